Context: an optimization exercise on an open-source flow, tuned for small area and a short achievable clock period. The choices shown serve that exercise and are no tape-out recipe. Only simulation tests tie the RTL to the original design; equivalence was not proved. Order is by start time. A run may have started before the one above it ended, and the first run may already hold edits. The series may have gaps, and a smaller design here may also do less where the tests do not look. Power figures rest on the tool's default switching activity, not on a simulated workload.

--- run.sh ---
#!/bin/bash
# synth_recipe.tcl (not shown) runs the flow's synth.tcl, then flattens the netlist and writes it again
# the make line also repeats each setting of config.mk as NAME=value (left out here)
make -C /OpenROAD-flow-scripts/flow DESIGN_CONFIG=/design/flow/config.mk WORK_HOME=/design/flow/orfs CLKGATE_MAP_FILE= SYNTH_SCRIPT=/design/flow/synth_recipe.tcl finish
--- config.mk ---
export PLATFORM = sky130hd
export DESIGN_NAME = mac_unit
export DESIGN_NICKNAME = mac_unit
export VERILOG_FILES = /design/flow/design.v
export SDC_FILE = /design/flow/constraint.sdc
export NUM_CORES = 4
export LEC_CHECK = 0
export CAP_MARGIN = 20
export CORE_MARGIN = 2
export CORE_UTILIZATION = 40
export SLEW_MARGIN = 20
--- constraint.sdc ---
create_clock -name core_clock -period 25.0 [get_ports {clk}]
set_input_delay 5.0000 -clock core_clock [delete_from_list [all_inputs] [get_ports {clk}]]
set_output_delay 5.0000 -clock core_clock [all_outputs]
set_load 0.01 [all_outputs]
--- design.v ---
module mac_unit (
  input  wire        clk,
  input  wire        rst,        
  input  wire [3:0]  op,         
  input  wire [1:0]  acc,        
  input  wire [63:0] data,       
  input  wire [31:0] coef,       
  input  wire [5:0]  shift,      
  input  wire        rm,         
  input  wire        clr,        
  input  wire [1:0]  mask,       
  output wire [63:0] wb,         
  output wire        aovf,       
  output wire        dsat,       
  output wire [3:0]  ov          
);
  localparam [3:0] OP_NOP   = 4'd0,
                   OP_MAC   = 4'd1,
                   OP_MSU   = 4'd2,
                   OP_MPY   = 4'd3,
                   OP_ADDA  = 4'd4,
                   OP_LDA   = 4'd5,
                   OP_VCLR  = 4'd6,
                   OP_RND   = 4'd7,
                   OP_CLRSW = 4'd8;
  wire is_mac   = (op == OP_MAC);
  wire is_msu   = (op == OP_MSU);
  wire is_mpy   = (op == OP_MPY);
  wire is_adda  = (op == OP_ADDA);
  wire is_lda   = (op == OP_LDA);
  wire is_vclr  = (op == OP_VCLR);
  wire is_rnd   = (op == OP_RND);
  wire is_clrsw = (op == OP_CLRSW);
  wire is_shop  = is_adda | is_lda;
  wire [3:0] acc1h = 4'd1 << acc;
  wire [4:0]  k = shift[4:0];
  wire [32:0] cx = {coef, 1'b0};
  wire [15:0] bone, btwo, bneg;
  genvar j;
  generate for (j = 0; j < 16; j = j + 1) begin : g_booth
    wire c2 = cx[2*j+2], c1 = cx[2*j+1], c0 = cx[2*j];
    assign bone[j] = is_shop ? (k == 2*j)   : (c1 ^ c0);
    assign btwo[j] = is_shop ? (k == 2*j+1) : ((c2 & ~c1 & ~c0) | (~c2 & c1 & c0));
    assign bneg[j] = ~is_shop & (c2 ^ is_msu);
  end endgenerate
  wire [65:0] xd = {data[63], data, 1'b0};    
  wire [64:0] pp0, pp1, pp2, pp3, pp4, pp5, pp6, pp7,
              pp8, pp9, pp10, pp11, pp12, pp13, pp14, pp15;
  wire [64:0] ppa [0:15];
  generate for (j = 0; j < 16; j = j + 1) begin : g_pp
    assign ppa[j] = ({65{bone[j]}} & xd[65:1] | {65{btwo[j]}} & xd[64:0]) ^ {65{bneg[j]}};
  end endgenerate
  assign pp0 = ppa[0];   assign pp1 = ppa[1];   assign pp2 = ppa[2];   assign pp3 = ppa[3];
  assign pp4 = ppa[4];   assign pp5 = ppa[5];   assign pp6 = ppa[6];   assign pp7 = ppa[7];
  assign pp8 = ppa[8];   assign pp9 = ppa[9];   assign pp10 = ppa[10]; assign pp11 = ppa[11];
  assign pp12 = ppa[12]; assign pp13 = ppa[13]; assign pp14 = ppa[14]; assign pp15 = ppa[15];
  wire [112:0] ts, tc;    
  wire t1;
  wire t2;
  wire t3;
  wire t4;
  wire t5;
  wire t6;
  wire t7;
  wire t8;
  wire t9;
  wire t10;
  wire t11;
  wire t12;
  wire t13;
  wire t14;
  wire t15;
  wire t16;
  wire t17;
  wire t18;
  wire t19;
  wire t20;
  wire t21;
  wire t22;
  wire t23;
  wire t24;
  wire t25;
  wire t26;
  wire t27;
  wire t28;
  wire t29;
  wire t30;
  wire t31;
  wire t32;
  wire t33;
  wire t34;
  wire t35;
  wire t36;
  wire t37;
  wire t38;
  wire t39;
  wire t40;
  wire t41;
  wire t42;
  wire t43;
  wire t44;
  wire t45;
  wire t46;
  wire t47;
  wire t48;
  wire t49;
  wire t50;
  wire t51;
  wire t52;
  wire t53;
  wire t54;
  wire t55;
  wire t56;
  wire t57;
  wire t58;
  wire t59;
  wire t60;
  wire t61;
  wire t62;
  wire t63;
  wire t64;
  wire t65;
  wire t66;
  wire t67;
  wire t68;
  wire t69;
  wire t70;
  wire t71;
  wire t72;
  wire t73;
  wire t74;
  wire t75;
  wire t76;
  wire t77;
  wire t78;
  wire t79;
  wire t80;
  wire t81;
  wire t82;
  wire t83;
  wire t84;
  wire t85;
  wire t86;
  wire t87;
  wire t88;
  wire t89;
  wire t90;
  wire t91;
  wire t92;
  wire t93;
  wire t94;
  wire t95;
  wire t96;
  wire t97;
  wire t98;
  wire t99;
  wire t100;
  wire t101;
  wire t102;
  wire t103;
  wire t104;
  wire t105;
  wire t106;
  wire t107;
  wire t108;
  wire t109;
  wire t110;
  wire t111;
  wire t112;
  wire t113;
  wire t114;
  wire t115;
  wire t116;
  wire t117;
  wire t118;
  wire t119;
  wire t120;
  wire t121;
  wire t122;
  wire t123;
  wire t124;
  wire t125;
  wire t126;
  wire t127;
  wire t128;
  wire t129;
  wire t130;
  wire t131;
  wire t132;
  wire t133;
  wire t134;
  wire t135;
  wire t136;
  wire t137;
  wire t138;
  wire t139;
  wire t140;
  wire t141;
  wire t142;
  wire t143;
  wire t144;
  wire t145;
  wire t146;
  wire t147;
  wire t148;
  wire t149;
  wire t150;
  wire t151;
  wire t152;
  wire t153;
  wire t154;
  wire t155;
  wire t156;
  wire t157;
  wire t158;
  wire t159;
  wire t160;
  wire t161;
  wire t162;
  wire t163;
  wire t164;
  wire t165;
  wire t166;
  wire t167;
  wire t168;
  wire t169;
  wire t170;
  wire t171;
  wire t172;
  wire t173;
  wire t174;
  wire t175;
  wire t176;
  wire t177;
  wire t178;
  wire t179;
  wire t180;
  wire t181;
  wire t182;
  wire t183;
  wire t184;
  wire t185;
  wire t186;
  wire t187;
  wire t188;
  wire t189;
  wire t190;
  wire t191;
  wire t192;
  wire t193;
  wire t194;
  wire t195;
  wire t196;
  wire t197;
  wire t198;
  wire t199;
  wire t200;
  wire t201;
  wire t202;
  wire t203;
  wire t204;
  wire t205;
  wire t206;
  wire t207;
  wire t208;
  wire t209;
  wire t210;
  wire t211;
  wire t212;
  wire t213;
  wire t214;
  wire t215;
  wire t216;
  wire t217;
  wire t218;
  wire t219;
  wire t220;
  wire t221;
  wire t222;
  wire t223;
  wire t224;
  wire t225;
  wire t226;
  wire t227;
  wire t228;
  wire t229;
  wire t230;
  wire t231;
  wire t232;
  wire t233;
  wire t234;
  wire t235;
  wire t236;
  wire t237;
  wire t238;
  wire t239;
  wire t240;
  wire t241;
  wire t242;
  wire t243;
  wire t244;
  wire t245;
  wire t246;
  wire t247;
  wire t248;
  wire t249;
  wire t250;
  wire t251;
  wire t252;
  wire t253;
  wire t254;
  wire t255;
  wire t256;
  wire t257;
  wire t258;
  wire t259;
  wire t260;
  wire t261;
  wire t262;
  wire t263;
  wire t264;
  wire t265;
  wire t266;
  wire t267;
  wire t268;
  wire t269;
  wire t270;
  wire t271;
  wire t272;
  wire t273;
  wire t274;
  wire t275;
  wire t276;
  wire t277;
  wire t278;
  wire t279;
  wire t280;
  wire t281;
  wire t282;
  wire t283;
  wire t284;
  wire t285;
  wire t286;
  wire t287;
  wire t288;
  wire t289;
  wire t290;
  wire t291;
  wire t292;
  wire t293;
  wire t294;
  wire t295;
  wire t296;
  wire t297;
  wire t298;
  wire t299;
  wire t300;
  wire t301;
  wire t302;
  wire t303;
  wire t304;
  wire t305;
  wire t306;
  wire t307;
  wire t308;
  wire t309;
  wire t310;
  wire t311;
  wire t312;
  wire t313;
  wire t314;
  wire t315;
  wire t316;
  wire t317;
  wire t318;
  wire t319;
  wire t320;
  wire t321;
  wire t322;
  wire t323;
  wire t324;
  wire t325;
  wire t326;
  wire t327;
  wire t328;
  wire t329;
  wire t330;
  wire t331;
  wire t332;
  wire t333;
  wire t334;
  wire t335;
  wire t336;
  wire t337;
  wire t338;
  wire t339;
  wire t340;
  wire t341;
  wire t342;
  wire t343;
  wire t344;
  wire t345;
  wire t346;
  wire t347;
  wire t348;
  wire t349;
  wire t350;
  wire t351;
  wire t352;
  wire t353;
  wire t354;
  wire t355;
  wire t356;
  wire t357;
  wire t358;
  wire t359;
  wire t360;
  wire t361;
  wire t362;
  wire t363;
  wire t364;
  wire t365;
  wire t366;
  wire t367;
  wire t368;
  wire t369;
  wire t370;
  wire t371;
  wire t372;
  wire t373;
  wire t374;
  wire t375;
  wire t376;
  wire t377;
  wire t378;
  wire t379;
  wire t380;
  wire t381;
  wire t382;
  wire t383;
  wire t384;
  wire t385;
  wire t386;
  wire t387;
  wire t388;
  wire t389;
  wire t390;
  wire t391;
  wire t392;
  wire t393;
  wire t394;
  wire t395;
  wire t396;
  wire t397;
  wire t398;
  wire t399;
  wire t400;
  wire t401;
  wire t402;
  wire t403;
  wire t404;
  wire t405;
  wire t406;
  wire t407;
  wire t408;
  wire t409;
  wire t410;
  wire t411;
  wire t412;
  wire t413;
  wire t414;
  wire t415;
  wire t416;
  wire t417;
  wire t418;
  wire t419;
  wire t420;
  wire t421;
  wire t422;
  wire t423;
  wire t424;
  wire t425;
  wire t426;
  wire t427;
  wire t428;
  wire t429;
  wire t430;
  wire t431;
  wire t432;
  wire t433;
  wire t434;
  wire t435;
  wire t436;
  wire t437;
  wire t438;
  wire t439;
  wire t440;
  wire t441;
  wire t442;
  wire t443;
  wire t444;
  wire t445;
  wire t446;
  wire t447;
  wire t448;
  wire t449;
  wire t450;
  wire t451;
  wire t452;
  wire t453;
  wire t454;
  wire t455;
  wire t456;
  wire t457;
  wire t458;
  wire t459;
  wire t460;
  wire t461;
  wire t462;
  wire t463;
  wire t464;
  wire t465;
  wire t466;
  wire t467;
  wire t468;
  wire t469;
  wire t470;
  wire t471;
  wire t472;
  wire t473;
  wire t474;
  wire t475;
  wire t476;
  wire t477;
  wire t478;
  wire t479;
  wire t480;
  wire t481;
  wire t482;
  wire t483;
  wire t484;
  wire t485;
  wire t486;
  wire t487;
  wire t488;
  wire t489;
  wire t490;
  wire t491;
  wire t492;
  wire t493;
  wire t494;
  wire t495;
  wire t496;
  wire t497;
  wire t498;
  wire t499;
  wire t500;
  wire t501;
  wire t502;
  wire t503;
  wire t504;
  wire t505;
  wire t506;
  wire t507;
  wire t508;
  wire t509;
  wire t510;
  wire t511;
  wire t512;
  wire t513;
  wire t514;
  wire t515;
  wire t516;
  wire t517;
  wire t518;
  wire t519;
  wire t520;
  wire t521;
  wire t522;
  wire t523;
  wire t524;
  wire t525;
  wire t526;
  wire t527;
  wire t528;
  wire t529;
  wire t530;
  wire t531;
  wire t532;
  wire t533;
  wire t534;
  wire t535;
  wire t536;
  wire t537;
  wire t538;
  wire t539;
  wire t540;
  wire t541;
  wire t542;
  wire t543;
  wire t544;
  wire t545;
  wire t546;
  wire t547;
  wire t548;
  wire t549;
  wire t550;
  wire t551;
  wire t552;
  wire t553;
  wire t554;
  wire t555;
  wire t556;
  wire t557;
  wire t558;
  wire t559;
  wire t560;
  wire t561;
  wire t562;
  wire t563;
  wire t564;
  wire t565;
  wire t566;
  wire t567;
  wire t568;
  wire t569;
  wire t570;
  wire t571;
  wire t572;
  wire t573;
  wire t574;
  wire t575;
  wire t576;
  wire t577;
  wire t578;
  wire t579;
  wire t580;
  wire t581;
  wire t582;
  wire t583;
  wire t584;
  wire t585;
  wire t586;
  wire t587;
  wire t588;
  wire t589;
  wire t590;
  wire t591;
  wire t592;
  wire t593;
  wire t594;
  wire t595;
  wire t596;
  wire t597;
  wire t598;
  wire t599;
  wire t600;
  wire t601;
  wire t602;
  wire t603;
  wire t604;
  wire t605;
  wire t606;
  wire t607;
  wire t608;
  wire t609;
  wire t610;
  wire t611;
  wire t612;
  wire t613;
  wire t614;
  wire t615;
  wire t616;
  wire t617;
  wire t618;
  wire t619;
  wire t620;
  wire t621;
  wire t622;
  wire t623;
  wire t624;
  wire t625;
  wire t626;
  wire t627;
  wire t628;
  wire t629;
  wire t630;
  wire t631;
  wire t632;
  wire t633;
  wire t634;
  wire t635;
  wire t636;
  wire t637;
  wire t638;
  wire t639;
  wire t640;
  wire t641;
  wire t642;
  wire t643;
  wire t644;
  wire t645;
  wire t646;
  wire t647;
  wire t648;
  wire t649;
  wire t650;
  wire t651;
  wire t652;
  wire t653;
  wire t654;
  wire t655;
  wire t656;
  wire t657;
  wire t658;
  wire t659;
  wire t660;
  wire t661;
  wire t662;
  wire t663;
  wire t664;
  wire t665;
  wire t666;
  wire t667;
  wire t668;
  wire t669;
  wire t670;
  wire t671;
  wire t672;
  wire t673;
  wire t674;
  wire t675;
  wire t676;
  wire t677;
  wire t678;
  wire t679;
  wire t680;
  wire t681;
  wire t682;
  wire t683;
  wire t684;
  wire t685;
  wire t686;
  wire t687;
  wire t688;
  wire t689;
  wire t690;
  wire t691;
  wire t692;
  wire t693;
  wire t694;
  wire t695;
  wire t696;
  wire t697;
  wire t698;
  wire t699;
  wire t700;
  wire t701;
  wire t702;
  wire t703;
  wire t704;
  wire t705;
  wire t706;
  wire t707;
  wire t708;
  wire t709;
  wire t710;
  wire t711;
  wire t712;
  wire t713;
  wire t714;
  wire t715;
  wire t716;
  wire t717;
  wire t718;
  wire t719;
  wire t720;
  wire t721;
  wire t722;
  wire t723;
  wire t724;
  wire t725;
  wire t726;
  wire t727;
  wire t728;
  wire t729;
  wire t730;
  wire t731;
  wire t732;
  wire t733;
  wire t734;
  wire t735;
  wire t736;
  wire t737;
  wire t738;
  wire t739;
  wire t740;
  wire t741;
  wire t742;
  wire t743;
  wire t744;
  wire t745;
  wire t746;
  wire t747;
  wire t748;
  wire t749;
  wire t750;
  wire t751;
  wire t752;
  wire t753;
  wire t754;
  wire t755;
  wire t756;
  wire t757;
  wire t758;
  wire t759;
  wire t760;
  wire t761;
  wire t762;
  wire t763;
  wire t764;
  wire t765;
  wire t766;
  wire t767;
  wire t768;
  wire t769;
  wire t770;
  wire t771;
  wire t772;
  wire t773;
  wire t774;
  wire t775;
  wire t776;
  wire t777;
  wire t778;
  wire t779;
  wire t780;
  wire t781;
  wire t782;
  wire t783;
  wire t784;
  wire t785;
  wire t786;
  wire t787;
  wire t788;
  wire t789;
  wire t790;
  wire t791;
  wire t792;
  wire t793;
  wire t794;
  wire t795;
  wire t796;
  wire t797;
  wire t798;
  wire t799;
  wire t800;
  wire t801;
  wire t802;
  wire t803;
  wire t804;
  wire t805;
  wire t806;
  wire t807;
  wire t808;
  wire t809;
  wire t810;
  wire t811;
  wire t812;
  wire t813;
  wire t814;
  wire t815;
  wire t816;
  wire t817;
  wire t818;
  wire t819;
  wire t820;
  wire t821;
  wire t822;
  wire t823;
  wire t824;
  wire t825;
  wire t826;
  wire t827;
  wire t828;
  wire t829;
  wire t830;
  wire t831;
  wire t832;
  wire t833;
  wire t834;
  wire t835;
  wire t836;
  wire t837;
  wire t838;
  wire t839;
  wire t840;
  wire t841;
  wire t842;
  wire t843;
  wire t844;
  wire t845;
  wire t846;
  wire t847;
  wire t848;
  wire t849;
  wire t850;
  wire t851;
  wire t852;
  wire t853;
  wire t854;
  wire t855;
  wire t856;
  wire t857;
  wire t858;
  wire t859;
  wire t860;
  wire t861;
  wire t862;
  wire t863;
  wire t864;
  wire t865;
  wire t866;
  wire t867;
  wire t868;
  wire t869;
  wire t870;
  wire t871;
  wire t872;
  wire t873;
  wire t874;
  wire t875;
  wire t876;
  wire t877;
  wire t878;
  wire t879;
  wire t880;
  wire t881;
  wire t882;
  wire t883;
  wire t884;
  wire t885;
  wire t886;
  wire t887;
  wire t888;
  wire t889;
  wire t890;
  wire t891;
  wire t892;
  wire t893;
  wire t894;
  wire t895;
  wire t896;
  wire t897;
  wire t898;
  wire t899;
  wire t900;
  wire t901;
  wire t902;
  wire t903;
  wire t904;
  wire t905;
  wire t906;
  wire t907;
  wire t908;
  wire t909;
  wire t910;
  wire t911;
  wire t912;
  wire t913;
  wire t914;
  wire t915;
  wire t916;
  wire t917;
  wire t918;
  wire t919;
  wire t920;
  wire t921;
  wire t922;
  wire t923;
  wire t924;
  wire t925;
  wire t926;
  wire t927;
  wire t928;
  wire t929;
  wire t930;
  wire t931;
  wire t932;
  wire t933;
  wire t934;
  wire t935;
  wire t936;
  wire t937;
  wire t938;
  wire t939;
  wire t940;
  wire t941;
  wire t942;
  wire t943;
  wire t944;
  wire t945;
  wire t946;
  wire t947;
  wire t948;
  wire t949;
  wire t950;
  wire t951;
  wire t952;
  wire t953;
  wire t954;
  wire t955;
  wire t956;
  wire t957;
  wire t958;
  wire t959;
  wire t960;
  wire t961;
  wire t962;
  wire t963;
  wire t964;
  wire t965;
  wire t966;
  wire t967;
  wire t968;
  wire t969;
  wire t970;
  wire t971;
  wire t972;
  wire t973;
  wire t974;
  wire t975;
  wire t976;
  wire t977;
  wire t978;
  wire t979;
  wire t980;
  wire t981;
  wire t982;
  wire t983;
  wire t984;
  wire t985;
  wire t986;
  wire t987;
  wire t988;
  wire t989;
  wire t990;
  wire t991;
  wire t992;
  wire t993;
  wire t994;
  wire t995;
  wire t996;
  wire t997;
  wire t998;
  wire t999;
  wire t1000;
  wire t1001;
  wire t1002;
  wire t1003;
  wire t1004;
  wire t1005;
  wire t1006;
  wire t1007;
  wire t1008;
  wire t1009;
  wire t1010;
  wire t1011;
  wire t1012;
  wire t1013;
  wire t1014;
  wire t1015;
  wire t1016;
  wire t1017;
  wire t1018;
  wire t1019;
  wire t1020;
  wire t1021;
  wire t1022;
  wire t1023;
  wire t1024;
  wire t1025;
  wire t1026;
  wire t1027;
  wire t1028;
  wire t1029;
  wire t1030;
  wire t1031;
  wire t1032;
  wire t1033;
  wire t1034;
  wire t1035;
  wire t1036;
  wire t1037;
  wire t1038;
  wire t1039;
  wire t1040;
  wire t1041;
  wire t1042;
  wire t1043;
  wire t1044;
  wire t1045;
  wire t1046;
  wire t1047;
  wire t1048;
  wire t1049;
  wire t1050;
  wire t1051;
  wire t1052;
  wire t1053;
  wire t1054;
  wire t1055;
  wire t1056;
  wire t1057;
  wire t1058;
  wire t1059;
  wire t1060;
  wire t1061;
  wire t1062;
  wire t1063;
  wire t1064;
  wire t1065;
  wire t1066;
  wire t1067;
  wire t1068;
  wire t1069;
  wire t1070;
  wire t1071;
  wire t1072;
  wire t1073;
  wire t1074;
  wire t1075;
  wire t1076;
  wire t1077;
  wire t1078;
  wire t1079;
  wire t1080;
  wire t1081;
  wire t1082;
  wire t1083;
  wire t1084;
  wire t1085;
  wire t1086;
  wire t1087;
  wire t1088;
  wire t1089;
  wire t1090;
  wire t1091;
  wire t1092;
  wire t1093;
  wire t1094;
  wire t1095;
  wire t1096;
  wire t1097;
  wire t1098;
  wire t1099;
  wire t1100;
  wire t1101;
  wire t1102;
  wire t1103;
  wire t1104;
  wire t1105;
  wire t1106;
  wire t1107;
  wire t1108;
  wire t1109;
  wire t1110;
  wire t1111;
  wire t1112;
  wire t1113;
  wire t1114;
  wire t1115;
  wire t1116;
  wire t1117;
  wire t1118;
  wire t1119;
  wire t1120;
  wire t1121;
  wire t1122;
  wire t1123;
  wire t1124;
  wire t1125;
  wire t1126;
  wire t1127;
  wire t1128;
  wire t1129;
  wire t1130;
  wire t1131;
  wire t1132;
  wire t1133;
  wire t1134;
  wire t1135;
  wire t1136;
  wire t1137;
  wire t1138;
  wire t1139;
  wire t1140;
  wire t1141;
  wire t1142;
  wire t1143;
  wire t1144;
  wire t1145;
  wire t1146;
  wire t1147;
  wire t1148;
  wire t1149;
  wire t1150;
  wire t1151;
  wire t1152;
  wire t1153;
  wire t1154;
  wire t1155;
  wire t1156;
  wire t1157;
  wire t1158;
  wire t1159;
  wire t1160;
  wire t1161;
  wire t1162;
  wire t1163;
  wire t1164;
  wire t1165;
  wire t1166;
  wire t1167;
  wire t1168;
  wire t1169;
  wire t1170;
  wire t1171;
  wire t1172;
  wire t1173;
  wire t1174;
  wire t1175;
  wire t1176;
  wire t1177;
  wire t1178;
  wire t1179;
  wire t1180;
  wire t1181;
  wire t1182;
  wire t1183;
  wire t1184;
  wire t1185;
  wire t1186;
  wire t1187;
  wire t1188;
  wire t1189;
  wire t1190;
  wire t1191;
  wire t1192;
  wire t1193;
  wire t1194;
  wire t1195;
  wire t1196;
  wire t1197;
  wire t1198;
  wire t1199;
  wire t1200;
  wire t1201;
  wire t1202;
  wire t1203;
  wire t1204;
  wire t1205;
  wire t1206;
  wire t1207;
  wire t1208;
  wire t1209;
  wire t1210;
  wire t1211;
  wire t1212;
  wire t1213;
  wire t1214;
  wire t1215;
  wire t1216;
  wire t1217;
  wire t1218;
  wire t1219;
  wire t1220;
  wire t1221;
  wire t1222;
  wire t1223;
  wire t1224;
  wire t1225;
  wire t1226;
  wire t1227;
  wire t1228;
  wire t1229;
  wire t1230;
  wire t1231;
  wire t1232;
  wire t1233;
  wire t1234;
  wire t1235;
  wire t1236;
  wire t1237;
  wire t1238;
  wire t1239;
  wire t1240;
  wire t1241;
  wire t1242;
  wire t1243;
  wire t1244;
  wire t1245;
  wire t1246;
  wire t1247;
  wire t1248;
  wire t1249;
  wire t1250;
  wire t1251;
  wire t1252;
  wire t1253;
  wire t1254;
  wire t1255;
  wire t1256;
  wire t1257;
  wire t1258;
  wire t1259;
  wire t1260;
  wire t1261;
  wire t1262;
  wire t1263;
  wire t1264;
  wire t1265;
  wire t1266;
  wire t1267;
  wire t1268;
  wire t1269;
  wire t1270;
  wire t1271;
  wire t1272;
  wire t1273;
  wire t1274;
  wire t1275;
  wire t1276;
  wire t1277;
  wire t1278;
  wire t1279;
  wire t1280;
  wire t1281;
  wire t1282;
  wire t1283;
  wire t1284;
  wire t1285;
  wire t1286;
  wire t1287;
  wire t1288;
  wire t1289;
  wire t1290;
  wire t1291;
  wire t1292;
  wire t1293;
  wire t1294;
  wire t1295;
  wire t1296;
  wire t1297;
  wire t1298;
  wire t1299;
  wire t1300;
  wire t1301;
  wire t1302;
  wire t1303;
  wire t1304;
  wire t1305;
  wire t1306;
  wire t1307;
  wire t1308;
  wire t1309;
  wire t1310;
  wire t1311;
  wire t1312;
  wire t1313;
  wire t1314;
  wire t1315;
  wire t1316;
  wire t1317;
  wire t1318;
  wire t1319;
  wire t1320;
  wire t1321;
  wire t1322;
  wire t1323;
  wire t1324;
  wire t1325;
  wire t1326;
  wire t1327;
  wire t1328;
  wire t1329;
  wire t1330;
  wire t1331;
  wire t1332;
  wire t1333;
  wire t1334;
  wire t1335;
  wire t1336;
  wire t1337;
  wire t1338;
  wire t1339;
  wire t1340;
  wire t1341;
  wire t1342;
  wire t1343;
  wire t1344;
  wire t1345;
  wire t1346;
  wire t1347;
  wire t1348;
  wire t1349;
  wire t1350;
  wire t1351;
  wire t1352;
  wire t1353;
  wire t1354;
  wire t1355;
  wire t1356;
  wire t1357;
  wire t1358;
  wire t1359;
  wire t1360;
  wire t1361;
  wire t1362;
  wire t1363;
  wire t1364;
  wire t1365;
  wire t1366;
  wire t1367;
  wire t1368;
  wire t1369;
  wire t1370;
  wire t1371;
  wire t1372;
  wire t1373;
  wire t1374;
  wire t1375;
  wire t1376;
  wire t1377;
  wire t1378;
  wire t1379;
  wire t1380;
  wire t1381;
  wire t1382;
  wire t1383;
  wire t1384;
  wire t1385;
  wire t1386;
  wire t1387;
  wire t1388;
  wire t1389;
  wire t1390;
  wire t1391;
  wire t1392;
  wire t1393;
  wire t1394;
  wire t1395;
  wire t1396;
  wire t1397;
  wire t1398;
  wire t1399;
  wire t1400;
  wire t1401;
  wire t1402;
  wire t1403;
  wire t1404;
  wire t1405;
  wire t1406;
  wire t1407;
  wire t1408;
  wire t1409;
  wire t1410;
  wire t1411;
  wire t1412;
  wire t1413;
  wire t1414;
  wire t1415;
  wire t1416;
  wire t1417;
  wire t1418;
  wire t1419;
  wire t1420;
  wire t1421;
  wire t1422;
  wire t1423;
  wire t1424;
  wire t1425;
  wire t1426;
  wire t1427;
  wire t1428;
  wire t1429;
  wire t1430;
  wire t1431;
  wire t1432;
  wire t1433;
  wire t1434;
  wire t1435;
  wire t1436;
  wire t1437;
  wire t1438;
  wire t1439;
  wire t1440;
  wire t1441;
  wire t1442;
  wire t1443;
  wire t1444;
  wire t1445;
  wire t1446;
  wire t1447;
  wire t1448;
  wire t1449;
  wire t1450;
  wire t1451;
  wire t1452;
  wire t1453;
  wire t1454;
  wire t1455;
  wire t1456;
  wire t1457;
  wire t1458;
  wire t1459;
  wire t1460;
  wire t1461;
  wire t1462;
  wire t1463;
  wire t1464;
  wire t1465;
  wire t1466;
  wire t1467;
  wire t1468;
  wire t1469;
  wire t1470;
  wire t1471;
  wire t1472;
  wire t1473;
  wire t1474;
  wire t1475;
  wire t1476;
  wire t1477;
  wire t1478;
  wire t1479;
  wire t1480;
  wire t1481;
  wire t1482;
  wire t1483;
  wire t1484;
  wire t1485;
  wire t1486;
  wire t1487;
  wire t1488;
  wire t1489;
  wire t1490;
  wire t1491;
  wire t1492;
  wire t1493;
  wire t1494;
  wire t1495;
  wire t1496;
  wire t1497;
  wire t1498;
  wire t1499;
  wire t1500;
  wire t1501;
  wire t1502;
  wire t1503;
  wire t1504;
  wire t1505;
  wire t1506;
  wire t1507;
  wire t1508;
  wire t1509;
  wire t1510;
  wire t1511;
  wire t1512;
  wire t1513;
  wire t1514;
  wire t1515;
  wire t1516;
  wire t1517;
  wire t1518;
  wire t1519;
  wire t1520;
  wire t1521;
  wire t1522;
  wire t1523;
  wire t1524;
  wire t1525;
  wire t1526;
  wire t1527;
  wire t1528;
  wire t1529;
  wire t1530;
  wire t1531;
  wire t1532;
  wire t1533;
  wire t1534;
  wire t1535;
  wire t1536;
  wire t1537;
  wire t1538;
  wire t1539;
  wire t1540;
  wire t1541;
  wire t1542;
  wire t1543;
  wire t1544;
  wire t1545;
  wire t1546;
  wire t1547;
  wire t1548;
  wire t1549;
  wire t1550;
  wire t1551;
  wire t1552;
  wire t1553;
  wire t1554;
  wire t1555;
  wire t1556;
  wire t1557;
  wire t1558;
  wire t1559;
  wire t1560;
  wire t1561;
  wire t1562;
  wire t1563;
  wire t1564;
  wire t1565;
  wire t1566;
  wire t1567;
  wire t1568;
  wire t1569;
  wire t1570;
  wire t1571;
  wire t1572;
  wire t1573;
  wire t1574;
  wire t1575;
  wire t1576;
  wire t1577;
  wire t1578;
  wire t1579;
  wire t1580;
  wire t1581;
  wire t1582;
  wire t1583;
  wire t1584;
  wire t1585;
  wire t1586;
  wire t1587;
  wire t1588;
  wire t1589;
  wire t1590;
  wire t1591;
  wire t1592;
  wire t1593;
  wire t1594;
  wire t1595;
  wire t1596;
  wire t1597;
  wire t1598;
  wire t1599;
  wire t1600;
  wire t1601;
  wire t1602;
  wire t1603;
  wire t1604;
  wire t1605;
  wire t1606;
  wire t1607;
  wire t1608;
  wire t1609;
  wire t1610;
  wire t1611;
  wire t1612;
  wire t1613;
  wire t1614;
  wire t1615;
  wire t1616;
  wire t1617;
  wire t1618;
  wire t1619;
  wire t1620;
  wire t1621;
  wire t1622;
  wire t1623;
  wire t1624;
  wire t1625;
  wire t1626;
  wire t1627;
  wire t1628;
  wire t1629;
  wire t1630;
  wire t1631;
  wire t1632;
  wire t1633;
  wire t1634;
  wire t1635;
  wire t1636;
  wire t1637;
  wire t1638;
  wire t1639;
  wire t1640;
  wire t1641;
  wire t1642;
  wire t1643;
  wire t1644;
  wire t1645;
  wire t1646;
  wire t1647;
  wire t1648;
  wire t1649;
  wire t1650;
  wire t1651;
  wire t1652;
  wire t1653;
  wire t1654;
  wire t1655;
  wire t1656;
  wire t1657;
  wire t1658;
  wire t1659;
  wire t1660;
  wire t1661;
  wire t1662;
  wire t1663;
  wire t1664;
  wire t1665;
  wire t1666;
  wire t1667;
  wire t1668;
  wire t1669;
  wire t1670;
  wire t1671;
  wire t1672;
  wire t1673;
  wire t1674;
  wire t1675;
  wire t1676;
  wire t1677;
  wire t1678;
  wire t1679;
  wire t1680;
  wire t1681;
  wire t1682;
  wire t1683;
  wire t1684;
  wire t1685;
  wire t1686;
  wire t1687;
  wire t1688;
  wire t1689;
  wire t1690;
  wire t1691;
  wire t1692;
  wire t1693;
  wire t1694;
  wire t1695;
  wire t1696;
  wire t1697;
  wire t1698;
  wire t1699;
  wire t1700;
  wire t1701;
  wire t1702;
  wire t1703;
  wire t1704;
  wire t1705;
  wire t1706;
  wire t1707;
  wire t1708;
  wire t1709;
  wire t1710;
  wire t1711;
  wire t1712;
  wire t1713;
  wire t1714;
  wire t1715;
  wire t1716;
  wire t1717;
  wire t1718;
  wire t1719;
  wire t1720;
  wire t1721;
  wire t1722;
  wire t1723;
  wire t1724;
  wire t1725;
  wire t1726;
  wire t1727;
  wire t1728;
  wire t1729;
  wire t1730;
  wire t1731;
  wire t1732;
  wire t1733;
  wire t1734;
  wire t1735;
  wire t1736;
  wire t1737;
  wire t1738;
  wire t1739;
  wire t1740;
  wire t1741;
  wire t1742;
  wire t1743;
  wire t1744;
  wire t1745;
  wire t1746;
  wire t1747;
  wire t1748;
  wire t1749;
  wire t1750;
  wire t1751;
  wire t1752;
  wire t1753;
  wire t1754;
  wire t1755;
  wire t1756;
  wire t1757;
  wire t1758;
  wire t1759;
  wire t1760;
  wire t1761;
  wire t1762;
  wire t1763;
  wire t1764;
  wire t1765;
  wire t1766;
  wire t1767;
  wire t1768;
  wire t1769;
  wire t1770;
  wire t1771;
  wire t1772;
  wire t1773;
  wire t1774;
  wire t1775;
  wire t1776;
  wire t1777;
  wire t1778;
  wire t1779;
  wire t1780;
  wire t1781;
  wire t1782;
  wire t1783;
  wire t1784;
  wire t1785;
  wire t1786;
  wire t1787;
  wire t1788;
  wire t1789;
  wire t1790;
  wire t1791;
  wire t1792;
  wire t1793;
  wire t1794;
  wire t1795;
  wire t1796;
  wire t1797;
  wire t1798;
  wire t1799;
  wire t1800;
  wire t1801;
  wire t1802;
  wire t1803;
  wire t1804;
  wire t1805;
  wire t1806;
  wire t1807;
  wire t1808;
  wire t1809;
  wire t1810;
  wire t1811;
  wire t1812;
  wire t1813;
  wire t1814;
  wire t1815;
  wire t1816;
  wire t1817;
  wire t1818;
  wire t1819;
  wire t1820;
  wire t1821;
  wire t1822;
  wire t1823;
  wire t1824;
  wire t1825;
  wire t1826;
  wire t1827;
  wire t1828;
  wire t1829;
  wire t1830;
  wire t1831;
  wire t1832;
  wire t1833;
  wire t1834;
  wire t1835;
  wire t1836;
  wire t1837;
  wire t1838;
  wire t1839;
  wire t1840;
  wire t1841;
  wire t1842;
  wire t1843;
  wire t1844;
  wire t1845;
  wire t1846;
  wire t1847;
  wire t1848;
  wire t1849;
  wire t1850;
  wire t1851;
  wire t1852;
  wire t1853;
  wire t1854;
  wire t1855;
  wire t1856;
  wire t1857;
  wire t1858;
  wire t1859;
  wire t1860;
  wire t1861;
  wire t1862;
  wire t1863;
  wire t1864;
  wire t1865;
  wire t1866;
  wire t1867;
  wire t1868;
  wire t1869;
  wire t1870;
  wire t1871;
  wire t1872;
  wire t1873;
  wire t1874;
  wire t1875;
  wire t1876;
  wire t1877;
  wire t1878;
  wire t1879;
  wire t1880;
  wire t1881;
  wire t1882;
  wire t1883;
  wire t1884;
  wire t1885;
  wire t1886;
  wire t1887;
  wire t1888;
  wire t1889;
  wire t1890;
  wire t1891;
  wire t1892;
  wire t1893;
  wire t1894;
  wire t1895;
  wire t1896;
  wire t1897;
  wire t1898;
  wire t1899;
  wire t1900;
  wire t1901;
  wire t1902;
  wire t1903;
  wire t1904;
  wire t1905;
  wire t1906;
  wire t1907;
  wire t1908;
  wire t1909;
  wire t1910;
  wire t1911;
  wire t1912;
  wire t1913;
  wire t1914;
  wire t1915;
  wire t1916;
  wire t1917;
  wire t1918;
  wire t1919;
  wire t1920;
  assign t1 = pp0[24] ^ pp1[22];
  assign t2 = pp0[24] & pp1[22];
  assign t3 = pp0[25] ^ pp1[23];
  assign t4 = pp0[25] & pp1[23];
  assign t5 = pp0[26] ^ pp1[24] ^ pp2[22];
  assign t6 = (pp0[26] & pp1[24]) | (pp0[26] & pp2[22]) | (pp1[24] & pp2[22]);
  assign t7 = pp3[20] ^ pp4[18];
  assign t8 = pp3[20] & pp4[18];
  assign t9 = pp0[27] ^ pp1[25] ^ pp2[23];
  assign t10 = (pp0[27] & pp1[25]) | (pp0[27] & pp2[23]) | (pp1[25] & pp2[23]);
  assign t11 = pp3[21] ^ pp4[19];
  assign t12 = pp3[21] & pp4[19];
  assign t13 = pp0[28] ^ pp1[26] ^ pp2[24];
  assign t14 = (pp0[28] & pp1[26]) | (pp0[28] & pp2[24]) | (pp1[26] & pp2[24]);
  assign t15 = pp3[22] ^ pp4[20] ^ pp5[18];
  assign t16 = (pp3[22] & pp4[20]) | (pp3[22] & pp5[18]) | (pp4[20] & pp5[18]);
  assign t17 = pp6[16] ^ pp7[14];
  assign t18 = pp6[16] & pp7[14];
  assign t19 = pp0[29] ^ pp1[27] ^ pp2[25];
  assign t20 = (pp0[29] & pp1[27]) | (pp0[29] & pp2[25]) | (pp1[27] & pp2[25]);
  assign t21 = pp3[23] ^ pp4[21] ^ pp5[19];
  assign t22 = (pp3[23] & pp4[21]) | (pp3[23] & pp5[19]) | (pp4[21] & pp5[19]);
  assign t23 = pp6[17] ^ pp7[15];
  assign t24 = pp6[17] & pp7[15];
  assign t25 = pp0[30] ^ pp1[28] ^ pp2[26];
  assign t26 = (pp0[30] & pp1[28]) | (pp0[30] & pp2[26]) | (pp1[28] & pp2[26]);
  assign t27 = pp3[24] ^ pp4[22] ^ pp5[20];
  assign t28 = (pp3[24] & pp4[22]) | (pp3[24] & pp5[20]) | (pp4[22] & pp5[20]);
  assign t29 = pp6[18] ^ pp7[16] ^ pp8[14];
  assign t30 = (pp6[18] & pp7[16]) | (pp6[18] & pp8[14]) | (pp7[16] & pp8[14]);
  assign t31 = pp9[12] ^ pp10[10];
  assign t32 = pp9[12] & pp10[10];
  assign t33 = pp0[31] ^ pp1[29] ^ pp2[27];
  assign t34 = (pp0[31] & pp1[29]) | (pp0[31] & pp2[27]) | (pp1[29] & pp2[27]);
  assign t35 = pp3[25] ^ pp4[23] ^ pp5[21];
  assign t36 = (pp3[25] & pp4[23]) | (pp3[25] & pp5[21]) | (pp4[23] & pp5[21]);
  assign t37 = pp6[19] ^ pp7[17] ^ pp8[15];
  assign t38 = (pp6[19] & pp7[17]) | (pp6[19] & pp8[15]) | (pp7[17] & pp8[15]);
  assign t39 = pp9[13] ^ pp10[11];
  assign t40 = pp9[13] & pp10[11];
  assign t41 = pp0[32] ^ pp1[30] ^ pp2[28];
  assign t42 = (pp0[32] & pp1[30]) | (pp0[32] & pp2[28]) | (pp1[30] & pp2[28]);
  assign t43 = pp3[26] ^ pp4[24] ^ pp5[22];
  assign t44 = (pp3[26] & pp4[24]) | (pp3[26] & pp5[22]) | (pp4[24] & pp5[22]);
  assign t45 = pp6[20] ^ pp7[18] ^ pp8[16];
  assign t46 = (pp6[20] & pp7[18]) | (pp6[20] & pp8[16]) | (pp7[18] & pp8[16]);
  assign t47 = pp9[14] ^ pp10[12];
  assign t48 = pp9[14] & pp10[12];
  assign t49 = pp0[33] ^ pp1[31] ^ pp2[29];
  assign t50 = (pp0[33] & pp1[31]) | (pp0[33] & pp2[29]) | (pp1[31] & pp2[29]);
  assign t51 = pp3[27] ^ pp4[25] ^ pp5[23];
  assign t52 = (pp3[27] & pp4[25]) | (pp3[27] & pp5[23]) | (pp4[25] & pp5[23]);
  assign t53 = pp6[21] ^ pp7[19] ^ pp8[17];
  assign t54 = (pp6[21] & pp7[19]) | (pp6[21] & pp8[17]) | (pp7[19] & pp8[17]);
  assign t55 = pp9[15] ^ pp10[13];
  assign t56 = pp9[15] & pp10[13];
  assign t57 = pp0[34] ^ pp1[32] ^ pp2[30];
  assign t58 = (pp0[34] & pp1[32]) | (pp0[34] & pp2[30]) | (pp1[32] & pp2[30]);
  assign t59 = pp3[28] ^ pp4[26] ^ pp5[24];
  assign t60 = (pp3[28] & pp4[26]) | (pp3[28] & pp5[24]) | (pp4[26] & pp5[24]);
  assign t61 = pp6[22] ^ pp7[20] ^ pp8[18];
  assign t62 = (pp6[22] & pp7[20]) | (pp6[22] & pp8[18]) | (pp7[20] & pp8[18]);
  assign t63 = pp9[16] ^ pp10[14];
  assign t64 = pp9[16] & pp10[14];
  assign t65 = pp0[35] ^ pp1[33] ^ pp2[31];
  assign t66 = (pp0[35] & pp1[33]) | (pp0[35] & pp2[31]) | (pp1[33] & pp2[31]);
  assign t67 = pp3[29] ^ pp4[27] ^ pp5[25];
  assign t68 = (pp3[29] & pp4[27]) | (pp3[29] & pp5[25]) | (pp4[27] & pp5[25]);
  assign t69 = pp6[23] ^ pp7[21] ^ pp8[19];
  assign t70 = (pp6[23] & pp7[21]) | (pp6[23] & pp8[19]) | (pp7[21] & pp8[19]);
  assign t71 = pp9[17] ^ pp10[15];
  assign t72 = pp9[17] & pp10[15];
  assign t73 = pp0[36] ^ pp1[34] ^ pp2[32];
  assign t74 = (pp0[36] & pp1[34]) | (pp0[36] & pp2[32]) | (pp1[34] & pp2[32]);
  assign t75 = pp3[30] ^ pp4[28] ^ pp5[26];
  assign t76 = (pp3[30] & pp4[28]) | (pp3[30] & pp5[26]) | (pp4[28] & pp5[26]);
  assign t77 = pp6[24] ^ pp7[22] ^ pp8[20];
  assign t78 = (pp6[24] & pp7[22]) | (pp6[24] & pp8[20]) | (pp7[22] & pp8[20]);
  assign t79 = pp9[18] ^ pp10[16];
  assign t80 = pp9[18] & pp10[16];
  assign t81 = pp0[37] ^ pp1[35] ^ pp2[33];
  assign t82 = (pp0[37] & pp1[35]) | (pp0[37] & pp2[33]) | (pp1[35] & pp2[33]);
  assign t83 = pp3[31] ^ pp4[29] ^ pp5[27];
  assign t84 = (pp3[31] & pp4[29]) | (pp3[31] & pp5[27]) | (pp4[29] & pp5[27]);
  assign t85 = pp6[25] ^ pp7[23] ^ pp8[21];
  assign t86 = (pp6[25] & pp7[23]) | (pp6[25] & pp8[21]) | (pp7[23] & pp8[21]);
  assign t87 = pp9[19] ^ pp10[17];
  assign t88 = pp9[19] & pp10[17];
  assign t89 = pp0[38] ^ pp1[36] ^ pp2[34];
  assign t90 = (pp0[38] & pp1[36]) | (pp0[38] & pp2[34]) | (pp1[36] & pp2[34]);
  assign t91 = pp3[32] ^ pp4[30] ^ pp5[28];
  assign t92 = (pp3[32] & pp4[30]) | (pp3[32] & pp5[28]) | (pp4[30] & pp5[28]);
  assign t93 = pp6[26] ^ pp7[24] ^ pp8[22];
  assign t94 = (pp6[26] & pp7[24]) | (pp6[26] & pp8[22]) | (pp7[24] & pp8[22]);
  assign t95 = pp9[20] ^ pp10[18];
  assign t96 = pp9[20] & pp10[18];
  assign t97 = pp0[39] ^ pp1[37] ^ pp2[35];
  assign t98 = (pp0[39] & pp1[37]) | (pp0[39] & pp2[35]) | (pp1[37] & pp2[35]);
  assign t99 = pp3[33] ^ pp4[31] ^ pp5[29];
  assign t100 = (pp3[33] & pp4[31]) | (pp3[33] & pp5[29]) | (pp4[31] & pp5[29]);
  assign t101 = pp6[27] ^ pp7[25] ^ pp8[23];
  assign t102 = (pp6[27] & pp7[25]) | (pp6[27] & pp8[23]) | (pp7[25] & pp8[23]);
  assign t103 = pp9[21] ^ pp10[19];
  assign t104 = pp9[21] & pp10[19];
  assign t105 = pp0[40] ^ pp1[38] ^ pp2[36];
  assign t106 = (pp0[40] & pp1[38]) | (pp0[40] & pp2[36]) | (pp1[38] & pp2[36]);
  assign t107 = pp3[34] ^ pp4[32] ^ pp5[30];
  assign t108 = (pp3[34] & pp4[32]) | (pp3[34] & pp5[30]) | (pp4[32] & pp5[30]);
  assign t109 = pp6[28] ^ pp7[26] ^ pp8[24];
  assign t110 = (pp6[28] & pp7[26]) | (pp6[28] & pp8[24]) | (pp7[26] & pp8[24]);
  assign t111 = pp9[22] ^ pp10[20];
  assign t112 = pp9[22] & pp10[20];
  assign t113 = pp0[41] ^ pp1[39] ^ pp2[37];
  assign t114 = (pp0[41] & pp1[39]) | (pp0[41] & pp2[37]) | (pp1[39] & pp2[37]);
  assign t115 = pp3[35] ^ pp4[33] ^ pp5[31];
  assign t116 = (pp3[35] & pp4[33]) | (pp3[35] & pp5[31]) | (pp4[33] & pp5[31]);
  assign t117 = pp6[29] ^ pp7[27] ^ pp8[25];
  assign t118 = (pp6[29] & pp7[27]) | (pp6[29] & pp8[25]) | (pp7[27] & pp8[25]);
  assign t119 = pp9[23] ^ pp10[21];
  assign t120 = pp9[23] & pp10[21];
  assign t121 = pp0[42] ^ pp1[40] ^ pp2[38];
  assign t122 = (pp0[42] & pp1[40]) | (pp0[42] & pp2[38]) | (pp1[40] & pp2[38]);
  assign t123 = pp3[36] ^ pp4[34] ^ pp5[32];
  assign t124 = (pp3[36] & pp4[34]) | (pp3[36] & pp5[32]) | (pp4[34] & pp5[32]);
  assign t125 = pp6[30] ^ pp7[28] ^ pp8[26];
  assign t126 = (pp6[30] & pp7[28]) | (pp6[30] & pp8[26]) | (pp7[28] & pp8[26]);
  assign t127 = pp9[24] ^ pp10[22];
  assign t128 = pp9[24] & pp10[22];
  assign t129 = pp0[43] ^ pp1[41] ^ pp2[39];
  assign t130 = (pp0[43] & pp1[41]) | (pp0[43] & pp2[39]) | (pp1[41] & pp2[39]);
  assign t131 = pp3[37] ^ pp4[35] ^ pp5[33];
  assign t132 = (pp3[37] & pp4[35]) | (pp3[37] & pp5[33]) | (pp4[35] & pp5[33]);
  assign t133 = pp6[31] ^ pp7[29] ^ pp8[27];
  assign t134 = (pp6[31] & pp7[29]) | (pp6[31] & pp8[27]) | (pp7[29] & pp8[27]);
  assign t135 = pp9[25] ^ pp10[23];
  assign t136 = pp9[25] & pp10[23];
  assign t137 = pp0[44] ^ pp1[42] ^ pp2[40];
  assign t138 = (pp0[44] & pp1[42]) | (pp0[44] & pp2[40]) | (pp1[42] & pp2[40]);
  assign t139 = pp3[38] ^ pp4[36] ^ pp5[34];
  assign t140 = (pp3[38] & pp4[36]) | (pp3[38] & pp5[34]) | (pp4[36] & pp5[34]);
  assign t141 = pp6[32] ^ pp7[30] ^ pp8[28];
  assign t142 = (pp6[32] & pp7[30]) | (pp6[32] & pp8[28]) | (pp7[30] & pp8[28]);
  assign t143 = pp9[26] ^ pp10[24];
  assign t144 = pp9[26] & pp10[24];
  assign t145 = pp0[45] ^ pp1[43] ^ pp2[41];
  assign t146 = (pp0[45] & pp1[43]) | (pp0[45] & pp2[41]) | (pp1[43] & pp2[41]);
  assign t147 = pp3[39] ^ pp4[37] ^ pp5[35];
  assign t148 = (pp3[39] & pp4[37]) | (pp3[39] & pp5[35]) | (pp4[37] & pp5[35]);
  assign t149 = pp6[33] ^ pp7[31] ^ pp8[29];
  assign t150 = (pp6[33] & pp7[31]) | (pp6[33] & pp8[29]) | (pp7[31] & pp8[29]);
  assign t151 = pp9[27] ^ pp10[25];
  assign t152 = pp9[27] & pp10[25];
  assign t153 = pp0[46] ^ pp1[44] ^ pp2[42];
  assign t154 = (pp0[46] & pp1[44]) | (pp0[46] & pp2[42]) | (pp1[44] & pp2[42]);
  assign t155 = pp3[40] ^ pp4[38] ^ pp5[36];
  assign t156 = (pp3[40] & pp4[38]) | (pp3[40] & pp5[36]) | (pp4[38] & pp5[36]);
  assign t157 = pp6[34] ^ pp7[32] ^ pp8[30];
  assign t158 = (pp6[34] & pp7[32]) | (pp6[34] & pp8[30]) | (pp7[32] & pp8[30]);
  assign t159 = pp9[28] ^ pp10[26];
  assign t160 = pp9[28] & pp10[26];
  assign t161 = pp0[47] ^ pp1[45] ^ pp2[43];
  assign t162 = (pp0[47] & pp1[45]) | (pp0[47] & pp2[43]) | (pp1[45] & pp2[43]);
  assign t163 = pp3[41] ^ pp4[39] ^ pp5[37];
  assign t164 = (pp3[41] & pp4[39]) | (pp3[41] & pp5[37]) | (pp4[39] & pp5[37]);
  assign t165 = pp6[35] ^ pp7[33] ^ pp8[31];
  assign t166 = (pp6[35] & pp7[33]) | (pp6[35] & pp8[31]) | (pp7[33] & pp8[31]);
  assign t167 = pp9[29] ^ pp10[27];
  assign t168 = pp9[29] & pp10[27];
  assign t169 = pp0[48] ^ pp1[46] ^ pp2[44];
  assign t170 = (pp0[48] & pp1[46]) | (pp0[48] & pp2[44]) | (pp1[46] & pp2[44]);
  assign t171 = pp3[42] ^ pp4[40] ^ pp5[38];
  assign t172 = (pp3[42] & pp4[40]) | (pp3[42] & pp5[38]) | (pp4[40] & pp5[38]);
  assign t173 = pp6[36] ^ pp7[34] ^ pp8[32];
  assign t174 = (pp6[36] & pp7[34]) | (pp6[36] & pp8[32]) | (pp7[34] & pp8[32]);
  assign t175 = pp9[30] ^ pp10[28];
  assign t176 = pp9[30] & pp10[28];
  assign t177 = pp0[49] ^ pp1[47] ^ pp2[45];
  assign t178 = (pp0[49] & pp1[47]) | (pp0[49] & pp2[45]) | (pp1[47] & pp2[45]);
  assign t179 = pp3[43] ^ pp4[41] ^ pp5[39];
  assign t180 = (pp3[43] & pp4[41]) | (pp3[43] & pp5[39]) | (pp4[41] & pp5[39]);
  assign t181 = pp6[37] ^ pp7[35] ^ pp8[33];
  assign t182 = (pp6[37] & pp7[35]) | (pp6[37] & pp8[33]) | (pp7[35] & pp8[33]);
  assign t183 = pp9[31] ^ pp10[29];
  assign t184 = pp9[31] & pp10[29];
  assign t185 = pp0[50] ^ pp1[48] ^ pp2[46];
  assign t186 = (pp0[50] & pp1[48]) | (pp0[50] & pp2[46]) | (pp1[48] & pp2[46]);
  assign t187 = pp3[44] ^ pp4[42] ^ pp5[40];
  assign t188 = (pp3[44] & pp4[42]) | (pp3[44] & pp5[40]) | (pp4[42] & pp5[40]);
  assign t189 = pp6[38] ^ pp7[36] ^ pp8[34];
  assign t190 = (pp6[38] & pp7[36]) | (pp6[38] & pp8[34]) | (pp7[36] & pp8[34]);
  assign t191 = pp9[32] ^ pp10[30];
  assign t192 = pp9[32] & pp10[30];
  assign t193 = pp0[51] ^ pp1[49] ^ pp2[47];
  assign t194 = (pp0[51] & pp1[49]) | (pp0[51] & pp2[47]) | (pp1[49] & pp2[47]);
  assign t195 = pp3[45] ^ pp4[43] ^ pp5[41];
  assign t196 = (pp3[45] & pp4[43]) | (pp3[45] & pp5[41]) | (pp4[43] & pp5[41]);
  assign t197 = pp6[39] ^ pp7[37] ^ pp8[35];
  assign t198 = (pp6[39] & pp7[37]) | (pp6[39] & pp8[35]) | (pp7[37] & pp8[35]);
  assign t199 = pp9[33] ^ pp10[31];
  assign t200 = pp9[33] & pp10[31];
  assign t201 = pp0[52] ^ pp1[50] ^ pp2[48];
  assign t202 = (pp0[52] & pp1[50]) | (pp0[52] & pp2[48]) | (pp1[50] & pp2[48]);
  assign t203 = pp3[46] ^ pp4[44] ^ pp5[42];
  assign t204 = (pp3[46] & pp4[44]) | (pp3[46] & pp5[42]) | (pp4[44] & pp5[42]);
  assign t205 = pp6[40] ^ pp7[38] ^ pp8[36];
  assign t206 = (pp6[40] & pp7[38]) | (pp6[40] & pp8[36]) | (pp7[38] & pp8[36]);
  assign t207 = pp9[34] ^ pp10[32];
  assign t208 = pp9[34] & pp10[32];
  assign t209 = pp0[53] ^ pp1[51] ^ pp2[49];
  assign t210 = (pp0[53] & pp1[51]) | (pp0[53] & pp2[49]) | (pp1[51] & pp2[49]);
  assign t211 = pp3[47] ^ pp4[45] ^ pp5[43];
  assign t212 = (pp3[47] & pp4[45]) | (pp3[47] & pp5[43]) | (pp4[45] & pp5[43]);
  assign t213 = pp6[41] ^ pp7[39] ^ pp8[37];
  assign t214 = (pp6[41] & pp7[39]) | (pp6[41] & pp8[37]) | (pp7[39] & pp8[37]);
  assign t215 = pp9[35] ^ pp10[33];
  assign t216 = pp9[35] & pp10[33];
  assign t217 = pp0[54] ^ pp1[52] ^ pp2[50];
  assign t218 = (pp0[54] & pp1[52]) | (pp0[54] & pp2[50]) | (pp1[52] & pp2[50]);
  assign t219 = pp3[48] ^ pp4[46] ^ pp5[44];
  assign t220 = (pp3[48] & pp4[46]) | (pp3[48] & pp5[44]) | (pp4[46] & pp5[44]);
  assign t221 = pp6[42] ^ pp7[40] ^ pp8[38];
  assign t222 = (pp6[42] & pp7[40]) | (pp6[42] & pp8[38]) | (pp7[40] & pp8[38]);
  assign t223 = pp9[36] ^ pp10[34];
  assign t224 = pp9[36] & pp10[34];
  assign t225 = pp0[55] ^ pp1[53] ^ pp2[51];
  assign t226 = (pp0[55] & pp1[53]) | (pp0[55] & pp2[51]) | (pp1[53] & pp2[51]);
  assign t227 = pp3[49] ^ pp4[47] ^ pp5[45];
  assign t228 = (pp3[49] & pp4[47]) | (pp3[49] & pp5[45]) | (pp4[47] & pp5[45]);
  assign t229 = pp6[43] ^ pp7[41] ^ pp8[39];
  assign t230 = (pp6[43] & pp7[41]) | (pp6[43] & pp8[39]) | (pp7[41] & pp8[39]);
  assign t231 = pp9[37] ^ pp10[35];
  assign t232 = pp9[37] & pp10[35];
  assign t233 = pp0[56] ^ pp1[54] ^ pp2[52];
  assign t234 = (pp0[56] & pp1[54]) | (pp0[56] & pp2[52]) | (pp1[54] & pp2[52]);
  assign t235 = pp3[50] ^ pp4[48] ^ pp5[46];
  assign t236 = (pp3[50] & pp4[48]) | (pp3[50] & pp5[46]) | (pp4[48] & pp5[46]);
  assign t237 = pp6[44] ^ pp7[42] ^ pp8[40];
  assign t238 = (pp6[44] & pp7[42]) | (pp6[44] & pp8[40]) | (pp7[42] & pp8[40]);
  assign t239 = pp9[38] ^ pp10[36];
  assign t240 = pp9[38] & pp10[36];
  assign t241 = pp0[57] ^ pp1[55] ^ pp2[53];
  assign t242 = (pp0[57] & pp1[55]) | (pp0[57] & pp2[53]) | (pp1[55] & pp2[53]);
  assign t243 = pp3[51] ^ pp4[49] ^ pp5[47];
  assign t244 = (pp3[51] & pp4[49]) | (pp3[51] & pp5[47]) | (pp4[49] & pp5[47]);
  assign t245 = pp6[45] ^ pp7[43] ^ pp8[41];
  assign t246 = (pp6[45] & pp7[43]) | (pp6[45] & pp8[41]) | (pp7[43] & pp8[41]);
  assign t247 = pp9[39] ^ pp10[37];
  assign t248 = pp9[39] & pp10[37];
  assign t249 = pp0[58] ^ pp1[56] ^ pp2[54];
  assign t250 = (pp0[58] & pp1[56]) | (pp0[58] & pp2[54]) | (pp1[56] & pp2[54]);
  assign t251 = pp3[52] ^ pp4[50] ^ pp5[48];
  assign t252 = (pp3[52] & pp4[50]) | (pp3[52] & pp5[48]) | (pp4[50] & pp5[48]);
  assign t253 = pp6[46] ^ pp7[44] ^ pp8[42];
  assign t254 = (pp6[46] & pp7[44]) | (pp6[46] & pp8[42]) | (pp7[44] & pp8[42]);
  assign t255 = pp9[40] ^ pp10[38];
  assign t256 = pp9[40] & pp10[38];
  assign t257 = pp0[59] ^ pp1[57] ^ pp2[55];
  assign t258 = (pp0[59] & pp1[57]) | (pp0[59] & pp2[55]) | (pp1[57] & pp2[55]);
  assign t259 = pp3[53] ^ pp4[51] ^ pp5[49];
  assign t260 = (pp3[53] & pp4[51]) | (pp3[53] & pp5[49]) | (pp4[51] & pp5[49]);
  assign t261 = pp6[47] ^ pp7[45] ^ pp8[43];
  assign t262 = (pp6[47] & pp7[45]) | (pp6[47] & pp8[43]) | (pp7[45] & pp8[43]);
  assign t263 = pp9[41] ^ pp10[39];
  assign t264 = pp9[41] & pp10[39];
  assign t265 = pp0[60] ^ pp1[58] ^ pp2[56];
  assign t266 = (pp0[60] & pp1[58]) | (pp0[60] & pp2[56]) | (pp1[58] & pp2[56]);
  assign t267 = pp3[54] ^ pp4[52] ^ pp5[50];
  assign t268 = (pp3[54] & pp4[52]) | (pp3[54] & pp5[50]) | (pp4[52] & pp5[50]);
  assign t269 = pp6[48] ^ pp7[46] ^ pp8[44];
  assign t270 = (pp6[48] & pp7[46]) | (pp6[48] & pp8[44]) | (pp7[46] & pp8[44]);
  assign t271 = pp9[42] ^ pp10[40];
  assign t272 = pp9[42] & pp10[40];
  assign t273 = pp0[61] ^ pp1[59] ^ pp2[57];
  assign t274 = (pp0[61] & pp1[59]) | (pp0[61] & pp2[57]) | (pp1[59] & pp2[57]);
  assign t275 = pp3[55] ^ pp4[53] ^ pp5[51];
  assign t276 = (pp3[55] & pp4[53]) | (pp3[55] & pp5[51]) | (pp4[53] & pp5[51]);
  assign t277 = pp6[49] ^ pp7[47] ^ pp8[45];
  assign t278 = (pp6[49] & pp7[47]) | (pp6[49] & pp8[45]) | (pp7[47] & pp8[45]);
  assign t279 = pp9[43] ^ pp10[41];
  assign t280 = pp9[43] & pp10[41];
  assign t281 = pp0[62] ^ pp1[60] ^ pp2[58];
  assign t282 = (pp0[62] & pp1[60]) | (pp0[62] & pp2[58]) | (pp1[60] & pp2[58]);
  assign t283 = pp3[56] ^ pp4[54] ^ pp5[52];
  assign t284 = (pp3[56] & pp4[54]) | (pp3[56] & pp5[52]) | (pp4[54] & pp5[52]);
  assign t285 = pp6[50] ^ pp7[48] ^ pp8[46];
  assign t286 = (pp6[50] & pp7[48]) | (pp6[50] & pp8[46]) | (pp7[48] & pp8[46]);
  assign t287 = pp9[44] ^ pp10[42];
  assign t288 = pp9[44] & pp10[42];
  assign t289 = pp0[63] ^ pp1[61] ^ pp2[59];
  assign t290 = (pp0[63] & pp1[61]) | (pp0[63] & pp2[59]) | (pp1[61] & pp2[59]);
  assign t291 = pp3[57] ^ pp4[55] ^ pp5[53];
  assign t292 = (pp3[57] & pp4[55]) | (pp3[57] & pp5[53]) | (pp4[55] & pp5[53]);
  assign t293 = pp6[51] ^ pp7[49] ^ pp8[47];
  assign t294 = (pp6[51] & pp7[49]) | (pp6[51] & pp8[47]) | (pp7[49] & pp8[47]);
  assign t295 = pp9[45] ^ pp10[43];
  assign t296 = pp9[45] & pp10[43];
  assign t297 = ~pp0[64] ^ pp1[62] ^ pp2[60];
  assign t298 = (~pp0[64] & pp1[62]) | (~pp0[64] & pp2[60]) | (pp1[62] & pp2[60]);
  assign t299 = pp3[58] ^ pp4[56] ^ pp5[54];
  assign t300 = (pp3[58] & pp4[56]) | (pp3[58] & pp5[54]) | (pp4[56] & pp5[54]);
  assign t301 = pp6[52] ^ pp7[50] ^ pp8[48];
  assign t302 = (pp6[52] & pp7[50]) | (pp6[52] & pp8[48]) | (pp7[50] & pp8[48]);
  assign t303 = pp9[46] ^ pp10[44] ^ pp11[42];
  assign t304 = (pp9[46] & pp10[44]) | (pp9[46] & pp11[42]) | (pp10[44] & pp11[42]);
  assign t305 = pp1[63] ^ pp2[61] ^ pp3[59];
  assign t306 = (pp1[63] & pp2[61]) | (pp1[63] & pp3[59]) | (pp2[61] & pp3[59]);
  assign t307 = pp4[57] ^ pp5[55] ^ pp6[53];
  assign t308 = (pp4[57] & pp5[55]) | (pp4[57] & pp6[53]) | (pp5[55] & pp6[53]);
  assign t309 = pp7[51] ^ pp8[49] ^ pp9[47];
  assign t310 = (pp7[51] & pp8[49]) | (pp7[51] & pp9[47]) | (pp8[49] & pp9[47]);
  assign t311 = pp10[45] ^ pp11[43];
  assign t312 = pp10[45] & pp11[43];
  assign t313 = ~pp1[64] ^ pp2[62] ^ pp3[60];
  assign t314 = (~pp1[64] & pp2[62]) | (~pp1[64] & pp3[60]) | (pp2[62] & pp3[60]);
  assign t315 = pp4[58] ^ pp5[56] ^ pp6[54];
  assign t316 = (pp4[58] & pp5[56]) | (pp4[58] & pp6[54]) | (pp5[56] & pp6[54]);
  assign t317 = pp7[52] ^ pp8[50] ^ pp9[48];
  assign t318 = (pp7[52] & pp8[50]) | (pp7[52] & pp9[48]) | (pp8[50] & pp9[48]);
  assign t319 = pp2[63] ^ pp3[61] ^ pp4[59];
  assign t320 = (pp2[63] & pp3[61]) | (pp2[63] & pp4[59]) | (pp3[61] & pp4[59]);
  assign t321 = pp5[57] ^ pp6[55] ^ pp7[53];
  assign t322 = (pp5[57] & pp6[55]) | (pp5[57] & pp7[53]) | (pp6[55] & pp7[53]);
  assign t323 = pp8[51] ^ pp9[49];
  assign t324 = pp8[51] & pp9[49];
  assign t325 = ~pp2[64] ^ pp3[62] ^ pp4[60];
  assign t326 = (~pp2[64] & pp3[62]) | (~pp2[64] & pp4[60]) | (pp3[62] & pp4[60]);
  assign t327 = pp5[58] ^ pp6[56] ^ pp7[54];
  assign t328 = (pp5[58] & pp6[56]) | (pp5[58] & pp7[54]) | (pp6[56] & pp7[54]);
  assign t329 = pp3[63] ^ pp4[61] ^ pp5[59];
  assign t330 = (pp3[63] & pp4[61]) | (pp3[63] & pp5[59]) | (pp4[61] & pp5[59]);
  assign t331 = pp6[57] ^ pp7[55];
  assign t332 = pp6[57] & pp7[55];
  assign t333 = ~pp3[64] ^ pp4[62] ^ pp5[60];
  assign t334 = (~pp3[64] & pp4[62]) | (~pp3[64] & pp5[60]) | (pp4[62] & pp5[60]);
  assign t335 = pp4[63] ^ pp5[61];
  assign t336 = pp4[63] & pp5[61];
  assign t337 = pp0[16] ^ pp1[14];
  assign t338 = pp0[16] & pp1[14];
  assign t339 = pp0[17] ^ pp1[15];
  assign t340 = pp0[17] & pp1[15];
  assign t341 = pp0[18] ^ pp1[16] ^ pp2[14];
  assign t342 = (pp0[18] & pp1[16]) | (pp0[18] & pp2[14]) | (pp1[16] & pp2[14]);
  assign t343 = pp3[12] ^ pp4[10];
  assign t344 = pp3[12] & pp4[10];
  assign t345 = pp0[19] ^ pp1[17] ^ pp2[15];
  assign t346 = (pp0[19] & pp1[17]) | (pp0[19] & pp2[15]) | (pp1[17] & pp2[15]);
  assign t347 = pp3[13] ^ pp4[11];
  assign t348 = pp3[13] & pp4[11];
  assign t349 = pp0[20] ^ pp1[18] ^ pp2[16];
  assign t350 = (pp0[20] & pp1[18]) | (pp0[20] & pp2[16]) | (pp1[18] & pp2[16]);
  assign t351 = pp3[14] ^ pp4[12] ^ pp5[10];
  assign t352 = (pp3[14] & pp4[12]) | (pp3[14] & pp5[10]) | (pp4[12] & pp5[10]);
  assign t353 = pp6[8] ^ pp7[6];
  assign t354 = pp6[8] & pp7[6];
  assign t355 = pp0[21] ^ pp1[19] ^ pp2[17];
  assign t356 = (pp0[21] & pp1[19]) | (pp0[21] & pp2[17]) | (pp1[19] & pp2[17]);
  assign t357 = pp3[15] ^ pp4[13] ^ pp5[11];
  assign t358 = (pp3[15] & pp4[13]) | (pp3[15] & pp5[11]) | (pp4[13] & pp5[11]);
  assign t359 = pp6[9] ^ pp7[7];
  assign t360 = pp6[9] & pp7[7];
  assign t361 = pp0[22] ^ pp1[20] ^ pp2[18];
  assign t362 = (pp0[22] & pp1[20]) | (pp0[22] & pp2[18]) | (pp1[20] & pp2[18]);
  assign t363 = pp3[16] ^ pp4[14] ^ pp5[12];
  assign t364 = (pp3[16] & pp4[14]) | (pp3[16] & pp5[12]) | (pp4[14] & pp5[12]);
  assign t365 = pp6[10] ^ pp7[8] ^ pp8[6];
  assign t366 = (pp6[10] & pp7[8]) | (pp6[10] & pp8[6]) | (pp7[8] & pp8[6]);
  assign t367 = pp9[4] ^ pp10[2];
  assign t368 = pp9[4] & pp10[2];
  assign t369 = pp0[23] ^ pp1[21] ^ pp2[19];
  assign t370 = (pp0[23] & pp1[21]) | (pp0[23] & pp2[19]) | (pp1[21] & pp2[19]);
  assign t371 = pp3[17] ^ pp4[15] ^ pp5[13];
  assign t372 = (pp3[17] & pp4[15]) | (pp3[17] & pp5[13]) | (pp4[15] & pp5[13]);
  assign t373 = pp6[11] ^ pp7[9] ^ pp8[7];
  assign t374 = (pp6[11] & pp7[9]) | (pp6[11] & pp8[7]) | (pp7[9] & pp8[7]);
  assign t375 = pp9[5] ^ pp10[3];
  assign t376 = pp9[5] & pp10[3];
  assign t377 = pp2[20] ^ pp3[18] ^ pp4[16];
  assign t378 = (pp2[20] & pp3[18]) | (pp2[20] & pp4[16]) | (pp3[18] & pp4[16]);
  assign t379 = pp5[14] ^ pp6[12] ^ pp7[10];
  assign t380 = (pp5[14] & pp6[12]) | (pp5[14] & pp7[10]) | (pp6[12] & pp7[10]);
  assign t381 = pp8[8] ^ pp9[6] ^ pp10[4];
  assign t382 = (pp8[8] & pp9[6]) | (pp8[8] & pp10[4]) | (pp9[6] & pp10[4]);
  assign t383 = pp11[2] ^ pp12[0] ^ bneg[12];
  assign t384 = (pp11[2] & pp12[0]) | (pp11[2] & bneg[12]) | (pp12[0] & bneg[12]);
  assign t385 = pp2[21] ^ pp3[19] ^ pp4[17];
  assign t386 = (pp2[21] & pp3[19]) | (pp2[21] & pp4[17]) | (pp3[19] & pp4[17]);
  assign t387 = pp5[15] ^ pp6[13] ^ pp7[11];
  assign t388 = (pp5[15] & pp6[13]) | (pp5[15] & pp7[11]) | (pp6[13] & pp7[11]);
  assign t389 = pp8[9] ^ pp9[7] ^ pp10[5];
  assign t390 = (pp8[9] & pp9[7]) | (pp8[9] & pp10[5]) | (pp9[7] & pp10[5]);
  assign t391 = pp11[3] ^ pp12[1] ^ t2;
  assign t392 = (pp11[3] & pp12[1]) | (pp11[3] & t2) | (pp12[1] & t2);
  assign t393 = pp5[16] ^ pp6[14] ^ pp7[12];
  assign t394 = (pp5[16] & pp6[14]) | (pp5[16] & pp7[12]) | (pp6[14] & pp7[12]);
  assign t395 = pp8[10] ^ pp9[8] ^ pp10[6];
  assign t396 = (pp8[10] & pp9[8]) | (pp8[10] & pp10[6]) | (pp9[8] & pp10[6]);
  assign t397 = pp11[4] ^ pp12[2] ^ pp13[0];
  assign t398 = (pp11[4] & pp12[2]) | (pp11[4] & pp13[0]) | (pp12[2] & pp13[0]);
  assign t399 = bneg[13] ^ t4 ^ t5;
  assign t400 = (bneg[13] & t4) | (bneg[13] & t5) | (t4 & t5);
  assign t401 = pp5[17] ^ pp6[15] ^ pp7[13];
  assign t402 = (pp5[17] & pp6[15]) | (pp5[17] & pp7[13]) | (pp6[15] & pp7[13]);
  assign t403 = pp8[11] ^ pp9[9] ^ pp10[7];
  assign t404 = (pp8[11] & pp9[9]) | (pp8[11] & pp10[7]) | (pp9[9] & pp10[7]);
  assign t405 = pp11[5] ^ pp12[3] ^ pp13[1];
  assign t406 = (pp11[5] & pp12[3]) | (pp11[5] & pp13[1]) | (pp12[3] & pp13[1]);
  assign t407 = t6 ^ t8 ^ t9;
  assign t408 = (t6 & t8) | (t6 & t9) | (t8 & t9);
  assign t409 = pp8[12] ^ pp9[10] ^ pp10[8];
  assign t410 = (pp8[12] & pp9[10]) | (pp8[12] & pp10[8]) | (pp9[10] & pp10[8]);
  assign t411 = pp11[6] ^ pp12[4] ^ pp13[2];
  assign t412 = (pp11[6] & pp12[4]) | (pp11[6] & pp13[2]) | (pp12[4] & pp13[2]);
  assign t413 = pp14[0] ^ bneg[14] ^ t10;
  assign t414 = (pp14[0] & bneg[14]) | (pp14[0] & t10) | (bneg[14] & t10);
  assign t415 = t12 ^ t13 ^ t15;
  assign t416 = (t12 & t13) | (t12 & t15) | (t13 & t15);
  assign t417 = pp8[13] ^ pp9[11] ^ pp10[9];
  assign t418 = (pp8[13] & pp9[11]) | (pp8[13] & pp10[9]) | (pp9[11] & pp10[9]);
  assign t419 = pp11[7] ^ pp12[5] ^ pp13[3];
  assign t420 = (pp11[7] & pp12[5]) | (pp11[7] & pp13[3]) | (pp12[5] & pp13[3]);
  assign t421 = pp14[1] ^ t14 ^ t16;
  assign t422 = (pp14[1] & t14) | (pp14[1] & t16) | (t14 & t16);
  assign t423 = t18 ^ t19 ^ t21;
  assign t424 = (t18 & t19) | (t18 & t21) | (t19 & t21);
  assign t425 = pp11[8] ^ pp12[6] ^ pp13[4];
  assign t426 = (pp11[8] & pp12[6]) | (pp11[8] & pp13[4]) | (pp12[6] & pp13[4]);
  assign t427 = pp14[2] ^ pp15[0] ^ bneg[15];
  assign t428 = (pp14[2] & pp15[0]) | (pp14[2] & bneg[15]) | (pp15[0] & bneg[15]);
  assign t429 = t20 ^ t22 ^ t24;
  assign t430 = (t20 & t22) | (t20 & t24) | (t22 & t24);
  assign t431 = t25 ^ t27 ^ t29;
  assign t432 = (t25 & t27) | (t25 & t29) | (t27 & t29);
  assign t433 = pp11[9] ^ pp12[7] ^ pp13[5];
  assign t434 = (pp11[9] & pp12[7]) | (pp11[9] & pp13[5]) | (pp12[7] & pp13[5]);
  assign t435 = pp14[3] ^ pp15[1] ^ t26;
  assign t436 = (pp14[3] & pp15[1]) | (pp14[3] & t26) | (pp15[1] & t26);
  assign t437 = t28 ^ t30 ^ t32;
  assign t438 = (t28 & t30) | (t28 & t32) | (t30 & t32);
  assign t439 = t33 ^ t35 ^ t37;
  assign t440 = (t33 & t35) | (t33 & t37) | (t35 & t37);
  assign t441 = pp11[10] ^ pp12[8] ^ pp13[6];
  assign t442 = (pp11[10] & pp12[8]) | (pp11[10] & pp13[6]) | (pp12[8] & pp13[6]);
  assign t443 = pp14[4] ^ pp15[2] ^ t34;
  assign t444 = (pp14[4] & pp15[2]) | (pp14[4] & t34) | (pp15[2] & t34);
  assign t445 = t36 ^ t38 ^ t40;
  assign t446 = (t36 & t38) | (t36 & t40) | (t38 & t40);
  assign t447 = t41 ^ t43 ^ t45;
  assign t448 = (t41 & t43) | (t41 & t45) | (t43 & t45);
  assign t449 = pp11[11] ^ pp12[9] ^ pp13[7];
  assign t450 = (pp11[11] & pp12[9]) | (pp11[11] & pp13[7]) | (pp12[9] & pp13[7]);
  assign t451 = pp14[5] ^ pp15[3] ^ t42;
  assign t452 = (pp14[5] & pp15[3]) | (pp14[5] & t42) | (pp15[3] & t42);
  assign t453 = t44 ^ t46 ^ t48;
  assign t454 = (t44 & t46) | (t44 & t48) | (t46 & t48);
  assign t455 = t49 ^ t51 ^ t53;
  assign t456 = (t49 & t51) | (t49 & t53) | (t51 & t53);
  assign t457 = pp11[12] ^ pp12[10] ^ pp13[8];
  assign t458 = (pp11[12] & pp12[10]) | (pp11[12] & pp13[8]) | (pp12[10] & pp13[8]);
  assign t459 = pp14[6] ^ pp15[4] ^ t50;
  assign t460 = (pp14[6] & pp15[4]) | (pp14[6] & t50) | (pp15[4] & t50);
  assign t461 = t52 ^ t54 ^ t56;
  assign t462 = (t52 & t54) | (t52 & t56) | (t54 & t56);
  assign t463 = t57 ^ t59 ^ t61;
  assign t464 = (t57 & t59) | (t57 & t61) | (t59 & t61);
  assign t465 = pp11[13] ^ pp12[11] ^ pp13[9];
  assign t466 = (pp11[13] & pp12[11]) | (pp11[13] & pp13[9]) | (pp12[11] & pp13[9]);
  assign t467 = pp14[7] ^ pp15[5] ^ t58;
  assign t468 = (pp14[7] & pp15[5]) | (pp14[7] & t58) | (pp15[5] & t58);
  assign t469 = t60 ^ t62 ^ t64;
  assign t470 = (t60 & t62) | (t60 & t64) | (t62 & t64);
  assign t471 = t65 ^ t67 ^ t69;
  assign t472 = (t65 & t67) | (t65 & t69) | (t67 & t69);
  assign t473 = pp11[14] ^ pp12[12] ^ pp13[10];
  assign t474 = (pp11[14] & pp12[12]) | (pp11[14] & pp13[10]) | (pp12[12] & pp13[10]);
  assign t475 = pp14[8] ^ pp15[6] ^ t66;
  assign t476 = (pp14[8] & pp15[6]) | (pp14[8] & t66) | (pp15[6] & t66);
  assign t477 = t68 ^ t70 ^ t72;
  assign t478 = (t68 & t70) | (t68 & t72) | (t70 & t72);
  assign t479 = t73 ^ t75 ^ t77;
  assign t480 = (t73 & t75) | (t73 & t77) | (t75 & t77);
  assign t481 = pp11[15] ^ pp12[13] ^ pp13[11];
  assign t482 = (pp11[15] & pp12[13]) | (pp11[15] & pp13[11]) | (pp12[13] & pp13[11]);
  assign t483 = pp14[9] ^ pp15[7] ^ t74;
  assign t484 = (pp14[9] & pp15[7]) | (pp14[9] & t74) | (pp15[7] & t74);
  assign t485 = t76 ^ t78 ^ t80;
  assign t486 = (t76 & t78) | (t76 & t80) | (t78 & t80);
  assign t487 = t81 ^ t83 ^ t85;
  assign t488 = (t81 & t83) | (t81 & t85) | (t83 & t85);
  assign t489 = pp11[16] ^ pp12[14] ^ pp13[12];
  assign t490 = (pp11[16] & pp12[14]) | (pp11[16] & pp13[12]) | (pp12[14] & pp13[12]);
  assign t491 = pp14[10] ^ pp15[8] ^ t82;
  assign t492 = (pp14[10] & pp15[8]) | (pp14[10] & t82) | (pp15[8] & t82);
  assign t493 = t84 ^ t86 ^ t88;
  assign t494 = (t84 & t86) | (t84 & t88) | (t86 & t88);
  assign t495 = t89 ^ t91 ^ t93;
  assign t496 = (t89 & t91) | (t89 & t93) | (t91 & t93);
  assign t497 = pp11[17] ^ pp12[15] ^ pp13[13];
  assign t498 = (pp11[17] & pp12[15]) | (pp11[17] & pp13[13]) | (pp12[15] & pp13[13]);
  assign t499 = pp14[11] ^ pp15[9] ^ t90;
  assign t500 = (pp14[11] & pp15[9]) | (pp14[11] & t90) | (pp15[9] & t90);
  assign t501 = t92 ^ t94 ^ t96;
  assign t502 = (t92 & t94) | (t92 & t96) | (t94 & t96);
  assign t503 = t97 ^ t99 ^ t101;
  assign t504 = (t97 & t99) | (t97 & t101) | (t99 & t101);
  assign t505 = pp11[18] ^ pp12[16] ^ pp13[14];
  assign t506 = (pp11[18] & pp12[16]) | (pp11[18] & pp13[14]) | (pp12[16] & pp13[14]);
  assign t507 = pp14[12] ^ pp15[10] ^ t98;
  assign t508 = (pp14[12] & pp15[10]) | (pp14[12] & t98) | (pp15[10] & t98);
  assign t509 = t100 ^ t102 ^ t104;
  assign t510 = (t100 & t102) | (t100 & t104) | (t102 & t104);
  assign t511 = t105 ^ t107 ^ t109;
  assign t512 = (t105 & t107) | (t105 & t109) | (t107 & t109);
  assign t513 = pp11[19] ^ pp12[17] ^ pp13[15];
  assign t514 = (pp11[19] & pp12[17]) | (pp11[19] & pp13[15]) | (pp12[17] & pp13[15]);
  assign t515 = pp14[13] ^ pp15[11] ^ t106;
  assign t516 = (pp14[13] & pp15[11]) | (pp14[13] & t106) | (pp15[11] & t106);
  assign t517 = t108 ^ t110 ^ t112;
  assign t518 = (t108 & t110) | (t108 & t112) | (t110 & t112);
  assign t519 = t113 ^ t115 ^ t117;
  assign t520 = (t113 & t115) | (t113 & t117) | (t115 & t117);
  assign t521 = pp11[20] ^ pp12[18] ^ pp13[16];
  assign t522 = (pp11[20] & pp12[18]) | (pp11[20] & pp13[16]) | (pp12[18] & pp13[16]);
  assign t523 = pp14[14] ^ pp15[12] ^ t114;
  assign t524 = (pp14[14] & pp15[12]) | (pp14[14] & t114) | (pp15[12] & t114);
  assign t525 = t116 ^ t118 ^ t120;
  assign t526 = (t116 & t118) | (t116 & t120) | (t118 & t120);
  assign t527 = t121 ^ t123 ^ t125;
  assign t528 = (t121 & t123) | (t121 & t125) | (t123 & t125);
  assign t529 = pp11[21] ^ pp12[19] ^ pp13[17];
  assign t530 = (pp11[21] & pp12[19]) | (pp11[21] & pp13[17]) | (pp12[19] & pp13[17]);
  assign t531 = pp14[15] ^ pp15[13] ^ t122;
  assign t532 = (pp14[15] & pp15[13]) | (pp14[15] & t122) | (pp15[13] & t122);
  assign t533 = t124 ^ t126 ^ t128;
  assign t534 = (t124 & t126) | (t124 & t128) | (t126 & t128);
  assign t535 = t129 ^ t131 ^ t133;
  assign t536 = (t129 & t131) | (t129 & t133) | (t131 & t133);
  assign t537 = pp11[22] ^ pp12[20] ^ pp13[18];
  assign t538 = (pp11[22] & pp12[20]) | (pp11[22] & pp13[18]) | (pp12[20] & pp13[18]);
  assign t539 = pp14[16] ^ pp15[14] ^ t130;
  assign t540 = (pp14[16] & pp15[14]) | (pp14[16] & t130) | (pp15[14] & t130);
  assign t541 = t132 ^ t134 ^ t136;
  assign t542 = (t132 & t134) | (t132 & t136) | (t134 & t136);
  assign t543 = t137 ^ t139 ^ t141;
  assign t544 = (t137 & t139) | (t137 & t141) | (t139 & t141);
  assign t545 = pp11[23] ^ pp12[21] ^ pp13[19];
  assign t546 = (pp11[23] & pp12[21]) | (pp11[23] & pp13[19]) | (pp12[21] & pp13[19]);
  assign t547 = pp14[17] ^ pp15[15] ^ t138;
  assign t548 = (pp14[17] & pp15[15]) | (pp14[17] & t138) | (pp15[15] & t138);
  assign t549 = t140 ^ t142 ^ t144;
  assign t550 = (t140 & t142) | (t140 & t144) | (t142 & t144);
  assign t551 = t145 ^ t147 ^ t149;
  assign t552 = (t145 & t147) | (t145 & t149) | (t147 & t149);
  assign t553 = pp11[24] ^ pp12[22] ^ pp13[20];
  assign t554 = (pp11[24] & pp12[22]) | (pp11[24] & pp13[20]) | (pp12[22] & pp13[20]);
  assign t555 = pp14[18] ^ pp15[16] ^ t146;
  assign t556 = (pp14[18] & pp15[16]) | (pp14[18] & t146) | (pp15[16] & t146);
  assign t557 = t148 ^ t150 ^ t152;
  assign t558 = (t148 & t150) | (t148 & t152) | (t150 & t152);
  assign t559 = t153 ^ t155 ^ t157;
  assign t560 = (t153 & t155) | (t153 & t157) | (t155 & t157);
  assign t561 = pp11[25] ^ pp12[23] ^ pp13[21];
  assign t562 = (pp11[25] & pp12[23]) | (pp11[25] & pp13[21]) | (pp12[23] & pp13[21]);
  assign t563 = pp14[19] ^ pp15[17] ^ t154;
  assign t564 = (pp14[19] & pp15[17]) | (pp14[19] & t154) | (pp15[17] & t154);
  assign t565 = t156 ^ t158 ^ t160;
  assign t566 = (t156 & t158) | (t156 & t160) | (t158 & t160);
  assign t567 = t161 ^ t163 ^ t165;
  assign t568 = (t161 & t163) | (t161 & t165) | (t163 & t165);
  assign t569 = pp11[26] ^ pp12[24] ^ pp13[22];
  assign t570 = (pp11[26] & pp12[24]) | (pp11[26] & pp13[22]) | (pp12[24] & pp13[22]);
  assign t571 = pp14[20] ^ pp15[18] ^ t162;
  assign t572 = (pp14[20] & pp15[18]) | (pp14[20] & t162) | (pp15[18] & t162);
  assign t573 = t164 ^ t166 ^ t168;
  assign t574 = (t164 & t166) | (t164 & t168) | (t166 & t168);
  assign t575 = t169 ^ t171 ^ t173;
  assign t576 = (t169 & t171) | (t169 & t173) | (t171 & t173);
  assign t577 = pp11[27] ^ pp12[25] ^ pp13[23];
  assign t578 = (pp11[27] & pp12[25]) | (pp11[27] & pp13[23]) | (pp12[25] & pp13[23]);
  assign t579 = pp14[21] ^ pp15[19] ^ t170;
  assign t580 = (pp14[21] & pp15[19]) | (pp14[21] & t170) | (pp15[19] & t170);
  assign t581 = t172 ^ t174 ^ t176;
  assign t582 = (t172 & t174) | (t172 & t176) | (t174 & t176);
  assign t583 = t177 ^ t179 ^ t181;
  assign t584 = (t177 & t179) | (t177 & t181) | (t179 & t181);
  assign t585 = pp11[28] ^ pp12[26] ^ pp13[24];
  assign t586 = (pp11[28] & pp12[26]) | (pp11[28] & pp13[24]) | (pp12[26] & pp13[24]);
  assign t587 = pp14[22] ^ pp15[20] ^ t178;
  assign t588 = (pp14[22] & pp15[20]) | (pp14[22] & t178) | (pp15[20] & t178);
  assign t589 = t180 ^ t182 ^ t184;
  assign t590 = (t180 & t182) | (t180 & t184) | (t182 & t184);
  assign t591 = t185 ^ t187 ^ t189;
  assign t592 = (t185 & t187) | (t185 & t189) | (t187 & t189);
  assign t593 = pp11[29] ^ pp12[27] ^ pp13[25];
  assign t594 = (pp11[29] & pp12[27]) | (pp11[29] & pp13[25]) | (pp12[27] & pp13[25]);
  assign t595 = pp14[23] ^ pp15[21] ^ t186;
  assign t596 = (pp14[23] & pp15[21]) | (pp14[23] & t186) | (pp15[21] & t186);
  assign t597 = t188 ^ t190 ^ t192;
  assign t598 = (t188 & t190) | (t188 & t192) | (t190 & t192);
  assign t599 = t193 ^ t195 ^ t197;
  assign t600 = (t193 & t195) | (t193 & t197) | (t195 & t197);
  assign t601 = pp11[30] ^ pp12[28] ^ pp13[26];
  assign t602 = (pp11[30] & pp12[28]) | (pp11[30] & pp13[26]) | (pp12[28] & pp13[26]);
  assign t603 = pp14[24] ^ pp15[22] ^ t194;
  assign t604 = (pp14[24] & pp15[22]) | (pp14[24] & t194) | (pp15[22] & t194);
  assign t605 = t196 ^ t198 ^ t200;
  assign t606 = (t196 & t198) | (t196 & t200) | (t198 & t200);
  assign t607 = t201 ^ t203 ^ t205;
  assign t608 = (t201 & t203) | (t201 & t205) | (t203 & t205);
  assign t609 = pp11[31] ^ pp12[29] ^ pp13[27];
  assign t610 = (pp11[31] & pp12[29]) | (pp11[31] & pp13[27]) | (pp12[29] & pp13[27]);
  assign t611 = pp14[25] ^ pp15[23] ^ t202;
  assign t612 = (pp14[25] & pp15[23]) | (pp14[25] & t202) | (pp15[23] & t202);
  assign t613 = t204 ^ t206 ^ t208;
  assign t614 = (t204 & t206) | (t204 & t208) | (t206 & t208);
  assign t615 = t209 ^ t211 ^ t213;
  assign t616 = (t209 & t211) | (t209 & t213) | (t211 & t213);
  assign t617 = pp11[32] ^ pp12[30] ^ pp13[28];
  assign t618 = (pp11[32] & pp12[30]) | (pp11[32] & pp13[28]) | (pp12[30] & pp13[28]);
  assign t619 = pp14[26] ^ pp15[24] ^ t210;
  assign t620 = (pp14[26] & pp15[24]) | (pp14[26] & t210) | (pp15[24] & t210);
  assign t621 = t212 ^ t214 ^ t216;
  assign t622 = (t212 & t214) | (t212 & t216) | (t214 & t216);
  assign t623 = t217 ^ t219 ^ t221;
  assign t624 = (t217 & t219) | (t217 & t221) | (t219 & t221);
  assign t625 = pp11[33] ^ pp12[31] ^ pp13[29];
  assign t626 = (pp11[33] & pp12[31]) | (pp11[33] & pp13[29]) | (pp12[31] & pp13[29]);
  assign t627 = pp14[27] ^ pp15[25] ^ t218;
  assign t628 = (pp14[27] & pp15[25]) | (pp14[27] & t218) | (pp15[25] & t218);
  assign t629 = t220 ^ t222 ^ t224;
  assign t630 = (t220 & t222) | (t220 & t224) | (t222 & t224);
  assign t631 = t225 ^ t227 ^ t229;
  assign t632 = (t225 & t227) | (t225 & t229) | (t227 & t229);
  assign t633 = pp11[34] ^ pp12[32] ^ pp13[30];
  assign t634 = (pp11[34] & pp12[32]) | (pp11[34] & pp13[30]) | (pp12[32] & pp13[30]);
  assign t635 = pp14[28] ^ pp15[26] ^ t226;
  assign t636 = (pp14[28] & pp15[26]) | (pp14[28] & t226) | (pp15[26] & t226);
  assign t637 = t228 ^ t230 ^ t232;
  assign t638 = (t228 & t230) | (t228 & t232) | (t230 & t232);
  assign t639 = t233 ^ t235 ^ t237;
  assign t640 = (t233 & t235) | (t233 & t237) | (t235 & t237);
  assign t641 = pp11[35] ^ pp12[33] ^ pp13[31];
  assign t642 = (pp11[35] & pp12[33]) | (pp11[35] & pp13[31]) | (pp12[33] & pp13[31]);
  assign t643 = pp14[29] ^ pp15[27] ^ t234;
  assign t644 = (pp14[29] & pp15[27]) | (pp14[29] & t234) | (pp15[27] & t234);
  assign t645 = t236 ^ t238 ^ t240;
  assign t646 = (t236 & t238) | (t236 & t240) | (t238 & t240);
  assign t647 = t241 ^ t243 ^ t245;
  assign t648 = (t241 & t243) | (t241 & t245) | (t243 & t245);
  assign t649 = pp11[36] ^ pp12[34] ^ pp13[32];
  assign t650 = (pp11[36] & pp12[34]) | (pp11[36] & pp13[32]) | (pp12[34] & pp13[32]);
  assign t651 = pp14[30] ^ pp15[28] ^ t242;
  assign t652 = (pp14[30] & pp15[28]) | (pp14[30] & t242) | (pp15[28] & t242);
  assign t653 = t244 ^ t246 ^ t248;
  assign t654 = (t244 & t246) | (t244 & t248) | (t246 & t248);
  assign t655 = t249 ^ t251 ^ t253;
  assign t656 = (t249 & t251) | (t249 & t253) | (t251 & t253);
  assign t657 = pp11[37] ^ pp12[35] ^ pp13[33];
  assign t658 = (pp11[37] & pp12[35]) | (pp11[37] & pp13[33]) | (pp12[35] & pp13[33]);
  assign t659 = pp14[31] ^ pp15[29] ^ t250;
  assign t660 = (pp14[31] & pp15[29]) | (pp14[31] & t250) | (pp15[29] & t250);
  assign t661 = t252 ^ t254 ^ t256;
  assign t662 = (t252 & t254) | (t252 & t256) | (t254 & t256);
  assign t663 = t257 ^ t259 ^ t261;
  assign t664 = (t257 & t259) | (t257 & t261) | (t259 & t261);
  assign t665 = pp11[38] ^ pp12[36] ^ pp13[34];
  assign t666 = (pp11[38] & pp12[36]) | (pp11[38] & pp13[34]) | (pp12[36] & pp13[34]);
  assign t667 = pp14[32] ^ pp15[30] ^ t258;
  assign t668 = (pp14[32] & pp15[30]) | (pp14[32] & t258) | (pp15[30] & t258);
  assign t669 = t260 ^ t262 ^ t264;
  assign t670 = (t260 & t262) | (t260 & t264) | (t262 & t264);
  assign t671 = t265 ^ t267 ^ t269;
  assign t672 = (t265 & t267) | (t265 & t269) | (t267 & t269);
  assign t673 = pp11[39] ^ pp12[37] ^ pp13[35];
  assign t674 = (pp11[39] & pp12[37]) | (pp11[39] & pp13[35]) | (pp12[37] & pp13[35]);
  assign t675 = pp14[33] ^ pp15[31] ^ t266;
  assign t676 = (pp14[33] & pp15[31]) | (pp14[33] & t266) | (pp15[31] & t266);
  assign t677 = t268 ^ t270 ^ t272;
  assign t678 = (t268 & t270) | (t268 & t272) | (t270 & t272);
  assign t679 = t273 ^ t275 ^ t277;
  assign t680 = (t273 & t275) | (t273 & t277) | (t275 & t277);
  assign t681 = pp11[40] ^ pp12[38] ^ pp13[36];
  assign t682 = (pp11[40] & pp12[38]) | (pp11[40] & pp13[36]) | (pp12[38] & pp13[36]);
  assign t683 = pp14[34] ^ pp15[32] ^ t274;
  assign t684 = (pp14[34] & pp15[32]) | (pp14[34] & t274) | (pp15[32] & t274);
  assign t685 = t276 ^ t278 ^ t280;
  assign t686 = (t276 & t278) | (t276 & t280) | (t278 & t280);
  assign t687 = t281 ^ t283 ^ t285;
  assign t688 = (t281 & t283) | (t281 & t285) | (t283 & t285);
  assign t689 = pp11[41] ^ pp12[39] ^ pp13[37];
  assign t690 = (pp11[41] & pp12[39]) | (pp11[41] & pp13[37]) | (pp12[39] & pp13[37]);
  assign t691 = pp14[35] ^ pp15[33] ^ t282;
  assign t692 = (pp14[35] & pp15[33]) | (pp14[35] & t282) | (pp15[33] & t282);
  assign t693 = t284 ^ t286 ^ t288;
  assign t694 = (t284 & t286) | (t284 & t288) | (t286 & t288);
  assign t695 = t289 ^ t291 ^ t293;
  assign t696 = (t289 & t291) | (t289 & t293) | (t291 & t293);
  assign t697 = pp12[40] ^ pp13[38] ^ pp14[36];
  assign t698 = (pp12[40] & pp13[38]) | (pp12[40] & pp14[36]) | (pp13[38] & pp14[36]);
  assign t699 = pp15[34] ^ 1'b1 ^ t290;
  assign t700 = (pp15[34] & 1'b1) | (pp15[34] & t290) | (1'b1 & t290);
  assign t701 = t292 ^ t294 ^ t296;
  assign t702 = (t292 & t294) | (t292 & t296) | (t294 & t296);
  assign t703 = t297 ^ t299 ^ t301;
  assign t704 = (t297 & t299) | (t297 & t301) | (t299 & t301);
  assign t705 = pp12[41] ^ pp13[39] ^ pp14[37];
  assign t706 = (pp12[41] & pp13[39]) | (pp12[41] & pp14[37]) | (pp13[39] & pp14[37]);
  assign t707 = pp15[35] ^ 1'b1 ^ t298;
  assign t708 = (pp15[35] & 1'b1) | (pp15[35] & t298) | (1'b1 & t298);
  assign t709 = t300 ^ t302 ^ t304;
  assign t710 = (t300 & t302) | (t300 & t304) | (t302 & t304);
  assign t711 = t305 ^ t307 ^ t309;
  assign t712 = (t305 & t307) | (t305 & t309) | (t307 & t309);
  assign t713 = pp10[46] ^ pp11[44] ^ pp12[42];
  assign t714 = (pp10[46] & pp11[44]) | (pp10[46] & pp12[42]) | (pp11[44] & pp12[42]);
  assign t715 = pp13[40] ^ pp14[38] ^ pp15[36];
  assign t716 = (pp13[40] & pp14[38]) | (pp13[40] & pp15[36]) | (pp14[38] & pp15[36]);
  assign t717 = t306 ^ t308 ^ t310;
  assign t718 = (t306 & t308) | (t306 & t310) | (t308 & t310);
  assign t719 = t312 ^ t313 ^ t315;
  assign t720 = (t312 & t313) | (t312 & t315) | (t313 & t315);
  assign t721 = pp10[47] ^ pp11[45] ^ pp12[43];
  assign t722 = (pp10[47] & pp11[45]) | (pp10[47] & pp12[43]) | (pp11[45] & pp12[43]);
  assign t723 = pp13[41] ^ pp14[39] ^ pp15[37];
  assign t724 = (pp13[41] & pp14[39]) | (pp13[41] & pp15[37]) | (pp14[39] & pp15[37]);
  assign t725 = 1'b1 ^ t314 ^ t316;
  assign t726 = (1'b1 & t314) | (1'b1 & t316) | (t314 & t316);
  assign t727 = t318 ^ t319 ^ t321;
  assign t728 = (t318 & t319) | (t318 & t321) | (t319 & t321);
  assign t729 = pp8[52] ^ pp9[50] ^ pp10[48];
  assign t730 = (pp8[52] & pp9[50]) | (pp8[52] & pp10[48]) | (pp9[50] & pp10[48]);
  assign t731 = pp11[46] ^ pp12[44] ^ pp13[42];
  assign t732 = (pp11[46] & pp12[44]) | (pp11[46] & pp13[42]) | (pp12[44] & pp13[42]);
  assign t733 = pp14[40] ^ pp15[38] ^ t320;
  assign t734 = (pp14[40] & pp15[38]) | (pp14[40] & t320) | (pp15[38] & t320);
  assign t735 = t322 ^ t324 ^ t325;
  assign t736 = (t322 & t324) | (t322 & t325) | (t324 & t325);
  assign t737 = pp8[53] ^ pp9[51] ^ pp10[49];
  assign t738 = (pp8[53] & pp9[51]) | (pp8[53] & pp10[49]) | (pp9[51] & pp10[49]);
  assign t739 = pp11[47] ^ pp12[45] ^ pp13[43];
  assign t740 = (pp11[47] & pp12[45]) | (pp11[47] & pp13[43]) | (pp12[45] & pp13[43]);
  assign t741 = pp14[41] ^ pp15[39] ^ 1'b1;
  assign t742 = (pp14[41] & pp15[39]) | (pp14[41] & 1'b1) | (pp15[39] & 1'b1);
  assign t743 = t326 ^ t328 ^ t329;
  assign t744 = (t326 & t328) | (t326 & t329) | (t328 & t329);
  assign t745 = pp6[58] ^ pp7[56] ^ pp8[54];
  assign t746 = (pp6[58] & pp7[56]) | (pp6[58] & pp8[54]) | (pp7[56] & pp8[54]);
  assign t747 = pp9[52] ^ pp10[50] ^ pp11[48];
  assign t748 = (pp9[52] & pp10[50]) | (pp9[52] & pp11[48]) | (pp10[50] & pp11[48]);
  assign t749 = pp12[46] ^ pp13[44] ^ pp14[42];
  assign t750 = (pp12[46] & pp13[44]) | (pp12[46] & pp14[42]) | (pp13[44] & pp14[42]);
  assign t751 = pp15[40] ^ t330 ^ t332;
  assign t752 = (pp15[40] & t330) | (pp15[40] & t332) | (t330 & t332);
  assign t753 = pp6[59] ^ pp7[57] ^ pp8[55];
  assign t754 = (pp6[59] & pp7[57]) | (pp6[59] & pp8[55]) | (pp7[57] & pp8[55]);
  assign t755 = pp9[53] ^ pp10[51] ^ pp11[49];
  assign t756 = (pp9[53] & pp10[51]) | (pp9[53] & pp11[49]) | (pp10[51] & pp11[49]);
  assign t757 = pp12[47] ^ pp13[45] ^ pp14[43];
  assign t758 = (pp12[47] & pp13[45]) | (pp12[47] & pp14[43]) | (pp13[45] & pp14[43]);
  assign t759 = pp15[41] ^ 1'b1 ^ t334;
  assign t760 = (pp15[41] & 1'b1) | (pp15[41] & t334) | (1'b1 & t334);
  assign t761 = ~pp4[64] ^ pp5[62] ^ pp6[60];
  assign t762 = (~pp4[64] & pp5[62]) | (~pp4[64] & pp6[60]) | (pp5[62] & pp6[60]);
  assign t763 = pp7[58] ^ pp8[56] ^ pp9[54];
  assign t764 = (pp7[58] & pp8[56]) | (pp7[58] & pp9[54]) | (pp8[56] & pp9[54]);
  assign t765 = pp10[52] ^ pp11[50] ^ pp12[48];
  assign t766 = (pp10[52] & pp11[50]) | (pp10[52] & pp12[48]) | (pp11[50] & pp12[48]);
  assign t767 = pp13[46] ^ pp14[44] ^ pp15[42];
  assign t768 = (pp13[46] & pp14[44]) | (pp13[46] & pp15[42]) | (pp14[44] & pp15[42]);
  assign t769 = pp5[63] ^ pp6[61] ^ pp7[59];
  assign t770 = (pp5[63] & pp6[61]) | (pp5[63] & pp7[59]) | (pp6[61] & pp7[59]);
  assign t771 = pp8[57] ^ pp9[55] ^ pp10[53];
  assign t772 = (pp8[57] & pp9[55]) | (pp8[57] & pp10[53]) | (pp9[55] & pp10[53]);
  assign t773 = pp11[51] ^ pp12[49] ^ pp13[47];
  assign t774 = (pp11[51] & pp12[49]) | (pp11[51] & pp13[47]) | (pp12[49] & pp13[47]);
  assign t775 = pp14[45] ^ pp15[43];
  assign t776 = pp14[45] & pp15[43];
  assign t777 = ~pp5[64] ^ pp6[62] ^ pp7[60];
  assign t778 = (~pp5[64] & pp6[62]) | (~pp5[64] & pp7[60]) | (pp6[62] & pp7[60]);
  assign t779 = pp8[58] ^ pp9[56] ^ pp10[54];
  assign t780 = (pp8[58] & pp9[56]) | (pp8[58] & pp10[54]) | (pp9[56] & pp10[54]);
  assign t781 = pp11[52] ^ pp12[50] ^ pp13[48];
  assign t782 = (pp11[52] & pp12[50]) | (pp11[52] & pp13[48]) | (pp12[50] & pp13[48]);
  assign t783 = pp6[63] ^ pp7[61] ^ pp8[59];
  assign t784 = (pp6[63] & pp7[61]) | (pp6[63] & pp8[59]) | (pp7[61] & pp8[59]);
  assign t785 = pp9[57] ^ pp10[55] ^ pp11[53];
  assign t786 = (pp9[57] & pp10[55]) | (pp9[57] & pp11[53]) | (pp10[55] & pp11[53]);
  assign t787 = pp12[51] ^ pp13[49];
  assign t788 = pp12[51] & pp13[49];
  assign t789 = ~pp6[64] ^ pp7[62] ^ pp8[60];
  assign t790 = (~pp6[64] & pp7[62]) | (~pp6[64] & pp8[60]) | (pp7[62] & pp8[60]);
  assign t791 = pp9[58] ^ pp10[56] ^ pp11[54];
  assign t792 = (pp9[58] & pp10[56]) | (pp9[58] & pp11[54]) | (pp10[56] & pp11[54]);
  assign t793 = pp7[63] ^ pp8[61] ^ pp9[59];
  assign t794 = (pp7[63] & pp8[61]) | (pp7[63] & pp9[59]) | (pp8[61] & pp9[59]);
  assign t795 = pp10[57] ^ pp11[55];
  assign t796 = pp10[57] & pp11[55];
  assign t797 = ~pp7[64] ^ pp8[62] ^ pp9[60];
  assign t798 = (~pp7[64] & pp8[62]) | (~pp7[64] & pp9[60]) | (pp8[62] & pp9[60]);
  assign t799 = pp8[63] ^ pp9[61];
  assign t800 = pp8[63] & pp9[61];
  assign t801 = pp0[10] ^ pp1[8];
  assign t802 = pp0[10] & pp1[8];
  assign t803 = pp0[11] ^ pp1[9];
  assign t804 = pp0[11] & pp1[9];
  assign t805 = pp0[12] ^ pp1[10] ^ pp2[8];
  assign t806 = (pp0[12] & pp1[10]) | (pp0[12] & pp2[8]) | (pp1[10] & pp2[8]);
  assign t807 = pp3[6] ^ pp4[4];
  assign t808 = pp3[6] & pp4[4];
  assign t809 = pp0[13] ^ pp1[11] ^ pp2[9];
  assign t810 = (pp0[13] & pp1[11]) | (pp0[13] & pp2[9]) | (pp1[11] & pp2[9]);
  assign t811 = pp3[7] ^ pp4[5];
  assign t812 = pp3[7] & pp4[5];
  assign t813 = pp0[14] ^ pp1[12] ^ pp2[10];
  assign t814 = (pp0[14] & pp1[12]) | (pp0[14] & pp2[10]) | (pp1[12] & pp2[10]);
  assign t815 = pp3[8] ^ pp4[6] ^ pp5[4];
  assign t816 = (pp3[8] & pp4[6]) | (pp3[8] & pp5[4]) | (pp4[6] & pp5[4]);
  assign t817 = pp6[2] ^ pp7[0];
  assign t818 = pp6[2] & pp7[0];
  assign t819 = pp0[15] ^ pp1[13] ^ pp2[11];
  assign t820 = (pp0[15] & pp1[13]) | (pp0[15] & pp2[11]) | (pp1[13] & pp2[11]);
  assign t821 = pp3[9] ^ pp4[7] ^ pp5[5];
  assign t822 = (pp3[9] & pp4[7]) | (pp3[9] & pp5[5]) | (pp4[7] & pp5[5]);
  assign t823 = pp6[3] ^ pp7[1];
  assign t824 = pp6[3] & pp7[1];
  assign t825 = pp2[12] ^ pp3[10] ^ pp4[8];
  assign t826 = (pp2[12] & pp3[10]) | (pp2[12] & pp4[8]) | (pp3[10] & pp4[8]);
  assign t827 = pp5[6] ^ pp6[4] ^ pp7[2];
  assign t828 = (pp5[6] & pp6[4]) | (pp5[6] & pp7[2]) | (pp6[4] & pp7[2]);
  assign t829 = pp8[0] ^ bneg[8] ^ t337;
  assign t830 = (pp8[0] & bneg[8]) | (pp8[0] & t337) | (bneg[8] & t337);
  assign t831 = pp2[13] ^ pp3[11] ^ pp4[9];
  assign t832 = (pp2[13] & pp3[11]) | (pp2[13] & pp4[9]) | (pp3[11] & pp4[9]);
  assign t833 = pp5[7] ^ pp6[5] ^ pp7[3];
  assign t834 = (pp5[7] & pp6[5]) | (pp5[7] & pp7[3]) | (pp6[5] & pp7[3]);
  assign t835 = pp8[1] ^ t338 ^ t339;
  assign t836 = (pp8[1] & t338) | (pp8[1] & t339) | (t338 & t339);
  assign t837 = pp5[8] ^ pp6[6] ^ pp7[4];
  assign t838 = (pp5[8] & pp6[6]) | (pp5[8] & pp7[4]) | (pp6[6] & pp7[4]);
  assign t839 = pp8[2] ^ pp9[0] ^ bneg[9];
  assign t840 = (pp8[2] & pp9[0]) | (pp8[2] & bneg[9]) | (pp9[0] & bneg[9]);
  assign t841 = t340 ^ t341 ^ t343;
  assign t842 = (t340 & t341) | (t340 & t343) | (t341 & t343);
  assign t843 = pp5[9] ^ pp6[7] ^ pp7[5];
  assign t844 = (pp5[9] & pp6[7]) | (pp5[9] & pp7[5]) | (pp6[7] & pp7[5]);
  assign t845 = pp8[3] ^ pp9[1] ^ t342;
  assign t846 = (pp8[3] & pp9[1]) | (pp8[3] & t342) | (pp9[1] & t342);
  assign t847 = t344 ^ t345 ^ t347;
  assign t848 = (t344 & t345) | (t344 & t347) | (t345 & t347);
  assign t849 = pp8[4] ^ pp9[2] ^ pp10[0];
  assign t850 = (pp8[4] & pp9[2]) | (pp8[4] & pp10[0]) | (pp9[2] & pp10[0]);
  assign t851 = bneg[10] ^ t346 ^ t348;
  assign t852 = (bneg[10] & t346) | (bneg[10] & t348) | (t346 & t348);
  assign t853 = t349 ^ t351 ^ t353;
  assign t854 = (t349 & t351) | (t349 & t353) | (t351 & t353);
  assign t855 = pp8[5] ^ pp9[3] ^ pp10[1];
  assign t856 = (pp8[5] & pp9[3]) | (pp8[5] & pp10[1]) | (pp9[3] & pp10[1]);
  assign t857 = t350 ^ t352 ^ t354;
  assign t858 = (t350 & t352) | (t350 & t354) | (t352 & t354);
  assign t859 = t355 ^ t357 ^ t359;
  assign t860 = (t355 & t357) | (t355 & t359) | (t357 & t359);
  assign t861 = pp11[0] ^ bneg[11] ^ t356;
  assign t862 = (pp11[0] & bneg[11]) | (pp11[0] & t356) | (bneg[11] & t356);
  assign t863 = t358 ^ t360 ^ t361;
  assign t864 = (t358 & t360) | (t358 & t361) | (t360 & t361);
  assign t865 = t363 ^ t365 ^ t367;
  assign t866 = (t363 & t365) | (t363 & t367) | (t365 & t367);
  assign t867 = pp11[1] ^ t362 ^ t364;
  assign t868 = (pp11[1] & t362) | (pp11[1] & t364) | (t362 & t364);
  assign t869 = t366 ^ t368 ^ t369;
  assign t870 = (t366 & t368) | (t366 & t369) | (t368 & t369);
  assign t871 = t371 ^ t373 ^ t375;
  assign t872 = (t371 & t373) | (t371 & t375) | (t373 & t375);
  assign t873 = t1 ^ t370 ^ t372;
  assign t874 = (t1 & t370) | (t1 & t372) | (t370 & t372);
  assign t875 = t374 ^ t376 ^ t377;
  assign t876 = (t374 & t376) | (t374 & t377) | (t376 & t377);
  assign t877 = t379 ^ t381 ^ t383;
  assign t878 = (t379 & t381) | (t379 & t383) | (t381 & t383);
  assign t879 = t3 ^ t378 ^ t380;
  assign t880 = (t3 & t378) | (t3 & t380) | (t378 & t380);
  assign t881 = t382 ^ t384 ^ t385;
  assign t882 = (t382 & t384) | (t382 & t385) | (t384 & t385);
  assign t883 = t387 ^ t389 ^ t391;
  assign t884 = (t387 & t389) | (t387 & t391) | (t389 & t391);
  assign t885 = t7 ^ t386 ^ t388;
  assign t886 = (t7 & t386) | (t7 & t388) | (t386 & t388);
  assign t887 = t390 ^ t392 ^ t393;
  assign t888 = (t390 & t392) | (t390 & t393) | (t392 & t393);
  assign t889 = t395 ^ t397 ^ t399;
  assign t890 = (t395 & t397) | (t395 & t399) | (t397 & t399);
  assign t891 = t11 ^ t394 ^ t396;
  assign t892 = (t11 & t394) | (t11 & t396) | (t394 & t396);
  assign t893 = t398 ^ t400 ^ t401;
  assign t894 = (t398 & t400) | (t398 & t401) | (t400 & t401);
  assign t895 = t403 ^ t405 ^ t407;
  assign t896 = (t403 & t405) | (t403 & t407) | (t405 & t407);
  assign t897 = t17 ^ t402 ^ t404;
  assign t898 = (t17 & t402) | (t17 & t404) | (t402 & t404);
  assign t899 = t406 ^ t408 ^ t409;
  assign t900 = (t406 & t408) | (t406 & t409) | (t408 & t409);
  assign t901 = t411 ^ t413 ^ t415;
  assign t902 = (t411 & t413) | (t411 & t415) | (t413 & t415);
  assign t903 = t23 ^ t410 ^ t412;
  assign t904 = (t23 & t410) | (t23 & t412) | (t410 & t412);
  assign t905 = t414 ^ t416 ^ t417;
  assign t906 = (t414 & t416) | (t414 & t417) | (t416 & t417);
  assign t907 = t419 ^ t421 ^ t423;
  assign t908 = (t419 & t421) | (t419 & t423) | (t421 & t423);
  assign t909 = t31 ^ t418 ^ t420;
  assign t910 = (t31 & t418) | (t31 & t420) | (t418 & t420);
  assign t911 = t422 ^ t424 ^ t425;
  assign t912 = (t422 & t424) | (t422 & t425) | (t424 & t425);
  assign t913 = t427 ^ t429 ^ t431;
  assign t914 = (t427 & t429) | (t427 & t431) | (t429 & t431);
  assign t915 = t39 ^ t426 ^ t428;
  assign t916 = (t39 & t426) | (t39 & t428) | (t426 & t428);
  assign t917 = t430 ^ t432 ^ t433;
  assign t918 = (t430 & t432) | (t430 & t433) | (t432 & t433);
  assign t919 = t435 ^ t437 ^ t439;
  assign t920 = (t435 & t437) | (t435 & t439) | (t437 & t439);
  assign t921 = t47 ^ t434 ^ t436;
  assign t922 = (t47 & t434) | (t47 & t436) | (t434 & t436);
  assign t923 = t438 ^ t440 ^ t441;
  assign t924 = (t438 & t440) | (t438 & t441) | (t440 & t441);
  assign t925 = t443 ^ t445 ^ t447;
  assign t926 = (t443 & t445) | (t443 & t447) | (t445 & t447);
  assign t927 = t55 ^ t442 ^ t444;
  assign t928 = (t55 & t442) | (t55 & t444) | (t442 & t444);
  assign t929 = t446 ^ t448 ^ t449;
  assign t930 = (t446 & t448) | (t446 & t449) | (t448 & t449);
  assign t931 = t451 ^ t453 ^ t455;
  assign t932 = (t451 & t453) | (t451 & t455) | (t453 & t455);
  assign t933 = t63 ^ t450 ^ t452;
  assign t934 = (t63 & t450) | (t63 & t452) | (t450 & t452);
  assign t935 = t454 ^ t456 ^ t457;
  assign t936 = (t454 & t456) | (t454 & t457) | (t456 & t457);
  assign t937 = t459 ^ t461 ^ t463;
  assign t938 = (t459 & t461) | (t459 & t463) | (t461 & t463);
  assign t939 = t71 ^ t458 ^ t460;
  assign t940 = (t71 & t458) | (t71 & t460) | (t458 & t460);
  assign t941 = t462 ^ t464 ^ t465;
  assign t942 = (t462 & t464) | (t462 & t465) | (t464 & t465);
  assign t943 = t467 ^ t469 ^ t471;
  assign t944 = (t467 & t469) | (t467 & t471) | (t469 & t471);
  assign t945 = t79 ^ t466 ^ t468;
  assign t946 = (t79 & t466) | (t79 & t468) | (t466 & t468);
  assign t947 = t470 ^ t472 ^ t473;
  assign t948 = (t470 & t472) | (t470 & t473) | (t472 & t473);
  assign t949 = t475 ^ t477 ^ t479;
  assign t950 = (t475 & t477) | (t475 & t479) | (t477 & t479);
  assign t951 = t87 ^ t474 ^ t476;
  assign t952 = (t87 & t474) | (t87 & t476) | (t474 & t476);
  assign t953 = t478 ^ t480 ^ t481;
  assign t954 = (t478 & t480) | (t478 & t481) | (t480 & t481);
  assign t955 = t483 ^ t485 ^ t487;
  assign t956 = (t483 & t485) | (t483 & t487) | (t485 & t487);
  assign t957 = t95 ^ t482 ^ t484;
  assign t958 = (t95 & t482) | (t95 & t484) | (t482 & t484);
  assign t959 = t486 ^ t488 ^ t489;
  assign t960 = (t486 & t488) | (t486 & t489) | (t488 & t489);
  assign t961 = t491 ^ t493 ^ t495;
  assign t962 = (t491 & t493) | (t491 & t495) | (t493 & t495);
  assign t963 = t103 ^ t490 ^ t492;
  assign t964 = (t103 & t490) | (t103 & t492) | (t490 & t492);
  assign t965 = t494 ^ t496 ^ t497;
  assign t966 = (t494 & t496) | (t494 & t497) | (t496 & t497);
  assign t967 = t499 ^ t501 ^ t503;
  assign t968 = (t499 & t501) | (t499 & t503) | (t501 & t503);
  assign t969 = t111 ^ t498 ^ t500;
  assign t970 = (t111 & t498) | (t111 & t500) | (t498 & t500);
  assign t971 = t502 ^ t504 ^ t505;
  assign t972 = (t502 & t504) | (t502 & t505) | (t504 & t505);
  assign t973 = t507 ^ t509 ^ t511;
  assign t974 = (t507 & t509) | (t507 & t511) | (t509 & t511);
  assign t975 = t119 ^ t506 ^ t508;
  assign t976 = (t119 & t506) | (t119 & t508) | (t506 & t508);
  assign t977 = t510 ^ t512 ^ t513;
  assign t978 = (t510 & t512) | (t510 & t513) | (t512 & t513);
  assign t979 = t515 ^ t517 ^ t519;
  assign t980 = (t515 & t517) | (t515 & t519) | (t517 & t519);
  assign t981 = t127 ^ t514 ^ t516;
  assign t982 = (t127 & t514) | (t127 & t516) | (t514 & t516);
  assign t983 = t518 ^ t520 ^ t521;
  assign t984 = (t518 & t520) | (t518 & t521) | (t520 & t521);
  assign t985 = t523 ^ t525 ^ t527;
  assign t986 = (t523 & t525) | (t523 & t527) | (t525 & t527);
  assign t987 = t135 ^ t522 ^ t524;
  assign t988 = (t135 & t522) | (t135 & t524) | (t522 & t524);
  assign t989 = t526 ^ t528 ^ t529;
  assign t990 = (t526 & t528) | (t526 & t529) | (t528 & t529);
  assign t991 = t531 ^ t533 ^ t535;
  assign t992 = (t531 & t533) | (t531 & t535) | (t533 & t535);
  assign t993 = t143 ^ t530 ^ t532;
  assign t994 = (t143 & t530) | (t143 & t532) | (t530 & t532);
  assign t995 = t534 ^ t536 ^ t537;
  assign t996 = (t534 & t536) | (t534 & t537) | (t536 & t537);
  assign t997 = t539 ^ t541 ^ t543;
  assign t998 = (t539 & t541) | (t539 & t543) | (t541 & t543);
  assign t999 = t151 ^ t538 ^ t540;
  assign t1000 = (t151 & t538) | (t151 & t540) | (t538 & t540);
  assign t1001 = t542 ^ t544 ^ t545;
  assign t1002 = (t542 & t544) | (t542 & t545) | (t544 & t545);
  assign t1003 = t547 ^ t549 ^ t551;
  assign t1004 = (t547 & t549) | (t547 & t551) | (t549 & t551);
  assign t1005 = t159 ^ t546 ^ t548;
  assign t1006 = (t159 & t546) | (t159 & t548) | (t546 & t548);
  assign t1007 = t550 ^ t552 ^ t553;
  assign t1008 = (t550 & t552) | (t550 & t553) | (t552 & t553);
  assign t1009 = t555 ^ t557 ^ t559;
  assign t1010 = (t555 & t557) | (t555 & t559) | (t557 & t559);
  assign t1011 = t167 ^ t554 ^ t556;
  assign t1012 = (t167 & t554) | (t167 & t556) | (t554 & t556);
  assign t1013 = t558 ^ t560 ^ t561;
  assign t1014 = (t558 & t560) | (t558 & t561) | (t560 & t561);
  assign t1015 = t563 ^ t565 ^ t567;
  assign t1016 = (t563 & t565) | (t563 & t567) | (t565 & t567);
  assign t1017 = t175 ^ t562 ^ t564;
  assign t1018 = (t175 & t562) | (t175 & t564) | (t562 & t564);
  assign t1019 = t566 ^ t568 ^ t569;
  assign t1020 = (t566 & t568) | (t566 & t569) | (t568 & t569);
  assign t1021 = t571 ^ t573 ^ t575;
  assign t1022 = (t571 & t573) | (t571 & t575) | (t573 & t575);
  assign t1023 = t183 ^ t570 ^ t572;
  assign t1024 = (t183 & t570) | (t183 & t572) | (t570 & t572);
  assign t1025 = t574 ^ t576 ^ t577;
  assign t1026 = (t574 & t576) | (t574 & t577) | (t576 & t577);
  assign t1027 = t579 ^ t581 ^ t583;
  assign t1028 = (t579 & t581) | (t579 & t583) | (t581 & t583);
  assign t1029 = t191 ^ t578 ^ t580;
  assign t1030 = (t191 & t578) | (t191 & t580) | (t578 & t580);
  assign t1031 = t582 ^ t584 ^ t585;
  assign t1032 = (t582 & t584) | (t582 & t585) | (t584 & t585);
  assign t1033 = t587 ^ t589 ^ t591;
  assign t1034 = (t587 & t589) | (t587 & t591) | (t589 & t591);
  assign t1035 = t199 ^ t586 ^ t588;
  assign t1036 = (t199 & t586) | (t199 & t588) | (t586 & t588);
  assign t1037 = t590 ^ t592 ^ t593;
  assign t1038 = (t590 & t592) | (t590 & t593) | (t592 & t593);
  assign t1039 = t595 ^ t597 ^ t599;
  assign t1040 = (t595 & t597) | (t595 & t599) | (t597 & t599);
  assign t1041 = t207 ^ t594 ^ t596;
  assign t1042 = (t207 & t594) | (t207 & t596) | (t594 & t596);
  assign t1043 = t598 ^ t600 ^ t601;
  assign t1044 = (t598 & t600) | (t598 & t601) | (t600 & t601);
  assign t1045 = t603 ^ t605 ^ t607;
  assign t1046 = (t603 & t605) | (t603 & t607) | (t605 & t607);
  assign t1047 = t215 ^ t602 ^ t604;
  assign t1048 = (t215 & t602) | (t215 & t604) | (t602 & t604);
  assign t1049 = t606 ^ t608 ^ t609;
  assign t1050 = (t606 & t608) | (t606 & t609) | (t608 & t609);
  assign t1051 = t611 ^ t613 ^ t615;
  assign t1052 = (t611 & t613) | (t611 & t615) | (t613 & t615);
  assign t1053 = t223 ^ t610 ^ t612;
  assign t1054 = (t223 & t610) | (t223 & t612) | (t610 & t612);
  assign t1055 = t614 ^ t616 ^ t617;
  assign t1056 = (t614 & t616) | (t614 & t617) | (t616 & t617);
  assign t1057 = t619 ^ t621 ^ t623;
  assign t1058 = (t619 & t621) | (t619 & t623) | (t621 & t623);
  assign t1059 = t231 ^ t618 ^ t620;
  assign t1060 = (t231 & t618) | (t231 & t620) | (t618 & t620);
  assign t1061 = t622 ^ t624 ^ t625;
  assign t1062 = (t622 & t624) | (t622 & t625) | (t624 & t625);
  assign t1063 = t627 ^ t629 ^ t631;
  assign t1064 = (t627 & t629) | (t627 & t631) | (t629 & t631);
  assign t1065 = t239 ^ t626 ^ t628;
  assign t1066 = (t239 & t626) | (t239 & t628) | (t626 & t628);
  assign t1067 = t630 ^ t632 ^ t633;
  assign t1068 = (t630 & t632) | (t630 & t633) | (t632 & t633);
  assign t1069 = t635 ^ t637 ^ t639;
  assign t1070 = (t635 & t637) | (t635 & t639) | (t637 & t639);
  assign t1071 = t247 ^ t634 ^ t636;
  assign t1072 = (t247 & t634) | (t247 & t636) | (t634 & t636);
  assign t1073 = t638 ^ t640 ^ t641;
  assign t1074 = (t638 & t640) | (t638 & t641) | (t640 & t641);
  assign t1075 = t643 ^ t645 ^ t647;
  assign t1076 = (t643 & t645) | (t643 & t647) | (t645 & t647);
  assign t1077 = t255 ^ t642 ^ t644;
  assign t1078 = (t255 & t642) | (t255 & t644) | (t642 & t644);
  assign t1079 = t646 ^ t648 ^ t649;
  assign t1080 = (t646 & t648) | (t646 & t649) | (t648 & t649);
  assign t1081 = t651 ^ t653 ^ t655;
  assign t1082 = (t651 & t653) | (t651 & t655) | (t653 & t655);
  assign t1083 = t263 ^ t650 ^ t652;
  assign t1084 = (t263 & t650) | (t263 & t652) | (t650 & t652);
  assign t1085 = t654 ^ t656 ^ t657;
  assign t1086 = (t654 & t656) | (t654 & t657) | (t656 & t657);
  assign t1087 = t659 ^ t661 ^ t663;
  assign t1088 = (t659 & t661) | (t659 & t663) | (t661 & t663);
  assign t1089 = t271 ^ t658 ^ t660;
  assign t1090 = (t271 & t658) | (t271 & t660) | (t658 & t660);
  assign t1091 = t662 ^ t664 ^ t665;
  assign t1092 = (t662 & t664) | (t662 & t665) | (t664 & t665);
  assign t1093 = t667 ^ t669 ^ t671;
  assign t1094 = (t667 & t669) | (t667 & t671) | (t669 & t671);
  assign t1095 = t279 ^ t666 ^ t668;
  assign t1096 = (t279 & t666) | (t279 & t668) | (t666 & t668);
  assign t1097 = t670 ^ t672 ^ t673;
  assign t1098 = (t670 & t672) | (t670 & t673) | (t672 & t673);
  assign t1099 = t675 ^ t677 ^ t679;
  assign t1100 = (t675 & t677) | (t675 & t679) | (t677 & t679);
  assign t1101 = t287 ^ t674 ^ t676;
  assign t1102 = (t287 & t674) | (t287 & t676) | (t674 & t676);
  assign t1103 = t678 ^ t680 ^ t681;
  assign t1104 = (t678 & t680) | (t678 & t681) | (t680 & t681);
  assign t1105 = t683 ^ t685 ^ t687;
  assign t1106 = (t683 & t685) | (t683 & t687) | (t685 & t687);
  assign t1107 = t295 ^ t682 ^ t684;
  assign t1108 = (t295 & t682) | (t295 & t684) | (t682 & t684);
  assign t1109 = t686 ^ t688 ^ t689;
  assign t1110 = (t686 & t688) | (t686 & t689) | (t688 & t689);
  assign t1111 = t691 ^ t693 ^ t695;
  assign t1112 = (t691 & t693) | (t691 & t695) | (t693 & t695);
  assign t1113 = t303 ^ t690 ^ t692;
  assign t1114 = (t303 & t690) | (t303 & t692) | (t690 & t692);
  assign t1115 = t694 ^ t696 ^ t697;
  assign t1116 = (t694 & t696) | (t694 & t697) | (t696 & t697);
  assign t1117 = t699 ^ t701 ^ t703;
  assign t1118 = (t699 & t701) | (t699 & t703) | (t701 & t703);
  assign t1119 = t311 ^ t698 ^ t700;
  assign t1120 = (t311 & t698) | (t311 & t700) | (t698 & t700);
  assign t1121 = t702 ^ t704 ^ t705;
  assign t1122 = (t702 & t704) | (t702 & t705) | (t704 & t705);
  assign t1123 = t707 ^ t709 ^ t711;
  assign t1124 = (t707 & t709) | (t707 & t711) | (t709 & t711);
  assign t1125 = t317 ^ t706 ^ t708;
  assign t1126 = (t317 & t706) | (t317 & t708) | (t706 & t708);
  assign t1127 = t710 ^ t712 ^ t713;
  assign t1128 = (t710 & t712) | (t710 & t713) | (t712 & t713);
  assign t1129 = t715 ^ t717 ^ t719;
  assign t1130 = (t715 & t717) | (t715 & t719) | (t717 & t719);
  assign t1131 = t323 ^ t714 ^ t716;
  assign t1132 = (t323 & t714) | (t323 & t716) | (t714 & t716);
  assign t1133 = t718 ^ t720 ^ t721;
  assign t1134 = (t718 & t720) | (t718 & t721) | (t720 & t721);
  assign t1135 = t723 ^ t725 ^ t727;
  assign t1136 = (t723 & t725) | (t723 & t727) | (t725 & t727);
  assign t1137 = t327 ^ t722 ^ t724;
  assign t1138 = (t327 & t722) | (t327 & t724) | (t722 & t724);
  assign t1139 = t726 ^ t728 ^ t729;
  assign t1140 = (t726 & t728) | (t726 & t729) | (t728 & t729);
  assign t1141 = t731 ^ t733 ^ t735;
  assign t1142 = (t731 & t733) | (t731 & t735) | (t733 & t735);
  assign t1143 = t331 ^ t730 ^ t732;
  assign t1144 = (t331 & t730) | (t331 & t732) | (t730 & t732);
  assign t1145 = t734 ^ t736 ^ t737;
  assign t1146 = (t734 & t736) | (t734 & t737) | (t736 & t737);
  assign t1147 = t739 ^ t741 ^ t743;
  assign t1148 = (t739 & t741) | (t739 & t743) | (t741 & t743);
  assign t1149 = t333 ^ t738 ^ t740;
  assign t1150 = (t333 & t738) | (t333 & t740) | (t738 & t740);
  assign t1151 = t742 ^ t744 ^ t745;
  assign t1152 = (t742 & t744) | (t742 & t745) | (t744 & t745);
  assign t1153 = t747 ^ t749 ^ t751;
  assign t1154 = (t747 & t749) | (t747 & t751) | (t749 & t751);
  assign t1155 = t335 ^ t746 ^ t748;
  assign t1156 = (t335 & t746) | (t335 & t748) | (t746 & t748);
  assign t1157 = t750 ^ t752 ^ t753;
  assign t1158 = (t750 & t752) | (t750 & t753) | (t752 & t753);
  assign t1159 = t755 ^ t757 ^ t759;
  assign t1160 = (t755 & t757) | (t755 & t759) | (t757 & t759);
  assign t1161 = t336 ^ t754 ^ t756;
  assign t1162 = (t336 & t754) | (t336 & t756) | (t754 & t756);
  assign t1163 = t758 ^ t760 ^ t761;
  assign t1164 = (t758 & t760) | (t758 & t761) | (t760 & t761);
  assign t1165 = t763 ^ t765 ^ t767;
  assign t1166 = (t763 & t765) | (t763 & t767) | (t765 & t767);
  assign t1167 = 1'b1 ^ t762 ^ t764;
  assign t1168 = (1'b1 & t762) | (1'b1 & t764) | (t762 & t764);
  assign t1169 = t766 ^ t768 ^ t769;
  assign t1170 = (t766 & t768) | (t766 & t769) | (t768 & t769);
  assign t1171 = t771 ^ t773 ^ t775;
  assign t1172 = (t771 & t773) | (t771 & t775) | (t773 & t775);
  assign t1173 = pp14[46] ^ pp15[44] ^ t770;
  assign t1174 = (pp14[46] & pp15[44]) | (pp14[46] & t770) | (pp15[44] & t770);
  assign t1175 = t772 ^ t774 ^ t776;
  assign t1176 = (t772 & t774) | (t772 & t776) | (t774 & t776);
  assign t1177 = t777 ^ t779 ^ t781;
  assign t1178 = (t777 & t779) | (t777 & t781) | (t779 & t781);
  assign t1179 = pp14[47] ^ pp15[45] ^ 1'b1;
  assign t1180 = (pp14[47] & pp15[45]) | (pp14[47] & 1'b1) | (pp15[45] & 1'b1);
  assign t1181 = t778 ^ t780 ^ t782;
  assign t1182 = (t778 & t780) | (t778 & t782) | (t780 & t782);
  assign t1183 = t783 ^ t785 ^ t787;
  assign t1184 = (t783 & t785) | (t783 & t787) | (t785 & t787);
  assign t1185 = pp12[52] ^ pp13[50] ^ pp14[48];
  assign t1186 = (pp12[52] & pp13[50]) | (pp12[52] & pp14[48]) | (pp13[50] & pp14[48]);
  assign t1187 = pp15[46] ^ t784 ^ t786;
  assign t1188 = (pp15[46] & t784) | (pp15[46] & t786) | (t784 & t786);
  assign t1189 = t788 ^ t789 ^ t791;
  assign t1190 = (t788 & t789) | (t788 & t791) | (t789 & t791);
  assign t1191 = pp12[53] ^ pp13[51] ^ pp14[49];
  assign t1192 = (pp12[53] & pp13[51]) | (pp12[53] & pp14[49]) | (pp13[51] & pp14[49]);
  assign t1193 = pp15[47] ^ 1'b1 ^ t790;
  assign t1194 = (pp15[47] & 1'b1) | (pp15[47] & t790) | (1'b1 & t790);
  assign t1195 = t792 ^ t793 ^ t795;
  assign t1196 = (t792 & t793) | (t792 & t795) | (t793 & t795);
  assign t1197 = pp10[58] ^ pp11[56] ^ pp12[54];
  assign t1198 = (pp10[58] & pp11[56]) | (pp10[58] & pp12[54]) | (pp11[56] & pp12[54]);
  assign t1199 = pp13[52] ^ pp14[50] ^ pp15[48];
  assign t1200 = (pp13[52] & pp14[50]) | (pp13[52] & pp15[48]) | (pp14[50] & pp15[48]);
  assign t1201 = t794 ^ t796 ^ t797;
  assign t1202 = (t794 & t796) | (t794 & t797) | (t796 & t797);
  assign t1203 = pp10[59] ^ pp11[57] ^ pp12[55];
  assign t1204 = (pp10[59] & pp11[57]) | (pp10[59] & pp12[55]) | (pp11[57] & pp12[55]);
  assign t1205 = pp13[53] ^ pp14[51] ^ pp15[49];
  assign t1206 = (pp13[53] & pp14[51]) | (pp13[53] & pp15[49]) | (pp14[51] & pp15[49]);
  assign t1207 = 1'b1 ^ t798 ^ t799;
  assign t1208 = (1'b1 & t798) | (1'b1 & t799) | (t798 & t799);
  assign t1209 = ~pp8[64] ^ pp9[62] ^ pp10[60];
  assign t1210 = (~pp8[64] & pp9[62]) | (~pp8[64] & pp10[60]) | (pp9[62] & pp10[60]);
  assign t1211 = pp11[58] ^ pp12[56] ^ pp13[54];
  assign t1212 = (pp11[58] & pp12[56]) | (pp11[58] & pp13[54]) | (pp12[56] & pp13[54]);
  assign t1213 = pp14[52] ^ pp15[50] ^ t800;
  assign t1214 = (pp14[52] & pp15[50]) | (pp14[52] & t800) | (pp15[50] & t800);
  assign t1215 = pp9[63] ^ pp10[61] ^ pp11[59];
  assign t1216 = (pp9[63] & pp10[61]) | (pp9[63] & pp11[59]) | (pp10[61] & pp11[59]);
  assign t1217 = pp12[57] ^ pp13[55] ^ pp14[53];
  assign t1218 = (pp12[57] & pp13[55]) | (pp12[57] & pp14[53]) | (pp13[55] & pp14[53]);
  assign t1219 = pp15[51] ^ 1'b1;
  assign t1220 = pp15[51] & 1'b1;
  assign t1221 = ~pp9[64] ^ pp10[62] ^ pp11[60];
  assign t1222 = (~pp9[64] & pp10[62]) | (~pp9[64] & pp11[60]) | (pp10[62] & pp11[60]);
  assign t1223 = pp12[58] ^ pp13[56] ^ pp14[54];
  assign t1224 = (pp12[58] & pp13[56]) | (pp12[58] & pp14[54]) | (pp13[56] & pp14[54]);
  assign t1225 = pp10[63] ^ pp11[61] ^ pp12[59];
  assign t1226 = (pp10[63] & pp11[61]) | (pp10[63] & pp12[59]) | (pp11[61] & pp12[59]);
  assign t1227 = pp13[57] ^ pp14[55];
  assign t1228 = pp13[57] & pp14[55];
  assign t1229 = ~pp10[64] ^ pp11[62] ^ pp12[60];
  assign t1230 = (~pp10[64] & pp11[62]) | (~pp10[64] & pp12[60]) | (pp11[62] & pp12[60]);
  assign t1231 = pp11[63] ^ pp12[61];
  assign t1232 = pp11[63] & pp12[61];
  assign t1233 = pp0[6] ^ pp1[4];
  assign t1234 = pp0[6] & pp1[4];
  assign t1235 = pp0[7] ^ pp1[5];
  assign t1236 = pp0[7] & pp1[5];
  assign t1237 = pp0[8] ^ pp1[6] ^ pp2[4];
  assign t1238 = (pp0[8] & pp1[6]) | (pp0[8] & pp2[4]) | (pp1[6] & pp2[4]);
  assign t1239 = pp3[2] ^ pp4[0];
  assign t1240 = pp3[2] & pp4[0];
  assign t1241 = pp0[9] ^ pp1[7] ^ pp2[5];
  assign t1242 = (pp0[9] & pp1[7]) | (pp0[9] & pp2[5]) | (pp1[7] & pp2[5]);
  assign t1243 = pp3[3] ^ pp4[1];
  assign t1244 = pp3[3] & pp4[1];
  assign t1245 = pp2[6] ^ pp3[4] ^ pp4[2];
  assign t1246 = (pp2[6] & pp3[4]) | (pp2[6] & pp4[2]) | (pp3[4] & pp4[2]);
  assign t1247 = pp5[0] ^ bneg[5] ^ t801;
  assign t1248 = (pp5[0] & bneg[5]) | (pp5[0] & t801) | (bneg[5] & t801);
  assign t1249 = pp2[7] ^ pp3[5] ^ pp4[3];
  assign t1250 = (pp2[7] & pp3[5]) | (pp2[7] & pp4[3]) | (pp3[5] & pp4[3]);
  assign t1251 = pp5[1] ^ t802 ^ t803;
  assign t1252 = (pp5[1] & t802) | (pp5[1] & t803) | (t802 & t803);
  assign t1253 = pp5[2] ^ pp6[0] ^ bneg[6];
  assign t1254 = (pp5[2] & pp6[0]) | (pp5[2] & bneg[6]) | (pp6[0] & bneg[6]);
  assign t1255 = t804 ^ t805 ^ t807;
  assign t1256 = (t804 & t805) | (t804 & t807) | (t805 & t807);
  assign t1257 = pp5[3] ^ pp6[1] ^ t806;
  assign t1258 = (pp5[3] & pp6[1]) | (pp5[3] & t806) | (pp6[1] & t806);
  assign t1259 = t808 ^ t809 ^ t811;
  assign t1260 = (t808 & t809) | (t808 & t811) | (t809 & t811);
  assign t1261 = bneg[7] ^ t810 ^ t812;
  assign t1262 = (bneg[7] & t810) | (bneg[7] & t812) | (t810 & t812);
  assign t1263 = t813 ^ t815 ^ t817;
  assign t1264 = (t813 & t815) | (t813 & t817) | (t815 & t817);
  assign t1265 = t814 ^ t816 ^ t818;
  assign t1266 = (t814 & t816) | (t814 & t818) | (t816 & t818);
  assign t1267 = t819 ^ t821 ^ t823;
  assign t1268 = (t819 & t821) | (t819 & t823) | (t821 & t823);
  assign t1269 = t820 ^ t822 ^ t824;
  assign t1270 = (t820 & t822) | (t820 & t824) | (t822 & t824);
  assign t1271 = t825 ^ t827 ^ t829;
  assign t1272 = (t825 & t827) | (t825 & t829) | (t827 & t829);
  assign t1273 = t826 ^ t828 ^ t830;
  assign t1274 = (t826 & t828) | (t826 & t830) | (t828 & t830);
  assign t1275 = t831 ^ t833 ^ t835;
  assign t1276 = (t831 & t833) | (t831 & t835) | (t833 & t835);
  assign t1277 = t832 ^ t834 ^ t836;
  assign t1278 = (t832 & t834) | (t832 & t836) | (t834 & t836);
  assign t1279 = t837 ^ t839 ^ t841;
  assign t1280 = (t837 & t839) | (t837 & t841) | (t839 & t841);
  assign t1281 = t838 ^ t840 ^ t842;
  assign t1282 = (t838 & t840) | (t838 & t842) | (t840 & t842);
  assign t1283 = t843 ^ t845 ^ t847;
  assign t1284 = (t843 & t845) | (t843 & t847) | (t845 & t847);
  assign t1285 = t844 ^ t846 ^ t848;
  assign t1286 = (t844 & t846) | (t844 & t848) | (t846 & t848);
  assign t1287 = t849 ^ t851 ^ t853;
  assign t1288 = (t849 & t851) | (t849 & t853) | (t851 & t853);
  assign t1289 = t850 ^ t852 ^ t854;
  assign t1290 = (t850 & t852) | (t850 & t854) | (t852 & t854);
  assign t1291 = t855 ^ t857 ^ t859;
  assign t1292 = (t855 & t857) | (t855 & t859) | (t857 & t859);
  assign t1293 = t856 ^ t858 ^ t860;
  assign t1294 = (t856 & t858) | (t856 & t860) | (t858 & t860);
  assign t1295 = t861 ^ t863 ^ t865;
  assign t1296 = (t861 & t863) | (t861 & t865) | (t863 & t865);
  assign t1297 = t862 ^ t864 ^ t866;
  assign t1298 = (t862 & t864) | (t862 & t866) | (t864 & t866);
  assign t1299 = t867 ^ t869 ^ t871;
  assign t1300 = (t867 & t869) | (t867 & t871) | (t869 & t871);
  assign t1301 = t868 ^ t870 ^ t872;
  assign t1302 = (t868 & t870) | (t868 & t872) | (t870 & t872);
  assign t1303 = t873 ^ t875 ^ t877;
  assign t1304 = (t873 & t875) | (t873 & t877) | (t875 & t877);
  assign t1305 = t874 ^ t876 ^ t878;
  assign t1306 = (t874 & t876) | (t874 & t878) | (t876 & t878);
  assign t1307 = t879 ^ t881 ^ t883;
  assign t1308 = (t879 & t881) | (t879 & t883) | (t881 & t883);
  assign t1309 = t880 ^ t882 ^ t884;
  assign t1310 = (t880 & t882) | (t880 & t884) | (t882 & t884);
  assign t1311 = t885 ^ t887 ^ t889;
  assign t1312 = (t885 & t887) | (t885 & t889) | (t887 & t889);
  assign t1313 = t886 ^ t888 ^ t890;
  assign t1314 = (t886 & t888) | (t886 & t890) | (t888 & t890);
  assign t1315 = t891 ^ t893 ^ t895;
  assign t1316 = (t891 & t893) | (t891 & t895) | (t893 & t895);
  assign t1317 = t892 ^ t894 ^ t896;
  assign t1318 = (t892 & t894) | (t892 & t896) | (t894 & t896);
  assign t1319 = t897 ^ t899 ^ t901;
  assign t1320 = (t897 & t899) | (t897 & t901) | (t899 & t901);
  assign t1321 = t898 ^ t900 ^ t902;
  assign t1322 = (t898 & t900) | (t898 & t902) | (t900 & t902);
  assign t1323 = t903 ^ t905 ^ t907;
  assign t1324 = (t903 & t905) | (t903 & t907) | (t905 & t907);
  assign t1325 = t904 ^ t906 ^ t908;
  assign t1326 = (t904 & t906) | (t904 & t908) | (t906 & t908);
  assign t1327 = t909 ^ t911 ^ t913;
  assign t1328 = (t909 & t911) | (t909 & t913) | (t911 & t913);
  assign t1329 = t910 ^ t912 ^ t914;
  assign t1330 = (t910 & t912) | (t910 & t914) | (t912 & t914);
  assign t1331 = t915 ^ t917 ^ t919;
  assign t1332 = (t915 & t917) | (t915 & t919) | (t917 & t919);
  assign t1333 = t916 ^ t918 ^ t920;
  assign t1334 = (t916 & t918) | (t916 & t920) | (t918 & t920);
  assign t1335 = t921 ^ t923 ^ t925;
  assign t1336 = (t921 & t923) | (t921 & t925) | (t923 & t925);
  assign t1337 = t922 ^ t924 ^ t926;
  assign t1338 = (t922 & t924) | (t922 & t926) | (t924 & t926);
  assign t1339 = t927 ^ t929 ^ t931;
  assign t1340 = (t927 & t929) | (t927 & t931) | (t929 & t931);
  assign t1341 = t928 ^ t930 ^ t932;
  assign t1342 = (t928 & t930) | (t928 & t932) | (t930 & t932);
  assign t1343 = t933 ^ t935 ^ t937;
  assign t1344 = (t933 & t935) | (t933 & t937) | (t935 & t937);
  assign t1345 = t934 ^ t936 ^ t938;
  assign t1346 = (t934 & t936) | (t934 & t938) | (t936 & t938);
  assign t1347 = t939 ^ t941 ^ t943;
  assign t1348 = (t939 & t941) | (t939 & t943) | (t941 & t943);
  assign t1349 = t940 ^ t942 ^ t944;
  assign t1350 = (t940 & t942) | (t940 & t944) | (t942 & t944);
  assign t1351 = t945 ^ t947 ^ t949;
  assign t1352 = (t945 & t947) | (t945 & t949) | (t947 & t949);
  assign t1353 = t946 ^ t948 ^ t950;
  assign t1354 = (t946 & t948) | (t946 & t950) | (t948 & t950);
  assign t1355 = t951 ^ t953 ^ t955;
  assign t1356 = (t951 & t953) | (t951 & t955) | (t953 & t955);
  assign t1357 = t952 ^ t954 ^ t956;
  assign t1358 = (t952 & t954) | (t952 & t956) | (t954 & t956);
  assign t1359 = t957 ^ t959 ^ t961;
  assign t1360 = (t957 & t959) | (t957 & t961) | (t959 & t961);
  assign t1361 = t958 ^ t960 ^ t962;
  assign t1362 = (t958 & t960) | (t958 & t962) | (t960 & t962);
  assign t1363 = t963 ^ t965 ^ t967;
  assign t1364 = (t963 & t965) | (t963 & t967) | (t965 & t967);
  assign t1365 = t964 ^ t966 ^ t968;
  assign t1366 = (t964 & t966) | (t964 & t968) | (t966 & t968);
  assign t1367 = t969 ^ t971 ^ t973;
  assign t1368 = (t969 & t971) | (t969 & t973) | (t971 & t973);
  assign t1369 = t970 ^ t972 ^ t974;
  assign t1370 = (t970 & t972) | (t970 & t974) | (t972 & t974);
  assign t1371 = t975 ^ t977 ^ t979;
  assign t1372 = (t975 & t977) | (t975 & t979) | (t977 & t979);
  assign t1373 = t976 ^ t978 ^ t980;
  assign t1374 = (t976 & t978) | (t976 & t980) | (t978 & t980);
  assign t1375 = t981 ^ t983 ^ t985;
  assign t1376 = (t981 & t983) | (t981 & t985) | (t983 & t985);
  assign t1377 = t982 ^ t984 ^ t986;
  assign t1378 = (t982 & t984) | (t982 & t986) | (t984 & t986);
  assign t1379 = t987 ^ t989 ^ t991;
  assign t1380 = (t987 & t989) | (t987 & t991) | (t989 & t991);
  assign t1381 = t988 ^ t990 ^ t992;
  assign t1382 = (t988 & t990) | (t988 & t992) | (t990 & t992);
  assign t1383 = t993 ^ t995 ^ t997;
  assign t1384 = (t993 & t995) | (t993 & t997) | (t995 & t997);
  assign t1385 = t994 ^ t996 ^ t998;
  assign t1386 = (t994 & t996) | (t994 & t998) | (t996 & t998);
  assign t1387 = t999 ^ t1001 ^ t1003;
  assign t1388 = (t999 & t1001) | (t999 & t1003) | (t1001 & t1003);
  assign t1389 = t1000 ^ t1002 ^ t1004;
  assign t1390 = (t1000 & t1002) | (t1000 & t1004) | (t1002 & t1004);
  assign t1391 = t1005 ^ t1007 ^ t1009;
  assign t1392 = (t1005 & t1007) | (t1005 & t1009) | (t1007 & t1009);
  assign t1393 = t1006 ^ t1008 ^ t1010;
  assign t1394 = (t1006 & t1008) | (t1006 & t1010) | (t1008 & t1010);
  assign t1395 = t1011 ^ t1013 ^ t1015;
  assign t1396 = (t1011 & t1013) | (t1011 & t1015) | (t1013 & t1015);
  assign t1397 = t1012 ^ t1014 ^ t1016;
  assign t1398 = (t1012 & t1014) | (t1012 & t1016) | (t1014 & t1016);
  assign t1399 = t1017 ^ t1019 ^ t1021;
  assign t1400 = (t1017 & t1019) | (t1017 & t1021) | (t1019 & t1021);
  assign t1401 = t1018 ^ t1020 ^ t1022;
  assign t1402 = (t1018 & t1020) | (t1018 & t1022) | (t1020 & t1022);
  assign t1403 = t1023 ^ t1025 ^ t1027;
  assign t1404 = (t1023 & t1025) | (t1023 & t1027) | (t1025 & t1027);
  assign t1405 = t1024 ^ t1026 ^ t1028;
  assign t1406 = (t1024 & t1026) | (t1024 & t1028) | (t1026 & t1028);
  assign t1407 = t1029 ^ t1031 ^ t1033;
  assign t1408 = (t1029 & t1031) | (t1029 & t1033) | (t1031 & t1033);
  assign t1409 = t1030 ^ t1032 ^ t1034;
  assign t1410 = (t1030 & t1032) | (t1030 & t1034) | (t1032 & t1034);
  assign t1411 = t1035 ^ t1037 ^ t1039;
  assign t1412 = (t1035 & t1037) | (t1035 & t1039) | (t1037 & t1039);
  assign t1413 = t1036 ^ t1038 ^ t1040;
  assign t1414 = (t1036 & t1038) | (t1036 & t1040) | (t1038 & t1040);
  assign t1415 = t1041 ^ t1043 ^ t1045;
  assign t1416 = (t1041 & t1043) | (t1041 & t1045) | (t1043 & t1045);
  assign t1417 = t1042 ^ t1044 ^ t1046;
  assign t1418 = (t1042 & t1044) | (t1042 & t1046) | (t1044 & t1046);
  assign t1419 = t1047 ^ t1049 ^ t1051;
  assign t1420 = (t1047 & t1049) | (t1047 & t1051) | (t1049 & t1051);
  assign t1421 = t1048 ^ t1050 ^ t1052;
  assign t1422 = (t1048 & t1050) | (t1048 & t1052) | (t1050 & t1052);
  assign t1423 = t1053 ^ t1055 ^ t1057;
  assign t1424 = (t1053 & t1055) | (t1053 & t1057) | (t1055 & t1057);
  assign t1425 = t1054 ^ t1056 ^ t1058;
  assign t1426 = (t1054 & t1056) | (t1054 & t1058) | (t1056 & t1058);
  assign t1427 = t1059 ^ t1061 ^ t1063;
  assign t1428 = (t1059 & t1061) | (t1059 & t1063) | (t1061 & t1063);
  assign t1429 = t1060 ^ t1062 ^ t1064;
  assign t1430 = (t1060 & t1062) | (t1060 & t1064) | (t1062 & t1064);
  assign t1431 = t1065 ^ t1067 ^ t1069;
  assign t1432 = (t1065 & t1067) | (t1065 & t1069) | (t1067 & t1069);
  assign t1433 = t1066 ^ t1068 ^ t1070;
  assign t1434 = (t1066 & t1068) | (t1066 & t1070) | (t1068 & t1070);
  assign t1435 = t1071 ^ t1073 ^ t1075;
  assign t1436 = (t1071 & t1073) | (t1071 & t1075) | (t1073 & t1075);
  assign t1437 = t1072 ^ t1074 ^ t1076;
  assign t1438 = (t1072 & t1074) | (t1072 & t1076) | (t1074 & t1076);
  assign t1439 = t1077 ^ t1079 ^ t1081;
  assign t1440 = (t1077 & t1079) | (t1077 & t1081) | (t1079 & t1081);
  assign t1441 = t1078 ^ t1080 ^ t1082;
  assign t1442 = (t1078 & t1080) | (t1078 & t1082) | (t1080 & t1082);
  assign t1443 = t1083 ^ t1085 ^ t1087;
  assign t1444 = (t1083 & t1085) | (t1083 & t1087) | (t1085 & t1087);
  assign t1445 = t1084 ^ t1086 ^ t1088;
  assign t1446 = (t1084 & t1086) | (t1084 & t1088) | (t1086 & t1088);
  assign t1447 = t1089 ^ t1091 ^ t1093;
  assign t1448 = (t1089 & t1091) | (t1089 & t1093) | (t1091 & t1093);
  assign t1449 = t1090 ^ t1092 ^ t1094;
  assign t1450 = (t1090 & t1092) | (t1090 & t1094) | (t1092 & t1094);
  assign t1451 = t1095 ^ t1097 ^ t1099;
  assign t1452 = (t1095 & t1097) | (t1095 & t1099) | (t1097 & t1099);
  assign t1453 = t1096 ^ t1098 ^ t1100;
  assign t1454 = (t1096 & t1098) | (t1096 & t1100) | (t1098 & t1100);
  assign t1455 = t1101 ^ t1103 ^ t1105;
  assign t1456 = (t1101 & t1103) | (t1101 & t1105) | (t1103 & t1105);
  assign t1457 = t1102 ^ t1104 ^ t1106;
  assign t1458 = (t1102 & t1104) | (t1102 & t1106) | (t1104 & t1106);
  assign t1459 = t1107 ^ t1109 ^ t1111;
  assign t1460 = (t1107 & t1109) | (t1107 & t1111) | (t1109 & t1111);
  assign t1461 = t1108 ^ t1110 ^ t1112;
  assign t1462 = (t1108 & t1110) | (t1108 & t1112) | (t1110 & t1112);
  assign t1463 = t1113 ^ t1115 ^ t1117;
  assign t1464 = (t1113 & t1115) | (t1113 & t1117) | (t1115 & t1117);
  assign t1465 = t1114 ^ t1116 ^ t1118;
  assign t1466 = (t1114 & t1116) | (t1114 & t1118) | (t1116 & t1118);
  assign t1467 = t1119 ^ t1121 ^ t1123;
  assign t1468 = (t1119 & t1121) | (t1119 & t1123) | (t1121 & t1123);
  assign t1469 = t1120 ^ t1122 ^ t1124;
  assign t1470 = (t1120 & t1122) | (t1120 & t1124) | (t1122 & t1124);
  assign t1471 = t1125 ^ t1127 ^ t1129;
  assign t1472 = (t1125 & t1127) | (t1125 & t1129) | (t1127 & t1129);
  assign t1473 = t1126 ^ t1128 ^ t1130;
  assign t1474 = (t1126 & t1128) | (t1126 & t1130) | (t1128 & t1130);
  assign t1475 = t1131 ^ t1133 ^ t1135;
  assign t1476 = (t1131 & t1133) | (t1131 & t1135) | (t1133 & t1135);
  assign t1477 = t1132 ^ t1134 ^ t1136;
  assign t1478 = (t1132 & t1134) | (t1132 & t1136) | (t1134 & t1136);
  assign t1479 = t1137 ^ t1139 ^ t1141;
  assign t1480 = (t1137 & t1139) | (t1137 & t1141) | (t1139 & t1141);
  assign t1481 = t1138 ^ t1140 ^ t1142;
  assign t1482 = (t1138 & t1140) | (t1138 & t1142) | (t1140 & t1142);
  assign t1483 = t1143 ^ t1145 ^ t1147;
  assign t1484 = (t1143 & t1145) | (t1143 & t1147) | (t1145 & t1147);
  assign t1485 = t1144 ^ t1146 ^ t1148;
  assign t1486 = (t1144 & t1146) | (t1144 & t1148) | (t1146 & t1148);
  assign t1487 = t1149 ^ t1151 ^ t1153;
  assign t1488 = (t1149 & t1151) | (t1149 & t1153) | (t1151 & t1153);
  assign t1489 = t1150 ^ t1152 ^ t1154;
  assign t1490 = (t1150 & t1152) | (t1150 & t1154) | (t1152 & t1154);
  assign t1491 = t1155 ^ t1157 ^ t1159;
  assign t1492 = (t1155 & t1157) | (t1155 & t1159) | (t1157 & t1159);
  assign t1493 = t1156 ^ t1158 ^ t1160;
  assign t1494 = (t1156 & t1158) | (t1156 & t1160) | (t1158 & t1160);
  assign t1495 = t1161 ^ t1163 ^ t1165;
  assign t1496 = (t1161 & t1163) | (t1161 & t1165) | (t1163 & t1165);
  assign t1497 = t1162 ^ t1164 ^ t1166;
  assign t1498 = (t1162 & t1164) | (t1162 & t1166) | (t1164 & t1166);
  assign t1499 = t1167 ^ t1169 ^ t1171;
  assign t1500 = (t1167 & t1169) | (t1167 & t1171) | (t1169 & t1171);
  assign t1501 = t1168 ^ t1170 ^ t1172;
  assign t1502 = (t1168 & t1170) | (t1168 & t1172) | (t1170 & t1172);
  assign t1503 = t1173 ^ t1175 ^ t1177;
  assign t1504 = (t1173 & t1175) | (t1173 & t1177) | (t1175 & t1177);
  assign t1505 = t1174 ^ t1176 ^ t1178;
  assign t1506 = (t1174 & t1176) | (t1174 & t1178) | (t1176 & t1178);
  assign t1507 = t1179 ^ t1181 ^ t1183;
  assign t1508 = (t1179 & t1181) | (t1179 & t1183) | (t1181 & t1183);
  assign t1509 = t1180 ^ t1182 ^ t1184;
  assign t1510 = (t1180 & t1182) | (t1180 & t1184) | (t1182 & t1184);
  assign t1511 = t1185 ^ t1187 ^ t1189;
  assign t1512 = (t1185 & t1187) | (t1185 & t1189) | (t1187 & t1189);
  assign t1513 = t1186 ^ t1188 ^ t1190;
  assign t1514 = (t1186 & t1188) | (t1186 & t1190) | (t1188 & t1190);
  assign t1515 = t1191 ^ t1193 ^ t1195;
  assign t1516 = (t1191 & t1193) | (t1191 & t1195) | (t1193 & t1195);
  assign t1517 = t1192 ^ t1194 ^ t1196;
  assign t1518 = (t1192 & t1194) | (t1192 & t1196) | (t1194 & t1196);
  assign t1519 = t1197 ^ t1199 ^ t1201;
  assign t1520 = (t1197 & t1199) | (t1197 & t1201) | (t1199 & t1201);
  assign t1521 = t1198 ^ t1200 ^ t1202;
  assign t1522 = (t1198 & t1200) | (t1198 & t1202) | (t1200 & t1202);
  assign t1523 = t1203 ^ t1205 ^ t1207;
  assign t1524 = (t1203 & t1205) | (t1203 & t1207) | (t1205 & t1207);
  assign t1525 = t1204 ^ t1206 ^ t1208;
  assign t1526 = (t1204 & t1206) | (t1204 & t1208) | (t1206 & t1208);
  assign t1527 = t1209 ^ t1211 ^ t1213;
  assign t1528 = (t1209 & t1211) | (t1209 & t1213) | (t1211 & t1213);
  assign t1529 = t1210 ^ t1212 ^ t1214;
  assign t1530 = (t1210 & t1212) | (t1210 & t1214) | (t1212 & t1214);
  assign t1531 = t1215 ^ t1217 ^ t1219;
  assign t1532 = (t1215 & t1217) | (t1215 & t1219) | (t1217 & t1219);
  assign t1533 = pp15[52] ^ t1216 ^ t1218;
  assign t1534 = (pp15[52] & t1216) | (pp15[52] & t1218) | (t1216 & t1218);
  assign t1535 = t1220 ^ t1221 ^ t1223;
  assign t1536 = (t1220 & t1221) | (t1220 & t1223) | (t1221 & t1223);
  assign t1537 = pp15[53] ^ 1'b1 ^ t1222;
  assign t1538 = (pp15[53] & 1'b1) | (pp15[53] & t1222) | (1'b1 & t1222);
  assign t1539 = t1224 ^ t1225 ^ t1227;
  assign t1540 = (t1224 & t1225) | (t1224 & t1227) | (t1225 & t1227);
  assign t1541 = pp13[58] ^ pp14[56] ^ pp15[54];
  assign t1542 = (pp13[58] & pp14[56]) | (pp13[58] & pp15[54]) | (pp14[56] & pp15[54]);
  assign t1543 = t1226 ^ t1228 ^ t1229;
  assign t1544 = (t1226 & t1228) | (t1226 & t1229) | (t1228 & t1229);
  assign t1545 = pp13[59] ^ pp14[57] ^ pp15[55];
  assign t1546 = (pp13[59] & pp14[57]) | (pp13[59] & pp15[55]) | (pp14[57] & pp15[55]);
  assign t1547 = 1'b1 ^ t1230 ^ t1231;
  assign t1548 = (1'b1 & t1230) | (1'b1 & t1231) | (t1230 & t1231);
  assign t1549 = ~pp11[64] ^ pp12[62] ^ pp13[60];
  assign t1550 = (~pp11[64] & pp12[62]) | (~pp11[64] & pp13[60]) | (pp12[62] & pp13[60]);
  assign t1551 = pp14[58] ^ pp15[56] ^ t1232;
  assign t1552 = (pp14[58] & pp15[56]) | (pp14[58] & t1232) | (pp15[56] & t1232);
  assign t1553 = pp12[63] ^ pp13[61] ^ pp14[59];
  assign t1554 = (pp12[63] & pp13[61]) | (pp12[63] & pp14[59]) | (pp13[61] & pp14[59]);
  assign t1555 = pp15[57] ^ 1'b1;
  assign t1556 = pp15[57] & 1'b1;
  assign t1557 = ~pp12[64] ^ pp13[62] ^ pp14[60];
  assign t1558 = (~pp12[64] & pp13[62]) | (~pp12[64] & pp14[60]) | (pp13[62] & pp14[60]);
  assign t1559 = pp13[63] ^ pp14[61];
  assign t1560 = pp13[63] & pp14[61];
  assign t1561 = pp0[4] ^ pp1[2];
  assign t1562 = pp0[4] & pp1[2];
  assign t1563 = pp0[5] ^ pp1[3];
  assign t1564 = pp0[5] & pp1[3];
  assign t1565 = pp2[2] ^ pp3[0] ^ bneg[3];
  assign t1566 = (pp2[2] & pp3[0]) | (pp2[2] & bneg[3]) | (pp3[0] & bneg[3]);
  assign t1567 = pp2[3] ^ pp3[1] ^ t1234;
  assign t1568 = (pp2[3] & pp3[1]) | (pp2[3] & t1234) | (pp3[1] & t1234);
  assign t1569 = bneg[4] ^ t1236 ^ t1237;
  assign t1570 = (bneg[4] & t1236) | (bneg[4] & t1237) | (t1236 & t1237);
  assign t1571 = t1238 ^ t1240 ^ t1241;
  assign t1572 = (t1238 & t1240) | (t1238 & t1241) | (t1240 & t1241);
  assign t1573 = t1242 ^ t1244 ^ t1245;
  assign t1574 = (t1242 & t1244) | (t1242 & t1245) | (t1244 & t1245);
  assign t1575 = t1246 ^ t1248 ^ t1249;
  assign t1576 = (t1246 & t1248) | (t1246 & t1249) | (t1248 & t1249);
  assign t1577 = t1250 ^ t1252 ^ t1253;
  assign t1578 = (t1250 & t1252) | (t1250 & t1253) | (t1252 & t1253);
  assign t1579 = t1254 ^ t1256 ^ t1257;
  assign t1580 = (t1254 & t1256) | (t1254 & t1257) | (t1256 & t1257);
  assign t1581 = t1258 ^ t1260 ^ t1261;
  assign t1582 = (t1258 & t1260) | (t1258 & t1261) | (t1260 & t1261);
  assign t1583 = t1262 ^ t1264 ^ t1265;
  assign t1584 = (t1262 & t1264) | (t1262 & t1265) | (t1264 & t1265);
  assign t1585 = t1266 ^ t1268 ^ t1269;
  assign t1586 = (t1266 & t1268) | (t1266 & t1269) | (t1268 & t1269);
  assign t1587 = t1270 ^ t1272 ^ t1273;
  assign t1588 = (t1270 & t1272) | (t1270 & t1273) | (t1272 & t1273);
  assign t1589 = t1274 ^ t1276 ^ t1277;
  assign t1590 = (t1274 & t1276) | (t1274 & t1277) | (t1276 & t1277);
  assign t1591 = t1278 ^ t1280 ^ t1281;
  assign t1592 = (t1278 & t1280) | (t1278 & t1281) | (t1280 & t1281);
  assign t1593 = t1282 ^ t1284 ^ t1285;
  assign t1594 = (t1282 & t1284) | (t1282 & t1285) | (t1284 & t1285);
  assign t1595 = t1286 ^ t1288 ^ t1289;
  assign t1596 = (t1286 & t1288) | (t1286 & t1289) | (t1288 & t1289);
  assign t1597 = t1290 ^ t1292 ^ t1293;
  assign t1598 = (t1290 & t1292) | (t1290 & t1293) | (t1292 & t1293);
  assign t1599 = t1294 ^ t1296 ^ t1297;
  assign t1600 = (t1294 & t1296) | (t1294 & t1297) | (t1296 & t1297);
  assign t1601 = t1298 ^ t1300 ^ t1301;
  assign t1602 = (t1298 & t1300) | (t1298 & t1301) | (t1300 & t1301);
  assign t1603 = t1302 ^ t1304 ^ t1305;
  assign t1604 = (t1302 & t1304) | (t1302 & t1305) | (t1304 & t1305);
  assign t1605 = t1306 ^ t1308 ^ t1309;
  assign t1606 = (t1306 & t1308) | (t1306 & t1309) | (t1308 & t1309);
  assign t1607 = t1310 ^ t1312 ^ t1313;
  assign t1608 = (t1310 & t1312) | (t1310 & t1313) | (t1312 & t1313);
  assign t1609 = t1314 ^ t1316 ^ t1317;
  assign t1610 = (t1314 & t1316) | (t1314 & t1317) | (t1316 & t1317);
  assign t1611 = t1318 ^ t1320 ^ t1321;
  assign t1612 = (t1318 & t1320) | (t1318 & t1321) | (t1320 & t1321);
  assign t1613 = t1322 ^ t1324 ^ t1325;
  assign t1614 = (t1322 & t1324) | (t1322 & t1325) | (t1324 & t1325);
  assign t1615 = t1326 ^ t1328 ^ t1329;
  assign t1616 = (t1326 & t1328) | (t1326 & t1329) | (t1328 & t1329);
  assign t1617 = t1330 ^ t1332 ^ t1333;
  assign t1618 = (t1330 & t1332) | (t1330 & t1333) | (t1332 & t1333);
  assign t1619 = t1334 ^ t1336 ^ t1337;
  assign t1620 = (t1334 & t1336) | (t1334 & t1337) | (t1336 & t1337);
  assign t1621 = t1338 ^ t1340 ^ t1341;
  assign t1622 = (t1338 & t1340) | (t1338 & t1341) | (t1340 & t1341);
  assign t1623 = t1342 ^ t1344 ^ t1345;
  assign t1624 = (t1342 & t1344) | (t1342 & t1345) | (t1344 & t1345);
  assign t1625 = t1346 ^ t1348 ^ t1349;
  assign t1626 = (t1346 & t1348) | (t1346 & t1349) | (t1348 & t1349);
  assign t1627 = t1350 ^ t1352 ^ t1353;
  assign t1628 = (t1350 & t1352) | (t1350 & t1353) | (t1352 & t1353);
  assign t1629 = t1354 ^ t1356 ^ t1357;
  assign t1630 = (t1354 & t1356) | (t1354 & t1357) | (t1356 & t1357);
  assign t1631 = t1358 ^ t1360 ^ t1361;
  assign t1632 = (t1358 & t1360) | (t1358 & t1361) | (t1360 & t1361);
  assign t1633 = t1362 ^ t1364 ^ t1365;
  assign t1634 = (t1362 & t1364) | (t1362 & t1365) | (t1364 & t1365);
  assign t1635 = t1366 ^ t1368 ^ t1369;
  assign t1636 = (t1366 & t1368) | (t1366 & t1369) | (t1368 & t1369);
  assign t1637 = t1370 ^ t1372 ^ t1373;
  assign t1638 = (t1370 & t1372) | (t1370 & t1373) | (t1372 & t1373);
  assign t1639 = t1374 ^ t1376 ^ t1377;
  assign t1640 = (t1374 & t1376) | (t1374 & t1377) | (t1376 & t1377);
  assign t1641 = t1378 ^ t1380 ^ t1381;
  assign t1642 = (t1378 & t1380) | (t1378 & t1381) | (t1380 & t1381);
  assign t1643 = t1382 ^ t1384 ^ t1385;
  assign t1644 = (t1382 & t1384) | (t1382 & t1385) | (t1384 & t1385);
  assign t1645 = t1386 ^ t1388 ^ t1389;
  assign t1646 = (t1386 & t1388) | (t1386 & t1389) | (t1388 & t1389);
  assign t1647 = t1390 ^ t1392 ^ t1393;
  assign t1648 = (t1390 & t1392) | (t1390 & t1393) | (t1392 & t1393);
  assign t1649 = t1394 ^ t1396 ^ t1397;
  assign t1650 = (t1394 & t1396) | (t1394 & t1397) | (t1396 & t1397);
  assign t1651 = t1398 ^ t1400 ^ t1401;
  assign t1652 = (t1398 & t1400) | (t1398 & t1401) | (t1400 & t1401);
  assign t1653 = t1402 ^ t1404 ^ t1405;
  assign t1654 = (t1402 & t1404) | (t1402 & t1405) | (t1404 & t1405);
  assign t1655 = t1406 ^ t1408 ^ t1409;
  assign t1656 = (t1406 & t1408) | (t1406 & t1409) | (t1408 & t1409);
  assign t1657 = t1410 ^ t1412 ^ t1413;
  assign t1658 = (t1410 & t1412) | (t1410 & t1413) | (t1412 & t1413);
  assign t1659 = t1414 ^ t1416 ^ t1417;
  assign t1660 = (t1414 & t1416) | (t1414 & t1417) | (t1416 & t1417);
  assign t1661 = t1418 ^ t1420 ^ t1421;
  assign t1662 = (t1418 & t1420) | (t1418 & t1421) | (t1420 & t1421);
  assign t1663 = t1422 ^ t1424 ^ t1425;
  assign t1664 = (t1422 & t1424) | (t1422 & t1425) | (t1424 & t1425);
  assign t1665 = t1426 ^ t1428 ^ t1429;
  assign t1666 = (t1426 & t1428) | (t1426 & t1429) | (t1428 & t1429);
  assign t1667 = t1430 ^ t1432 ^ t1433;
  assign t1668 = (t1430 & t1432) | (t1430 & t1433) | (t1432 & t1433);
  assign t1669 = t1434 ^ t1436 ^ t1437;
  assign t1670 = (t1434 & t1436) | (t1434 & t1437) | (t1436 & t1437);
  assign t1671 = t1438 ^ t1440 ^ t1441;
  assign t1672 = (t1438 & t1440) | (t1438 & t1441) | (t1440 & t1441);
  assign t1673 = t1442 ^ t1444 ^ t1445;
  assign t1674 = (t1442 & t1444) | (t1442 & t1445) | (t1444 & t1445);
  assign t1675 = t1446 ^ t1448 ^ t1449;
  assign t1676 = (t1446 & t1448) | (t1446 & t1449) | (t1448 & t1449);
  assign t1677 = t1450 ^ t1452 ^ t1453;
  assign t1678 = (t1450 & t1452) | (t1450 & t1453) | (t1452 & t1453);
  assign t1679 = t1454 ^ t1456 ^ t1457;
  assign t1680 = (t1454 & t1456) | (t1454 & t1457) | (t1456 & t1457);
  assign t1681 = t1458 ^ t1460 ^ t1461;
  assign t1682 = (t1458 & t1460) | (t1458 & t1461) | (t1460 & t1461);
  assign t1683 = t1462 ^ t1464 ^ t1465;
  assign t1684 = (t1462 & t1464) | (t1462 & t1465) | (t1464 & t1465);
  assign t1685 = t1466 ^ t1468 ^ t1469;
  assign t1686 = (t1466 & t1468) | (t1466 & t1469) | (t1468 & t1469);
  assign t1687 = t1470 ^ t1472 ^ t1473;
  assign t1688 = (t1470 & t1472) | (t1470 & t1473) | (t1472 & t1473);
  assign t1689 = t1474 ^ t1476 ^ t1477;
  assign t1690 = (t1474 & t1476) | (t1474 & t1477) | (t1476 & t1477);
  assign t1691 = t1478 ^ t1480 ^ t1481;
  assign t1692 = (t1478 & t1480) | (t1478 & t1481) | (t1480 & t1481);
  assign t1693 = t1482 ^ t1484 ^ t1485;
  assign t1694 = (t1482 & t1484) | (t1482 & t1485) | (t1484 & t1485);
  assign t1695 = t1486 ^ t1488 ^ t1489;
  assign t1696 = (t1486 & t1488) | (t1486 & t1489) | (t1488 & t1489);
  assign t1697 = t1490 ^ t1492 ^ t1493;
  assign t1698 = (t1490 & t1492) | (t1490 & t1493) | (t1492 & t1493);
  assign t1699 = t1494 ^ t1496 ^ t1497;
  assign t1700 = (t1494 & t1496) | (t1494 & t1497) | (t1496 & t1497);
  assign t1701 = t1498 ^ t1500 ^ t1501;
  assign t1702 = (t1498 & t1500) | (t1498 & t1501) | (t1500 & t1501);
  assign t1703 = t1502 ^ t1504 ^ t1505;
  assign t1704 = (t1502 & t1504) | (t1502 & t1505) | (t1504 & t1505);
  assign t1705 = t1506 ^ t1508 ^ t1509;
  assign t1706 = (t1506 & t1508) | (t1506 & t1509) | (t1508 & t1509);
  assign t1707 = t1510 ^ t1512 ^ t1513;
  assign t1708 = (t1510 & t1512) | (t1510 & t1513) | (t1512 & t1513);
  assign t1709 = t1514 ^ t1516 ^ t1517;
  assign t1710 = (t1514 & t1516) | (t1514 & t1517) | (t1516 & t1517);
  assign t1711 = t1518 ^ t1520 ^ t1521;
  assign t1712 = (t1518 & t1520) | (t1518 & t1521) | (t1520 & t1521);
  assign t1713 = t1522 ^ t1524 ^ t1525;
  assign t1714 = (t1522 & t1524) | (t1522 & t1525) | (t1524 & t1525);
  assign t1715 = t1526 ^ t1528 ^ t1529;
  assign t1716 = (t1526 & t1528) | (t1526 & t1529) | (t1528 & t1529);
  assign t1717 = t1530 ^ t1532 ^ t1533;
  assign t1718 = (t1530 & t1532) | (t1530 & t1533) | (t1532 & t1533);
  assign t1719 = t1534 ^ t1536 ^ t1537;
  assign t1720 = (t1534 & t1536) | (t1534 & t1537) | (t1536 & t1537);
  assign t1721 = t1538 ^ t1540 ^ t1541;
  assign t1722 = (t1538 & t1540) | (t1538 & t1541) | (t1540 & t1541);
  assign t1723 = t1542 ^ t1544 ^ t1545;
  assign t1724 = (t1542 & t1544) | (t1542 & t1545) | (t1544 & t1545);
  assign t1725 = t1546 ^ t1548 ^ t1549;
  assign t1726 = (t1546 & t1548) | (t1546 & t1549) | (t1548 & t1549);
  assign t1727 = t1550 ^ t1552 ^ t1553;
  assign t1728 = (t1550 & t1552) | (t1550 & t1553) | (t1552 & t1553);
  assign t1729 = pp15[58] ^ t1554 ^ t1556;
  assign t1730 = (pp15[58] & t1554) | (pp15[58] & t1556) | (t1554 & t1556);
  assign t1731 = pp15[59] ^ 1'b1 ^ t1558;
  assign t1732 = (pp15[59] & 1'b1) | (pp15[59] & t1558) | (1'b1 & t1558);
  assign t1733 = ~pp13[64] ^ pp14[62] ^ pp15[60];
  assign t1734 = (~pp13[64] & pp14[62]) | (~pp13[64] & pp15[60]) | (pp14[62] & pp15[60]);
  assign t1735 = pp14[63] ^ pp15[61];
  assign t1736 = pp14[63] & pp15[61];
  assign t1737 = pp0[2] ^ pp1[0];
  assign t1738 = pp0[2] & pp1[0];
  assign t1739 = pp0[3] ^ pp1[1];
  assign t1740 = pp0[3] & pp1[1];
  assign t1741 = pp2[0] ^ bneg[2] ^ t1561;
  assign t1742 = (pp2[0] & bneg[2]) | (pp2[0] & t1561) | (bneg[2] & t1561);
  assign t1743 = pp2[1] ^ t1562 ^ t1563;
  assign t1744 = (pp2[1] & t1562) | (pp2[1] & t1563) | (t1562 & t1563);
  assign t1745 = t1233 ^ t1564 ^ t1565;
  assign t1746 = (t1233 & t1564) | (t1233 & t1565) | (t1564 & t1565);
  assign t1747 = t1235 ^ t1566 ^ t1567;
  assign t1748 = (t1235 & t1566) | (t1235 & t1567) | (t1566 & t1567);
  assign t1749 = t1239 ^ t1568 ^ t1569;
  assign t1750 = (t1239 & t1568) | (t1239 & t1569) | (t1568 & t1569);
  assign t1751 = t1243 ^ t1570 ^ t1571;
  assign t1752 = (t1243 & t1570) | (t1243 & t1571) | (t1570 & t1571);
  assign t1753 = t1247 ^ t1572 ^ t1573;
  assign t1754 = (t1247 & t1572) | (t1247 & t1573) | (t1572 & t1573);
  assign t1755 = t1251 ^ t1574 ^ t1575;
  assign t1756 = (t1251 & t1574) | (t1251 & t1575) | (t1574 & t1575);
  assign t1757 = t1255 ^ t1576 ^ t1577;
  assign t1758 = (t1255 & t1576) | (t1255 & t1577) | (t1576 & t1577);
  assign t1759 = t1259 ^ t1578 ^ t1579;
  assign t1760 = (t1259 & t1578) | (t1259 & t1579) | (t1578 & t1579);
  assign t1761 = t1263 ^ t1580 ^ t1581;
  assign t1762 = (t1263 & t1580) | (t1263 & t1581) | (t1580 & t1581);
  assign t1763 = t1267 ^ t1582 ^ t1583;
  assign t1764 = (t1267 & t1582) | (t1267 & t1583) | (t1582 & t1583);
  assign t1765 = t1271 ^ t1584 ^ t1585;
  assign t1766 = (t1271 & t1584) | (t1271 & t1585) | (t1584 & t1585);
  assign t1767 = t1275 ^ t1586 ^ t1587;
  assign t1768 = (t1275 & t1586) | (t1275 & t1587) | (t1586 & t1587);
  assign t1769 = t1279 ^ t1588 ^ t1589;
  assign t1770 = (t1279 & t1588) | (t1279 & t1589) | (t1588 & t1589);
  assign t1771 = t1283 ^ t1590 ^ t1591;
  assign t1772 = (t1283 & t1590) | (t1283 & t1591) | (t1590 & t1591);
  assign t1773 = t1287 ^ t1592 ^ t1593;
  assign t1774 = (t1287 & t1592) | (t1287 & t1593) | (t1592 & t1593);
  assign t1775 = t1291 ^ t1594 ^ t1595;
  assign t1776 = (t1291 & t1594) | (t1291 & t1595) | (t1594 & t1595);
  assign t1777 = t1295 ^ t1596 ^ t1597;
  assign t1778 = (t1295 & t1596) | (t1295 & t1597) | (t1596 & t1597);
  assign t1779 = t1299 ^ t1598 ^ t1599;
  assign t1780 = (t1299 & t1598) | (t1299 & t1599) | (t1598 & t1599);
  assign t1781 = t1303 ^ t1600 ^ t1601;
  assign t1782 = (t1303 & t1600) | (t1303 & t1601) | (t1600 & t1601);
  assign t1783 = t1307 ^ t1602 ^ t1603;
  assign t1784 = (t1307 & t1602) | (t1307 & t1603) | (t1602 & t1603);
  assign t1785 = t1311 ^ t1604 ^ t1605;
  assign t1786 = (t1311 & t1604) | (t1311 & t1605) | (t1604 & t1605);
  assign t1787 = t1315 ^ t1606 ^ t1607;
  assign t1788 = (t1315 & t1606) | (t1315 & t1607) | (t1606 & t1607);
  assign t1789 = t1319 ^ t1608 ^ t1609;
  assign t1790 = (t1319 & t1608) | (t1319 & t1609) | (t1608 & t1609);
  assign t1791 = t1323 ^ t1610 ^ t1611;
  assign t1792 = (t1323 & t1610) | (t1323 & t1611) | (t1610 & t1611);
  assign t1793 = t1327 ^ t1612 ^ t1613;
  assign t1794 = (t1327 & t1612) | (t1327 & t1613) | (t1612 & t1613);
  assign t1795 = t1331 ^ t1614 ^ t1615;
  assign t1796 = (t1331 & t1614) | (t1331 & t1615) | (t1614 & t1615);
  assign t1797 = t1335 ^ t1616 ^ t1617;
  assign t1798 = (t1335 & t1616) | (t1335 & t1617) | (t1616 & t1617);
  assign t1799 = t1339 ^ t1618 ^ t1619;
  assign t1800 = (t1339 & t1618) | (t1339 & t1619) | (t1618 & t1619);
  assign t1801 = t1343 ^ t1620 ^ t1621;
  assign t1802 = (t1343 & t1620) | (t1343 & t1621) | (t1620 & t1621);
  assign t1803 = t1347 ^ t1622 ^ t1623;
  assign t1804 = (t1347 & t1622) | (t1347 & t1623) | (t1622 & t1623);
  assign t1805 = t1351 ^ t1624 ^ t1625;
  assign t1806 = (t1351 & t1624) | (t1351 & t1625) | (t1624 & t1625);
  assign t1807 = t1355 ^ t1626 ^ t1627;
  assign t1808 = (t1355 & t1626) | (t1355 & t1627) | (t1626 & t1627);
  assign t1809 = t1359 ^ t1628 ^ t1629;
  assign t1810 = (t1359 & t1628) | (t1359 & t1629) | (t1628 & t1629);
  assign t1811 = t1363 ^ t1630 ^ t1631;
  assign t1812 = (t1363 & t1630) | (t1363 & t1631) | (t1630 & t1631);
  assign t1813 = t1367 ^ t1632 ^ t1633;
  assign t1814 = (t1367 & t1632) | (t1367 & t1633) | (t1632 & t1633);
  assign t1815 = t1371 ^ t1634 ^ t1635;
  assign t1816 = (t1371 & t1634) | (t1371 & t1635) | (t1634 & t1635);
  assign t1817 = t1375 ^ t1636 ^ t1637;
  assign t1818 = (t1375 & t1636) | (t1375 & t1637) | (t1636 & t1637);
  assign t1819 = t1379 ^ t1638 ^ t1639;
  assign t1820 = (t1379 & t1638) | (t1379 & t1639) | (t1638 & t1639);
  assign t1821 = t1383 ^ t1640 ^ t1641;
  assign t1822 = (t1383 & t1640) | (t1383 & t1641) | (t1640 & t1641);
  assign t1823 = t1387 ^ t1642 ^ t1643;
  assign t1824 = (t1387 & t1642) | (t1387 & t1643) | (t1642 & t1643);
  assign t1825 = t1391 ^ t1644 ^ t1645;
  assign t1826 = (t1391 & t1644) | (t1391 & t1645) | (t1644 & t1645);
  assign t1827 = t1395 ^ t1646 ^ t1647;
  assign t1828 = (t1395 & t1646) | (t1395 & t1647) | (t1646 & t1647);
  assign t1829 = t1399 ^ t1648 ^ t1649;
  assign t1830 = (t1399 & t1648) | (t1399 & t1649) | (t1648 & t1649);
  assign t1831 = t1403 ^ t1650 ^ t1651;
  assign t1832 = (t1403 & t1650) | (t1403 & t1651) | (t1650 & t1651);
  assign t1833 = t1407 ^ t1652 ^ t1653;
  assign t1834 = (t1407 & t1652) | (t1407 & t1653) | (t1652 & t1653);
  assign t1835 = t1411 ^ t1654 ^ t1655;
  assign t1836 = (t1411 & t1654) | (t1411 & t1655) | (t1654 & t1655);
  assign t1837 = t1415 ^ t1656 ^ t1657;
  assign t1838 = (t1415 & t1656) | (t1415 & t1657) | (t1656 & t1657);
  assign t1839 = t1419 ^ t1658 ^ t1659;
  assign t1840 = (t1419 & t1658) | (t1419 & t1659) | (t1658 & t1659);
  assign t1841 = t1423 ^ t1660 ^ t1661;
  assign t1842 = (t1423 & t1660) | (t1423 & t1661) | (t1660 & t1661);
  assign t1843 = t1427 ^ t1662 ^ t1663;
  assign t1844 = (t1427 & t1662) | (t1427 & t1663) | (t1662 & t1663);
  assign t1845 = t1431 ^ t1664 ^ t1665;
  assign t1846 = (t1431 & t1664) | (t1431 & t1665) | (t1664 & t1665);
  assign t1847 = t1435 ^ t1666 ^ t1667;
  assign t1848 = (t1435 & t1666) | (t1435 & t1667) | (t1666 & t1667);
  assign t1849 = t1439 ^ t1668 ^ t1669;
  assign t1850 = (t1439 & t1668) | (t1439 & t1669) | (t1668 & t1669);
  assign t1851 = t1443 ^ t1670 ^ t1671;
  assign t1852 = (t1443 & t1670) | (t1443 & t1671) | (t1670 & t1671);
  assign t1853 = t1447 ^ t1672 ^ t1673;
  assign t1854 = (t1447 & t1672) | (t1447 & t1673) | (t1672 & t1673);
  assign t1855 = t1451 ^ t1674 ^ t1675;
  assign t1856 = (t1451 & t1674) | (t1451 & t1675) | (t1674 & t1675);
  assign t1857 = t1455 ^ t1676 ^ t1677;
  assign t1858 = (t1455 & t1676) | (t1455 & t1677) | (t1676 & t1677);
  assign t1859 = t1459 ^ t1678 ^ t1679;
  assign t1860 = (t1459 & t1678) | (t1459 & t1679) | (t1678 & t1679);
  assign t1861 = t1463 ^ t1680 ^ t1681;
  assign t1862 = (t1463 & t1680) | (t1463 & t1681) | (t1680 & t1681);
  assign t1863 = t1467 ^ t1682 ^ t1683;
  assign t1864 = (t1467 & t1682) | (t1467 & t1683) | (t1682 & t1683);
  assign t1865 = t1471 ^ t1684 ^ t1685;
  assign t1866 = (t1471 & t1684) | (t1471 & t1685) | (t1684 & t1685);
  assign t1867 = t1475 ^ t1686 ^ t1687;
  assign t1868 = (t1475 & t1686) | (t1475 & t1687) | (t1686 & t1687);
  assign t1869 = t1479 ^ t1688 ^ t1689;
  assign t1870 = (t1479 & t1688) | (t1479 & t1689) | (t1688 & t1689);
  assign t1871 = t1483 ^ t1690 ^ t1691;
  assign t1872 = (t1483 & t1690) | (t1483 & t1691) | (t1690 & t1691);
  assign t1873 = t1487 ^ t1692 ^ t1693;
  assign t1874 = (t1487 & t1692) | (t1487 & t1693) | (t1692 & t1693);
  assign t1875 = t1491 ^ t1694 ^ t1695;
  assign t1876 = (t1491 & t1694) | (t1491 & t1695) | (t1694 & t1695);
  assign t1877 = t1495 ^ t1696 ^ t1697;
  assign t1878 = (t1495 & t1696) | (t1495 & t1697) | (t1696 & t1697);
  assign t1879 = t1499 ^ t1698 ^ t1699;
  assign t1880 = (t1499 & t1698) | (t1499 & t1699) | (t1698 & t1699);
  assign t1881 = t1503 ^ t1700 ^ t1701;
  assign t1882 = (t1503 & t1700) | (t1503 & t1701) | (t1700 & t1701);
  assign t1883 = t1507 ^ t1702 ^ t1703;
  assign t1884 = (t1507 & t1702) | (t1507 & t1703) | (t1702 & t1703);
  assign t1885 = t1511 ^ t1704 ^ t1705;
  assign t1886 = (t1511 & t1704) | (t1511 & t1705) | (t1704 & t1705);
  assign t1887 = t1515 ^ t1706 ^ t1707;
  assign t1888 = (t1515 & t1706) | (t1515 & t1707) | (t1706 & t1707);
  assign t1889 = t1519 ^ t1708 ^ t1709;
  assign t1890 = (t1519 & t1708) | (t1519 & t1709) | (t1708 & t1709);
  assign t1891 = t1523 ^ t1710 ^ t1711;
  assign t1892 = (t1523 & t1710) | (t1523 & t1711) | (t1710 & t1711);
  assign t1893 = t1527 ^ t1712 ^ t1713;
  assign t1894 = (t1527 & t1712) | (t1527 & t1713) | (t1712 & t1713);
  assign t1895 = t1531 ^ t1714 ^ t1715;
  assign t1896 = (t1531 & t1714) | (t1531 & t1715) | (t1714 & t1715);
  assign t1897 = t1535 ^ t1716 ^ t1717;
  assign t1898 = (t1535 & t1716) | (t1535 & t1717) | (t1716 & t1717);
  assign t1899 = t1539 ^ t1718 ^ t1719;
  assign t1900 = (t1539 & t1718) | (t1539 & t1719) | (t1718 & t1719);
  assign t1901 = t1543 ^ t1720 ^ t1721;
  assign t1902 = (t1543 & t1720) | (t1543 & t1721) | (t1720 & t1721);
  assign t1903 = t1547 ^ t1722 ^ t1723;
  assign t1904 = (t1547 & t1722) | (t1547 & t1723) | (t1722 & t1723);
  assign t1905 = t1551 ^ t1724 ^ t1725;
  assign t1906 = (t1551 & t1724) | (t1551 & t1725) | (t1724 & t1725);
  assign t1907 = t1555 ^ t1726 ^ t1727;
  assign t1908 = (t1555 & t1726) | (t1555 & t1727) | (t1726 & t1727);
  assign t1909 = t1557 ^ t1728 ^ t1729;
  assign t1910 = (t1557 & t1728) | (t1557 & t1729) | (t1728 & t1729);
  assign t1911 = t1559 ^ t1730 ^ t1731;
  assign t1912 = (t1559 & t1730) | (t1559 & t1731) | (t1730 & t1731);
  assign t1913 = t1560 ^ t1732 ^ t1733;
  assign t1914 = (t1560 & t1732) | (t1560 & t1733) | (t1732 & t1733);
  assign t1915 = 1'b1 ^ t1734 ^ t1735;
  assign t1916 = (1'b1 & t1734) | (1'b1 & t1735) | (t1734 & t1735);
  assign t1917 = ~pp14[64] ^ pp15[62] ^ t1736;
  assign t1918 = (~pp14[64] & pp15[62]) | (~pp14[64] & t1736) | (pp15[62] & t1736);
  assign t1919 = pp15[63] ^ 1'b1;
  assign t1920 = pp15[63] & 1'b1;
  assign ts[0] = pp0[0];
  assign tc[0] = bneg[0];
  assign ts[1] = pp0[1];
  assign tc[1] = 1'b0;
  assign ts[2] = bneg[1];
  assign tc[2] = t1737;
  assign ts[3] = t1738;
  assign tc[3] = t1739;
  assign ts[4] = t1740;
  assign tc[4] = t1741;
  assign ts[5] = t1742;
  assign tc[5] = t1743;
  assign ts[6] = t1744;
  assign tc[6] = t1745;
  assign ts[7] = t1746;
  assign tc[7] = t1747;
  assign ts[8] = t1748;
  assign tc[8] = t1749;
  assign ts[9] = t1750;
  assign tc[9] = t1751;
  assign ts[10] = t1752;
  assign tc[10] = t1753;
  assign ts[11] = t1754;
  assign tc[11] = t1755;
  assign ts[12] = t1756;
  assign tc[12] = t1757;
  assign ts[13] = t1758;
  assign tc[13] = t1759;
  assign ts[14] = t1760;
  assign tc[14] = t1761;
  assign ts[15] = t1762;
  assign tc[15] = t1763;
  assign ts[16] = t1764;
  assign tc[16] = t1765;
  assign ts[17] = t1766;
  assign tc[17] = t1767;
  assign ts[18] = t1768;
  assign tc[18] = t1769;
  assign ts[19] = t1770;
  assign tc[19] = t1771;
  assign ts[20] = t1772;
  assign tc[20] = t1773;
  assign ts[21] = t1774;
  assign tc[21] = t1775;
  assign ts[22] = t1776;
  assign tc[22] = t1777;
  assign ts[23] = t1778;
  assign tc[23] = t1779;
  assign ts[24] = t1780;
  assign tc[24] = t1781;
  assign ts[25] = t1782;
  assign tc[25] = t1783;
  assign ts[26] = t1784;
  assign tc[26] = t1785;
  assign ts[27] = t1786;
  assign tc[27] = t1787;
  assign ts[28] = t1788;
  assign tc[28] = t1789;
  assign ts[29] = t1790;
  assign tc[29] = t1791;
  assign ts[30] = t1792;
  assign tc[30] = t1793;
  assign ts[31] = t1794;
  assign tc[31] = t1795;
  assign ts[32] = t1796;
  assign tc[32] = t1797;
  assign ts[33] = t1798;
  assign tc[33] = t1799;
  assign ts[34] = t1800;
  assign tc[34] = t1801;
  assign ts[35] = t1802;
  assign tc[35] = t1803;
  assign ts[36] = t1804;
  assign tc[36] = t1805;
  assign ts[37] = t1806;
  assign tc[37] = t1807;
  assign ts[38] = t1808;
  assign tc[38] = t1809;
  assign ts[39] = t1810;
  assign tc[39] = t1811;
  assign ts[40] = t1812;
  assign tc[40] = t1813;
  assign ts[41] = t1814;
  assign tc[41] = t1815;
  assign ts[42] = t1816;
  assign tc[42] = t1817;
  assign ts[43] = t1818;
  assign tc[43] = t1819;
  assign ts[44] = t1820;
  assign tc[44] = t1821;
  assign ts[45] = t1822;
  assign tc[45] = t1823;
  assign ts[46] = t1824;
  assign tc[46] = t1825;
  assign ts[47] = t1826;
  assign tc[47] = t1827;
  assign ts[48] = t1828;
  assign tc[48] = t1829;
  assign ts[49] = t1830;
  assign tc[49] = t1831;
  assign ts[50] = t1832;
  assign tc[50] = t1833;
  assign ts[51] = t1834;
  assign tc[51] = t1835;
  assign ts[52] = t1836;
  assign tc[52] = t1837;
  assign ts[53] = t1838;
  assign tc[53] = t1839;
  assign ts[54] = t1840;
  assign tc[54] = t1841;
  assign ts[55] = t1842;
  assign tc[55] = t1843;
  assign ts[56] = t1844;
  assign tc[56] = t1845;
  assign ts[57] = t1846;
  assign tc[57] = t1847;
  assign ts[58] = t1848;
  assign tc[58] = t1849;
  assign ts[59] = t1850;
  assign tc[59] = t1851;
  assign ts[60] = t1852;
  assign tc[60] = t1853;
  assign ts[61] = t1854;
  assign tc[61] = t1855;
  assign ts[62] = t1856;
  assign tc[62] = t1857;
  assign ts[63] = t1858;
  assign tc[63] = t1859;
  assign ts[64] = t1860;
  assign tc[64] = t1861;
  assign ts[65] = t1862;
  assign tc[65] = t1863;
  assign ts[66] = t1864;
  assign tc[66] = t1865;
  assign ts[67] = t1866;
  assign tc[67] = t1867;
  assign ts[68] = t1868;
  assign tc[68] = t1869;
  assign ts[69] = t1870;
  assign tc[69] = t1871;
  assign ts[70] = t1872;
  assign tc[70] = t1873;
  assign ts[71] = t1874;
  assign tc[71] = t1875;
  assign ts[72] = t1876;
  assign tc[72] = t1877;
  assign ts[73] = t1878;
  assign tc[73] = t1879;
  assign ts[74] = t1880;
  assign tc[74] = t1881;
  assign ts[75] = t1882;
  assign tc[75] = t1883;
  assign ts[76] = t1884;
  assign tc[76] = t1885;
  assign ts[77] = t1886;
  assign tc[77] = t1887;
  assign ts[78] = t1888;
  assign tc[78] = t1889;
  assign ts[79] = t1890;
  assign tc[79] = t1891;
  assign ts[80] = t1892;
  assign tc[80] = t1893;
  assign ts[81] = t1894;
  assign tc[81] = t1895;
  assign ts[82] = t1896;
  assign tc[82] = t1897;
  assign ts[83] = t1898;
  assign tc[83] = t1899;
  assign ts[84] = t1900;
  assign tc[84] = t1901;
  assign ts[85] = t1902;
  assign tc[85] = t1903;
  assign ts[86] = t1904;
  assign tc[86] = t1905;
  assign ts[87] = t1906;
  assign tc[87] = t1907;
  assign ts[88] = t1908;
  assign tc[88] = t1909;
  assign ts[89] = t1910;
  assign tc[89] = t1911;
  assign ts[90] = t1912;
  assign tc[90] = t1913;
  assign ts[91] = t1914;
  assign tc[91] = t1915;
  assign ts[92] = t1916;
  assign tc[92] = t1917;
  assign ts[93] = t1918;
  assign tc[93] = t1919;
  assign ts[94] = ~pp15[64];
  assign tc[94] = t1920;
  assign ts[95] = 1'b1;
  assign tc[95] = 1'b0;
  assign ts[96] = 1'b1;
  assign tc[96] = 1'b0;
  assign ts[97] = 1'b1;
  assign tc[97] = 1'b0;
  assign ts[98] = 1'b1;
  assign tc[98] = 1'b0;
  assign ts[99] = 1'b1;
  assign tc[99] = 1'b0;
  assign ts[100] = 1'b1;
  assign tc[100] = 1'b0;
  assign ts[101] = 1'b1;
  assign tc[101] = 1'b0;
  assign ts[102] = 1'b1;
  assign tc[102] = 1'b0;
  assign ts[103] = 1'b1;
  assign tc[103] = 1'b0;
  assign ts[104] = 1'b1;
  assign tc[104] = 1'b0;
  assign ts[105] = 1'b1;
  assign tc[105] = 1'b0;
  assign ts[106] = 1'b1;
  assign tc[106] = 1'b0;
  assign ts[107] = 1'b1;
  assign tc[107] = 1'b0;
  assign ts[108] = 1'b1;
  assign tc[108] = 1'b0;
  assign ts[109] = 1'b1;
  assign tc[109] = 1'b0;
  assign ts[110] = 1'b1;
  assign tc[110] = 1'b0;
  assign ts[111] = 1'b1;
  assign tc[111] = 1'b0;
  assign ts[112] = 1'b1;
  assign tc[112] = 1'b0;
  reg  [112:0] p_s, p_c;       
  reg          p_sh32;         
  reg  [3:0]   p_sel;          
  reg  [3:0]   p_acc;          
  reg          p_arith;        
  reg          p_load;         
  reg          p_vclr, p_rnd, p_clrsw, p_clr, p_rm;
  reg  [1:0]   p_mask;
  reg  [5:0]   p_shift;
  always @(posedge clk) begin
    p_s     <= ts;
    p_c     <= tc;
    p_sh32  <= is_shop & shift[5];
    p_clr   <= clr;
    p_rm    <= rm;
    p_mask  <= mask;
    p_shift <= shift;
    p_acc   <= acc1h;
    if (rst) begin
      p_sel   <= 4'd0;
      p_arith <= 1'b0;
      p_load  <= 1'b0;
      p_vclr  <= 1'b0;
      p_rnd   <= 1'b0;
      p_clrsw <= 1'b0;
    end else begin
      p_sel   <= (is_mac | is_msu | is_adda | is_rnd) ? acc1h : 4'd0;
      p_arith <= is_mac | is_msu | is_mpy | is_adda | is_lda;
      p_load  <= is_mpy | is_lda;
      p_vclr  <= is_vclr;
      p_rnd   <= is_rnd;
      p_clrsw <= is_clrsw;
    end
  end
  reg  [111:0] a0, a1, a2, a3;
  reg  [3:0]   ov_r;
  reg  [3:0]   dir_r;        
  reg          aovf_r, dsat_r;
  reg  [63:0]  wb_r;
  wire [111:0] a_cur = ({112{p_sel[0]}} & a0) | ({112{p_sel[1]}} & a1) |
                       ({112{p_sel[2]}} & a2) | ({112{p_sel[3]}} & a3);
  wire [112:0] s2 = p_sh32 ? {p_s[80:0], 32'd0} : p_s;
  wire [112:0] c2 = p_sh32 ? {p_c[80:0], 32'd0} : p_c;
  wire [112:0] ae = {a_cur[111], a_cur};
  wire [112:0] xs = ae ^ s2 ^ c2;
  wire [112:0] xc = ((ae & s2) | (ae & c2) | (s2 & c2)) << 1;
  wire [112:0] sum = xs + xc;
  wire         ovf = sum[112] ^ sum[111];
  wire [111:0] sum_sat = ovf ? {sum[112], {111{~sum[112]}}} : sum[111:0];
  wire [5:0]   s = p_shift;
  wire         ovk  = |(p_sel & ov_r);
  wire         dirk = |(p_sel & dir_r);
  wire         sg   = a_cur[111];
  wire [176:0] e0  = {{64{sg}}, a_cur, 1'b0};
  wire [95:0]  e32 = s[5] ? e0[127:32] : e0[95:0];
  wire [79:0]  e16 = s[4] ? e32[95:16] : e32[79:0];
  wire [71:0]  e8  = s[3] ? e16[79:8]  : e16[71:0];
  wire [67:0]  e4  = s[2] ? e8[71:4]   : e8[67:0];
  wire [65:0]  e2  = s[1] ? e4[67:2]   : e4[65:0];
  wire [64:0]  w   = s[0] ? e2[65:1]   : e2[64:0];
  wire [63:0]  q   = w[64:1];
  wire         g   = w[0];
  wire         l   = w[1];
  reg  [61:0]  m_t;
  reg  [47:0]  m_o;
  integer i;
  always @* begin
    for (i = 0; i < 62; i = i + 1) m_t[i] = (i + 2 <= s);
    for (i = 0; i < 48; i = i + 1) m_o[i] = (i >= s);
  end
  wire         t   = |(a_cur[61:0] & m_t);
  wire         oor = |((a_cur[110:63] ^ {48{sg}}) & m_o);
  wire         up  = ~p_rm & g & (t | l);
  wire [63:0]  qi  = q + {63'd0, up};
  wire         iov = up & ~q[63] & (&q[62:0]);
  wire         rnd_sat = ovk | oor | iov;
  wire         rpos    = ovk ? dirk : ~sg;
  wire [63:0]  rnd_val = rnd_sat ? {~rpos, {63{rpos}}} : qi;
  wire [3:0] wen  = ({4{p_arith}} & p_acc) | {4{p_vclr}} | ({4{p_rnd & p_clr}} & p_acc);
  wire [3:0] keep = ~({4{p_vclr}} | ({4{p_load | (p_rnd & p_clr)}} & p_acc));
  wire [3:0] setv = p_sel & {4{~p_rnd}} & {4{ovf}};
  wire [3:0] ov_n   = (ov_r & keep) | setv;
  wire [3:0] dir_n  = (setv & {4{~sum[112]}}) | (~setv & dir_r);
  wire       aovf_n = ~(p_clrsw & p_mask[0]) & (aovf_r | (|setv));
  wire       dsat_n = ~(p_clrsw & p_mask[1]) & (dsat_r | (p_rnd & rnd_sat));
  wire [63:0] wb_n  = p_rnd ? rnd_val : wb_r;
  wire [111:0] wd   = p_arith ? sum_sat : 112'd0;
  assign ov   = ov_n;
  assign aovf = aovf_n;
  assign dsat = dsat_n;
  assign wb   = wb_n;
  always @(posedge clk) begin
    if (rst) begin
      ov_r   <= 4'd0;
      dir_r  <= 4'd0;
      aovf_r <= 1'b0;
      dsat_r <= 1'b0;
      wb_r   <= 64'd0;
    end else begin
      ov_r   <= ov_n;
      dir_r  <= dir_n;
      aovf_r <= aovf_n;
      dsat_r <= dsat_n;
      wb_r   <= wb_n;
    end
    if (rst | wen[0]) a0 <= rst ? 112'd0 : wd;
    if (rst | wen[1]) a1 <= rst ? 112'd0 : wd;
    if (rst | wen[2]) a2 <= rst ? 112'd0 : wd;
    if (rst | wen[3]) a3 <= rst ? 112'd0 : wd;
  end
endmodule
==> impl_metrics.py, run 1 <==
metrics = {
    "status": {
        "status": "no timing/DRC/antenna violations",
    },
    "worst_setup_path": {
        "slowest_delay_ns": 0.77,
        "cpMostUsedCell": "nand2_1",
        "endpoint_kind": "output port",
        "slowest_stage": "mux2i_1",
        "crit_path_start_kind": "register",
        "critPathMaxFanout": 42,
        "cp.arrival_ns": 9.61,
        "critical_path.top_delay_family": "compound AO/OA/AOI/OAI gates",
        "cp_num_buf_inv": 4,
        "cp.required_ns": 20.00,
        "crit_chain": "buf_4 -> a22oi_1 -> nand2_1 -> inv_1 -> fa_1 -> inv_1 -> ha_1 -> nand2_1 -> or3_1 -> a21o_1 -> o311ai_1 -> nand3_1 -> a311o_1 -> a211oi_1 -> or2_2 -> a21o_1 -> mux2i_1 -> nand2_1 -> xor2_1 -> a31oi_1 -> a21oi_1 -> clkdlybuf4s50_1",
        "critPathKind": "register to output port",
    },
    "yosys": {
        "synth-edff-count": 448,
        "synth_fp_nets": 10610,
        "ys_seq_elements": 735,
        "synth_area_um2": 88510,
        "ys_async_sr_fraction": 0,
        "synth_cell_types": 114,
        "ys_seq_area_frac": 0.2169,
        "syn_inst": 9330,
        "synth_warnings": 1,
        "synth_flop_cell": "edfxtp_1",
        "syn_avg_cell_area_um2": 9.487,
    },
    "clocking": {
        "postCtsSetupRepairBufs": 0,
        "htree_num_levels": 3,
        "root_buffer": "clkbuf_16",
        "cts_tree": "built",
        "clk_latency_ns": 0.77,
        "cts_hold_buf": 0,
        "cts_resized": 0,
        "cts_buffers": 87,
        "clk_pin_slew_ns": 0.06,
        "clk_path_buf_depth": 3,
        "cts.sink_count": 735,
    },
    "placed_design": {
        "portBuffers": 183,
        "gp_congestion": 1.065,
        "dp.cells": 11900,
        "dp_hpwl_um": 335800,
    },
    "cells_and_area": {
        "stdcell_count": 12090,
        "area_growth_pct": 8.862,
        "fill_cells": 21250,
        "register_area_um2": 19240,
        "multi_input_area_um2": 62390,
        "fin_nets": 10310,
        "drive_above_1_share": 0.08206,
    },
    "routing": {
        "drt_iter0_drc": 10900,
        "drt_first_pass_iters": 7,
        "vias_per_cell": 6.612,
        "dr.max_layer_used": "met5",
        "drt-total-wl_um": 458400,
        "num_vias": 79920,
        "wl_met2_um": 205000,
        "routedWlPerCell_um": 37.93,
        "drc": 0,
        "drt-met1-wl_um": 165600,
        "met3_length_um": 47890,
        "drtAntennaViolNets": 0,
    },
    "global_route": {
        "grt_pass1_wl_um": 634000,
        "grtUsageTotal": 0.3997,
        "grt_overflow": 0,
        "grt_pass1_vias": 78760,
        "antenna_found_initial": 43,
        "grt_max_degree": 138,
    },
    "floorplan": {
        "floorplan.initialDensity": 0.4028,
        "ios": 184,
        "coreArea_um2": 219700,
        "rows": 172,
        "die-area_um2": 225100,
        "die_y_um": 474.4,
        "die_w_um": 474.4,
    },
    "min_path": {
        "hp-class": "register to register",
    },
    "power_and_ir_drop": {
        "irDropWorstVdd_uv": 206.8,
        "p_per_area_nw_per_um2": 166.5,
        "leakagePower_nw": 38.10,
    },
    "job": {
        "drv_cap": 0,
    },
    "sta": {
        "fmax_mhz": 68.43,
        "tns_ns": 0,
        "rsz0062_at_grt": "no",
        "finalCritPeriodShare": 0.5845,
        "setup_viol": 0,
        "max_slew_margin": 0.08531,
        "drv_slew": 0,
        "clock_skew_ns": 0.06362,
        "hold_viol": 0,
        "min_period_ns": 14.61,
        "max_slew.worst_pin.slew_ns": 1.367,
    },
}
## per-stage QoR
stage	hold slack, ns	setup slack, ns	utilization	power (mW)	cell area, um^2
2_1_floorplan	0.4175	14.27	-	9.226	88510
3_3_place_gp	0.4560	10.76	0.4241	14.04	93190
3_5_place_dp	0.4519	11.13	0.4243	14.31	93240
4_1_cts	0.4742	10.25	0.4381	15.68	96260
5_1_grt	0.4993	10.20	0.4383	17.22	96310
6_report	0.4688	10.39	0.4385	16.04	96350
## state kept, by name, summed over array words and instances, names as in the netlist, 2 cells and up, named ones only
signal,count
wb_r,64
p_c,94
p_sel,4
p_s,95
a1,112
ov_r,4
p_acc,4
p_shift,6
a2,112
p_mask,2
a3,112
a0,112
## layout by cell type (no fill, tap or decap), types with 49 or more instances in the layout
cell type and n:
and2_1 67, a22oi_1 1219, o21ai_0 223, ha_1 200
nand3_1 158, clkbuf_16 87, mux4_2 68, o22ai_1 107
a211oi_1 54, edfxtp_1 448, dfxtp_1 275, o211ai_1 49
nand2_1 366, fa_1 964, nor2_1 265, mux2i_1 160
inv_1 1064, a21oi_1 391, xor2_1 612, buf_4 262
clkdlybuf4s50_1 174, a21o_1 71, mux2_2 64, a31oi_1 51
xnor2_1 642, nor3_1 82, nor2b_1 75, nand2b_1 86
nand4_1 60
## synthesized netlist by cell type (60+ instances only)
| master | instances | share of area |
|---|---|---|
| a21o_1 | 71 | 0.0060 |
| a21oi_1 | 392 | 0.022 |
| a22oi_1 | 1219 | 0.10 |
| and2_1 | 67 | 0.0047 |
| buf_1 | 180 | 0.0076 |
| buf_2 | 62 | 0.0035 |
| clkbuf_1 | 548 | 0.023 |
| dfxtp_1 | 287 | 0.065 |
| edfxtp_1 | 448 | 0.15 |
| fa_1 | 964 | 0.22 |
| ha_1 | 200 | 0.028 |
| inv_1 | 1068 | 0.045 |
| mux2_2 | 64 | 0.0081 |
| mux2i_1 | 160 | 0.018 |
| mux4_2 | 68 | 0.017 |
| nand2_1 | 370 | 0.016 |
| nand2b_1 | 86 | 0.0061 |
| nand3_1 | 158 | 0.0089 |
| nand4_1 | 60 | 0.0042 |
| nor2_1 | 283 | 0.012 |
| nor2b_1 | 76 | 0.0054 |
| nor3_1 | 83 | 0.0047 |
| o21ai_0 | 232 | 0.013 |
| o22ai_1 | 137 | 0.0097 |
| xnor2_1 | 645 | 0.064 |
| xor2_1 | 612 | 0.061 |
## layer usage
metal / global-route usage / vias up
li1: - / 32030
met1: 0.4831 / 40170
met2: 0.6301 / 6005
met3: 0.09372 / 1695
met4: 0.2759 / 18
met5: 0 / -
## layout make-up
class | instances | area share
multi-input cells | 6662 | 0.6475
clock inverters | 65 | 0.008272
well taps | 2958 | 0.03841
flip-flops and latches | 735 | 0.1997
clock buffers | 97 | 0.02309
inverters | 1095 | 0.04271
repair buffers | 449 | 0.03963
diodes | 27 | 0.0007012
## power breakdown
group          total, mW  internal (mW)  leakage (nW)  switching, mW
sequential          2.30           1.86          7.12          0.436
clock               1.36          0.754          1.46          0.605
combinational       12.4           4.52          29.5           7.86
total               16.0           7.14          38.1           8.91
## final timing paths
kind	startpoint	to	slack [ns]	depth (start not counted)
setup / recovery	p_sel[3]$_SDFF_PP0_	aovf	10.39	22
hold / removal	p_mask[0]$_DFF_P_	aovf_r$_SDFF_PP0_	0.47	1
setup reg to reg	p_sel[3]$_SDFF_PP0_	a2[39]$_DFFE_PP_	15.18	21
hold reg to reg	p_mask[0]$_DFF_P_	aovf_r$_SDFF_PP0_	0.47	1
## worst reg2reg max path: stages, from the launching register on
cell and delay (ns):
dfxtp_4 0.73, buf_4 0.63, a22oi_1 0.19, nand2_1 0.32, inv_1 0.12, fa_1 0.50
inv_1 0.04, ha_1 0.36, nand2_1 0.11, or3_1 0.43, a21o_1 0.18, o311ai_1 0.73
nand3_1 0.46, a311o_1 0.62, a211oi_1 0.28, or2_2 0.18, a21o_1 0.27, mux2i_1 0.77
nand2_1 0.61, xnor2_2 0.35, buf_12 0.24, a21oi_1 1.34
## cells by family after synthesis
logic type,Yosys count,synth area share
simple gates,1363,0.07742
buf+inv,1933,0.08612
mux,292,0.04354
compound gates,2586,0.2053
xor+xnor,1257,0.1244
fa+ha+maj,1164,0.2463
flops,735,0.2169
==> run 2, diff against run 1 <==
==> flow/run.sh (new file) <==
#!/bin/bash
export SETUP_SLACK_MARGIN=14
bash standard.sh > standard_flow.log 2>&1
==> standard.sh (new file) <==
#!/bin/bash
# synth_recipe.tcl (not shown) runs the flow's synth.tcl, then flattens the netlist and writes it again
# the make line also repeats each setting of config.mk as NAME=value (left out here)
make -C /OpenROAD-flow-scripts/flow DESIGN_CONFIG=/design/flow/config.mk WORK_HOME=/design/flow/orfs CLKGATE_MAP_FILE= SYNTH_SCRIPT=/design/flow/synth_recipe.tcl "${@:-finish}"
removed: run.sh
==> impl_metrics.py, run 2 <==
metrics = {
    "yosys": {
        "syn_inst": 9330,
        "ys_async_sr_fraction": 0,
        "ys_seq_area_frac": 0.2169,
        "synth_commonest_cells": "a22oi_1, inv_1, fa_1",
        "synth_compound_area_frac": 0.2053,
        "syn_avg_cell_area_um2": 9.487,
        "ys_seq_elements": 735,
        "synth-edff-count": 448,
        "muxShareOfSynthArea": 0.04354,
        "synth.most_common_cell": "a22oi_1",
        "synth_comb_area_leader": "adder cells",
        "synth_top_area_frac": 0.2180,
        "synth_area_um2": 88510,
        "synth_fa_ha_area_frac": 0.2463,
        "synth_flop_cell": "edfxtp_1",
        "synth_fp_nets": 10610,
        "synthSimpleGateAreaFrac": 0.07742,
        "ys_top_cells_by_area": "fa_1, edfxtp_1, a22oi_1",
        "synth_warnings": 1,
        "synth_xor_area_frac": 0.1244,
        "yosysTopAreaCell": "fa_1",
        "synth_cell_types": 114,
    },
    "global_route": {
        "grt_overflow": 0,
        "grt_pass1_vias": 81190,
        "grt_max_degree": 108,
        "antenna_found_initial": 36,
        "grtUsageTotal": 0.4197,
        "grt_pass1_wl_um": 663000,
    },
    "sta": {
        "drv_slew": 0,
        "fmax_mhz": 87.71,
        "hold_viol": 0,
        "clock_skew_ns": 0.06640,
        "setup_viol": 0,
        "max_slew.worst_pin.slew_ns": 1.415,
        "finalCritPeriodShare": 0.4560,
        "max_slew_margin": 0.04995,
        "tns_ns": 0,
        "min_period_ns": 11.40,
        "rsz0062_at_grt": "yes",
    },
    "job": {
        "drv_cap": 0,
    },
    "cells_and_area": {
        "stdcell_count": 12450,
        "multi_input_area_um2": 65100,
        "fill_cells": 20780,
        "layout_common_cells": "a22oi_1, inv_1, fa_1",
        "area_growth_pct": 16.70,
        "register_area_um2": 19240,
        "mostFrequentLayoutCell": "a22oi_1",
        "fin_nets": 10670,
        "drive_above_1_share": 0.1675,
    },
    "clocking": {
        "cts_tree": "built",
        "clk_pin_slew_ns": 0.06,
        "cts_buffers": 87,
        "htree_num_levels": 3,
        "clk_path_buf_depth": 3,
        "clk_latency_ns": 0.78,
        "root_buffer": "clkbuf_16",
        "cts.sink_count": 735,
        "cts_hold_buf": 0,
    },
    "floorplan": {
        "die_y_um": 474.4,
        "rows": 172,
        "die_w_um": 474.4,
        "coreArea_um2": 219700,
        "floorplan.initialDensity": 0.4028,
        "ios": 184,
        "die-area_um2": 225100,
    },
    "worst_setup_path": {
        "cp.depth": 26,
        "critical_path.top_delay_family": "compound AO/OA/AOI/OAI gates",
        "endpoint_kind": "output port",
        "cp_num_buf_inv": 9,
        "slowest_delay_ns": 0.43,
        "slowest_stage": "fa_2",
        "crit_path_start_kind": "register",
        "critPathKind": "register to output port",
        "r2r_cells": 22,
        "cp.required_ns": 20.00,
        "r2r_start": "p_sel[2]$_SDFF_PP0_",
        "cp-endpoint": "ov[1]",
        "r2r_end": "a2[110]$_DFFE_PP_",
        "r2r_slack_ns": 16.71,
        "crit_path_start": "p_sel[2]$_SDFF_PP0_",
        "cp.arrival_ns": 6.40,
        "critPathMaxFanout": 20,
    },
    "power_and_ir_drop": {
        "power_frac_seq": 0.139,
        "p_clk_frac": 0.083,
        "p_total_mw": 16.53,
        "p_comb_frac": 0.778,
        "p_per_area_nw_per_um2": 160.0,
        "leakagePower_nw": 40.99,
        "power_switching_share": 0.5516,
        "switchingPower_mw": 9.116,
        "irDropWorstVdd_uv": 233.3,
        "intPower_mw": 7.412,
    },
    "placed_design": {
        "portBuffers": 183,
        "gp_congestion": 1.065,
        "dp.cells": 11900,
        "dp_hpwl_um": 335800,
    },
    "routing": {
        "drt-total-wl_um": 481200,
        "num_vias": 82540,
        "drtAntennaViolNets": 0,
        "drt_first_pass_iters": 7,
        "drt_iter0_drc": 10640,
        "vias_per_cell": 6.632,
        "routedWlPerCell_um": 38.66,
        "drc": 0,
    },
    "status": {
        "status": "no timing/DRC/antenna violations",
    },
    "min_path": {
        "hp-class": "register to register",
    },
}
## run 2: what timing repair did
item                       CTS  global route
gates cloned                26             2
pin swaps                  124            69
setup endpoints to repair  204           145
setup buffers              259            70
resized for setup          796           232
## run 2: cell type report
cell class / count / area share
diodes: 28 / 0.0006783
clock buffers: 97 / 0.02154
clock inverters: 65 / 0.007716
inverters: 1095 / 0.04121
multi-input cells: 6669 / 0.6303
flip-flops and latches: 735 / 0.1863
well taps: 2958 / 0.03583
repair buffers: 799 / 0.07647
## run 2: how the worst min path moves through the flow
| stage | from | cells past startpoint | to | slack [ns] |
|---|---|---|---|---|
| after floorplan | p_mask[0]$_DFF_P_ | 1 | aovf_r$_SDFF_PP0_ | 0.42 |
| after global placement | p_mask[0]$_DFF_P_ | 1 | aovf_r$_SDFF_PP0_ | 0.46 |
| after detailed placement | p_mask[0]$_DFF_P_ | 1 | aovf_r$_SDFF_PP0_ | 0.45 |
| after CTS | p_mask[0]$_DFF_P_ | 1 | aovf_r$_SDFF_PP0_ | 0.46 |
| after global routing | p_mask[0]$_DFF_P_ | 1 | aovf_r$_SDFF_PP0_ | 0.51 |
| final | p_mask[0]$_DFF_P_ | 1 | aovf_r$_SDFF_PP0_ | 0.48 |
## run 2: layer usage
| metal | vias to the layer above | GRT usage | share of wire |
|---|---|---|---|
| met5 | - | 0 | 0.00046 |
| met4 | 22 | 0.3053 | 0.097 |
| met3 | 1950 | 0.1077 | 0.11 |
| met2 | 6278 | 0.6593 | 0.44 |
| li1 | 32770 | - | - |
| met1 | 41520 | 0.4974 | 0.35 |
## run 2: cells by family after synthesis
logic type | after synthesis
AO/OA/AOI/OAI | 2586
buffers and inverters | 1933
AND/OR/NAND/NOR | 1363
XOR/XNOR | 1257
adder cells (fa/ha/maj) | 1164
flip-flops | 735
multiplexers | 292
## run 2: power groups by stage
stage               clock network [mW]  registers (mW)  logic (mW)
floorplan                            0            1.97        7.26
global placement                     0            2.31        11.7
detailed placement                   0            2.31        12.0
CTS                               1.37            2.28        12.4
global route                      1.41            2.29        14.0
finish                            1.37            2.30        12.9
## run 2: per-stage QoR
step	hold WS [ns]	utilization	instance area, um^2	worst slack, ns
after floorplan	0.4175	-	88510	14.27
after global placement	0.4560	0.4241	93190	10.76
after detailed placement	0.4519	0.4243	93240	11.13
after CTS	0.4624	0.4640	101900	13.58
after global routing	0.5058	0.4699	103200	13.46
final	0.4789	0.4701	103300	13.60
==> run 3, diff against run 2 <==
--- a/design.v
+++ b/design.v
@@ -4167,7 +4167,552 @@
   wire [112:0] ae = {a_cur[111], a_cur};
   wire [112:0] xs = ae ^ s2 ^ c2;
   wire [112:0] xc = ((ae & s2) | (ae & c2) | (s2 & c2)) << 1;
-  wire [112:0] sum = xs + xc;
+  wire [112:0] sum;
+  wire [112:0] bk_g0 = xs & xc;
+  wire [112:0] bk_p0 = xs ^ xc;
+  wire bk_G1 = bk_g0[1] | (bk_p0[1] & bk_g0[0]);
+  wire bk_P1 = bk_p0[1] & bk_p0[0];
+  wire bk_G2 = bk_g0[3] | (bk_p0[3] & bk_g0[2]);
+  wire bk_P2 = bk_p0[3] & bk_p0[2];
+  wire bk_G3 = bk_g0[5] | (bk_p0[5] & bk_g0[4]);
+  wire bk_P3 = bk_p0[5] & bk_p0[4];
+  wire bk_G4 = bk_g0[7] | (bk_p0[7] & bk_g0[6]);
+  wire bk_P4 = bk_p0[7] & bk_p0[6];
+  wire bk_G5 = bk_g0[9] | (bk_p0[9] & bk_g0[8]);
+  wire bk_P5 = bk_p0[9] & bk_p0[8];
+  wire bk_G6 = bk_g0[11] | (bk_p0[11] & bk_g0[10]);
+  wire bk_P6 = bk_p0[11] & bk_p0[10];
+  wire bk_G7 = bk_g0[13] | (bk_p0[13] & bk_g0[12]);
+  wire bk_P7 = bk_p0[13] & bk_p0[12];
+  wire bk_G8 = bk_g0[15] | (bk_p0[15] & bk_g0[14]);
+  wire bk_P8 = bk_p0[15] & bk_p0[14];
+  wire bk_G9 = bk_g0[17] | (bk_p0[17] & bk_g0[16]);
+  wire bk_P9 = bk_p0[17] & bk_p0[16];
+  wire bk_G10 = bk_g0[19] | (bk_p0[19] & bk_g0[18]);
+  wire bk_P10 = bk_p0[19] & bk_p0[18];
+  wire bk_G11 = bk_g0[21] | (bk_p0[21] & bk_g0[20]);
+  wire bk_P11 = bk_p0[21] & bk_p0[20];
+  wire bk_G12 = bk_g0[23] | (bk_p0[23] & bk_g0[22]);
+  wire bk_P12 = bk_p0[23] & bk_p0[22];
+  wire bk_G13 = bk_g0[25] | (bk_p0[25] & bk_g0[24]);
+  wire bk_P13 = bk_p0[25] & bk_p0[24];
+  wire bk_G14 = bk_g0[27] | (bk_p0[27] & bk_g0[26]);
+  wire bk_P14 = bk_p0[27] & bk_p0[26];
+  wire bk_G15 = bk_g0[29] | (bk_p0[29] & bk_g0[28]);
+  wire bk_P15 = bk_p0[29] & bk_p0[28];
+  wire bk_G16 = bk_g0[31] | (bk_p0[31] & bk_g0[30]);
+  wire bk_P16 = bk_p0[31] & bk_p0[30];
+  wire bk_G17 = bk_g0[33] | (bk_p0[33] & bk_g0[32]);
+  wire bk_P17 = bk_p0[33] & bk_p0[32];
+  wire bk_G18 = bk_g0[35] | (bk_p0[35] & bk_g0[34]);
+  wire bk_P18 = bk_p0[35] & bk_p0[34];
+  wire bk_G19 = bk_g0[37] | (bk_p0[37] & bk_g0[36]);
+  wire bk_P19 = bk_p0[37] & bk_p0[36];
+  wire bk_G20 = bk_g0[39] | (bk_p0[39] & bk_g0[38]);
+  wire bk_P20 = bk_p0[39] & bk_p0[38];
+  wire bk_G21 = bk_g0[41] | (bk_p0[41] & bk_g0[40]);
+  wire bk_P21 = bk_p0[41] & bk_p0[40];
+  wire bk_G22 = bk_g0[43] | (bk_p0[43] & bk_g0[42]);
+  wire bk_P22 = bk_p0[43] & bk_p0[42];
+  wire bk_G23 = bk_g0[45] | (bk_p0[45] & bk_g0[44]);
+  wire bk_P23 = bk_p0[45] & bk_p0[44];
+  wire bk_G24 = bk_g0[47] | (bk_p0[47] & bk_g0[46]);
+  wire bk_P24 = bk_p0[47] & bk_p0[46];
+  wire bk_G25 = bk_g0[49] | (bk_p0[49] & bk_g0[48]);
+  wire bk_P25 = bk_p0[49] & bk_p0[48];
+  wire bk_G26 = bk_g0[51] | (bk_p0[51] & bk_g0[50]);
+  wire bk_P26 = bk_p0[51] & bk_p0[50];
+  wire bk_G27 = bk_g0[53] | (bk_p0[53] & bk_g0[52]);
+  wire bk_P27 = bk_p0[53] & bk_p0[52];
+  wire bk_G28 = bk_g0[55] | (bk_p0[55] & bk_g0[54]);
+  wire bk_P28 = bk_p0[55] & bk_p0[54];
+  wire bk_G29 = bk_g0[57] | (bk_p0[57] & bk_g0[56]);
+  wire bk_P29 = bk_p0[57] & bk_p0[56];
+  wire bk_G30 = bk_g0[59] | (bk_p0[59] & bk_g0[58]);
+  wire bk_P30 = bk_p0[59] & bk_p0[58];
+  wire bk_G31 = bk_g0[61] | (bk_p0[61] & bk_g0[60]);
+  wire bk_P31 = bk_p0[61] & bk_p0[60];
+  wire bk_G32 = bk_g0[63] | (bk_p0[63] & bk_g0[62]);
+  wire bk_P32 = bk_p0[63] & bk_p0[62];
+  wire bk_G33 = bk_g0[65] | (bk_p0[65] & bk_g0[64]);
+  wire bk_P33 = bk_p0[65] & bk_p0[64];
+  wire bk_G34 = bk_g0[67] | (bk_p0[67] & bk_g0[66]);
+  wire bk_P34 = bk_p0[67] & bk_p0[66];
+  wire bk_G35 = bk_g0[69] | (bk_p0[69] & bk_g0[68]);
+  wire bk_P35 = bk_p0[69] & bk_p0[68];
+  wire bk_G36 = bk_g0[71] | (bk_p0[71] & bk_g0[70]);
+  wire bk_P36 = bk_p0[71] & bk_p0[70];
+  wire bk_G37 = bk_g0[73] | (bk_p0[73] & bk_g0[72]);
+  wire bk_P37 = bk_p0[73] & bk_p0[72];
+  wire bk_G38 = bk_g0[75] | (bk_p0[75] & bk_g0[74]);
+  wire bk_P38 = bk_p0[75] & bk_p0[74];
+  wire bk_G39 = bk_g0[77] | (bk_p0[77] & bk_g0[76]);
+  wire bk_P39 = bk_p0[77] & bk_p0[76];
+  wire bk_G40 = bk_g0[79] | (bk_p0[79] & bk_g0[78]);
+  wire bk_P40 = bk_p0[79] & bk_p0[78];
+  wire bk_G41 = bk_g0[81] | (bk_p0[81] & bk_g0[80]);
+  wire bk_P41 = bk_p0[81] & bk_p0[80];
+  wire bk_G42 = bk_g0[83] | (bk_p0[83] & bk_g0[82]);
+  wire bk_P42 = bk_p0[83] & bk_p0[82];
+  wire bk_G43 = bk_g0[85] | (bk_p0[85] & bk_g0[84]);
+  wire bk_P43 = bk_p0[85] & bk_p0[84];
+  wire bk_G44 = bk_g0[87] | (bk_p0[87] & bk_g0[86]);
+  wire bk_P44 = bk_p0[87] & bk_p0[86];
+  wire bk_G45 = bk_g0[89] | (bk_p0[89] & bk_g0[88]);
+  wire bk_P45 = bk_p0[89] & bk_p0[88];
+  wire bk_G46 = bk_g0[91] | (bk_p0[91] & bk_g0[90]);
+  wire bk_P46 = bk_p0[91] & bk_p0[90];
+  wire bk_G47 = bk_g0[93] | (bk_p0[93] & bk_g0[92]);
+  wire bk_P47 = bk_p0[93] & bk_p0[92];
+  wire bk_G48 = bk_g0[95] | (bk_p0[95] & bk_g0[94]);
+  wire bk_P48 = bk_p0[95] & bk_p0[94];
+  wire bk_G49 = bk_g0[97] | (bk_p0[97] & bk_g0[96]);
+  wire bk_P49 = bk_p0[97] & bk_p0[96];
+  wire bk_G50 = bk_g0[99] | (bk_p0[99] & bk_g0[98]);
+  wire bk_P50 = bk_p0[99] & bk_p0[98];
+  wire bk_G51 = bk_g0[101] | (bk_p0[101] & bk_g0[100]);
+  wire bk_P51 = bk_p0[101] & bk_p0[100];
+  wire bk_G52 = bk_g0[103] | (bk_p0[103] & bk_g0[102]);
+  wire bk_P52 = bk_p0[103] & bk_p0[102];
+  wire bk_G53 = bk_g0[105] | (bk_p0[105] & bk_g0[104]);
+  wire bk_P53 = bk_p0[105] & bk_p0[104];
+  wire bk_G54 = bk_g0[107] | (bk_p0[107] & bk_g0[106]);
+  wire bk_P54 = bk_p0[107] & bk_p0[106];
+  wire bk_G55 = bk_g0[109] | (bk_p0[109] & bk_g0[108]);
+  wire bk_P55 = bk_p0[109] & bk_p0[108];
+  wire bk_G56 = bk_g0[111] | (bk_p0[111] & bk_g0[110]);
+  wire bk_P56 = bk_p0[111] & bk_p0[110];
+  wire bk_G57 = bk_G2 | (bk_P2 & bk_G1);
+  wire bk_P57 = bk_P2 & bk_P1;
+  wire bk_G58 = bk_G4 | (bk_P4 & bk_G3);
+  wire bk_P58 = bk_P4 & bk_P3;
+  wire bk_G59 = bk_G6 | (bk_P6 & bk_G5);
+  wire bk_P59 = bk_P6 & bk_P5;
+  wire bk_G60 = bk_G8 | (bk_P8 & bk_G7);
+  wire bk_P60 = bk_P8 & bk_P7;
+  wire bk_G61 = bk_G10 | (bk_P10 & bk_G9);
+  wire bk_P61 = bk_P10 & bk_P9;
+  wire bk_G62 = bk_G12 | (bk_P12 & bk_G11);
+  wire bk_P62 = bk_P12 & bk_P11;
+  wire bk_G63 = bk_G14 | (bk_P14 & bk_G13);
+  wire bk_P63 = bk_P14 & bk_P13;
+  wire bk_G64 = bk_G16 | (bk_P16 & bk_G15);
+  wire bk_P64 = bk_P16 & bk_P15;
+  wire bk_G65 = bk_G18 | (bk_P18 & bk_G17);
+  wire bk_P65 = bk_P18 & bk_P17;
+  wire bk_G66 = bk_G20 | (bk_P20 & bk_G19);
+  wire bk_P66 = bk_P20 & bk_P19;
+  wire bk_G67 = bk_G22 | (bk_P22 & bk_G21);
+  wire bk_P67 = bk_P22 & bk_P21;
+  wire bk_G68 = bk_G24 | (bk_P24 & bk_G23);
+  wire bk_P68 = bk_P24 & bk_P23;
+  wire bk_G69 = bk_G26 | (bk_P26 & bk_G25);
+  wire bk_P69 = bk_P26 & bk_P25;
+  wire bk_G70 = bk_G28 | (bk_P28 & bk_G27);
+  wire bk_P70 = bk_P28 & bk_P27;
+  wire bk_G71 = bk_G30 | (bk_P30 & bk_G29);
+  wire bk_P71 = bk_P30 & bk_P29;
+  wire bk_G72 = bk_G32 | (bk_P32 & bk_G31);
+  wire bk_P72 = bk_P32 & bk_P31;
+  wire bk_G73 = bk_G34 | (bk_P34 & bk_G33);
+  wire bk_P73 = bk_P34 & bk_P33;
+  wire bk_G74 = bk_G36 | (bk_P36 & bk_G35);
+  wire bk_P74 = bk_P36 & bk_P35;
+  wire bk_G75 = bk_G38 | (bk_P38 & bk_G37);
+  wire bk_P75 = bk_P38 & bk_P37;
+  wire bk_G76 = bk_G40 | (bk_P40 & bk_G39);
+  wire bk_P76 = bk_P40 & bk_P39;
+  wire bk_G77 = bk_G42 | (bk_P42 & bk_G41);
+  wire bk_P77 = bk_P42 & bk_P41;
+  wire bk_G78 = bk_G44 | (bk_P44 & bk_G43);
+  wire bk_P78 = bk_P44 & bk_P43;
+  wire bk_G79 = bk_G46 | (bk_P46 & bk_G45);
+  wire bk_P79 = bk_P46 & bk_P45;
+  wire bk_G80 = bk_G48 | (bk_P48 & bk_G47);
+  wire bk_P80 = bk_P48 & bk_P47;
+  wire bk_G81 = bk_G50 | (bk_P50 & bk_G49);
+  wire bk_P81 = bk_P50 & bk_P49;
+  wire bk_G82 = bk_G52 | (bk_P52 & bk_G51);
+  wire bk_P82 = bk_P52 & bk_P51;
+  wire bk_G83 = bk_G54 | (bk_P54 & bk_G53);
+  wire bk_P83 = bk_P54 & bk_P53;
+  wire bk_G84 = bk_G56 | (bk_P56 & bk_G55);
+  wire bk_P84 = bk_P56 & bk_P55;
+  wire bk_G85 = bk_G58 | (bk_P58 & bk_G57);
+  wire bk_P85 = bk_P58 & bk_P57;
+  wire bk_G86 = bk_G60 | (bk_P60 & bk_G59);
+  wire bk_P86 = bk_P60 & bk_P59;
+  wire bk_G87 = bk_G62 | (bk_P62 & bk_G61);
+  wire bk_P87 = bk_P62 & bk_P61;
+  wire bk_G88 = bk_G64 | (bk_P64 & bk_G63);
+  wire bk_P88 = bk_P64 & bk_P63;
+  wire bk_G89 = bk_G66 | (bk_P66 & bk_G65);
+  wire bk_P89 = bk_P66 & bk_P65;
+  wire bk_G90 = bk_G68 | (bk_P68 & bk_G67);
+  wire bk_P90 = bk_P68 & bk_P67;
+  wire bk_G91 = bk_G70 | (bk_P70 & bk_G69);
+  wire bk_P91 = bk_P70 & bk_P69;
+  wire bk_G92 = bk_G72 | (bk_P72 & bk_G71);
+  wire bk_P92 = bk_P72 & bk_P71;
+  wire bk_G93 = bk_G74 | (bk_P74 & bk_G73);
+  wire bk_P93 = bk_P74 & bk_P73;
+  wire bk_G94 = bk_G76 | (bk_P76 & bk_G75);
+  wire bk_P94 = bk_P76 & bk_P75;
+  wire bk_G95 = bk_G78 | (bk_P78 & bk_G77);
+  wire bk_P95 = bk_P78 & bk_P77;
+  wire bk_G96 = bk_G80 | (bk_P80 & bk_G79);
+  wire bk_P96 = bk_P80 & bk_P79;
+  wire bk_G97 = bk_G82 | (bk_P82 & bk_G81);
+  wire bk_P97 = bk_P82 & bk_P81;
+  wire bk_G98 = bk_G84 | (bk_P84 & bk_G83);
+  wire bk_P98 = bk_P84 & bk_P83;
+  wire bk_G99 = bk_G86 | (bk_P86 & bk_G85);
+  wire bk_P99 = bk_P86 & bk_P85;
+  wire bk_G100 = bk_G88 | (bk_P88 & bk_G87);
+  wire bk_P100 = bk_P88 & bk_P87;
+  wire bk_G101 = bk_G90 | (bk_P90 & bk_G89);
+  wire bk_P101 = bk_P90 & bk_P89;
+  wire bk_G102 = bk_G92 | (bk_P92 & bk_G91);
+  wire bk_P102 = bk_P92 & bk_P91;
+  wire bk_G103 = bk_G94 | (bk_P94 & bk_G93);
+  wire bk_P103 = bk_P94 & bk_P93;
+  wire bk_G104 = bk_G96 | (bk_P96 & bk_G95);
+  wire bk_P104 = bk_P96 & bk_P95;
+  wire bk_G105 = bk_G98 | (bk_P98 & bk_G97);
+  wire bk_P105 = bk_P98 & bk_P97;
+  wire bk_G106 = bk_G100 | (bk_P100 & bk_G99);
+  wire bk_P106 = bk_P100 & bk_P99;
+  wire bk_G107 = bk_G102 | (bk_P102 & bk_G101);
+  wire bk_P107 = bk_P102 & bk_P101;
+  wire bk_G108 = bk_G104 | (bk_P104 & bk_G103);
+  wire bk_P108 = bk_P104 & bk_P103;
+  wire bk_G109 = bk_G107 | (bk_P107 & bk_G106);
+  wire bk_P109 = bk_P107 & bk_P106;
+  wire bk_G110 = bk_G108 | (bk_P108 & bk_G109);
+  wire bk_P110 = bk_P108 & bk_P109;
+  wire bk_G111 = bk_G101 | (bk_P101 & bk_G106);
+  wire bk_P111 = bk_P101 & bk_P106;
+  wire bk_G112 = bk_G103 | (bk_P103 & bk_G109);
+  wire bk_P112 = bk_P103 & bk_P109;
+  wire bk_G113 = bk_G105 | (bk_P105 & bk_G110);
+  wire bk_P113 = bk_P105 & bk_P110;
+  wire bk_G114 = bk_G87 | (bk_P87 & bk_G99);
+  wire bk_P114 = bk_P87 & bk_P99;
+  wire bk_G115 = bk_G89 | (bk_P89 & bk_G106);
+  wire bk_P115 = bk_P89 & bk_P106;
+  wire bk_G116 = bk_G91 | (bk_P91 & bk_G111);
+  wire bk_P116 = bk_P91 & bk_P111;
+  wire bk_G117 = bk_G93 | (bk_P93 & bk_G109);
+  wire bk_P117 = bk_P93 & bk_P109;
+  wire bk_G118 = bk_G95 | (bk_P95 & bk_G112);
+  wire bk_P118 = bk_P95 & bk_P112;
+  wire bk_G119 = bk_G97 | (bk_P97 & bk_G110);
+  wire bk_P119 = bk_P97 & bk_P110;
+  wire bk_G120 = bk_G59 | (bk_P59 & bk_G85);
+  wire bk_P120 = bk_P59 & bk_P85;
+  wire bk_G121 = bk_G61 | (bk_P61 & bk_G99);
+  wire bk_P121 = bk_P61 & bk_P99;
+  wire bk_G122 = bk_G63 | (bk_P63 & bk_G114);
+  wire bk_P122 = bk_P63 & bk_P114;
+  wire bk_G123 = bk_G65 | (bk_P65 & bk_G106);
+  wire bk_P123 = bk_P65 & bk_P106;
+  wire bk_G124 = bk_G67 | (bk_P67 & bk_G115);
+  wire bk_P124 = bk_P67 & bk_P115;
+  wire bk_G125 = bk_G69 | (bk_P69 & bk_G111);
+  wire bk_P125 = bk_P69 & bk_P111;
+  wire bk_G126 = bk_G71 | (bk_P71 & bk_G116);
+  wire bk_P126 = bk_P71 & bk_P116;
+  wire bk_G127 = bk_G73 | (bk_P73 & bk_G109);
+  wire bk_P127 = bk_P73 & bk_P109;
+  wire bk_G128 = bk_G75 | (bk_P75 & bk_G117);
+  wire bk_P128 = bk_P75 & bk_P117;
+  wire bk_G129 = bk_G77 | (bk_P77 & bk_G112);
+  wire bk_P129 = bk_P77 & bk_P112;
+  wire bk_G130 = bk_G79 | (bk_P79 & bk_G118);
+  wire bk_P130 = bk_P79 & bk_P118;
+  wire bk_G131 = bk_G81 | (bk_P81 & bk_G110);
+  wire bk_P131 = bk_P81 & bk_P110;
+  wire bk_G132 = bk_G83 | (bk_P83 & bk_G119);
+  wire bk_P132 = bk_P83 & bk_P119;
+  wire bk_G133 = bk_G3 | (bk_P3 & bk_G57);
+  wire bk_P133 = bk_P3 & bk_P57;
+  wire bk_G134 = bk_G5 | (bk_P5 & bk_G85);
+  wire bk_P134 = bk_P5 & bk_P85;
+  wire bk_G135 = bk_G7 | (bk_P7 & bk_G120);
+  wire bk_P135 = bk_P7 & bk_P120;
+  wire bk_G136 = bk_G9 | (bk_P9 & bk_G99);
+  wire bk_P136 = bk_P9 & bk_P99;
+  wire bk_G137 = bk_G11 | (bk_P11 & bk_G121);
+  wire bk_P137 = bk_P11 & bk_P121;
+  wire bk_G138 = bk_G13 | (bk_P13 & bk_G114);
+  wire bk_P138 = bk_P13 & bk_P114;
+  wire bk_G139 = bk_G15 | (bk_P15 & bk_G122);
+  wire bk_P139 = bk_P15 & bk_P122;
+  wire bk_G140 = bk_G17 | (bk_P17 & bk_G106);
+  wire bk_P140 = bk_P17 & bk_P106;
+  wire bk_G141 = bk_G19 | (bk_P19 & bk_G123);
+  wire bk_P141 = bk_P19 & bk_P123;
+  wire bk_G142 = bk_G21 | (bk_P21 & bk_G115);
+  wire bk_P142 = bk_P21 & bk_P115;
+  wire bk_G143 = bk_G23 | (bk_P23 & bk_G124);
+  wire bk_P143 = bk_P23 & bk_P124;
+  wire bk_G144 = bk_G25 | (bk_P25 & bk_G111);
+  wire bk_P144 = bk_P25 & bk_P111;
+  wire bk_G145 = bk_G27 | (bk_P27 & bk_G125);
+  wire bk_P145 = bk_P27 & bk_P125;
+  wire bk_G146 = bk_G29 | (bk_P29 & bk_G116);
+  wire bk_P146 = bk_P29 & bk_P116;
+  wire bk_G147 = bk_G31 | (bk_P31 & bk_G126);
+  wire bk_P147 = bk_P31 & bk_P126;
+  wire bk_G148 = bk_G33 | (bk_P33 & bk_G109);
+  wire bk_P148 = bk_P33 & bk_P109;
+  wire bk_G149 = bk_G35 | (bk_P35 & bk_G127);
+  wire bk_P149 = bk_P35 & bk_P127;
+  wire bk_G150 = bk_G37 | (bk_P37 & bk_G117);
+  wire bk_P150 = bk_P37 & bk_P117;
+  wire bk_G151 = bk_G39 | (bk_P39 & bk_G128);
+  wire bk_P151 = bk_P39 & bk_P128;
+  wire bk_G152 = bk_G41 | (bk_P41 & bk_G112);
+  wire bk_P152 = bk_P41 & bk_P112;
+  wire bk_G153 = bk_G43 | (bk_P43 & bk_G129);
+  wire bk_P153 = bk_P43 & bk_P129;
+  wire bk_G154 = bk_G45 | (bk_P45 & bk_G118);
+  wire bk_P154 = bk_P45 & bk_P118;
+  wire bk_G155 = bk_G47 | (bk_P47 & bk_G130);
+  wire bk_P155 = bk_P47 & bk_P130;
+  wire bk_G156 = bk_G49 | (bk_P49 & bk_G110);
+  wire bk_P156 = bk_P49 & bk_P110;
+  wire bk_G157 = bk_G51 | (bk_P51 & bk_G131);
+  wire bk_P157 = bk_P51 & bk_P131;
+  wire bk_G158 = bk_G53 | (bk_P53 & bk_G119);
+  wire bk_P158 = bk_P53 & bk_P119;
+  wire bk_G159 = bk_G55 | (bk_P55 & bk_G132);
+  wire bk_P159 = bk_P55 & bk_P132;
+  wire bk_G160 = bk_g0[2] | (bk_p0[2] & bk_G1);
+  wire bk_P160 = bk_p0[2] & bk_P1;
+  wire bk_G161 = bk_g0[4] | (bk_p0[4] & bk_G57);
+  wire bk_P161 = bk_p0[4] & bk_P57;
+  wire bk_G162 = bk_g0[6] | (bk_p0[6] & bk_G133);
+  wire bk_P162 = bk_p0[6] & bk_P133;
+  wire bk_G163 = bk_g0[8] | (bk_p0[8] & bk_G85);
+  wire bk_P163 = bk_p0[8] & bk_P85;
+  wire bk_G164 = bk_g0[10] | (bk_p0[10] & bk_G134);
+  wire bk_P164 = bk_p0[10] & bk_P134;
+  wire bk_G165 = bk_g0[12] | (bk_p0[12] & bk_G120);
+  wire bk_P165 = bk_p0[12] & bk_P120;
+  wire bk_G166 = bk_g0[14] | (bk_p0[14] & bk_G135);
+  wire bk_P166 = bk_p0[14] & bk_P135;
+  wire bk_G167 = bk_g0[16] | (bk_p0[16] & bk_G99);
+  wire bk_P167 = bk_p0[16] & bk_P99;
+  wire bk_G168 = bk_g0[18] | (bk_p0[18] & bk_G136);
+  wire bk_P168 = bk_p0[18] & bk_P136;
+  wire bk_G169 = bk_g0[20] | (bk_p0[20] & bk_G121);
+  wire bk_P169 = bk_p0[20] & bk_P121;
+  wire bk_G170 = bk_g0[22] | (bk_p0[22] & bk_G137);
+  wire bk_P170 = bk_p0[22] & bk_P137;
+  wire bk_G171 = bk_g0[24] | (bk_p0[24] & bk_G114);
+  wire bk_P171 = bk_p0[24] & bk_P114;
+  wire bk_G172 = bk_g0[26] | (bk_p0[26] & bk_G138);
+  wire bk_P172 = bk_p0[26] & bk_P138;
+  wire bk_G173 = bk_g0[28] | (bk_p0[28] & bk_G122);
+  wire bk_P173 = bk_p0[28] & bk_P122;
+  wire bk_G174 = bk_g0[30] | (bk_p0[30] & bk_G139);
+  wire bk_P174 = bk_p0[30] & bk_P139;
+  wire bk_G175 = bk_g0[32] | (bk_p0[32] & bk_G106);
+  wire bk_P175 = bk_p0[32] & bk_P106;
+  wire bk_G176 = bk_g0[34] | (bk_p0[34] & bk_G140);
+  wire bk_P176 = bk_p0[34] & bk_P140;
+  wire bk_G177 = bk_g0[36] | (bk_p0[36] & bk_G123);
+  wire bk_P177 = bk_p0[36] & bk_P123;
+  wire bk_G178 = bk_g0[38] | (bk_p0[38] & bk_G141);
+  wire bk_P178 = bk_p0[38] & bk_P141;
+  wire bk_G179 = bk_g0[40] | (bk_p0[40] & bk_G115);
+  wire bk_P179 = bk_p0[40] & bk_P115;
+  wire bk_G180 = bk_g0[42] | (bk_p0[42] & bk_G142);
+  wire bk_P180 = bk_p0[42] & bk_P142;
+  wire bk_G181 = bk_g0[44] | (bk_p0[44] & bk_G124);
+  wire bk_P181 = bk_p0[44] & bk_P124;
+  wire bk_G182 = bk_g0[46] | (bk_p0[46] & bk_G143);
+  wire bk_P182 = bk_p0[46] & bk_P143;
+  wire bk_G183 = bk_g0[48] | (bk_p0[48] & bk_G111);
+  wire bk_P183 = bk_p0[48] & bk_P111;
+  wire bk_G184 = bk_g0[50] | (bk_p0[50] & bk_G144);
+  wire bk_P184 = bk_p0[50] & bk_P144;
+  wire bk_G185 = bk_g0[52] | (bk_p0[52] & bk_G125);
+  wire bk_P185 = bk_p0[52] & bk_P125;
+  wire bk_G186 = bk_g0[54] | (bk_p0[54] & bk_G145);
+  wire bk_P186 = bk_p0[54] & bk_P145;
+  wire bk_G187 = bk_g0[56] | (bk_p0[56] & bk_G116);
+  wire bk_P187 = bk_p0[56] & bk_P116;
+  wire bk_G188 = bk_g0[58] | (bk_p0[58] & bk_G146);
+  wire bk_P188 = bk_p0[58] & bk_P146;
+  wire bk_G189 = bk_g0[60] | (bk_p0[60] & bk_G126);
+  wire bk_P189 = bk_p0[60] & bk_P126;
+  wire bk_G190 = bk_g0[62] | (bk_p0[62] & bk_G147);
+  wire bk_P190 = bk_p0[62] & bk_P147;
+  wire bk_G191 = bk_g0[64] | (bk_p0[64] & bk_G109);
+  wire bk_P191 = bk_p0[64] & bk_P109;
+  wire bk_G192 = bk_g0[66] | (bk_p0[66] & bk_G148);
+  wire bk_P192 = bk_p0[66] & bk_P148;
+  wire bk_G193 = bk_g0[68] | (bk_p0[68] & bk_G127);
+  wire bk_P193 = bk_p0[68] & bk_P127;
+  wire bk_G194 = bk_g0[70] | (bk_p0[70] & bk_G149);
+  wire bk_P194 = bk_p0[70] & bk_P149;
+  wire bk_G195 = bk_g0[72] | (bk_p0[72] & bk_G117);
+  wire bk_P195 = bk_p0[72] & bk_P117;
+  wire bk_G196 = bk_g0[74] | (bk_p0[74] & bk_G150);
+  wire bk_P196 = bk_p0[74] & bk_P150;
+  wire bk_G197 = bk_g0[76] | (bk_p0[76] & bk_G128);
+  wire bk_P197 = bk_p0[76] & bk_P128;
+  wire bk_G198 = bk_g0[78] | (bk_p0[78] & bk_G151);
+  wire bk_P198 = bk_p0[78] & bk_P151;
+  wire bk_G199 = bk_g0[80] | (bk_p0[80] & bk_G112);
+  wire bk_P199 = bk_p0[80] & bk_P112;
+  wire bk_G200 = bk_g0[82] | (bk_p0[82] & bk_G152);
+  wire bk_P200 = bk_p0[82] & bk_P152;
+  wire bk_G201 = bk_g0[84] | (bk_p0[84] & bk_G129);
+  wire bk_P201 = bk_p0[84] & bk_P129;
+  wire bk_G202 = bk_g0[86] | (bk_p0[86] & bk_G153);
+  wire bk_P202 = bk_p0[86] & bk_P153;
+  wire bk_G203 = bk_g0[88] | (bk_p0[88] & bk_G118);
+  wire bk_P203 = bk_p0[88] & bk_P118;
+  wire bk_G204 = bk_g0[90] | (bk_p0[90] & bk_G154);
+  wire bk_P204 = bk_p0[90] & bk_P154;
+  wire bk_G205 = bk_g0[92] | (bk_p0[92] & bk_G130);
+  wire bk_P205 = bk_p0[92] & bk_P130;
+  wire bk_G206 = bk_g0[94] | (bk_p0[94] & bk_G155);
+  wire bk_P206 = bk_p0[94] & bk_P155;
+  wire bk_G207 = bk_g0[96] | (bk_p0[96] & bk_G110);
+  wire bk_P207 = bk_p0[96] & bk_P110;
+  wire bk_G208 = bk_g0[98] | (bk_p0[98] & bk_G156);
+  wire bk_P208 = bk_p0[98] & bk_P156;
+  wire bk_G209 = bk_g0[100] | (bk_p0[100] & bk_G131);
+  wire bk_P209 = bk_p0[100] & bk_P131;
+  wire bk_G210 = bk_g0[102] | (bk_p0[102] & bk_G157);
+  wire bk_P210 = bk_p0[102] & bk_P157;
+  wire bk_G211 = bk_g0[104] | (bk_p0[104] & bk_G119);
+  wire bk_P211 = bk_p0[104] & bk_P119;
+  wire bk_G212 = bk_g0[106] | (bk_p0[106] & bk_G158);
+  wire bk_P212 = bk_p0[106] & bk_P158;
+  wire bk_G213 = bk_g0[108] | (bk_p0[108] & bk_G132);
+  wire bk_P213 = bk_p0[108] & bk_P132;
+  wire bk_G214 = bk_g0[110] | (bk_p0[110] & bk_G159);
+  wire bk_P214 = bk_p0[110] & bk_P159;
+  wire bk_G215 = bk_g0[112] | (bk_p0[112] & bk_G113);
+  wire bk_P215 = bk_p0[112] & bk_P113;
+  assign sum[0] = bk_p0[0];
+  assign sum[1] = bk_p0[1] ^ bk_g0[0];
+  assign sum[2] = bk_p0[2] ^ bk_G1;
+  assign sum[3] = bk_p0[3] ^ bk_G160;
+  assign sum[4] = bk_p0[4] ^ bk_G57;
+  assign sum[5] = bk_p0[5] ^ bk_G161;
+  assign sum[6] = bk_p0[6] ^ bk_G133;
+  assign sum[7] = bk_p0[7] ^ bk_G162;
+  assign sum[8] = bk_p0[8] ^ bk_G85;
+  assign sum[9] = bk_p0[9] ^ bk_G163;
+  assign sum[10] = bk_p0[10] ^ bk_G134;
+  assign sum[11] = bk_p0[11] ^ bk_G164;
+  assign sum[12] = bk_p0[12] ^ bk_G120;
+  assign sum[13] = bk_p0[13] ^ bk_G165;
+  assign sum[14] = bk_p0[14] ^ bk_G135;
+  assign sum[15] = bk_p0[15] ^ bk_G166;
+  assign sum[16] = bk_p0[16] ^ bk_G99;
+  assign sum[17] = bk_p0[17] ^ bk_G167;
+  assign sum[18] = bk_p0[18] ^ bk_G136;
+  assign sum[19] = bk_p0[19] ^ bk_G168;
+  assign sum[20] = bk_p0[20] ^ bk_G121;
+  assign sum[21] = bk_p0[21] ^ bk_G169;
+  assign sum[22] = bk_p0[22] ^ bk_G137;
+  assign sum[23] = bk_p0[23] ^ bk_G170;
+  assign sum[24] = bk_p0[24] ^ bk_G114;
+  assign sum[25] = bk_p0[25] ^ bk_G171;
+  assign sum[26] = bk_p0[26] ^ bk_G138;
+  assign sum[27] = bk_p0[27] ^ bk_G172;
+  assign sum[28] = bk_p0[28] ^ bk_G122;
+  assign sum[29] = bk_p0[29] ^ bk_G173;
+  assign sum[30] = bk_p0[30] ^ bk_G139;
+  assign sum[31] = bk_p0[31] ^ bk_G174;
+  assign sum[32] = bk_p0[32] ^ bk_G106;
+  assign sum[33] = bk_p0[33] ^ bk_G175;
+  assign sum[34] = bk_p0[34] ^ bk_G140;
+  assign sum[35] = bk_p0[35] ^ bk_G176;
+  assign sum[36] = bk_p0[36] ^ bk_G123;
+  assign sum[37] = bk_p0[37] ^ bk_G177;
+  assign sum[38] = bk_p0[38] ^ bk_G141;
+  assign sum[39] = bk_p0[39] ^ bk_G178;
+  assign sum[40] = bk_p0[40] ^ bk_G115;
+  assign sum[41] = bk_p0[41] ^ bk_G179;
+  assign sum[42] = bk_p0[42] ^ bk_G142;
+  assign sum[43] = bk_p0[43] ^ bk_G180;
+  assign sum[44] = bk_p0[44] ^ bk_G124;
+  assign sum[45] = bk_p0[45] ^ bk_G181;
+  assign sum[46] = bk_p0[46] ^ bk_G143;
+  assign sum[47] = bk_p0[47] ^ bk_G182;
+  assign sum[48] = bk_p0[48] ^ bk_G111;
+  assign sum[49] = bk_p0[49] ^ bk_G183;
+  assign sum[50] = bk_p0[50] ^ bk_G144;
+  assign sum[51] = bk_p0[51] ^ bk_G184;
+  assign sum[52] = bk_p0[52] ^ bk_G125;
+  assign sum[53] = bk_p0[53] ^ bk_G185;
+  assign sum[54] = bk_p0[54] ^ bk_G145;
+  assign sum[55] = bk_p0[55] ^ bk_G186;
+  assign sum[56] = bk_p0[56] ^ bk_G116;
+  assign sum[57] = bk_p0[57] ^ bk_G187;
+  assign sum[58] = bk_p0[58] ^ bk_G146;
+  assign sum[59] = bk_p0[59] ^ bk_G188;
+  assign sum[60] = bk_p0[60] ^ bk_G126;
+  assign sum[61] = bk_p0[61] ^ bk_G189;
+  assign sum[62] = bk_p0[62] ^ bk_G147;
+  assign sum[63] = bk_p0[63] ^ bk_G190;
+  assign sum[64] = bk_p0[64] ^ bk_G109;
+  assign sum[65] = bk_p0[65] ^ bk_G191;
+  assign sum[66] = bk_p0[66] ^ bk_G148;
+  assign sum[67] = bk_p0[67] ^ bk_G192;
+  assign sum[68] = bk_p0[68] ^ bk_G127;
+  assign sum[69] = bk_p0[69] ^ bk_G193;
+  assign sum[70] = bk_p0[70] ^ bk_G149;
+  assign sum[71] = bk_p0[71] ^ bk_G194;
+  assign sum[72] = bk_p0[72] ^ bk_G117;
+  assign sum[73] = bk_p0[73] ^ bk_G195;
+  assign sum[74] = bk_p0[74] ^ bk_G150;
+  assign sum[75] = bk_p0[75] ^ bk_G196;
+  assign sum[76] = bk_p0[76] ^ bk_G128;
+  assign sum[77] = bk_p0[77] ^ bk_G197;
+  assign sum[78] = bk_p0[78] ^ bk_G151;
+  assign sum[79] = bk_p0[79] ^ bk_G198;
+  assign sum[80] = bk_p0[80] ^ bk_G112;
+  assign sum[81] = bk_p0[81] ^ bk_G199;
+  assign sum[82] = bk_p0[82] ^ bk_G152;
+  assign sum[83] = bk_p0[83] ^ bk_G200;
+  assign sum[84] = bk_p0[84] ^ bk_G129;
+  assign sum[85] = bk_p0[85] ^ bk_G201;
+  assign sum[86] = bk_p0[86] ^ bk_G153;
+  assign sum[87] = bk_p0[87] ^ bk_G202;
+  assign sum[88] = bk_p0[88] ^ bk_G118;
+  assign sum[89] = bk_p0[89] ^ bk_G203;
+  assign sum[90] = bk_p0[90] ^ bk_G154;
+  assign sum[91] = bk_p0[91] ^ bk_G204;
+  assign sum[92] = bk_p0[92] ^ bk_G130;
+  assign sum[93] = bk_p0[93] ^ bk_G205;
+  assign sum[94] = bk_p0[94] ^ bk_G155;
+  assign sum[95] = bk_p0[95] ^ bk_G206;
+  assign sum[96] = bk_p0[96] ^ bk_G110;
+  assign sum[97] = bk_p0[97] ^ bk_G207;
+  assign sum[98] = bk_p0[98] ^ bk_G156;
+  assign sum[99] = bk_p0[99] ^ bk_G208;
+  assign sum[100] = bk_p0[100] ^ bk_G131;
+  assign sum[101] = bk_p0[101] ^ bk_G209;
+  assign sum[102] = bk_p0[102] ^ bk_G157;
+  assign sum[103] = bk_p0[103] ^ bk_G210;
+  assign sum[104] = bk_p0[104] ^ bk_G119;
+  assign sum[105] = bk_p0[105] ^ bk_G211;
+  assign sum[106] = bk_p0[106] ^ bk_G158;
+  assign sum[107] = bk_p0[107] ^ bk_G212;
+  assign sum[108] = bk_p0[108] ^ bk_G132;
+  assign sum[109] = bk_p0[109] ^ bk_G213;
+  assign sum[110] = bk_p0[110] ^ bk_G159;
+  assign sum[111] = bk_p0[111] ^ bk_G214;
+  assign sum[112] = bk_p0[112] ^ bk_G113;
   wire         ovf = sum[112] ^ sum[111];
   wire [111:0] sum_sat = ovf ? {sum[112], {111{~sum[112]}}} : sum[111:0];
   wire [5:0]   s = p_shift;
==> flow/run.sh (replaced) <==
#!/bin/bash
# The standard layout (standard.sh) in three parts:
#  1. the standard synthesis, unchanged (standard.sh synth);
#  2. flow/polarity.py: full adders are self-dual, so each fa cell may compute
#     on complemented inputs and outputs; the script picks that per cell to
#     need as few inverters between adders as possible and rebuilds the
#     inverters. Registers and every register input and output port function
#     are unchanged; the netlist is then loaded again (1_synth);
#  3. ORFS floorplan to finish, with SETUP_SLACK_MARGIN=14 in the environment:
#     repair_timing works towards 14 ns of setup slack instead of 0, so it
#     improves the paths that set the achieved period.
# The clock, the constraints and the flow scripts are unchanged. Each tool's
# output goes to a log here; ORFS's per-step logs are in orfs/logs.
set -e
export SETUP_SLACK_MARGIN=14
R=orfs/results/sky130hd/mac_unit/base
bash standard.sh synth > synth_flow.log 2>&1
cp $R/1_2_yosys.v $R/1_2_yosys.std.v
python3 flow/polarity.py $R/1_2_yosys.std.v $R/1_2_yosys.v > polarity.log 2>&1
bash standard.sh do-1_synth > synth_odb_flow.log 2>&1
bash standard.sh > standard_flow.log 2>&1
==> flow/polarity.py (new file) <==
#!/usr/bin/env python3
"""Full-adder polarity assignment on a mapped sky130 netlist.

A full adder is self-dual: FA(~a,~b,~c) = (~SUM, ~COUT). Synthesis leaves
inverters between chained full adders; this pass chooses, for each fa cell,
whether it computes on complemented signals, so that as few inverters as
possible are needed, and rebuilds the inverters accordingly. The logic
function of every register input and output port is unchanged.

usage: polarity.py IN.v OUT.v
"""
import re, sys, random

src = open(sys.argv[1]).read()
OUTPINS = {"Y", "X", "Q", "Q_N", "SUM", "COUT", "HI", "LO"}
INV_RE = re.compile(r"sky130_fd_sc_hd__(inv|clkinv)_\d+$")
FA_RE = re.compile(r"sky130_fd_sc_hd__fa_\d+$")

mod_start = src.index("module ")
hdr_end = src.index(";", mod_start) + 1
body_end = src.rindex("endmodule")

port_nets = set()
for m in re.finditer(r"^\s*(input|output)\s+(\[\d+:\d+\]\s+)?(\S+)\s*;", src, re.M):
    rng, name = m.group(2), m.group(3)
    if rng:
        hi, lo = map(int, re.findall(r"\d+", rng))
        for i in range(min(hi, lo), max(hi, lo) + 1):
            port_nets.add(f"{name}[{i}]")
    port_nets.add(name)
if re.search(r"^\s*assign\s", src, re.M):
    sys.exit("netlist has assign statements; not handled")

cell_re = re.compile(r"^\s*(sky130_fd_sc_hd__\w+)\s+(\S+)\s*\((.*?)\);\s*$", re.M | re.S)
pin_re = re.compile(r"\.(\w+)\(\s*(.*?)\s*\)(?=\s*[,)]|\s*$)", re.S)
cells = []
spans = []
for m in cell_re.finditer(src):
    typ, name, pins = m.group(1), m.group(2), m.group(3)
    pl = []
    for pm in re.finditer(r"\.(\w+)\(([^()]*)\)", pins):
        net = pm.group(2).strip()
        pl.append([pm.group(1), net])
    cells.append([typ, name, pl])
    spans.append((m.start(), m.end()))

def key(net):
    # escaped names end with a space in the text; compare stripped
    return net.strip()

driver = {}
loads = {}
for ci, (typ, name, pl) in enumerate(cells):
    for pi, (p, n) in enumerate(pl):
        if p in OUTPINS:
            driver[key(n)] = (ci, pi)
        else:
            loads.setdefault(key(n), []).append((ci, pi))

is_inv = [bool(INV_RE.match(c[0])) for c in cells]
is_fa = [bool(FA_RE.match(c[0])) for c in cells]
removable = [False] * len(cells)
for ci, c in enumerate(cells):
    if is_inv[ci]:
        out = key(c[2][[p for p, _ in c[2]].index("Y")][1])
        if out not in port_nets:
            removable[ci] = True

def pin_net(ci, p):
    for q, n in cells[ci][2]:
        if q == p:
            return n
    raise KeyError(p)

def root_of(net):
    par = 0
    seen = 0
    while True:
        d = driver.get(key(net))
        if d is None or not removable[d[0]]:
            return net, par
        net = pin_net(d[0], "A")
        par ^= 1
        seen += 1
        if seen > 100:
            sys.exit("inverter loop")

# logical loads: every input pin of a kept cell
rl = {}          # root key -> list of (ci, pi, parity)
rootname = {}
for ci, c in enumerate(cells):
    if removable[ci]:
        continue
    for pi, (p, n) in enumerate(c[2]):
        if p in OUTPINS:
            continue
        r, par = root_of(n)
        rl.setdefault(key(r), []).append((ci, pi, par))
        rootname[key(r)] = r

def drv_cell(rk):
    d = driver.get(rk)
    return None if d is None else d[0]

f = [0] * len(cells)
def cost_root(rk):
    dc = drv_cell(rk)
    fd = f[dc] if dc is not None else 0
    for ci, pi, par in rl[rk]:
        if par ^ f[ci] ^ fd:
            return 1
    return 0

fa_roots = {}
for ci in range(len(cells)):
    if not is_fa[ci]:
        continue
    rs = set()
    for p, n in cells[ci][2]:
        if p in OUTPINS:
            if key(n) in rl:
                rs.add(key(n))
        else:
            rs.add(key(root_of(n)[0]))
    fa_roots[ci] = rs

before = sum(cost_root(rk) for rk in rl)
n_inv_before = sum(removable)
random.seed(1)
order = list(fa_roots)
import math
cur = before
best = cur
bestf = f[:]
T = 1.0
moves = 300000
for mv in range(moves):
    T = 1.5 * (1 - mv / moves) + 0.01
    ci = random.choice(order)
    rs = fa_roots[ci]
    c0 = sum(cost_root(r) for r in rs)
    f[ci] ^= 1
    c1 = sum(cost_root(r) for r in rs)
    d = c1 - c0
    if d <= 0 or random.random() < math.exp(-d / T):
        cur += d
        if cur < best:
            best = cur
            bestf = f[:]
    else:
        f[ci] ^= 1
f = bestf
after = sum(cost_root(rk) for rk in rl)
sys.stderr.write(f"removable inverters {n_inv_before}; inverters needed before {before}, after {after}; flipped {sum(f)}\n")

# rebuild
def esc(n):
    n = n.strip()
    return n + " " if n.startswith("\\") else n

newcells = []
ninv = 0
newwires = []
for rk, lst in rl.items():
    dc = drv_cell(rk)
    fd = f[dc] if dc is not None else 0
    inv_loads = [(ci, pi) for ci, pi, par in lst if par ^ f[ci] ^ fd]
    pos_loads = [(ci, pi) for ci, pi, par in lst if not (par ^ f[ci] ^ fd)]
    rn = rootname[rk]
    for ci, pi in pos_loads:
        cells[ci][2][pi][1] = rn
    if inv_loads:
        ninv += 1
        w = f"_polinv{ninv}_"
        newwires.append(w)
        newcells.append(f"  sky130_fd_sc_hd__inv_1 _polinvc{ninv}_ (\n    .A({esc(rn)}),\n    .Y({w})\n  );\n")
        for ci, pi in inv_loads:
            cells[ci][2][pi][1] = w

out = [src[:spans[0][0]]]
# declare new wires right after the header declarations
decl = "".join(f"  wire {w};\n" for w in newwires)
out[0] = out[0] + decl
for ci, c in enumerate(cells):
    if removable[ci]:
        continue
    typ, name, pl = c
    pins = ",\n".join(f"    .{p}({esc(n)})" for p, n in pl)
    out.append(f"  {typ} {name} (\n{pins}\n  );\n")
out.extend(newcells)
out.append(src[spans[-1][1]:])
open(sys.argv[2], "w").write("".join(out))
sys.stderr.write(f"wrote {ninv} inverters\n")
--- a/config.mk
+++ b/config.mk
@@ -7,5 +7,6 @@
 export LEC_CHECK = 0
 export CAP_MARGIN = 20
 export CORE_MARGIN = 2
-export CORE_UTILIZATION = 40
+export CORE_UTILIZATION = 50
 export SLEW_MARGIN = 20
+export TNS_END_PERCENT = 5
==> impl_metrics.py, run 3 <==
metrics = {
    "clocking": {
        "clk_path_buf_depth": 3,
        "cts_buffers": 80,
        "root_buffer": "clkbuf_16",
        "clk_latency_ns": 0.77,
        "cts.sink_count": 735,
        "cts_tree": "built",
        "clk_pin_slew_ns": 0.06,
        "htree_num_levels": 3,
    },
    "sta": {
        "clock_skew_ns": 0.08695,
        "min_period_ns": 11.50,
        "finalCritPeriodShare": 0.4599,
        "setup_viol": 0,
        "drv_slew": 0,
        "hold_viol": 0,
        "tns_ns": 0,
        "hold_ws_ns": 0.4710,
        "rsz0062_at_grt": "yes",
        "max_slew.worst_pin.slew_ns": 1.235,
        "fmax_mhz": 86.97,
        "max_slew_margin": 0.1737,
    },
    "worst_setup_path": {
        "cp.arrival_ns": 6.50,
        "slowest_stage": "nor2_1",
        "slowest_delay_ns": 0.93,
        "r2r_start": "p_sel[0]$_SDFF_PP0_",
        "cpMostUsedCell": "nor2_1",
        "critPathMaxFanout": 39,
        "endpoint_kind": "output port",
        "r2r_cells": 26,
        "cp.required_ns": 20.00,
        "crit_chain": "buf_4 -> nor2_1 -> nand2_1 -> nor2_1 -> o211ai_1 -> a222oi_1 -> nand2_1 -> o41ai_1 -> a21oi_1 -> nor3_1 -> a311oi_1 -> a21oi_1 -> nor2_1 -> dlygate4sd2_1",
        "critPathKind": "register to output port",
        "crit_path_start_kind": "register",
        "r2r_slack_ns": 17.59,
        "r2r_end": "a1[69]$_DFFE_PP_",
    },
    "routing": {
        "vias_per_cell": 7.140,
        "drc": 0,
        "drtAntennaViolNets": 0,
        "drt_first_pass_iters": 9,
        "num_vias": 79740,
        "routedWlPerCell_um": 39.03,
        "drt_iter0_drc": 12000,
        "drt-total-wl_um": 435800,
    },
    "global_route": {
        "antenna_found_initial": 32,
        "grt_pass1_vias": 78570,
        "grt_max_degree": 80,
        "grt_overflow": 0,
        "grt_pass1_wl_um": 606300,
        "grtUsageTotal": 0.4891,
    },
    "min_path": {
        "min_to": "wb_r[31]$_SDFF_PP0_",
        "min-delay-start": "wb_r[31]$_SDFF_PP0_",
        "hp-class": "register to register",
        "whs_path_depth": 2,
    },
    "placed_design": {
        "dp_hpwl_um": 287300,
        "portBuffers": 183,
        "dpl_cell_area_um2": 90220,
        "gp_congestion": 1.103,
    },
    "cells_and_area": {
        "layout_common_cells": "a22oi_1, fa_1, inv_1",
        "area_growth_pct": 13.85,
        "final_area_um2": 98070,
        "mostFrequentLayoutCell": "a22oi_1",
        "utilization": 0.5723,
        "drive_above_1_share": 0.1399,
        "fill_cells": 15050,
        "fin_nets": 10090,
    },
    "yosys": {
        "synth_warnings": 1,
        "syn_avg_cell_area_um2": 9.799,
        "syn_inst": 8791,
        "synth_fp_nets": 10110,
        "synth_area_um2": 86140,
    },
    "power_and_ir_drop": {
        "irDropWorstVdd_uv": 310.2,
        "leakagePower_nw": 37.49,
        "p_per_area_nw_per_um2": 169.1,
        "p_total_mw": 16.59,
    },
    "job": {
        "drv_cap": 0,
    },
    "floorplan": {
        "die_y_um": 419.1,
        "ios": 184,
        "rows": 152,
        "floorplan.initialDensity": 0.5027,
        "die_w_um": 419.1,
        "coreArea_um2": 171400,
        "die-area_um2": 175600,
    },
    "status": {
        "status": "no timing/DRC/antenna violations",
    },
}
[run 3: cell count changes in the layout (fill, tap and decap cells not counted), sizes merged, moves of 50 or more]
cell,previous run,this run
mux2,64,14
buf,636,527
a21oi,393,286
nor2,286,337
inv,1080,691
maj3,0,60
dlygate4sd2,7,58
[run 3: routing by layer]
layer / wire (um) / track usage / vias up
met3: 58720 / 0.1702 / 2050
met1: 147800 / 0.5803 / 39640
met4: 42090 / 0.3655 / 10
met5: 69 / 0 / -
li1: - / - / 31110
met2: 187100 / 0.7313 / 6927
[run 3: layout make-up]
class                           count  area (um^2)  share of cell area
Clock buffer                      103         2233             0.02277
Multi-Input combinational cell   6541        63310              0.6456
Tap cell                         2310         2890             0.02947
Inverter                          712         2803             0.02858
Antenna cell                       17        42.54           0.0004338
Sequential cell                   735        19240              0.1962
Clock inverter                     44        510.5            0.005206
Timing Repair Buffer              706         7034             0.07173
[run 3: worst max-delay path, delay by kind of cell (launching register included)]
kind	cells	cell delay, ns
and+or+nand+nor	6	2.29
AOI/OAI and AO/OA	6	2.27
buffers and inverters	2	0.68
DFF	1	0.50
[run 3: what timing repair did]
item	CTS	global route
pin swaps	98	23
gates resized for setup	563	66
hold endpoints to repair	0	0
setup buffers	205	23
hold buffers	0	0
endpoints found under the setup margin	169	173
gates cloned	34	1
[run 3: where the power goes]
| group | switching [mW] | leakage, nW | internal, mW |
|---|---|---|---|
| Clock | 0.564 | 1.33 | 0.678 |
| Sequential | 0.378 | 7.16 | 1.85 |
| Combinational | 8.06 | 29.0 | 5.06 |
| Total | 9.00 | 37.5 | 7.59 |
[run 3: worst max path at each step]
stage	to	cells after the start	startpoint
6_report	wb[0]	14	p_shift[2]$_DFF_P_
5_1_grt	ov[2]	25	p_sel[1]$_SDFF_PP0_
4_1_cts	p_c[61]$_DFF_P_	15	op[2]
3_5_place_dp	aovf	23	p_sel[1]$_SDFF_PP0_
3_3_place_gp	ov[3]	22	p_sel[1]$_SDFF_PP0_
2_1_floorplan	p_c[69]$_DFF_P_	17	op[1]
[run 3: per-stage QoR]
step                      worst slack, ns  instances
after floorplan                     14.27       8791
after global placement              10.03      10740
after detailed placement            11.20      10740
after CTS                           13.77      11120
after global routing                13.55      11160
final                               13.50      11170
==> run 4, diff against run 3 <==
--- a/config.mk
+++ b/config.mk
@@ -8,5 +8,6 @@
 export CAP_MARGIN = 20
 export CORE_MARGIN = 2
 export CORE_UTILIZATION = 50
+export CTS_BUF_LIST = sky130_fd_sc_hd__clkbuf_8
 export SLEW_MARGIN = 20
 export TNS_END_PERCENT = 5
==> impl_metrics.py, run 4 <==
metrics = {
    "global_route": {
        "grt_overflow": 0,
        "grt_pass1_vias": 78980,
        "grt_pass1_wl_um": 608600,
        "antenna_found_initial": 38,
        "grtUsageTotal": 0.4916,
        "grt_max_degree": 80,
    },
    "placed_design": {
        "dp_hpwl_um": 287300,
        "dpl_cell_area_um2": 90220,
        "portBuffers": 183,
        "gp_congestion": 1.103,
        "pre_cts_ws_ns": 11.20,
    },
    "yosys": {
        "syn_avg_cell_area_um2": 9.799,
        "synth_area_um2": 86140,
        "synth_fp_nets": 10110,
        "synth_warnings": 1,
        "syn_inst": 8791,
    },
    "routing": {
        "vias_per_cell": 7.086,
        "drtAntennaViolNets": 0,
        "routedWlPerCell_um": 38.87,
        "drc": 0,
        "num_vias": 80820,
        "drt_iter0_drc": 12840,
        "drt_first_pass_iters": 7,
        "drt-total-wl_um": 443400,
    },
    "status": {
        "status": "no timing/DRC/antenna violations",
    },
    "clocking": {
        "cts_hold_buf": 0,
        "clk_latency_ns": 0.96,
        "clk_pin_slew_ns": 0.06,
        "cts_buffers": 130,
        "cts_tree": "built",
        "clk_path_buf_depth": 3,
        "htree_num_levels": 4,
        "root_buffer": "clkbuf_8",
        "cts.sink_count": 735,
    },
    "sta": {
        "clock_skew_ns": 0.08293,
        "setup_viol": 0,
        "min_period_ns": 11.81,
        "hold_viol": 0,
        "worst_slack_ns": 13.19,
        "max_slew.worst_pin.slew_ns": 1.201,
        "drv_slew": 0,
        "fmax_mhz": 84.71,
        "finalCritPeriodShare": 0.4722,
        "rsz0062_at_grt": "yes",
        "tns_ns": 0,
        "max_slew_margin": 0.1996,
    },
    "cells_and_area": {
        "layout_common_cells": "a22oi_1, fa_1, inv_1",
        "fill_cells": 14940,
        "drive_above_1_share": 0.1699,
        "mostFrequentLayoutCell": "a22oi_1",
        "fin_nets": 10290,
        "area_growth_pct": 16.12,
        "utilization": 0.5837,
        "final_area_um2": 100000,
    },
    "floorplan": {
        "coreArea_um2": 171400,
        "ios": 184,
        "rows": 152,
        "die_y_um": 419.1,
        "die-area_um2": 175600,
        "floorplan.initialDensity": 0.5027,
        "die_w_um": 419.1,
    },
    "power_and_ir_drop": {
        "irDropWorstVdd_uv": 327.0,
        "p_clk_frac": 0.070,
        "power_switching_share": 0.5444,
        "switchingPower_mw": 9.030,
        "intPower_mw": 7.557,
        "power_frac_seq": 0.135,
        "p_comb_frac": 0.795,
        "p_per_area_nw_per_um2": 165.8,
        "leakagePower_nw": 38.52,
    },
    "worst_setup_path": {
        "cp.required_ns": 20.00,
        "critPathMaxFanout": 39,
        "endpoint_kind": "output port",
        "crit_path_start_kind": "register",
        "critPathKind": "register to output port",
        "cp.arrival_ns": 6.81,
    },
    "job": {
        "drv_cap": 0,
    },
    "min_path": {
        "hp-class": "register to register",
    },
}
## run 4: area by class of cell
class	instances	area [um^2]	share of cell area
clock buffers	142	1954	0.01954
diodes	26	65.06	0.0006505
flip-flops and latches	735	19240	0.1924
inverters	712	2799	0.02798
repair buffers	851	8569	0.08568
multi-input cells	6542	63850	0.6384
well taps	2310	2890	0.02890
clock inverters	88	653.1	0.006530
## run 4: layer usage
metal,vias to the layer above,wire [um],track usage,part of all wire
met5,-,192,0.0005557,0.00043
met4,24,45550,0.3800,0.10
met3,2121,60280,0.1726,0.14
met2,7135,188000,0.7287,0.42
met1,40030,149400,0.5828,0.34
li1,31520,-,-,-
## run 4: worst max-delay path: stages (launching register included)
cell	delay, ns
dfxtp_4	0.51
buf_4	0.38
nor2_1	0.87
nand2_1	0.54
nor2_1	0.46
o211ai_1	0.17
a222oi_1	0.93
nand2_1	0.15
o41ai_1	0.72
a21oi_1	0.09
nor3_1	0.26
a311oi_2	0.15
a21oi_2	0.24
nor2_1	0.06
dlygate4sd2_1	0.29
## run 4: metrics by stage
step,hold slack (ns),power [mW],std cells
CTS,0.4752,15.96,11240
global route,0.5037,17.63,11390
detailed placement,0.4660,14.60,10740
floorplan,0.4440,9.303,8791
finish,0.4713,16.59,11410
global placement,0.4567,14.26,10740
## run 4: power groups by stage
stage | Clock (mW) | Sequential, mW | Combinational [mW]
finish | 1.16 | 2.23 | 13.2
global placement | 0 | 2.23 | 12.0
global route | 1.22 | 2.23 | 14.2
floorplan | 0 | 1.97 | 7.33
detailed placement | 0 | 2.24 | 12.4
CTS | 1.17 | 2.21 | 12.6
## run 4: path summary, 6_finish.rpt
kind | startpoint | endpoint | slack [ns] | depth (start not counted)
max reg2reg | p_sel[2]$_SDFF_PP0_ | a2[69]$_DFFE_PP_ | 17.59 | 26
max | p_shift[2]$_DFF_P_ | wb[0] | 13.19 | 14
min reg2reg | wb_r[31]$_SDFF_PP0_ | wb_r[31]$_SDFF_PP0_ | 0.47 | 2
min | wb_r[31]$_SDFF_PP0_ | wb_r[31]$_SDFF_PP0_ | 0.47 | 2
## run 4: timing repair
action / CTS / global route
hold endpoints to repair: 0 / 0
setup buffers: 237 / 130
endpoints found under the setup margin: 150 / 175
cloned: 33 / 11
resized for setup: 612 / 200
pin swaps: 112 / 105

## afterwards: timing with drivers on the ports
The flow's constraints put no driver on any port. The routed layouts listed below were extracted and timed again, unchanged, in two steps. Step 1: set_driving_cell puts a clkbuf_16 on clk and a buf_2 on each other input, an assumption about the parent block. Step 2 moves the port delays by t, midway between the first and last clock arrival at a register: inputs arrive t later, outputs are due t later. That takes back most of the time a late clock gives input paths. Three values: ideal ports, drivers, drivers and shift; two values: the first two.
| run | t, ns | setup slack, ns | slew at the worst register clock pin (ns) | worst data-port slew with drivers (ns) |
|---|---|---|---|---|
| run 1 | 0.828 | 10.387 / 10.299 / 11.127 | 0.08 / 0.08 | 0.19 |
| run 2 | 0.842 | 13.599 / 13.508 / 13.234 | 0.08 / 0.08 | 0.21 |
| run 3 | 0.807 | 13.502 / 13.421 / 12.913 | 0.08 / 0.08 | 0.22 |
| run 4 | 0.997 | 13.195 / 13.111 / 12.838 | 0.08 / 0.08 | 0.22 |
After both steps setup and hold are still met in every run listed. For run 3, which loses most, drivers alone change the setup slack by -0.081 ns; drivers and shift together by -0.589 ns.
